This is an optimization exercise on Yosys and OpenROAD, whose aim is small area, a short achievable clock period and few clock cycles per item, not a production implementation. In this exercise RTL edits were held to simulation tests only and were not proved equivalent to the original. Runs are listed by start time; runs that overlapped did not see each other's results, and the first one shown may already differ from the original design. Not every run is shown, and edits may drop behaviour that the tests do not exercise.

===== design/flow/config.mk =====
export PLATFORM = sky130hd
export DESIGN_NAME = rs_kernel
export DESIGN_NICKNAME = rs_kernel
export VERILOG_FILES = /design/flow/design.v
export SDC_FILE = /design/flow/constraint.sdc
export NUM_CORES = 4
export LEC_CHECK = 0
export CAP_MARGIN = 20
export CORE_MARGIN = 2
export CORE_UTILIZATION = 40
export SLEW_MARGIN = 20

===== design/flow/constraint.sdc =====
create_clock -name core_clock -period 14.0 [get_ports {clk}]
set_input_delay 2.8000 -clock core_clock [delete_from_list [all_inputs] [get_ports {clk}]]
set_output_delay 2.8000 -clock core_clock [all_outputs]
set_load 0.01 [all_outputs]

===== design/flow/design.v =====
module rs_kernel (
    input  wire        clk,
    input  wire        rst,         
    input  wire        in_valid,
    output wire        in_ready,
    input  wire [31:0] in_x,        
    input  wire [17:0] in_ca,       
    input  wire [17:0] in_cb,       
    input  wire [3:0]  in_q,        
    input  wire        in_last,     
    input  wire        in_mode,     
    input  wire [15:0] in_lam,      
    output wire        out_valid,
    input  wire        out_ready,
    output reg  [31:0] out_val,
    output reg  [3:0]  out_q,
    output reg         out_sat
);
    localparam S_ACC = 2'd0;
    localparam S_FIN = 2'd1;
    localparam S_OUT = 2'd2;
    localparam signed [47:0] MAX48 = 48'sh7FFF_FFFF_FFFF;
    localparam signed [47:0] MIN48 = 48'sh8000_0000_0000;
    function [1:0] vrank(input [1:0] v);
        case (v)
            2'b00:   vrank = 2'd0;
            2'b11:   vrank = 2'd1;
            default: vrank = 2'd2;    
        endcase
    endfunction
    function [1:0] venc(input [1:0] rank);
        case (rank)
            2'd0:    venc = 2'b00;
            2'd1:    venc = 2'b11;
            default: venc = 2'b01;
        endcase
    endfunction
    function [1:0] vmax(input [1:0] x, input [1:0] y);
        vmax = (x > y) ? x : y;
    endfunction
    reg [1:0] state;
    reg signed [47:0] acc_a, acc_b;
    reg        hit_a;         
    reg        hit_b;         
    reg [1:0]  vr;            
    reg        tst, prd;
    reg        mode;
    reg [15:0] lam;
    assign in_ready  = (state == S_ACC);
    assign out_valid = (state == S_OUT);
    wire signed [49:0] prod_a = $signed(in_ca) * $signed(in_x);
    wire signed [49:0] prod_b = $signed(in_cb) * $signed(in_x);
    wire signed [50:0] sum_a  = acc_a + prod_a;
    wire signed [50:0] sum_b  = acc_b + prod_b;
    wire ovf_a = (sum_a > $signed({{3{MAX48[47]}}, MAX48})) || (sum_a < $signed({{3{MIN48[47]}}, MIN48}));
    wire ovf_b = (sum_b > $signed({{3{MAX48[47]}}, MAX48})) || (sum_b < $signed({{3{MIN48[47]}}, MIN48}));
    wire signed [47:0] sat_a = ovf_a ? (sum_a[50] ? MIN48 : MAX48) : sum_a[47:0];
    wire signed [47:0] sat_b = ovf_b ? (sum_b[50] ? MIN48 : MAX48) : sum_b[47:0];
    wire signed [48:0] diff   = acc_b - acc_a;
    wire signed [65:0] dprod  = diff * $signed({1'b0, lam});
    wire signed [49:0] dq     = dprod[65:16];
    wire               dup    = dprod[15] & ((|dprod[14:0]) | dq[0]);
    wire signed [49:0] drnd   = dq + $signed({49'd0, dup});
    wire signed [50:0] rsum   = acc_a + drnd;
    wire ovf_r = (rsum > $signed({{3{MAX48[47]}}, MAX48})) || (rsum < $signed({{3{MIN48[47]}}, MIN48}));
    wire signed [47:0] r      = ovf_r ? (rsum[50] ? MIN48 : MAX48) : rsum[47:0];
    wire signed [47:0] rin    = mode ? acc_a : r;
    wire signed [30:0] oq     = rin[47:17];
    wire               oup    = rin[16] & ((|rin[15:0]) | oq[0]);
    wire signed [31:0] orr    = $signed({oq[30], oq}) + $signed({31'd0, oup});
    wire        fin_hit = hit_a | (~mode & (hit_b | ovf_r));
    wire [1:0]  fin_vr  = fin_hit ? vmax(vr, 2'd1) : vr;
    always @(posedge clk) begin
        if (rst) begin
            state <= S_ACC;
            acc_a <= 48'sd0;
            acc_b <= 48'sd0;
            hit_a <= 1'b0;
            hit_b <= 1'b0;
            vr    <= 2'd0;
            tst   <= 1'b0;
            prd   <= 1'b0;
            mode  <= 1'b0;
            lam   <= 16'd0;
        end else begin
            case (state)
                S_ACC: begin
                    if (in_valid) begin
                        acc_a <= sat_a;
                        acc_b <= sat_b;
                        hit_a <= hit_a | ovf_a;
                        hit_b <= hit_b | ovf_b;
                        vr    <= vmax(vr, vrank(in_q[1:0]));
                        tst   <= tst | in_q[2];
                        prd   <= prd | in_q[3];
                        if (in_last) begin
                            mode  <= in_mode;
                            lam   <= in_lam;
                            state <= S_FIN;
                        end
                    end
                end
                S_FIN: begin
                    out_val <= (~mode && fin_vr == 2'd2) ? 32'd0 : orr;
                    out_q   <= {prd, tst, venc(fin_vr)};
                    out_sat <= fin_hit;
                    state   <= S_OUT;
                end
                S_OUT: begin
                    if (out_ready) begin
                        acc_a <= 48'sd0;
                        acc_b <= 48'sd0;
                        hit_a <= 1'b0;
            hit_b <= 1'b0;
                        vr    <= 2'd0;
                        tst   <= 1'b0;
                        prd   <= 1'b0;
                        state <= S_ACC;
                    end
                end
                default: state <= S_ACC;
            endcase
        end
    end
endmodule

===== design/flow/run.sh =====
#!/bin/bash
# synth_recipe.tcl (not shown) runs the flow's synth.tcl, then flattens the netlist and writes it again
# the make line also repeats each setting of config.mk as NAME=value (left out here)
make -C /OpenROAD-flow-scripts/flow DESIGN_CONFIG=/design/flow/config.mk WORK_HOME=/design/flow/orfs CLKGATE_MAP_FILE= SYNTH_SCRIPT=/design/flow/synth_recipe.tcl finish

==> flow_summary.toml, run 1 <==
[timing]
setup_viol = 0
rsz0062_at_grt = "yes"
max_freq_mhz = 73.71
hold_viol = 0
period_needed_ns = 13.57
finalCritPeriodShare_pct = 96.90
finalClockSkew_ns = 0.02651
tightest_slew_ns = 1.219
relSlewSlack_pct = 16.66
maxSlewViolCount = 0

[drt]
vias_per_cell = 5.191
routed_wl_microns = 255600
drcViolationCount = 0
drtAntennaViolNets = 0
vias = 67440
drt_iter0_drc = 4204
firstDrtPassIters = 6
dr.max_layer_used = "met5"
wl_met1_microns = 108500
routedWlPerCell_microns = 19.67
routed-wl-met2_microns = 124400
wl_met3_microns = 15680

[worst_setup_path]
timing.rr.start = "acc_a[6]"
cp_common_cell = "buf_4"
max_stage_delay_ns = 0.61
crit_fanout = 8
cp_slowest_cell = "fa_1"
rr_endpoint = "out_val[21]"
critPathKind = "register to register"
cp_data_required_time_ns = 14.28
r2r_slack_ns = 0.43
cp_data_arrival_time_ns = 13.85
start_kind = "register"
end_kind = "register"
r2r_cells = 60

[logic_synthesis]
synthCells = 9652
ys.flop_type = "dfxtp_1"
synth_cell_types = 118
synth_nets = 12220
synthMuxAreaShare_pct = 0.1110
synth.avg_cell_area_sq_um = 8.640
synth-seq-cells = 158
synth_fa_ha_area_share_pct = 54.55
yosys.area_share.simple_pct = 16.95
seq_area_frac_synth_pct = 4.237
synth_compound_area_share_pct = 9.243
synth_comb_area_leader = "adder cells"
async_flop_share_pct = 0
synth_warnings = 1
synthXorXnorAreaFrac_pct = 3.013
synth_edf_count = 37
synth_area_sq_um = 83400

[cts]
worstSkewPairLatency_ns = 0.55
htree_levels = 4
tritoncts = "done"
root_buffer = "clkbuf_16"
numCtsBuffers = 17
cts.path.max_buffers = 2
clock_sinks = 158
clkTransAtPathRegs_ns = 0.09

[grt]
grt_pass1_wl_microns = 410700
grt-ovfl-total = 0
antenna_found_initial = 10
grt_pass1_vias = 72800
grt_max_degree = 67
grt_use_total_pct = 24.84

[placed_design]
numPortBuffers = 132
dp.cells = 12920
hpwl_microns = 218300
gp_congestion = 0.9476

[cells_and_area]
stdcell_count = 12990
final_core_utilization_pct = 45.87
layout_commonest_cell = "inv_1"
nNetsFinal = 12760
area_growth_pct = 13.90
final_cell_mix = "inv_1, fa_1, nand2_1"
drive_gt1_share_pct = 11.89

[worst_hold_path]
whs_path_depth = 0
hp-start = "tst"
worstHoldPathType = "register to register"
hold_end = "out_q[2]"

[floorplan]
coreArea_sq_um = 207100
io_pins = 133
chipHeight_microns = 460.6
dieArea_sq_um = 212200
start_util_pct = 40.27
row_count = 167
die_w_microns = 460.6

[status]
status = "timing/DRC/antenna clean"

[run]
cap_violations = 0
[layer usage]
layer  track usage (%)  up-vias
li1                  -    30290
met1             33.19    34910
met2             41.85     1931
met3             3.884      307
met4             6.549        4
met5                 0        -
[final cells by class]
cell class                 instances  area (sq um)
timing repair buffer            1030          8473
sequential                       158          3547
tap                             2788          3488
fill                           20090        112100
antenna                            3         7.507
multi-input combinational       6905         71050
clock inverter                    14         198.9
clock buffer                      18         429.2
inverter                        2077          7796
[synthesized netlist by cell type, drive strengths merged (11+ instances only)]
cell type,number,area [sq um]
inv,2077,7796
fa,1937,38780
nand2,1612,6056
and2,596,3729
ha,537,6719
clkbuf,485,1934
a21oi,371,1864
nor2,209,784.5
xnor2,204,1794
o21ai,198,994.7
a21o,172,1292
dfxtp,121,2422
nand2b,104,650.6
nand3,93,483.0
xor2,82,718.2
nor3,73,385.4
nor2b,67,419.2
nand4,60,411.6
and3,52,326.6
a221oi,50,437.9
o21a,44,330.3
edfxtp,37,1111
o21bai,35,262.8
a31oi,33,206.5
a211oi,30,235.2
o211ai,29,222.7
nor4,28,224.0
buf,24,136.4
or3,18,112.6
a211o,17,150.1
and4,16,141.4
o31ai,16,161.4
a22oi,15,122.6
a21boi,14,105.1
or2,14,90.09
a2111oi,12,130.1
a221o,12,125.1
o311ai,12,122.6
nor3b,11,82.58
o31a,11,98.85
[state kept, by name, summed over array words and instances (netlist names)]
register and count:
acc_b 48, state 2, vr 2, out_q 4, lam 16, prd 1, tst 1, hit_b 1
acc_a 48, out_sat 1, mode 1, hit_a 1, out_val 32
[through the flow]
step / cell area (sq um) / setup WS, ns / hold slack [ns] / TNS, ns
floorplan: 83400 / 0.05597 / 0.4090 / 0
global route: 94980 / -0.1334 / 0.4659 / -1.736
detailed placement: 93010 / -0.6079 / 0.4244 / -11.55
CTS: 93920 / 0.003764 / 0.4445 / 0
finish: 94990 / 0.4338 / 0.4492 / 0
global placement: 93000 / -0.5506 / 0.4202 / -10.25
[worst max-delay path, delay by kind of cell, from the launching register on]
kind | cells | cell delay, ns
fa+ha+maj | 9 | 3.84
buf+inv | 14 | 1.96
compound gates | 23 | 4.09
flops | 1 | 0.35
simple gates | 12 | 2.72
xor+xnor | 2 | 0.30
[worst max path at each step]
stage / start / end / slack, ns / cells after the start
3_5_place_dp: acc_b[0] / out_val[29] / -0.61 / 61
2_1_floorplan: acc_a[1] / out_val[30] / 0.06 / 60
4_1_cts: acc_a[1] / out_val[29] / 0.004 / 60
6_report: acc_a[6] / out_val[21] / 0.43 / 60
5_1_grt: acc_b[0] / out_val[16] / -0.13 / 65
3_3_place_gp: acc_b[0] / out_val[29] / -0.55 / 59
[what timing repair did]
action / in CTS / in global routing
setup endpoints to repair: 31 / 35
resized for setup: 55 / 197
setup buffers: 10 / 23
hold buffers: 0 / 0
pin swaps: 27 / 83
[kinds of logic (layout without fill, tap and decap cells)]
logic type / after synthesis / in the layout
compound gates: 1158 / 1158
xor+xnor: 286 / 286
fa+ha+maj: 2474 / 2474
buf+inv: 2589 / 3139
flops: 158 / 158
mux: 9 / 9
other cells: 0 / 3
simple gates: 2978 / 2978
Testbench counts, summed over its fixed seeds: cycles 62,862, items 2,400.
Power of run 1 is not shown: default switching activity piles up to over one toggle a cycle in this logic, so the estimate is an artifact.
==> inputs of run 2 (changes only) <==
==> design/flow/design.v (replaced) <==
module rs_kernel (
    input  wire        clk,
    input  wire        rst,         
    input  wire        in_valid,
    output wire        in_ready,
    input  wire [31:0] in_x,        
    input  wire [17:0] in_ca,       
    input  wire [17:0] in_cb,       
    input  wire [3:0]  in_q,        
    input  wire        in_last,     
    input  wire        in_mode,     
    input  wire [15:0] in_lam,      
    output wire        out_valid,
    input  wire        out_ready,
    output reg  [31:0] out_val,
    output reg  [3:0]  out_q,
    output reg         out_sat
);
    function [1:0] vrank(input [1:0] v);
        case (v)
            2'b00:   vrank = 2'd0;
            2'b11:   vrank = 2'd1;
            default: vrank = 2'd2;    
        endcase
    endfunction
    function [1:0] venc(input [1:0] rank);
        case (rank)
            2'd0:    venc = 2'b00;
            2'd1:    venc = 2'b11;
            default: venc = 2'b01;
        endcase
    endfunction
    function [1:0] vmax(input [1:0] x, input [1:0] y);
        vmax = (x > y) ? x : y;
    endfunction
    reg        rdy;             
    reg        ov;              
    reg [1:0]  cnt;             
    reg        p1, p2, p3;      
    wire tap_hs   = in_valid & rdy & ~rst;
    wire last_hs  = tap_hs & in_last;
    wire ilast_hs = last_hs & ~in_mode;
    wire out_hs   = ov & out_ready;
    wire [1:0] cnt_n = cnt + {1'b0, last_hs} - {1'b0, out_hs};
    assign in_ready  = rdy;
    assign out_valid = ov;
    reg  [31:0] x0;
    reg  [17:0] ya0, yb0;
    reg  [3:0]  q0;
    reg         v0, l0, m0, f0;
    reg  [15:0] lam_r;
    reg  signed [48:0] acc_a;    
    reg  signed [47:0] acc_b;
    wire [48:0] diff = {acc_b[47], acc_b} - acc_a;
    always @(posedge clk) begin
        x0  <= p3 ? diff[48:17]              : in_x;
        ya0 <= p3 ? {1'b0, lam_r, 1'b0}      : in_ca;
        yb0 <= p3 ? {1'b0, diff[16:0]}       : in_cb;
        q0  <= in_q;
        l0  <= in_last;
        m0  <= in_mode;
        v0  <= tap_hs;
        f0  <= p3 & ~rst;
        if (last_hs) lam_r <= in_lam;
    end
    wire [31:0] xb0 = f0 ? {16'd0, lam_r} : x0;
    wire [49:0] sa_w, ca_w, sb_w, cb_w;
    rs_bmul mul_a (.y(ya0), .x(x0),  .s(sa_w), .c(ca_w));
    rs_bmul mul_b (.y(yb0), .x(xb0), .s(sb_w), .c(cb_w));
    reg  [49:0] sa1, ca1, sb1, cb1;
    reg  [3:0]  q1;
    reg         v1, l1, m1, f1;
    always @(posedge clk) begin
        sa1 <= sa_w; ca1 <= ca_w; sb1 <= sb_w; cb1 <= cb_w;
        q1 <= q0; l1 <= l0; m1 <= m0;
        v1 <= v0 & ~rst;
        f1 <= f0 & ~rst;
    end
    reg        nj;               
    reg        hit_a, hit_b;
    reg [1:0]  vr;
    reg        tst, prd, mode;
    reg        rp;               
    wire        first = v1 & nj;
    wire [49:0] ina  = first ? 50'd0 : {acc_a[48], acc_a};
    wire [49:0] inb  = (first | f1) ? 50'd0 : {{2{acc_b[47]}}, acc_b};
    wire [49:0] suma = ina + sa1 + ca1;
    wire [49:0] sumb = inb + sb1 + cb1;
    wire ovf_a = ~((suma[49] == suma[48]) & (suma[48] == suma[47]));
    wire ovf_b = ~((sumb[49] == sumb[48]) & (sumb[48] == sumb[47]));
    wire [47:0] sat_a = ovf_a ? {suma[49], {47{~suma[49]}}} : suma[47:0];
    wire [47:0] sat_b = ovf_b ? {sumb[49], {47{~sumb[49]}}} : sumb[47:0];
    wire cl_hi = ~suma[49] & (suma[48] | suma[47]);
    wire cl_lo = suma[49] & ~suma[48];
    wire [48:0] clmp = cl_hi ? {2'b01, 47'd0} : cl_lo ? {1'b1, 48'd0} : suma[48:0];
    wire [1:0] qr = vrank(q1[1:0]);
    wire       wr;               
    always @(posedge clk) begin
        if (v1) begin
            acc_a <= {sat_a[47], sat_a};
            acc_b <= sat_b;
            hit_a <= (hit_a & ~nj) | ovf_a;
            hit_b <= (hit_b & ~nj) | ovf_b;
            vr    <= nj ? qr : vmax(vr, qr);
            tst   <= (tst & ~nj) | q1[2];
            prd   <= (prd & ~nj) | q1[3];
            nj    <= l1;
            if (l1) mode <= m1;
        end else if (f1) begin
            acc_a <= clmp;
            acc_b <= sat_b;
        end
        if (rst) begin
            nj <= 1'b1;
            rp <= 1'b0;
        end else begin
            rp <= (rp & ~wr) | (v1 & l1 & m1) | f1;
        end
    end
    wire        rup16 = acc_b[15] & ((|acc_b[14:0]) | acc_b[16]);
    wire [16:0] e_hi  = mode ? 17'd0 : acc_b[32:16];
    wire        e_up  = ~mode & rup16;
    wire [49:0] rsum  = {acc_a[48], acc_a} + {33'd0, e_hi} + {49'd0, e_up};
    wire ovf_r = ~((rsum[49] == rsum[48]) & (rsum[48] == rsum[47]));
    wire [47:0] r = ovf_r ? {rsum[49], {47{~rsum[49]}}} : rsum[47:0];
    wire [30:0] oq  = r[47:17];
    wire        oup = r[16] & ((|r[15:0]) | oq[0]);
    wire [31:0] orr = {oq[30], oq} + {31'd0, oup};
    wire        fin_hit = hit_a | (~mode & (hit_b | ovf_r));
    wire [1:0]  fin_vr  = fin_hit ? vmax(vr, 2'd1) : vr;
    assign wr = rp & (~ov | out_ready);
    always @(posedge clk) begin
        if (wr) begin
            out_val <= (~mode && fin_vr == 2'd2) ? 32'd0 : orr;
            out_q   <= {prd, tst, venc(fin_vr)};
            out_sat <= fin_hit;
        end
        if (rst) begin
            rdy <= 1'b1;
            ov  <= 1'b0;
            cnt <= 2'd0;
            p1  <= 1'b0;
            p2  <= 1'b0;
            p3  <= 1'b0;
        end else begin
            rdy <= ~(ilast_hs | p1 | p2) & ~cnt_n[1];
            ov  <= wr | (ov & ~out_ready);
            cnt <= cnt_n;
            p1  <= ilast_hs;
            p2  <= p1;
            p3  <= p2;
        end
    end
endmodule
module rs_bmul (
    input  wire [17:0] y,
    input  wire [31:0] x,
    output wire [49:0] s,
    output wire [49:0] c
);
    wire one0 = y[0] ^ 1'b0;
    wire two0 = (y[1] & ~y[0] & ~1'b0) | (~y[1] & y[0] & 1'b0);
    wire neg0 = y[1];
    wire p0_0 = ((one0 & x[0]) | (two0 & 1'b0)) ^ neg0;
    wire p0_1 = ((one0 & x[1]) | (two0 & x[0])) ^ neg0;
    wire p0_2 = ((one0 & x[2]) | (two0 & x[1])) ^ neg0;
    wire p0_3 = ((one0 & x[3]) | (two0 & x[2])) ^ neg0;
    wire p0_4 = ((one0 & x[4]) | (two0 & x[3])) ^ neg0;
    wire p0_5 = ((one0 & x[5]) | (two0 & x[4])) ^ neg0;
    wire p0_6 = ((one0 & x[6]) | (two0 & x[5])) ^ neg0;
    wire p0_7 = ((one0 & x[7]) | (two0 & x[6])) ^ neg0;
    wire p0_8 = ((one0 & x[8]) | (two0 & x[7])) ^ neg0;
    wire p0_9 = ((one0 & x[9]) | (two0 & x[8])) ^ neg0;
    wire p0_10 = ((one0 & x[10]) | (two0 & x[9])) ^ neg0;
    wire p0_11 = ((one0 & x[11]) | (two0 & x[10])) ^ neg0;
    wire p0_12 = ((one0 & x[12]) | (two0 & x[11])) ^ neg0;
    wire p0_13 = ((one0 & x[13]) | (two0 & x[12])) ^ neg0;
    wire p0_14 = ((one0 & x[14]) | (two0 & x[13])) ^ neg0;
    wire p0_15 = ((one0 & x[15]) | (two0 & x[14])) ^ neg0;
    wire p0_16 = ((one0 & x[16]) | (two0 & x[15])) ^ neg0;
    wire p0_17 = ((one0 & x[17]) | (two0 & x[16])) ^ neg0;
    wire p0_18 = ((one0 & x[18]) | (two0 & x[17])) ^ neg0;
    wire p0_19 = ((one0 & x[19]) | (two0 & x[18])) ^ neg0;
    wire p0_20 = ((one0 & x[20]) | (two0 & x[19])) ^ neg0;
    wire p0_21 = ((one0 & x[21]) | (two0 & x[20])) ^ neg0;
    wire p0_22 = ((one0 & x[22]) | (two0 & x[21])) ^ neg0;
    wire p0_23 = ((one0 & x[23]) | (two0 & x[22])) ^ neg0;
    wire p0_24 = ((one0 & x[24]) | (two0 & x[23])) ^ neg0;
    wire p0_25 = ((one0 & x[25]) | (two0 & x[24])) ^ neg0;
    wire p0_26 = ((one0 & x[26]) | (two0 & x[25])) ^ neg0;
    wire p0_27 = ((one0 & x[27]) | (two0 & x[26])) ^ neg0;
    wire p0_28 = ((one0 & x[28]) | (two0 & x[27])) ^ neg0;
    wire p0_29 = ((one0 & x[29]) | (two0 & x[28])) ^ neg0;
    wire p0_30 = ((one0 & x[30]) | (two0 & x[29])) ^ neg0;
    wire p0_31 = ((one0 & x[31]) | (two0 & x[30])) ^ neg0;
    wire p0_32 = ~(((one0 & x[31]) | (two0 & x[31])) ^ neg0);
    wire one1 = y[2] ^ y[1];
    wire two1 = (y[3] & ~y[2] & ~y[1]) | (~y[3] & y[2] & y[1]);
    wire neg1 = y[3];
    wire p1_0 = ((one1 & x[0]) | (two1 & 1'b0)) ^ neg1;
    wire p1_1 = ((one1 & x[1]) | (two1 & x[0])) ^ neg1;
    wire p1_2 = ((one1 & x[2]) | (two1 & x[1])) ^ neg1;
    wire p1_3 = ((one1 & x[3]) | (two1 & x[2])) ^ neg1;
    wire p1_4 = ((one1 & x[4]) | (two1 & x[3])) ^ neg1;
    wire p1_5 = ((one1 & x[5]) | (two1 & x[4])) ^ neg1;
    wire p1_6 = ((one1 & x[6]) | (two1 & x[5])) ^ neg1;
    wire p1_7 = ((one1 & x[7]) | (two1 & x[6])) ^ neg1;
    wire p1_8 = ((one1 & x[8]) | (two1 & x[7])) ^ neg1;
    wire p1_9 = ((one1 & x[9]) | (two1 & x[8])) ^ neg1;
    wire p1_10 = ((one1 & x[10]) | (two1 & x[9])) ^ neg1;
    wire p1_11 = ((one1 & x[11]) | (two1 & x[10])) ^ neg1;
    wire p1_12 = ((one1 & x[12]) | (two1 & x[11])) ^ neg1;
    wire p1_13 = ((one1 & x[13]) | (two1 & x[12])) ^ neg1;
    wire p1_14 = ((one1 & x[14]) | (two1 & x[13])) ^ neg1;
    wire p1_15 = ((one1 & x[15]) | (two1 & x[14])) ^ neg1;
    wire p1_16 = ((one1 & x[16]) | (two1 & x[15])) ^ neg1;
    wire p1_17 = ((one1 & x[17]) | (two1 & x[16])) ^ neg1;
    wire p1_18 = ((one1 & x[18]) | (two1 & x[17])) ^ neg1;
    wire p1_19 = ((one1 & x[19]) | (two1 & x[18])) ^ neg1;
    wire p1_20 = ((one1 & x[20]) | (two1 & x[19])) ^ neg1;
    wire p1_21 = ((one1 & x[21]) | (two1 & x[20])) ^ neg1;
    wire p1_22 = ((one1 & x[22]) | (two1 & x[21])) ^ neg1;
    wire p1_23 = ((one1 & x[23]) | (two1 & x[22])) ^ neg1;
    wire p1_24 = ((one1 & x[24]) | (two1 & x[23])) ^ neg1;
    wire p1_25 = ((one1 & x[25]) | (two1 & x[24])) ^ neg1;
    wire p1_26 = ((one1 & x[26]) | (two1 & x[25])) ^ neg1;
    wire p1_27 = ((one1 & x[27]) | (two1 & x[26])) ^ neg1;
    wire p1_28 = ((one1 & x[28]) | (two1 & x[27])) ^ neg1;
    wire p1_29 = ((one1 & x[29]) | (two1 & x[28])) ^ neg1;
    wire p1_30 = ((one1 & x[30]) | (two1 & x[29])) ^ neg1;
    wire p1_31 = ((one1 & x[31]) | (two1 & x[30])) ^ neg1;
    wire p1_32 = ~(((one1 & x[31]) | (two1 & x[31])) ^ neg1);
    wire one2 = y[4] ^ y[3];
    wire two2 = (y[5] & ~y[4] & ~y[3]) | (~y[5] & y[4] & y[3]);
    wire neg2 = y[5];
    wire p2_0 = ((one2 & x[0]) | (two2 & 1'b0)) ^ neg2;
    wire p2_1 = ((one2 & x[1]) | (two2 & x[0])) ^ neg2;
    wire p2_2 = ((one2 & x[2]) | (two2 & x[1])) ^ neg2;
    wire p2_3 = ((one2 & x[3]) | (two2 & x[2])) ^ neg2;
    wire p2_4 = ((one2 & x[4]) | (two2 & x[3])) ^ neg2;
    wire p2_5 = ((one2 & x[5]) | (two2 & x[4])) ^ neg2;
    wire p2_6 = ((one2 & x[6]) | (two2 & x[5])) ^ neg2;
    wire p2_7 = ((one2 & x[7]) | (two2 & x[6])) ^ neg2;
    wire p2_8 = ((one2 & x[8]) | (two2 & x[7])) ^ neg2;
    wire p2_9 = ((one2 & x[9]) | (two2 & x[8])) ^ neg2;
    wire p2_10 = ((one2 & x[10]) | (two2 & x[9])) ^ neg2;
    wire p2_11 = ((one2 & x[11]) | (two2 & x[10])) ^ neg2;
    wire p2_12 = ((one2 & x[12]) | (two2 & x[11])) ^ neg2;
    wire p2_13 = ((one2 & x[13]) | (two2 & x[12])) ^ neg2;
    wire p2_14 = ((one2 & x[14]) | (two2 & x[13])) ^ neg2;
    wire p2_15 = ((one2 & x[15]) | (two2 & x[14])) ^ neg2;
    wire p2_16 = ((one2 & x[16]) | (two2 & x[15])) ^ neg2;
    wire p2_17 = ((one2 & x[17]) | (two2 & x[16])) ^ neg2;
    wire p2_18 = ((one2 & x[18]) | (two2 & x[17])) ^ neg2;
    wire p2_19 = ((one2 & x[19]) | (two2 & x[18])) ^ neg2;
    wire p2_20 = ((one2 & x[20]) | (two2 & x[19])) ^ neg2;
    wire p2_21 = ((one2 & x[21]) | (two2 & x[20])) ^ neg2;
    wire p2_22 = ((one2 & x[22]) | (two2 & x[21])) ^ neg2;
    wire p2_23 = ((one2 & x[23]) | (two2 & x[22])) ^ neg2;
    wire p2_24 = ((one2 & x[24]) | (two2 & x[23])) ^ neg2;
    wire p2_25 = ((one2 & x[25]) | (two2 & x[24])) ^ neg2;
    wire p2_26 = ((one2 & x[26]) | (two2 & x[25])) ^ neg2;
    wire p2_27 = ((one2 & x[27]) | (two2 & x[26])) ^ neg2;
    wire p2_28 = ((one2 & x[28]) | (two2 & x[27])) ^ neg2;
    wire p2_29 = ((one2 & x[29]) | (two2 & x[28])) ^ neg2;
    wire p2_30 = ((one2 & x[30]) | (two2 & x[29])) ^ neg2;
    wire p2_31 = ((one2 & x[31]) | (two2 & x[30])) ^ neg2;
    wire p2_32 = ~(((one2 & x[31]) | (two2 & x[31])) ^ neg2);
    wire one3 = y[6] ^ y[5];
    wire two3 = (y[7] & ~y[6] & ~y[5]) | (~y[7] & y[6] & y[5]);
    wire neg3 = y[7];
    wire p3_0 = ((one3 & x[0]) | (two3 & 1'b0)) ^ neg3;
    wire p3_1 = ((one3 & x[1]) | (two3 & x[0])) ^ neg3;
    wire p3_2 = ((one3 & x[2]) | (two3 & x[1])) ^ neg3;
    wire p3_3 = ((one3 & x[3]) | (two3 & x[2])) ^ neg3;
    wire p3_4 = ((one3 & x[4]) | (two3 & x[3])) ^ neg3;
    wire p3_5 = ((one3 & x[5]) | (two3 & x[4])) ^ neg3;
    wire p3_6 = ((one3 & x[6]) | (two3 & x[5])) ^ neg3;
    wire p3_7 = ((one3 & x[7]) | (two3 & x[6])) ^ neg3;
    wire p3_8 = ((one3 & x[8]) | (two3 & x[7])) ^ neg3;
    wire p3_9 = ((one3 & x[9]) | (two3 & x[8])) ^ neg3;
    wire p3_10 = ((one3 & x[10]) | (two3 & x[9])) ^ neg3;
    wire p3_11 = ((one3 & x[11]) | (two3 & x[10])) ^ neg3;
    wire p3_12 = ((one3 & x[12]) | (two3 & x[11])) ^ neg3;
    wire p3_13 = ((one3 & x[13]) | (two3 & x[12])) ^ neg3;
    wire p3_14 = ((one3 & x[14]) | (two3 & x[13])) ^ neg3;
    wire p3_15 = ((one3 & x[15]) | (two3 & x[14])) ^ neg3;
    wire p3_16 = ((one3 & x[16]) | (two3 & x[15])) ^ neg3;
    wire p3_17 = ((one3 & x[17]) | (two3 & x[16])) ^ neg3;
    wire p3_18 = ((one3 & x[18]) | (two3 & x[17])) ^ neg3;
    wire p3_19 = ((one3 & x[19]) | (two3 & x[18])) ^ neg3;
    wire p3_20 = ((one3 & x[20]) | (two3 & x[19])) ^ neg3;
    wire p3_21 = ((one3 & x[21]) | (two3 & x[20])) ^ neg3;
    wire p3_22 = ((one3 & x[22]) | (two3 & x[21])) ^ neg3;
    wire p3_23 = ((one3 & x[23]) | (two3 & x[22])) ^ neg3;
    wire p3_24 = ((one3 & x[24]) | (two3 & x[23])) ^ neg3;
    wire p3_25 = ((one3 & x[25]) | (two3 & x[24])) ^ neg3;
    wire p3_26 = ((one3 & x[26]) | (two3 & x[25])) ^ neg3;
    wire p3_27 = ((one3 & x[27]) | (two3 & x[26])) ^ neg3;
    wire p3_28 = ((one3 & x[28]) | (two3 & x[27])) ^ neg3;
    wire p3_29 = ((one3 & x[29]) | (two3 & x[28])) ^ neg3;
    wire p3_30 = ((one3 & x[30]) | (two3 & x[29])) ^ neg3;
    wire p3_31 = ((one3 & x[31]) | (two3 & x[30])) ^ neg3;
    wire p3_32 = ~(((one3 & x[31]) | (two3 & x[31])) ^ neg3);
    wire one4 = y[8] ^ y[7];
    wire two4 = (y[9] & ~y[8] & ~y[7]) | (~y[9] & y[8] & y[7]);
    wire neg4 = y[9];
    wire p4_0 = ((one4 & x[0]) | (two4 & 1'b0)) ^ neg4;
    wire p4_1 = ((one4 & x[1]) | (two4 & x[0])) ^ neg4;
    wire p4_2 = ((one4 & x[2]) | (two4 & x[1])) ^ neg4;
    wire p4_3 = ((one4 & x[3]) | (two4 & x[2])) ^ neg4;
    wire p4_4 = ((one4 & x[4]) | (two4 & x[3])) ^ neg4;
    wire p4_5 = ((one4 & x[5]) | (two4 & x[4])) ^ neg4;
    wire p4_6 = ((one4 & x[6]) | (two4 & x[5])) ^ neg4;
    wire p4_7 = ((one4 & x[7]) | (two4 & x[6])) ^ neg4;
    wire p4_8 = ((one4 & x[8]) | (two4 & x[7])) ^ neg4;
    wire p4_9 = ((one4 & x[9]) | (two4 & x[8])) ^ neg4;
    wire p4_10 = ((one4 & x[10]) | (two4 & x[9])) ^ neg4;
    wire p4_11 = ((one4 & x[11]) | (two4 & x[10])) ^ neg4;
    wire p4_12 = ((one4 & x[12]) | (two4 & x[11])) ^ neg4;
    wire p4_13 = ((one4 & x[13]) | (two4 & x[12])) ^ neg4;
    wire p4_14 = ((one4 & x[14]) | (two4 & x[13])) ^ neg4;
    wire p4_15 = ((one4 & x[15]) | (two4 & x[14])) ^ neg4;
    wire p4_16 = ((one4 & x[16]) | (two4 & x[15])) ^ neg4;
    wire p4_17 = ((one4 & x[17]) | (two4 & x[16])) ^ neg4;
    wire p4_18 = ((one4 & x[18]) | (two4 & x[17])) ^ neg4;
    wire p4_19 = ((one4 & x[19]) | (two4 & x[18])) ^ neg4;
    wire p4_20 = ((one4 & x[20]) | (two4 & x[19])) ^ neg4;
    wire p4_21 = ((one4 & x[21]) | (two4 & x[20])) ^ neg4;
    wire p4_22 = ((one4 & x[22]) | (two4 & x[21])) ^ neg4;
    wire p4_23 = ((one4 & x[23]) | (two4 & x[22])) ^ neg4;
    wire p4_24 = ((one4 & x[24]) | (two4 & x[23])) ^ neg4;
    wire p4_25 = ((one4 & x[25]) | (two4 & x[24])) ^ neg4;
    wire p4_26 = ((one4 & x[26]) | (two4 & x[25])) ^ neg4;
    wire p4_27 = ((one4 & x[27]) | (two4 & x[26])) ^ neg4;
    wire p4_28 = ((one4 & x[28]) | (two4 & x[27])) ^ neg4;
    wire p4_29 = ((one4 & x[29]) | (two4 & x[28])) ^ neg4;
    wire p4_30 = ((one4 & x[30]) | (two4 & x[29])) ^ neg4;
    wire p4_31 = ((one4 & x[31]) | (two4 & x[30])) ^ neg4;
    wire p4_32 = ~(((one4 & x[31]) | (two4 & x[31])) ^ neg4);
    wire one5 = y[10] ^ y[9];
    wire two5 = (y[11] & ~y[10] & ~y[9]) | (~y[11] & y[10] & y[9]);
    wire neg5 = y[11];
    wire p5_0 = ((one5 & x[0]) | (two5 & 1'b0)) ^ neg5;
    wire p5_1 = ((one5 & x[1]) | (two5 & x[0])) ^ neg5;
    wire p5_2 = ((one5 & x[2]) | (two5 & x[1])) ^ neg5;
    wire p5_3 = ((one5 & x[3]) | (two5 & x[2])) ^ neg5;
    wire p5_4 = ((one5 & x[4]) | (two5 & x[3])) ^ neg5;
    wire p5_5 = ((one5 & x[5]) | (two5 & x[4])) ^ neg5;
    wire p5_6 = ((one5 & x[6]) | (two5 & x[5])) ^ neg5;
    wire p5_7 = ((one5 & x[7]) | (two5 & x[6])) ^ neg5;
    wire p5_8 = ((one5 & x[8]) | (two5 & x[7])) ^ neg5;
    wire p5_9 = ((one5 & x[9]) | (two5 & x[8])) ^ neg5;
    wire p5_10 = ((one5 & x[10]) | (two5 & x[9])) ^ neg5;
    wire p5_11 = ((one5 & x[11]) | (two5 & x[10])) ^ neg5;
    wire p5_12 = ((one5 & x[12]) | (two5 & x[11])) ^ neg5;
    wire p5_13 = ((one5 & x[13]) | (two5 & x[12])) ^ neg5;
    wire p5_14 = ((one5 & x[14]) | (two5 & x[13])) ^ neg5;
    wire p5_15 = ((one5 & x[15]) | (two5 & x[14])) ^ neg5;
    wire p5_16 = ((one5 & x[16]) | (two5 & x[15])) ^ neg5;
    wire p5_17 = ((one5 & x[17]) | (two5 & x[16])) ^ neg5;
    wire p5_18 = ((one5 & x[18]) | (two5 & x[17])) ^ neg5;
    wire p5_19 = ((one5 & x[19]) | (two5 & x[18])) ^ neg5;
    wire p5_20 = ((one5 & x[20]) | (two5 & x[19])) ^ neg5;
    wire p5_21 = ((one5 & x[21]) | (two5 & x[20])) ^ neg5;
    wire p5_22 = ((one5 & x[22]) | (two5 & x[21])) ^ neg5;
    wire p5_23 = ((one5 & x[23]) | (two5 & x[22])) ^ neg5;
    wire p5_24 = ((one5 & x[24]) | (two5 & x[23])) ^ neg5;
    wire p5_25 = ((one5 & x[25]) | (two5 & x[24])) ^ neg5;
    wire p5_26 = ((one5 & x[26]) | (two5 & x[25])) ^ neg5;
    wire p5_27 = ((one5 & x[27]) | (two5 & x[26])) ^ neg5;
    wire p5_28 = ((one5 & x[28]) | (two5 & x[27])) ^ neg5;
    wire p5_29 = ((one5 & x[29]) | (two5 & x[28])) ^ neg5;
    wire p5_30 = ((one5 & x[30]) | (two5 & x[29])) ^ neg5;
    wire p5_31 = ((one5 & x[31]) | (two5 & x[30])) ^ neg5;
    wire p5_32 = ~(((one5 & x[31]) | (two5 & x[31])) ^ neg5);
    wire one6 = y[12] ^ y[11];
    wire two6 = (y[13] & ~y[12] & ~y[11]) | (~y[13] & y[12] & y[11]);
    wire neg6 = y[13];
    wire p6_0 = ((one6 & x[0]) | (two6 & 1'b0)) ^ neg6;
    wire p6_1 = ((one6 & x[1]) | (two6 & x[0])) ^ neg6;
    wire p6_2 = ((one6 & x[2]) | (two6 & x[1])) ^ neg6;
    wire p6_3 = ((one6 & x[3]) | (two6 & x[2])) ^ neg6;
    wire p6_4 = ((one6 & x[4]) | (two6 & x[3])) ^ neg6;
    wire p6_5 = ((one6 & x[5]) | (two6 & x[4])) ^ neg6;
    wire p6_6 = ((one6 & x[6]) | (two6 & x[5])) ^ neg6;
    wire p6_7 = ((one6 & x[7]) | (two6 & x[6])) ^ neg6;
    wire p6_8 = ((one6 & x[8]) | (two6 & x[7])) ^ neg6;
    wire p6_9 = ((one6 & x[9]) | (two6 & x[8])) ^ neg6;
    wire p6_10 = ((one6 & x[10]) | (two6 & x[9])) ^ neg6;
    wire p6_11 = ((one6 & x[11]) | (two6 & x[10])) ^ neg6;
    wire p6_12 = ((one6 & x[12]) | (two6 & x[11])) ^ neg6;
    wire p6_13 = ((one6 & x[13]) | (two6 & x[12])) ^ neg6;
    wire p6_14 = ((one6 & x[14]) | (two6 & x[13])) ^ neg6;
    wire p6_15 = ((one6 & x[15]) | (two6 & x[14])) ^ neg6;
    wire p6_16 = ((one6 & x[16]) | (two6 & x[15])) ^ neg6;
    wire p6_17 = ((one6 & x[17]) | (two6 & x[16])) ^ neg6;
    wire p6_18 = ((one6 & x[18]) | (two6 & x[17])) ^ neg6;
    wire p6_19 = ((one6 & x[19]) | (two6 & x[18])) ^ neg6;
    wire p6_20 = ((one6 & x[20]) | (two6 & x[19])) ^ neg6;
    wire p6_21 = ((one6 & x[21]) | (two6 & x[20])) ^ neg6;
    wire p6_22 = ((one6 & x[22]) | (two6 & x[21])) ^ neg6;
    wire p6_23 = ((one6 & x[23]) | (two6 & x[22])) ^ neg6;
    wire p6_24 = ((one6 & x[24]) | (two6 & x[23])) ^ neg6;
    wire p6_25 = ((one6 & x[25]) | (two6 & x[24])) ^ neg6;
    wire p6_26 = ((one6 & x[26]) | (two6 & x[25])) ^ neg6;
    wire p6_27 = ((one6 & x[27]) | (two6 & x[26])) ^ neg6;
    wire p6_28 = ((one6 & x[28]) | (two6 & x[27])) ^ neg6;
    wire p6_29 = ((one6 & x[29]) | (two6 & x[28])) ^ neg6;
    wire p6_30 = ((one6 & x[30]) | (two6 & x[29])) ^ neg6;
    wire p6_31 = ((one6 & x[31]) | (two6 & x[30])) ^ neg6;
    wire p6_32 = ~(((one6 & x[31]) | (two6 & x[31])) ^ neg6);
    wire one7 = y[14] ^ y[13];
    wire two7 = (y[15] & ~y[14] & ~y[13]) | (~y[15] & y[14] & y[13]);
    wire neg7 = y[15];
    wire p7_0 = ((one7 & x[0]) | (two7 & 1'b0)) ^ neg7;
    wire p7_1 = ((one7 & x[1]) | (two7 & x[0])) ^ neg7;
    wire p7_2 = ((one7 & x[2]) | (two7 & x[1])) ^ neg7;
    wire p7_3 = ((one7 & x[3]) | (two7 & x[2])) ^ neg7;
    wire p7_4 = ((one7 & x[4]) | (two7 & x[3])) ^ neg7;
    wire p7_5 = ((one7 & x[5]) | (two7 & x[4])) ^ neg7;
    wire p7_6 = ((one7 & x[6]) | (two7 & x[5])) ^ neg7;
    wire p7_7 = ((one7 & x[7]) | (two7 & x[6])) ^ neg7;
    wire p7_8 = ((one7 & x[8]) | (two7 & x[7])) ^ neg7;
    wire p7_9 = ((one7 & x[9]) | (two7 & x[8])) ^ neg7;
    wire p7_10 = ((one7 & x[10]) | (two7 & x[9])) ^ neg7;
    wire p7_11 = ((one7 & x[11]) | (two7 & x[10])) ^ neg7;
    wire p7_12 = ((one7 & x[12]) | (two7 & x[11])) ^ neg7;
    wire p7_13 = ((one7 & x[13]) | (two7 & x[12])) ^ neg7;
    wire p7_14 = ((one7 & x[14]) | (two7 & x[13])) ^ neg7;
    wire p7_15 = ((one7 & x[15]) | (two7 & x[14])) ^ neg7;
    wire p7_16 = ((one7 & x[16]) | (two7 & x[15])) ^ neg7;
    wire p7_17 = ((one7 & x[17]) | (two7 & x[16])) ^ neg7;
    wire p7_18 = ((one7 & x[18]) | (two7 & x[17])) ^ neg7;
    wire p7_19 = ((one7 & x[19]) | (two7 & x[18])) ^ neg7;
    wire p7_20 = ((one7 & x[20]) | (two7 & x[19])) ^ neg7;
    wire p7_21 = ((one7 & x[21]) | (two7 & x[20])) ^ neg7;
    wire p7_22 = ((one7 & x[22]) | (two7 & x[21])) ^ neg7;
    wire p7_23 = ((one7 & x[23]) | (two7 & x[22])) ^ neg7;
    wire p7_24 = ((one7 & x[24]) | (two7 & x[23])) ^ neg7;
    wire p7_25 = ((one7 & x[25]) | (two7 & x[24])) ^ neg7;
    wire p7_26 = ((one7 & x[26]) | (two7 & x[25])) ^ neg7;
    wire p7_27 = ((one7 & x[27]) | (two7 & x[26])) ^ neg7;
    wire p7_28 = ((one7 & x[28]) | (two7 & x[27])) ^ neg7;
    wire p7_29 = ((one7 & x[29]) | (two7 & x[28])) ^ neg7;
    wire p7_30 = ((one7 & x[30]) | (two7 & x[29])) ^ neg7;
    wire p7_31 = ((one7 & x[31]) | (two7 & x[30])) ^ neg7;
    wire p7_32 = ~(((one7 & x[31]) | (two7 & x[31])) ^ neg7);
    wire one8 = y[16] ^ y[15];
    wire two8 = (y[17] & ~y[16] & ~y[15]) | (~y[17] & y[16] & y[15]);
    wire neg8 = y[17];
    wire p8_0 = ((one8 & x[0]) | (two8 & 1'b0)) ^ neg8;
    wire p8_1 = ((one8 & x[1]) | (two8 & x[0])) ^ neg8;
    wire p8_2 = ((one8 & x[2]) | (two8 & x[1])) ^ neg8;
    wire p8_3 = ((one8 & x[3]) | (two8 & x[2])) ^ neg8;
    wire p8_4 = ((one8 & x[4]) | (two8 & x[3])) ^ neg8;
    wire p8_5 = ((one8 & x[5]) | (two8 & x[4])) ^ neg8;
    wire p8_6 = ((one8 & x[6]) | (two8 & x[5])) ^ neg8;
    wire p8_7 = ((one8 & x[7]) | (two8 & x[6])) ^ neg8;
    wire p8_8 = ((one8 & x[8]) | (two8 & x[7])) ^ neg8;
    wire p8_9 = ((one8 & x[9]) | (two8 & x[8])) ^ neg8;
    wire p8_10 = ((one8 & x[10]) | (two8 & x[9])) ^ neg8;
    wire p8_11 = ((one8 & x[11]) | (two8 & x[10])) ^ neg8;
    wire p8_12 = ((one8 & x[12]) | (two8 & x[11])) ^ neg8;
    wire p8_13 = ((one8 & x[13]) | (two8 & x[12])) ^ neg8;
    wire p8_14 = ((one8 & x[14]) | (two8 & x[13])) ^ neg8;
    wire p8_15 = ((one8 & x[15]) | (two8 & x[14])) ^ neg8;
    wire p8_16 = ((one8 & x[16]) | (two8 & x[15])) ^ neg8;
    wire p8_17 = ((one8 & x[17]) | (two8 & x[16])) ^ neg8;
    wire p8_18 = ((one8 & x[18]) | (two8 & x[17])) ^ neg8;
    wire p8_19 = ((one8 & x[19]) | (two8 & x[18])) ^ neg8;
    wire p8_20 = ((one8 & x[20]) | (two8 & x[19])) ^ neg8;
    wire p8_21 = ((one8 & x[21]) | (two8 & x[20])) ^ neg8;
    wire p8_22 = ((one8 & x[22]) | (two8 & x[21])) ^ neg8;
    wire p8_23 = ((one8 & x[23]) | (two8 & x[22])) ^ neg8;
    wire p8_24 = ((one8 & x[24]) | (two8 & x[23])) ^ neg8;
    wire p8_25 = ((one8 & x[25]) | (two8 & x[24])) ^ neg8;
    wire p8_26 = ((one8 & x[26]) | (two8 & x[25])) ^ neg8;
    wire p8_27 = ((one8 & x[27]) | (two8 & x[26])) ^ neg8;
    wire p8_28 = ((one8 & x[28]) | (two8 & x[27])) ^ neg8;
    wire p8_29 = ((one8 & x[29]) | (two8 & x[28])) ^ neg8;
    wire p8_30 = ((one8 & x[30]) | (two8 & x[29])) ^ neg8;
    wire p8_31 = ((one8 & x[31]) | (two8 & x[30])) ^ neg8;
    wire p8_32 = ~(((one8 & x[31]) | (two8 & x[31])) ^ neg8);
    wire s1 = p0_16 ^ p1_14;
    wire c2 = p0_16 & p1_14;
    wire s3 = p0_17 ^ p1_15;
    wire c4 = p0_17 & p1_15;
    wire s5 = p0_18 ^ p1_16;
    wire c6 = p0_18 & p1_16;
    wire s7 = p0_19 ^ p1_17;
    wire c8 = p0_19 & p1_17;
    wire s9 = p0_20 ^ p1_18;
    wire c10 = p0_20 & p1_18;
    wire s11 = p0_21 ^ p1_19;
    wire c12 = p0_21 & p1_19;
    wire s13 = p0_22 ^ p1_20;
    wire c14 = p0_22 & p1_20;
    wire s15 = p0_23 ^ p1_21;
    wire c16 = p0_23 & p1_21;
    wire s17 = p0_24 ^ p1_22;
    wire c18 = p0_24 & p1_22;
    wire s19 = p0_25 ^ p1_23;
    wire c20 = p0_25 & p1_23;
    wire s21 = p0_26 ^ p1_24;
    wire c22 = p0_26 & p1_24;
    wire s23 = p0_27 ^ p1_25;
    wire c24 = p0_27 & p1_25;
    wire s25 = p0_28 ^ p1_26;
    wire c26 = p0_28 & p1_26;
    wire s27 = p0_29 ^ p1_27;
    wire c28 = p0_29 & p1_27;
    wire s29 = p0_30 ^ p1_28;
    wire c30 = p0_30 & p1_28;
    wire s31 = p0_31 ^ p1_29;
    wire c32 = p0_31 & p1_29;
    wire s33 = p0_32 ^ p1_30 ^ p2_28;
    wire c34 = (p0_32 & p1_30) | (p0_32 & p2_28) | (p1_30 & p2_28);
    wire s35 = p1_31 ^ p2_29;
    wire c36 = p1_31 & p2_29;
    wire s37 = p0_10 ^ p1_8;
    wire c38 = p0_10 & p1_8;
    wire s39 = p0_11 ^ p1_9;
    wire c40 = p0_11 & p1_9;
    wire s41 = p0_12 ^ p1_10 ^ p2_8;
    wire c42 = (p0_12 & p1_10) | (p0_12 & p2_8) | (p1_10 & p2_8);
    wire s43 = p3_6 ^ p4_4;
    wire c44 = p3_6 & p4_4;
    wire s45 = p0_13 ^ p1_11 ^ p2_9;
    wire c46 = (p0_13 & p1_11) | (p0_13 & p2_9) | (p1_11 & p2_9);
    wire s47 = p3_7 ^ p4_5;
    wire c48 = p3_7 & p4_5;
    wire s49 = p0_14 ^ p1_12 ^ p2_10;
    wire c50 = (p0_14 & p1_12) | (p0_14 & p2_10) | (p1_12 & p2_10);
    wire s51 = p3_8 ^ p4_6 ^ p5_4;
    wire c52 = (p3_8 & p4_6) | (p3_8 & p5_4) | (p4_6 & p5_4);
    wire s53 = p6_2 ^ p7_0;
    wire c54 = p6_2 & p7_0;
    wire s55 = p0_15 ^ p1_13 ^ p2_11;
    wire c56 = (p0_15 & p1_13) | (p0_15 & p2_11) | (p1_13 & p2_11);
    wire s57 = p3_9 ^ p4_7 ^ p5_5;
    wire c58 = (p3_9 & p4_7) | (p3_9 & p5_5) | (p4_7 & p5_5);
    wire s59 = p6_3 ^ p7_1;
    wire c60 = p6_3 & p7_1;
    wire s61 = p2_12 ^ p3_10 ^ p4_8;
    wire c62 = (p2_12 & p3_10) | (p2_12 & p4_8) | (p3_10 & p4_8);
    wire s63 = p5_6 ^ p6_4 ^ p7_2;
    wire c64 = (p5_6 & p6_4) | (p5_6 & p7_2) | (p6_4 & p7_2);
    wire s65 = p8_0 ^ neg8 ^ s1;
    wire c66 = (p8_0 & neg8) | (p8_0 & s1) | (neg8 & s1);
    wire s67 = c2 ^ p2_13 ^ p3_11;
    wire c68 = (c2 & p2_13) | (c2 & p3_11) | (p2_13 & p3_11);
    wire s69 = p4_9 ^ p5_7 ^ p6_5;
    wire c70 = (p4_9 & p5_7) | (p4_9 & p6_5) | (p5_7 & p6_5);
    wire s71 = p7_3 ^ p8_1 ^ s3;
    wire c72 = (p7_3 & p8_1) | (p7_3 & s3) | (p8_1 & s3);
    wire s73 = c4 ^ p2_14 ^ p3_12;
    wire c74 = (c4 & p2_14) | (c4 & p3_12) | (p2_14 & p3_12);
    wire s75 = p4_10 ^ p5_8 ^ p6_6;
    wire c76 = (p4_10 & p5_8) | (p4_10 & p6_6) | (p5_8 & p6_6);
    wire s77 = p7_4 ^ p8_2 ^ s5;
    wire c78 = (p7_4 & p8_2) | (p7_4 & s5) | (p8_2 & s5);
    wire s79 = c6 ^ p2_15 ^ p3_13;
    wire c80 = (c6 & p2_15) | (c6 & p3_13) | (p2_15 & p3_13);
    wire s81 = p4_11 ^ p5_9 ^ p6_7;
    wire c82 = (p4_11 & p5_9) | (p4_11 & p6_7) | (p5_9 & p6_7);
    wire s83 = p7_5 ^ p8_3 ^ s7;
    wire c84 = (p7_5 & p8_3) | (p7_5 & s7) | (p8_3 & s7);
    wire s85 = c8 ^ p2_16 ^ p3_14;
    wire c86 = (c8 & p2_16) | (c8 & p3_14) | (p2_16 & p3_14);
    wire s87 = p4_12 ^ p5_10 ^ p6_8;
    wire c88 = (p4_12 & p5_10) | (p4_12 & p6_8) | (p5_10 & p6_8);
    wire s89 = p7_6 ^ p8_4 ^ s9;
    wire c90 = (p7_6 & p8_4) | (p7_6 & s9) | (p8_4 & s9);
    wire s91 = c10 ^ p2_17 ^ p3_15;
    wire c92 = (c10 & p2_17) | (c10 & p3_15) | (p2_17 & p3_15);
    wire s93 = p4_13 ^ p5_11 ^ p6_9;
    wire c94 = (p4_13 & p5_11) | (p4_13 & p6_9) | (p5_11 & p6_9);
    wire s95 = p7_7 ^ p8_5 ^ s11;
    wire c96 = (p7_7 & p8_5) | (p7_7 & s11) | (p8_5 & s11);
    wire s97 = c12 ^ p2_18 ^ p3_16;
    wire c98 = (c12 & p2_18) | (c12 & p3_16) | (p2_18 & p3_16);
    wire s99 = p4_14 ^ p5_12 ^ p6_10;
    wire c100 = (p4_14 & p5_12) | (p4_14 & p6_10) | (p5_12 & p6_10);
    wire s101 = p7_8 ^ p8_6 ^ s13;
    wire c102 = (p7_8 & p8_6) | (p7_8 & s13) | (p8_6 & s13);
    wire s103 = c14 ^ p2_19 ^ p3_17;
    wire c104 = (c14 & p2_19) | (c14 & p3_17) | (p2_19 & p3_17);
    wire s105 = p4_15 ^ p5_13 ^ p6_11;
    wire c106 = (p4_15 & p5_13) | (p4_15 & p6_11) | (p5_13 & p6_11);
    wire s107 = p7_9 ^ p8_7 ^ s15;
    wire c108 = (p7_9 & p8_7) | (p7_9 & s15) | (p8_7 & s15);
    wire s109 = c16 ^ p2_20 ^ p3_18;
    wire c110 = (c16 & p2_20) | (c16 & p3_18) | (p2_20 & p3_18);
    wire s111 = p4_16 ^ p5_14 ^ p6_12;
    wire c112 = (p4_16 & p5_14) | (p4_16 & p6_12) | (p5_14 & p6_12);
    wire s113 = p7_10 ^ p8_8 ^ s17;
    wire c114 = (p7_10 & p8_8) | (p7_10 & s17) | (p8_8 & s17);
    wire s115 = c18 ^ p2_21 ^ p3_19;
    wire c116 = (c18 & p2_21) | (c18 & p3_19) | (p2_21 & p3_19);
    wire s117 = p4_17 ^ p5_15 ^ p6_13;
    wire c118 = (p4_17 & p5_15) | (p4_17 & p6_13) | (p5_15 & p6_13);
    wire s119 = p7_11 ^ p8_9 ^ s19;
    wire c120 = (p7_11 & p8_9) | (p7_11 & s19) | (p8_9 & s19);
    wire s121 = c20 ^ p2_22 ^ p3_20;
    wire c122 = (c20 & p2_22) | (c20 & p3_20) | (p2_22 & p3_20);
    wire s123 = p4_18 ^ p5_16 ^ p6_14;
    wire c124 = (p4_18 & p5_16) | (p4_18 & p6_14) | (p5_16 & p6_14);
    wire s125 = p7_12 ^ p8_10 ^ s21;
    wire c126 = (p7_12 & p8_10) | (p7_12 & s21) | (p8_10 & s21);
    wire s127 = c22 ^ p2_23 ^ p3_21;
    wire c128 = (c22 & p2_23) | (c22 & p3_21) | (p2_23 & p3_21);
    wire s129 = p4_19 ^ p5_17 ^ p6_15;
    wire c130 = (p4_19 & p5_17) | (p4_19 & p6_15) | (p5_17 & p6_15);
    wire s131 = p7_13 ^ p8_11 ^ s23;
    wire c132 = (p7_13 & p8_11) | (p7_13 & s23) | (p8_11 & s23);
    wire s133 = c24 ^ p2_24 ^ p3_22;
    wire c134 = (c24 & p2_24) | (c24 & p3_22) | (p2_24 & p3_22);
    wire s135 = p4_20 ^ p5_18 ^ p6_16;
    wire c136 = (p4_20 & p5_18) | (p4_20 & p6_16) | (p5_18 & p6_16);
    wire s137 = p7_14 ^ p8_12 ^ s25;
    wire c138 = (p7_14 & p8_12) | (p7_14 & s25) | (p8_12 & s25);
    wire s139 = c26 ^ p2_25 ^ p3_23;
    wire c140 = (c26 & p2_25) | (c26 & p3_23) | (p2_25 & p3_23);
    wire s141 = p4_21 ^ p5_19 ^ p6_17;
    wire c142 = (p4_21 & p5_19) | (p4_21 & p6_17) | (p5_19 & p6_17);
    wire s143 = p7_15 ^ p8_13 ^ s27;
    wire c144 = (p7_15 & p8_13) | (p7_15 & s27) | (p8_13 & s27);
    wire s145 = c28 ^ p2_26 ^ p3_24;
    wire c146 = (c28 & p2_26) | (c28 & p3_24) | (p2_26 & p3_24);
    wire s147 = p4_22 ^ p5_20 ^ p6_18;
    wire c148 = (p4_22 & p5_20) | (p4_22 & p6_18) | (p5_20 & p6_18);
    wire s149 = p7_16 ^ p8_14 ^ s29;
    wire c150 = (p7_16 & p8_14) | (p7_16 & s29) | (p8_14 & s29);
    wire s151 = c30 ^ p2_27 ^ p3_25;
    wire c152 = (c30 & p2_27) | (c30 & p3_25) | (p2_27 & p3_25);
    wire s153 = p4_23 ^ p5_21 ^ p6_19;
    wire c154 = (p4_23 & p5_21) | (p4_23 & p6_19) | (p5_21 & p6_19);
    wire s155 = p7_17 ^ p8_15 ^ s31;
    wire c156 = (p7_17 & p8_15) | (p7_17 & s31) | (p8_15 & s31);
    wire s157 = c32 ^ p3_26 ^ p4_24;
    wire c158 = (c32 & p3_26) | (c32 & p4_24) | (p3_26 & p4_24);
    wire s159 = p5_22 ^ p6_20 ^ p7_18;
    wire c160 = (p5_22 & p6_20) | (p5_22 & p7_18) | (p6_20 & p7_18);
    wire s161 = p8_16 ^ 1'b1 ^ s33;
    wire c162 = (p8_16 & 1'b1) | (p8_16 & s33) | (1'b1 & s33);
    wire s163 = c34 ^ p3_27 ^ p4_25;
    wire c164 = (c34 & p3_27) | (c34 & p4_25) | (p3_27 & p4_25);
    wire s165 = p5_23 ^ p6_21 ^ p7_19;
    wire c166 = (p5_23 & p6_21) | (p5_23 & p7_19) | (p6_21 & p7_19);
    wire s167 = p8_17 ^ 1'b1 ^ s35;
    wire c168 = (p8_17 & 1'b1) | (p8_17 & s35) | (1'b1 & s35);
    wire s169 = c36 ^ p1_32 ^ p2_30;
    wire c170 = (c36 & p1_32) | (c36 & p2_30) | (p1_32 & p2_30);
    wire s171 = p3_28 ^ p4_26 ^ p5_24;
    wire c172 = (p3_28 & p4_26) | (p3_28 & p5_24) | (p4_26 & p5_24);
    wire s173 = p6_22 ^ p7_20 ^ p8_18;
    wire c174 = (p6_22 & p7_20) | (p6_22 & p8_18) | (p7_20 & p8_18);
    wire s175 = p2_31 ^ p3_29 ^ p4_27;
    wire c176 = (p2_31 & p3_29) | (p2_31 & p4_27) | (p3_29 & p4_27);
    wire s177 = p5_25 ^ p6_23 ^ p7_21;
    wire c178 = (p5_25 & p6_23) | (p5_25 & p7_21) | (p6_23 & p7_21);
    wire s179 = p8_19 ^ 1'b1;
    wire c180 = p8_19 & 1'b1;
    wire s181 = p2_32 ^ p3_30 ^ p4_28;
    wire c182 = (p2_32 & p3_30) | (p2_32 & p4_28) | (p3_30 & p4_28);
    wire s183 = p5_26 ^ p6_24 ^ p7_22;
    wire c184 = (p5_26 & p6_24) | (p5_26 & p7_22) | (p6_24 & p7_22);
    wire s185 = p3_31 ^ p4_29 ^ p5_27;
    wire c186 = (p3_31 & p4_29) | (p3_31 & p5_27) | (p4_29 & p5_27);
    wire s187 = p6_25 ^ p7_23;
    wire c188 = p6_25 & p7_23;
    wire s189 = p3_32 ^ p4_30 ^ p5_28;
    wire c190 = (p3_32 & p4_30) | (p3_32 & p5_28) | (p4_30 & p5_28);
    wire s191 = p4_31 ^ p5_29;
    wire c192 = p4_31 & p5_29;
    wire s193 = p0_6 ^ p1_4;
    wire c194 = p0_6 & p1_4;
    wire s195 = p0_7 ^ p1_5;
    wire c196 = p0_7 & p1_5;
    wire s197 = p0_8 ^ p1_6 ^ p2_4;
    wire c198 = (p0_8 & p1_6) | (p0_8 & p2_4) | (p1_6 & p2_4);
    wire s199 = p3_2 ^ p4_0;
    wire c200 = p3_2 & p4_0;
    wire s201 = p0_9 ^ p1_7 ^ p2_5;
    wire c202 = (p0_9 & p1_7) | (p0_9 & p2_5) | (p1_7 & p2_5);
    wire s203 = p3_3 ^ p4_1;
    wire c204 = p3_3 & p4_1;
    wire s205 = p2_6 ^ p3_4 ^ p4_2;
    wire c206 = (p2_6 & p3_4) | (p2_6 & p4_2) | (p3_4 & p4_2);
    wire s207 = p5_0 ^ neg5 ^ s37;
    wire c208 = (p5_0 & neg5) | (p5_0 & s37) | (neg5 & s37);
    wire s209 = c38 ^ p2_7 ^ p3_5;
    wire c210 = (c38 & p2_7) | (c38 & p3_5) | (p2_7 & p3_5);
    wire s211 = p4_3 ^ p5_1 ^ s39;
    wire c212 = (p4_3 & p5_1) | (p4_3 & s39) | (p5_1 & s39);
    wire s213 = c40 ^ p5_2 ^ p6_0;
    wire c214 = (c40 & p5_2) | (c40 & p6_0) | (p5_2 & p6_0);
    wire s215 = neg6 ^ s41 ^ s43;
    wire c216 = (neg6 & s41) | (neg6 & s43) | (s41 & s43);
    wire s217 = c42 ^ c44 ^ p5_3;
    wire c218 = (c42 & c44) | (c42 & p5_3) | (c44 & p5_3);
    wire s219 = p6_1 ^ s45 ^ s47;
    wire c220 = (p6_1 & s45) | (p6_1 & s47) | (s45 & s47);
    wire s221 = c46 ^ c48 ^ neg7;
    wire c222 = (c46 & c48) | (c46 & neg7) | (c48 & neg7);
    wire s223 = s49 ^ s51 ^ s53;
    wire c224 = (s49 & s51) | (s49 & s53) | (s51 & s53);
    wire s225 = c50 ^ c52 ^ c54;
    wire c226 = (c50 & c52) | (c50 & c54) | (c52 & c54);
    wire s227 = s55 ^ s57 ^ s59;
    wire c228 = (s55 & s57) | (s55 & s59) | (s57 & s59);
    wire s229 = c56 ^ c58 ^ c60;
    wire c230 = (c56 & c58) | (c56 & c60) | (c58 & c60);
    wire s231 = s61 ^ s63 ^ s65;
    wire c232 = (s61 & s63) | (s61 & s65) | (s63 & s65);
    wire s233 = c62 ^ c64 ^ c66;
    wire c234 = (c62 & c64) | (c62 & c66) | (c64 & c66);
    wire s235 = s67 ^ s69 ^ s71;
    wire c236 = (s67 & s69) | (s67 & s71) | (s69 & s71);
    wire s237 = c68 ^ c70 ^ c72;
    wire c238 = (c68 & c70) | (c68 & c72) | (c70 & c72);
    wire s239 = s73 ^ s75 ^ s77;
    wire c240 = (s73 & s75) | (s73 & s77) | (s75 & s77);
    wire s241 = c74 ^ c76 ^ c78;
    wire c242 = (c74 & c76) | (c74 & c78) | (c76 & c78);
    wire s243 = s79 ^ s81 ^ s83;
    wire c244 = (s79 & s81) | (s79 & s83) | (s81 & s83);
    wire s245 = c80 ^ c82 ^ c84;
    wire c246 = (c80 & c82) | (c80 & c84) | (c82 & c84);
    wire s247 = s85 ^ s87 ^ s89;
    wire c248 = (s85 & s87) | (s85 & s89) | (s87 & s89);
    wire s249 = c86 ^ c88 ^ c90;
    wire c250 = (c86 & c88) | (c86 & c90) | (c88 & c90);
    wire s251 = s91 ^ s93 ^ s95;
    wire c252 = (s91 & s93) | (s91 & s95) | (s93 & s95);
    wire s253 = c92 ^ c94 ^ c96;
    wire c254 = (c92 & c94) | (c92 & c96) | (c94 & c96);
    wire s255 = s97 ^ s99 ^ s101;
    wire c256 = (s97 & s99) | (s97 & s101) | (s99 & s101);
    wire s257 = c98 ^ c100 ^ c102;
    wire c258 = (c98 & c100) | (c98 & c102) | (c100 & c102);
    wire s259 = s103 ^ s105 ^ s107;
    wire c260 = (s103 & s105) | (s103 & s107) | (s105 & s107);
    wire s261 = c104 ^ c106 ^ c108;
    wire c262 = (c104 & c106) | (c104 & c108) | (c106 & c108);
    wire s263 = s109 ^ s111 ^ s113;
    wire c264 = (s109 & s111) | (s109 & s113) | (s111 & s113);
    wire s265 = c110 ^ c112 ^ c114;
    wire c266 = (c110 & c112) | (c110 & c114) | (c112 & c114);
    wire s267 = s115 ^ s117 ^ s119;
    wire c268 = (s115 & s117) | (s115 & s119) | (s117 & s119);
    wire s269 = c116 ^ c118 ^ c120;
    wire c270 = (c116 & c118) | (c116 & c120) | (c118 & c120);
    wire s271 = s121 ^ s123 ^ s125;
    wire c272 = (s121 & s123) | (s121 & s125) | (s123 & s125);
    wire s273 = c122 ^ c124 ^ c126;
    wire c274 = (c122 & c124) | (c122 & c126) | (c124 & c126);
    wire s275 = s127 ^ s129 ^ s131;
    wire c276 = (s127 & s129) | (s127 & s131) | (s129 & s131);
    wire s277 = c128 ^ c130 ^ c132;
    wire c278 = (c128 & c130) | (c128 & c132) | (c130 & c132);
    wire s279 = s133 ^ s135 ^ s137;
    wire c280 = (s133 & s135) | (s133 & s137) | (s135 & s137);
    wire s281 = c134 ^ c136 ^ c138;
    wire c282 = (c134 & c136) | (c134 & c138) | (c136 & c138);
    wire s283 = s139 ^ s141 ^ s143;
    wire c284 = (s139 & s141) | (s139 & s143) | (s141 & s143);
    wire s285 = c140 ^ c142 ^ c144;
    wire c286 = (c140 & c142) | (c140 & c144) | (c142 & c144);
    wire s287 = s145 ^ s147 ^ s149;
    wire c288 = (s145 & s147) | (s145 & s149) | (s147 & s149);
    wire s289 = c146 ^ c148 ^ c150;
    wire c290 = (c146 & c148) | (c146 & c150) | (c148 & c150);
    wire s291 = s151 ^ s153 ^ s155;
    wire c292 = (s151 & s153) | (s151 & s155) | (s153 & s155);
    wire s293 = c152 ^ c154 ^ c156;
    wire c294 = (c152 & c154) | (c152 & c156) | (c154 & c156);
    wire s295 = s157 ^ s159 ^ s161;
    wire c296 = (s157 & s159) | (s157 & s161) | (s159 & s161);
    wire s297 = c158 ^ c160 ^ c162;
    wire c298 = (c158 & c160) | (c158 & c162) | (c160 & c162);
    wire s299 = s163 ^ s165 ^ s167;
    wire c300 = (s163 & s165) | (s163 & s167) | (s165 & s167);
    wire s301 = c164 ^ c166 ^ c168;
    wire c302 = (c164 & c166) | (c164 & c168) | (c166 & c168);
    wire s303 = s169 ^ s171 ^ s173;
    wire c304 = (s169 & s171) | (s169 & s173) | (s171 & s173);
    wire s305 = c170 ^ c172 ^ c174;
    wire c306 = (c170 & c172) | (c170 & c174) | (c172 & c174);
    wire s307 = s175 ^ s177 ^ s179;
    wire c308 = (s175 & s177) | (s175 & s179) | (s177 & s179);
    wire s309 = c176 ^ c178 ^ c180;
    wire c310 = (c176 & c178) | (c176 & c180) | (c178 & c180);
    wire s311 = p8_20 ^ s181 ^ s183;
    wire c312 = (p8_20 & s181) | (p8_20 & s183) | (s181 & s183);
    wire s313 = c182 ^ c184 ^ p8_21;
    wire c314 = (c182 & c184) | (c182 & p8_21) | (c184 & p8_21);
    wire s315 = 1'b1 ^ s185 ^ s187;
    wire c316 = (1'b1 & s185) | (1'b1 & s187) | (s185 & s187);
    wire s317 = c186 ^ c188 ^ p6_26;
    wire c318 = (c186 & c188) | (c186 & p6_26) | (c188 & p6_26);
    wire s319 = p7_24 ^ p8_22 ^ s189;
    wire c320 = (p7_24 & p8_22) | (p7_24 & s189) | (p8_22 & s189);
    wire s321 = c190 ^ p6_27 ^ p7_25;
    wire c322 = (c190 & p6_27) | (c190 & p7_25) | (p6_27 & p7_25);
    wire s323 = p8_23 ^ 1'b1 ^ s191;
    wire c324 = (p8_23 & 1'b1) | (p8_23 & s191) | (1'b1 & s191);
    wire s325 = c192 ^ p4_32 ^ p5_30;
    wire c326 = (c192 & p4_32) | (c192 & p5_30) | (p4_32 & p5_30);
    wire s327 = p6_28 ^ p7_26 ^ p8_24;
    wire c328 = (p6_28 & p7_26) | (p6_28 & p8_24) | (p7_26 & p8_24);
    wire s329 = p5_31 ^ p6_29 ^ p7_27;
    wire c330 = (p5_31 & p6_29) | (p5_31 & p7_27) | (p6_29 & p7_27);
    wire s331 = p8_25 ^ 1'b1;
    wire c332 = p8_25 & 1'b1;
    wire s333 = p5_32 ^ p6_30 ^ p7_28;
    wire c334 = (p5_32 & p6_30) | (p5_32 & p7_28) | (p6_30 & p7_28);
    wire s335 = p6_31 ^ p7_29;
    wire c336 = p6_31 & p7_29;
    wire s337 = p0_4 ^ p1_2;
    wire c338 = p0_4 & p1_2;
    wire s339 = p0_5 ^ p1_3;
    wire c340 = p0_5 & p1_3;
    wire s341 = p2_2 ^ p3_0 ^ neg3;
    wire c342 = (p2_2 & p3_0) | (p2_2 & neg3) | (p3_0 & neg3);
    wire s343 = c194 ^ p2_3 ^ p3_1;
    wire c344 = (c194 & p2_3) | (c194 & p3_1) | (p2_3 & p3_1);
    wire s345 = c196 ^ neg4 ^ s197;
    wire c346 = (c196 & neg4) | (c196 & s197) | (neg4 & s197);
    wire s347 = c198 ^ c200 ^ s201;
    wire c348 = (c198 & c200) | (c198 & s201) | (c200 & s201);
    wire s349 = c202 ^ c204 ^ s205;
    wire c350 = (c202 & c204) | (c202 & s205) | (c204 & s205);
    wire s351 = c206 ^ c208 ^ s209;
    wire c352 = (c206 & c208) | (c206 & s209) | (c208 & s209);
    wire s353 = c210 ^ c212 ^ s213;
    wire c354 = (c210 & c212) | (c210 & s213) | (c212 & s213);
    wire s355 = c214 ^ c216 ^ s217;
    wire c356 = (c214 & c216) | (c214 & s217) | (c216 & s217);
    wire s357 = c218 ^ c220 ^ s221;
    wire c358 = (c218 & c220) | (c218 & s221) | (c220 & s221);
    wire s359 = c222 ^ c224 ^ s225;
    wire c360 = (c222 & c224) | (c222 & s225) | (c224 & s225);
    wire s361 = c226 ^ c228 ^ s229;
    wire c362 = (c226 & c228) | (c226 & s229) | (c228 & s229);
    wire s363 = c230 ^ c232 ^ s233;
    wire c364 = (c230 & c232) | (c230 & s233) | (c232 & s233);
    wire s365 = c234 ^ c236 ^ s237;
    wire c366 = (c234 & c236) | (c234 & s237) | (c236 & s237);
    wire s367 = c238 ^ c240 ^ s241;
    wire c368 = (c238 & c240) | (c238 & s241) | (c240 & s241);
    wire s369 = c242 ^ c244 ^ s245;
    wire c370 = (c242 & c244) | (c242 & s245) | (c244 & s245);
    wire s371 = c246 ^ c248 ^ s249;
    wire c372 = (c246 & c248) | (c246 & s249) | (c248 & s249);
    wire s373 = c250 ^ c252 ^ s253;
    wire c374 = (c250 & c252) | (c250 & s253) | (c252 & s253);
    wire s375 = c254 ^ c256 ^ s257;
    wire c376 = (c254 & c256) | (c254 & s257) | (c256 & s257);
    wire s377 = c258 ^ c260 ^ s261;
    wire c378 = (c258 & c260) | (c258 & s261) | (c260 & s261);
    wire s379 = c262 ^ c264 ^ s265;
    wire c380 = (c262 & c264) | (c262 & s265) | (c264 & s265);
    wire s381 = c266 ^ c268 ^ s269;
    wire c382 = (c266 & c268) | (c266 & s269) | (c268 & s269);
    wire s383 = c270 ^ c272 ^ s273;
    wire c384 = (c270 & c272) | (c270 & s273) | (c272 & s273);
    wire s385 = c274 ^ c276 ^ s277;
    wire c386 = (c274 & c276) | (c274 & s277) | (c276 & s277);
    wire s387 = c278 ^ c280 ^ s281;
    wire c388 = (c278 & c280) | (c278 & s281) | (c280 & s281);
    wire s389 = c282 ^ c284 ^ s285;
    wire c390 = (c282 & c284) | (c282 & s285) | (c284 & s285);
    wire s391 = c286 ^ c288 ^ s289;
    wire c392 = (c286 & c288) | (c286 & s289) | (c288 & s289);
    wire s393 = c290 ^ c292 ^ s293;
    wire c394 = (c290 & c292) | (c290 & s293) | (c292 & s293);
    wire s395 = c294 ^ c296 ^ s297;
    wire c396 = (c294 & c296) | (c294 & s297) | (c296 & s297);
    wire s397 = c298 ^ c300 ^ s301;
    wire c398 = (c298 & c300) | (c298 & s301) | (c300 & s301);
    wire s399 = c302 ^ c304 ^ s305;
    wire c400 = (c302 & c304) | (c302 & s305) | (c304 & s305);
    wire s401 = c306 ^ c308 ^ s309;
    wire c402 = (c306 & c308) | (c306 & s309) | (c308 & s309);
    wire s403 = c310 ^ c312 ^ s313;
    wire c404 = (c310 & c312) | (c310 & s313) | (c312 & s313);
    wire s405 = c314 ^ c316 ^ s317;
    wire c406 = (c314 & c316) | (c314 & s317) | (c316 & s317);
    wire s407 = c318 ^ c320 ^ s321;
    wire c408 = (c318 & c320) | (c318 & s321) | (c320 & s321);
    wire s409 = c322 ^ c324 ^ s325;
    wire c410 = (c322 & c324) | (c322 & s325) | (c324 & s325);
    wire s411 = c326 ^ c328 ^ s329;
    wire c412 = (c326 & c328) | (c326 & s329) | (c328 & s329);
    wire s413 = c330 ^ c332 ^ p8_26;
    wire c414 = (c330 & c332) | (c330 & p8_26) | (c332 & p8_26);
    wire s415 = c334 ^ p8_27 ^ 1'b1;
    wire c416 = (c334 & p8_27) | (c334 & 1'b1) | (p8_27 & 1'b1);
    wire s417 = c336 ^ p6_32 ^ p7_30;
    wire c418 = (c336 & p6_32) | (c336 & p7_30) | (p6_32 & p7_30);
    wire s419 = p7_31 ^ p8_29;
    wire c420 = p7_31 & p8_29;
    wire s421 = p0_2 ^ p1_0;
    wire c422 = p0_2 & p1_0;
    wire s423 = p0_3 ^ p1_1;
    wire c424 = p0_3 & p1_1;
    wire s425 = p2_0 ^ neg2 ^ s337;
    wire c426 = (p2_0 & neg2) | (p2_0 & s337) | (neg2 & s337);
    wire s427 = c338 ^ p2_1 ^ s339;
    wire c428 = (c338 & p2_1) | (c338 & s339) | (p2_1 & s339);
    wire s429 = c340 ^ s193 ^ s341;
    wire c430 = (c340 & s193) | (c340 & s341) | (s193 & s341);
    wire s431 = c342 ^ s195 ^ s343;
    wire c432 = (c342 & s195) | (c342 & s343) | (s195 & s343);
    wire s433 = c344 ^ s199 ^ s345;
    wire c434 = (c344 & s199) | (c344 & s345) | (s199 & s345);
    wire s435 = c346 ^ s203 ^ s347;
    wire c436 = (c346 & s203) | (c346 & s347) | (s203 & s347);
    wire s437 = c348 ^ s207 ^ s349;
    wire c438 = (c348 & s207) | (c348 & s349) | (s207 & s349);
    wire s439 = c350 ^ s211 ^ s351;
    wire c440 = (c350 & s211) | (c350 & s351) | (s211 & s351);
    wire s441 = c352 ^ s215 ^ s353;
    wire c442 = (c352 & s215) | (c352 & s353) | (s215 & s353);
    wire s443 = c354 ^ s219 ^ s355;
    wire c444 = (c354 & s219) | (c354 & s355) | (s219 & s355);
    wire s445 = c356 ^ s223 ^ s357;
    wire c446 = (c356 & s223) | (c356 & s357) | (s223 & s357);
    wire s447 = c358 ^ s227 ^ s359;
    wire c448 = (c358 & s227) | (c358 & s359) | (s227 & s359);
    wire s449 = c360 ^ s231 ^ s361;
    wire c450 = (c360 & s231) | (c360 & s361) | (s231 & s361);
    wire s451 = c362 ^ s235 ^ s363;
    wire c452 = (c362 & s235) | (c362 & s363) | (s235 & s363);
    wire s453 = c364 ^ s239 ^ s365;
    wire c454 = (c364 & s239) | (c364 & s365) | (s239 & s365);
    wire s455 = c366 ^ s243 ^ s367;
    wire c456 = (c366 & s243) | (c366 & s367) | (s243 & s367);
    wire s457 = c368 ^ s247 ^ s369;
    wire c458 = (c368 & s247) | (c368 & s369) | (s247 & s369);
    wire s459 = c370 ^ s251 ^ s371;
    wire c460 = (c370 & s251) | (c370 & s371) | (s251 & s371);
    wire s461 = c372 ^ s255 ^ s373;
    wire c462 = (c372 & s255) | (c372 & s373) | (s255 & s373);
    wire s463 = c374 ^ s259 ^ s375;
    wire c464 = (c374 & s259) | (c374 & s375) | (s259 & s375);
    wire s465 = c376 ^ s263 ^ s377;
    wire c466 = (c376 & s263) | (c376 & s377) | (s263 & s377);
    wire s467 = c378 ^ s267 ^ s379;
    wire c468 = (c378 & s267) | (c378 & s379) | (s267 & s379);
    wire s469 = c380 ^ s271 ^ s381;
    wire c470 = (c380 & s271) | (c380 & s381) | (s271 & s381);
    wire s471 = c382 ^ s275 ^ s383;
    wire c472 = (c382 & s275) | (c382 & s383) | (s275 & s383);
    wire s473 = c384 ^ s279 ^ s385;
    wire c474 = (c384 & s279) | (c384 & s385) | (s279 & s385);
    wire s475 = c386 ^ s283 ^ s387;
    wire c476 = (c386 & s283) | (c386 & s387) | (s283 & s387);
    wire s477 = c388 ^ s287 ^ s389;
    wire c478 = (c388 & s287) | (c388 & s389) | (s287 & s389);
    wire s479 = c390 ^ s291 ^ s391;
    wire c480 = (c390 & s291) | (c390 & s391) | (s291 & s391);
    wire s481 = c392 ^ s295 ^ s393;
    wire c482 = (c392 & s295) | (c392 & s393) | (s295 & s393);
    wire s483 = c394 ^ s299 ^ s395;
    wire c484 = (c394 & s299) | (c394 & s395) | (s299 & s395);
    wire s485 = c396 ^ s303 ^ s397;
    wire c486 = (c396 & s303) | (c396 & s397) | (s303 & s397);
    wire s487 = c398 ^ s307 ^ s399;
    wire c488 = (c398 & s307) | (c398 & s399) | (s307 & s399);
    wire s489 = c400 ^ s311 ^ s401;
    wire c490 = (c400 & s311) | (c400 & s401) | (s311 & s401);
    wire s491 = c402 ^ s315 ^ s403;
    wire c492 = (c402 & s315) | (c402 & s403) | (s315 & s403);
    wire s493 = c404 ^ s319 ^ s405;
    wire c494 = (c404 & s319) | (c404 & s405) | (s319 & s405);
    wire s495 = c406 ^ s323 ^ s407;
    wire c496 = (c406 & s323) | (c406 & s407) | (s323 & s407);
    wire s497 = c408 ^ s327 ^ s409;
    wire c498 = (c408 & s327) | (c408 & s409) | (s327 & s409);
    wire s499 = c410 ^ s331 ^ s411;
    wire c500 = (c410 & s331) | (c410 & s411) | (s331 & s411);
    wire s501 = c412 ^ s333 ^ s413;
    wire c502 = (c412 & s333) | (c412 & s413) | (s333 & s413);
    wire s503 = c414 ^ s335 ^ s415;
    wire c504 = (c414 & s335) | (c414 & s415) | (s335 & s415);
    wire s505 = c416 ^ p8_28 ^ s417;
    wire c506 = (c416 & p8_28) | (c416 & s417) | (p8_28 & s417);
    wire s507 = c418 ^ 1'b1 ^ s419;
    wire c508 = (c418 & 1'b1) | (c418 & s419) | (1'b1 & s419);
    wire s509 = c420 ^ p7_32 ^ p8_30;
    wire c510 = (c420 & p7_32) | (c420 & p8_30) | (p7_32 & p8_30);
    wire s511 = p8_31 ^ 1'b1;
    wire c512 = p8_31 & 1'b1;
    assign s = {1'b1, c512, c510, c508, c506, c504, c502, c500, c498, c496, c494, c492, c490, c488, c486, c484, c482, c480, c478, c476, c474, c472, c470, c468, c466, c464, c462, c460, c458, c456, c454, c452, c450, c448, c446, c444, c442, c440, c438, c436, c434, c432, c430, c428, c426, c424, c422, neg1, p0_1, p0_0};
    assign c = {1'b0, p8_32, s511, s509, s507, s505, s503, s501, s499, s497, s495, s493, s491, s489, s487, s485, s483, s481, s479, s477, s475, s473, s471, s469, s467, s465, s463, s461, s459, s457, s455, s453, s451, s449, s447, s445, s443, s441, s439, s437, s435, s433, s431, s429, s427, s425, s423, s421, 1'b0, neg0};
endmodule
==> flow_summary.toml, run 2 <==
[status]
status = "timing/DRC/antenna clean"

[drt]
drcViolationCount = 0
routedWlPerCell_microns = 25.07
vias = 61820
firstDrtPassIters = 8
vias_per_cell = 6.258
drt_iter0_drc = 8002
routed_wl_microns = 247600
drtAntennaViolNets = 0

[worst_setup_path]
timing.rr.start = "v1"
cp_data_arrival_time_ns = 7.64
crit_fanout = 62
start_kind = "register"
startpoint = "v1"
critPathKind = "register to register"
r2r_slack_ns = 6.75
end_kind = "register"
cp_data_required_time_ns = 14.39

[logic_synthesis]
synth_edf_count = 157
synth_cell_types = 97
synth_top_area_share_pct = 16.69
synth-seq-cells = 444
synth_common_cells = "a21oi_1, nand2_1, clkbuf_1"
seq_area_frac_synth_pct = 16.86
yosysTopAreaCell = "fa_1"
synth.avg_cell_area_sq_um = 7.482
ys.flop_type = "dfxtp_1"
synthCells = 8290
synth_nets = 9153
async_flop_share_pct = 0
synth_area_sq_um = 62020
synth_warnings = 1
synthMostInstantiatedCell = "a21oi_1"
synth.area.top_cells = "fa_1, dfxtp_1, a21oi_1"

[grt]
grt-ovfl-total = 0
grt_max_degree = 194
grt_pass1_wl_microns = 367600
antenna_found_initial = 25
grt_use_total_pct = 30.36
grt_pass1_vias = 56430

[cells_and_area]
n_fill_cell = 15640
drive_gt1_share_pct = 5.913
nNetsFinal = 8645
final_cell_mix = "a21oi_1, nand2_1, nor2_1"
top_regs = "acc_a x49, sa1 x49, sb1 x49"
layout_commonest_cell = "a21oi_1"
area_growth_pct = 6.649
fin_area_sq_um = 66150

[cts]
clkTransAtPathRegs_ns = 0.06
clock_sinks = 444
numCtsBuffers = 56
htree_levels = 2
tritoncts = "done"
post_cts_buffers = 0
root_buffer = "clkbuf_16"
worstSkewPairLatency_ns = 0.70
ctsHoldBuffers = 0
cts_resized = 0
cts.path.max_buffers = 3

[timing]
maxSlewViolCount = 0
finalCritPeriodShare_pct = 51.78
fin_tns_setup_ns = 0
finalClockSkew_ns = 0.05095
tightest_slew_ns = 1.189
rsz0062_at_grt = "no"
period_needed_ns = 7.249
finalWorstSetupSlack_ns = 6.751
setup_viol = 0
whs_ns = 0.3257
relSlewSlack_pct = 20.64
hold_viol = 0
max_freq_mhz = 138.0

[worst_hold_path]
hp-start = "q0[3]"
worstHoldPathType = "register to register"

[floorplan]
die_w_microns = 397.8
row_count = 144
io_pins = 133
start_util_pct = 40.26
coreArea_sq_um = 154000
chipHeight_microns = 397.8
dieArea_sq_um = 158200

[placed_design]
place_ws_ns = 6.241
gp_congestion = 1.011
numPortBuffers = 132
hpwl_microns = 182800
place_area_sq_um = 64140

[run]
cap_violations = 0
-- run 2: changes by cell type in the layout (fill, tap and decap cells not counted), moves of 282 or more --
cell / delta
nand2_1: -668
buf_4: -700
inv_1: -1543
o21ai_0: +445
a21oi_1: +795
nor2_1: +439
o22ai_1: +282
and2_1: -520
fa_1: -1410
-- run 2: logic make-up after synthesis --
| kind of cell | synth area share (%) |
|---|---|
| compound gates | 28.49 |
| xor+xnor | 4.012 |
| fa+ha+maj | 25.43 |
| buf+inv | 8.551 |
| flops | 16.86 |
| mux | 1.598 |
| simple gates | 15.05 |
-- run 2: per-stage QoR --
| stage | cells | util [%] |
|---|---|---|
| floorplan | 8290 | - |
| CTS | 9874 | 42.92 |
| global route | 9874 | 42.93 |
| global placement | 9768 | 41.62 |
| finish | 9878 | 42.94 |
| detailed placement | 9768 | 41.64 |
-- run 2: layer usage --
layer,part of all wire [%],global-route usage [%],up-vias
met5,0.023,0,-
met4,4.2,11.67,10
met3,11,5.932,526
met2,43,46.85,3500
met1,42,41.75,29670
li1,-,-,28110
-- run 2: path summary, 6_finish.rpt --
check              end  depth (start not counted)
max reg2reg  acc_a[44]                         21
min              q1[3]                          0
min reg2reg      q1[3]                          0
max          acc_a[44]                         21
-- run 2: layout make-up --
type	count	area, sq um	share of cell area (%)
clock inverter	38	380.4	0.5750
timing repair buffer	296	2581	3.902
tap	2044	2557	3.866
antenna	4	10.01	0.01513
sequential	444	10570	15.98
inverter	545	2046	3.093
clock buffer	68	1602	2.421
multi-input combinational	6439	46400	70.15
-- run 2: critical path, cell delays in order (launching register included) --
cell,delay (ns)
dfxtp_2,0.31
buf_4,0.56
a21oi_1,0.18
fa_1,0.46
ha_1,0.37
a211oi_1,0.26
nor2_1,0.11
o41ai_1,0.31
o211ai_1,0.29
a31oi_1,0.36
o21bai_1,0.20
a211o_1,0.35
nand3_1,0.15
a311oi_1,0.16
a21o_1,0.21
a21oi_1,0.16
xor2_1,0.27
ha_1,0.30
nor2b_2,0.55
nor2_2,0.32
nand2_1,0.74
o21ai_0,0.23
Testbench counts for the RTL of run 2, summed over its fixed seeds: cycles 63,342, items 2,400.
Power of run 2 is not shown: the default activity estimate is doubtful for this run.
==> inputs of run 3 (changes only) <==
==> design/flow/design.v (replaced) <==
module rs_kernel (
    input  wire        clk,
    input  wire        rst,         
    input  wire        in_valid,
    output wire        in_ready,
    input  wire [31:0] in_x,        
    input  wire [17:0] in_ca,       
    input  wire [17:0] in_cb,       
    input  wire [3:0]  in_q,        
    input  wire        in_last,     
    input  wire        in_mode,     
    input  wire [15:0] in_lam,      
    output wire        out_valid,
    input  wire        out_ready,
    output reg  [31:0] out_val,
    output reg  [3:0]  out_q,
    output reg         out_sat
);
    function [1:0] vrank(input [1:0] v);
        case (v)
            2'b00:   vrank = 2'd0;
            2'b11:   vrank = 2'd1;
            default: vrank = 2'd2;    
        endcase
    endfunction
    function [1:0] venc(input [1:0] rank);
        case (rank)
            2'd0:    venc = 2'b00;
            2'd1:    venc = 2'b11;
            default: venc = 2'b01;
        endcase
    endfunction
    function [1:0] vmax(input [1:0] x, input [1:0] y);
        vmax = (x > y) ? x : y;
    endfunction
    function [26:0] benc(input [17:0] y);
        integer j;
        reg ym1, y0, y1;
        begin
            for (j = 0; j < 9; j = j + 1) begin
                ym1 = (j == 0) ? 1'b0 : y[2*j-1];
                y0  = y[2*j];
                y1  = y[2*j+1];
                benc[j]      = y0 ^ ym1;
                benc[9 + j]  = (y1 & ~y0 & ~ym1) | (~y1 & y0 & ym1);
                benc[18 + j] = y1;
            end
        end
    endfunction
    reg        rdy;             
    reg        ov;              
    reg        c1, c2;          
    reg        p1, p2, p3;      
    reg        fw;              
    wire tap_hs   = in_valid & rdy;
    wire last_hs  = tap_hs & in_last;
    wire ilast_hs = last_hs & ~in_mode;
    wire out_hs   = ov & out_ready;
    wire c1_n     = c2 | (c1 & ~out_hs) | last_hs;
    wire c2_n     = (c2 & ~(out_hs & ~last_hs)) | (c1 & last_hs & ~out_hs);
    wire fload    = (p3 | fw) & ~c2;
    wire fw_n     = (p3 | fw) & ~fload;
    assign in_ready  = rdy;
    assign out_valid = ov;
    reg  [31:0] x0;
    reg  [26:0] da0, db0;       
    reg  [3:0]  q0;
    reg         v0, l0, m0, f0;
    reg  [15:0] lam_r;
    reg  [49:0] acc_a, acc_b;   
    reg         ovf_a, ovf_b;   
    wire [49:0] val_a = ovf_a ? {{3{acc_a[49]}}, {47{~acc_a[49]}}} : acc_a;
    wire [49:0] val_b = ovf_b ? {{3{acc_b[49]}}, {47{~acc_b[49]}}} : acc_b;
    wire [48:0] diff  = val_b[48:0] - val_a[48:0];
    wire [17:0] ya = fload ? {1'b0, lam_r, 1'b0} : tap_hs ? in_ca : 18'd0;
    wire [17:0] yb = fload ? {1'b0, diff[16:0]}  : tap_hs ? in_cb : 18'd0;
    always @(posedge clk) begin
        x0  <= fload ? diff[48:17] : in_x;
        da0 <= benc(ya);
        db0 <= benc(yb);
        q0  <= in_q;
        l0  <= in_last;
        m0  <= in_mode;
        v0  <= tap_hs & ~rst;
        f0  <= fload & ~rst;
        if (rdy) lam_r <= in_lam;
    end
    wire [31:0] xb0 = f0 ? {16'd0, lam_r} : x0;
    wire [49:0] sa_w, ca_w, sb_w, cb_w;
    rs_bmul mul_a (.one(da0[8:0]), .two(da0[17:9]), .neg(da0[26:18]), .x(x0),  .s(sa_w), .c(ca_w));
    rs_bmul mul_b (.one(db0[8:0]), .two(db0[17:9]), .neg(db0[26:18]), .x(xb0), .s(sb_w), .c(cb_w));
    reg  [49:0] sa1, ca1, sb1, cb1;
    reg  [3:0]  q1;
    reg         v1, l1, m1, f1, first1;
    reg         nj0;             
    always @(posedge clk) begin
        sa1 <= sa_w; ca1 <= ca_w; sb1 <= sb_w; cb1 <= cb_w;
        q1 <= q0; l1 <= l0; m1 <= m0;
        v1 <= v0 & ~rst;
        f1 <= f0 & ~rst;
        first1 <= v0 & nj0;
        if (rst)     nj0 <= 1'b1;
        else if (v0) nj0 <= l0;
    end
    reg        hit_a, hit_b;
    reg [1:0]  vr;
    reg        tst, prd, mode;
    reg        rp;               
    wire [49:0] ina  = first1 ? 50'd0 : val_a;
    wire [49:0] inb  = (first1 | f1) ? 50'd0 : val_b;
    wire [49:0] suma = ina + sa1 + ca1;
    wire [49:0] sumb = inb + sb1 + cb1;
    wire novf_a = ~((suma[49] == suma[48]) & (suma[48] == suma[47]));
    wire novf_b = ~((sumb[49] == sumb[48]) & (sumb[48] == sumb[47]));
    wire [1:0] qr = vrank(q1[1:0]);
    wire       wr;               
    always @(posedge clk) begin
        acc_a <= suma;
        acc_b <= sumb;
        ovf_a <= novf_a;
        ovf_b <= novf_b;
        if (v1) begin
            hit_a <= (hit_a & ~first1) | novf_a;
            hit_b <= (hit_b & ~first1) | novf_b;
            vr    <= first1 ? qr : vmax(vr, qr);
            tst   <= (tst & ~first1) | q1[2];
            prd   <= (prd & ~first1) | q1[3];
            if (l1) mode <= m1;
        end
        if (rst) rp <= 1'b0;
        else     rp <= (rp & ~wr) | (v1 & l1 & m1) | f1;
    end
    wire        rup16 = ~mode & acc_b[15] & ((|acc_b[14:0]) | acc_b[16]);
    wire [16:0] e_hi  = mode ? 17'd0 : acc_b[32:16];
    wire [17:0] lo    = {1'b0, acc_a[16:0]} + {1'b0, e_hi} + {17'd0, rup16};
    wire        c17   = lo[17];
    wire        s17   = acc_a[17] ^ c17;
    wire        rnd   = lo[16] & ((|lo[15:0]) | s17);
    wire [32:0] a0    = acc_a[49:17];
    wire [32:0] a1    = a0 + 33'd1;
    wire [32:0] a2    = a0 + 33'd2;
    wire [32:0] shi   = c17 ? a1 : a0;
    wire        ovf_s = ~((shi[32] == shi[31]) & (shi[31] == shi[30]));
    wire [32:0] qv    = (c17 & rnd) ? a2 : (c17 | rnd) ? a1 : a0;
    wire [31:0] orr   = ovf_s ? {shi[32], 1'b1, 30'd0} : qv[31:0];
    wire        fin_hit = hit_a | (~mode & (hit_b | ovf_s));
    wire [1:0]  fin_vr  = fin_hit ? vmax(vr, 2'd1) : vr;
    assign wr = rp & ~ov;
    always @(posedge clk) begin
        if (wr) begin
            out_val <= (~mode && fin_vr == 2'd2) ? 32'd0 : orr;
            out_q   <= {prd, tst, venc(fin_vr)};
            out_sat <= fin_hit;
        end
        if (rst) begin
            rdy <= 1'b1;
            ov  <= 1'b0;
            c1  <= 1'b0;
            c2  <= 1'b0;
            p1  <= 1'b0;
            p2  <= 1'b0;
            p3  <= 1'b0;
            fw  <= 1'b0;
        end else begin
            rdy <= ~(ilast_hs | p1 | p2 | fw_n | c2_n);
            ov  <= wr | (ov & ~out_ready);
            c1  <= c1_n;
            c2  <= c2_n;
            p1  <= ilast_hs;
            p2  <= p1;
            p3  <= p2;
            fw  <= fw_n;
        end
    end
endmodule
module rs_bmul (
    input  wire [8:0] one,
    input  wire [8:0] two,
    input  wire [8:0] neg,
    input  wire [31:0] x,
    output wire [49:0] s,
    output wire [49:0] c
);
    wire p0_0 = ((one[0] & x[0]) | (two[0] & 1'b0)) ^ neg[0];
    wire p0_1 = ((one[0] & x[1]) | (two[0] & x[0])) ^ neg[0];
    wire p0_2 = ((one[0] & x[2]) | (two[0] & x[1])) ^ neg[0];
    wire p0_3 = ((one[0] & x[3]) | (two[0] & x[2])) ^ neg[0];
    wire p0_4 = ((one[0] & x[4]) | (two[0] & x[3])) ^ neg[0];
    wire p0_5 = ((one[0] & x[5]) | (two[0] & x[4])) ^ neg[0];
    wire p0_6 = ((one[0] & x[6]) | (two[0] & x[5])) ^ neg[0];
    wire p0_7 = ((one[0] & x[7]) | (two[0] & x[6])) ^ neg[0];
    wire p0_8 = ((one[0] & x[8]) | (two[0] & x[7])) ^ neg[0];
    wire p0_9 = ((one[0] & x[9]) | (two[0] & x[8])) ^ neg[0];
    wire p0_10 = ((one[0] & x[10]) | (two[0] & x[9])) ^ neg[0];
    wire p0_11 = ((one[0] & x[11]) | (two[0] & x[10])) ^ neg[0];
    wire p0_12 = ((one[0] & x[12]) | (two[0] & x[11])) ^ neg[0];
    wire p0_13 = ((one[0] & x[13]) | (two[0] & x[12])) ^ neg[0];
    wire p0_14 = ((one[0] & x[14]) | (two[0] & x[13])) ^ neg[0];
    wire p0_15 = ((one[0] & x[15]) | (two[0] & x[14])) ^ neg[0];
    wire p0_16 = ((one[0] & x[16]) | (two[0] & x[15])) ^ neg[0];
    wire p0_17 = ((one[0] & x[17]) | (two[0] & x[16])) ^ neg[0];
    wire p0_18 = ((one[0] & x[18]) | (two[0] & x[17])) ^ neg[0];
    wire p0_19 = ((one[0] & x[19]) | (two[0] & x[18])) ^ neg[0];
    wire p0_20 = ((one[0] & x[20]) | (two[0] & x[19])) ^ neg[0];
    wire p0_21 = ((one[0] & x[21]) | (two[0] & x[20])) ^ neg[0];
    wire p0_22 = ((one[0] & x[22]) | (two[0] & x[21])) ^ neg[0];
    wire p0_23 = ((one[0] & x[23]) | (two[0] & x[22])) ^ neg[0];
    wire p0_24 = ((one[0] & x[24]) | (two[0] & x[23])) ^ neg[0];
    wire p0_25 = ((one[0] & x[25]) | (two[0] & x[24])) ^ neg[0];
    wire p0_26 = ((one[0] & x[26]) | (two[0] & x[25])) ^ neg[0];
    wire p0_27 = ((one[0] & x[27]) | (two[0] & x[26])) ^ neg[0];
    wire p0_28 = ((one[0] & x[28]) | (two[0] & x[27])) ^ neg[0];
    wire p0_29 = ((one[0] & x[29]) | (two[0] & x[28])) ^ neg[0];
    wire p0_30 = ((one[0] & x[30]) | (two[0] & x[29])) ^ neg[0];
    wire p0_31 = ((one[0] & x[31]) | (two[0] & x[30])) ^ neg[0];
    wire p0_32 = ~(((one[0] & x[31]) | (two[0] & x[31])) ^ neg[0]);
    wire p1_0 = ((one[1] & x[0]) | (two[1] & 1'b0)) ^ neg[1];
    wire p1_1 = ((one[1] & x[1]) | (two[1] & x[0])) ^ neg[1];
    wire p1_2 = ((one[1] & x[2]) | (two[1] & x[1])) ^ neg[1];
    wire p1_3 = ((one[1] & x[3]) | (two[1] & x[2])) ^ neg[1];
    wire p1_4 = ((one[1] & x[4]) | (two[1] & x[3])) ^ neg[1];
    wire p1_5 = ((one[1] & x[5]) | (two[1] & x[4])) ^ neg[1];
    wire p1_6 = ((one[1] & x[6]) | (two[1] & x[5])) ^ neg[1];
    wire p1_7 = ((one[1] & x[7]) | (two[1] & x[6])) ^ neg[1];
    wire p1_8 = ((one[1] & x[8]) | (two[1] & x[7])) ^ neg[1];
    wire p1_9 = ((one[1] & x[9]) | (two[1] & x[8])) ^ neg[1];
    wire p1_10 = ((one[1] & x[10]) | (two[1] & x[9])) ^ neg[1];
    wire p1_11 = ((one[1] & x[11]) | (two[1] & x[10])) ^ neg[1];
    wire p1_12 = ((one[1] & x[12]) | (two[1] & x[11])) ^ neg[1];
    wire p1_13 = ((one[1] & x[13]) | (two[1] & x[12])) ^ neg[1];
    wire p1_14 = ((one[1] & x[14]) | (two[1] & x[13])) ^ neg[1];
    wire p1_15 = ((one[1] & x[15]) | (two[1] & x[14])) ^ neg[1];
    wire p1_16 = ((one[1] & x[16]) | (two[1] & x[15])) ^ neg[1];
    wire p1_17 = ((one[1] & x[17]) | (two[1] & x[16])) ^ neg[1];
    wire p1_18 = ((one[1] & x[18]) | (two[1] & x[17])) ^ neg[1];
    wire p1_19 = ((one[1] & x[19]) | (two[1] & x[18])) ^ neg[1];
    wire p1_20 = ((one[1] & x[20]) | (two[1] & x[19])) ^ neg[1];
    wire p1_21 = ((one[1] & x[21]) | (two[1] & x[20])) ^ neg[1];
    wire p1_22 = ((one[1] & x[22]) | (two[1] & x[21])) ^ neg[1];
    wire p1_23 = ((one[1] & x[23]) | (two[1] & x[22])) ^ neg[1];
    wire p1_24 = ((one[1] & x[24]) | (two[1] & x[23])) ^ neg[1];
    wire p1_25 = ((one[1] & x[25]) | (two[1] & x[24])) ^ neg[1];
    wire p1_26 = ((one[1] & x[26]) | (two[1] & x[25])) ^ neg[1];
    wire p1_27 = ((one[1] & x[27]) | (two[1] & x[26])) ^ neg[1];
    wire p1_28 = ((one[1] & x[28]) | (two[1] & x[27])) ^ neg[1];
    wire p1_29 = ((one[1] & x[29]) | (two[1] & x[28])) ^ neg[1];
    wire p1_30 = ((one[1] & x[30]) | (two[1] & x[29])) ^ neg[1];
    wire p1_31 = ((one[1] & x[31]) | (two[1] & x[30])) ^ neg[1];
    wire p1_32 = ~(((one[1] & x[31]) | (two[1] & x[31])) ^ neg[1]);
    wire p2_0 = ((one[2] & x[0]) | (two[2] & 1'b0)) ^ neg[2];
    wire p2_1 = ((one[2] & x[1]) | (two[2] & x[0])) ^ neg[2];
    wire p2_2 = ((one[2] & x[2]) | (two[2] & x[1])) ^ neg[2];
    wire p2_3 = ((one[2] & x[3]) | (two[2] & x[2])) ^ neg[2];
    wire p2_4 = ((one[2] & x[4]) | (two[2] & x[3])) ^ neg[2];
    wire p2_5 = ((one[2] & x[5]) | (two[2] & x[4])) ^ neg[2];
    wire p2_6 = ((one[2] & x[6]) | (two[2] & x[5])) ^ neg[2];
    wire p2_7 = ((one[2] & x[7]) | (two[2] & x[6])) ^ neg[2];
    wire p2_8 = ((one[2] & x[8]) | (two[2] & x[7])) ^ neg[2];
    wire p2_9 = ((one[2] & x[9]) | (two[2] & x[8])) ^ neg[2];
    wire p2_10 = ((one[2] & x[10]) | (two[2] & x[9])) ^ neg[2];
    wire p2_11 = ((one[2] & x[11]) | (two[2] & x[10])) ^ neg[2];
    wire p2_12 = ((one[2] & x[12]) | (two[2] & x[11])) ^ neg[2];
    wire p2_13 = ((one[2] & x[13]) | (two[2] & x[12])) ^ neg[2];
    wire p2_14 = ((one[2] & x[14]) | (two[2] & x[13])) ^ neg[2];
    wire p2_15 = ((one[2] & x[15]) | (two[2] & x[14])) ^ neg[2];
    wire p2_16 = ((one[2] & x[16]) | (two[2] & x[15])) ^ neg[2];
    wire p2_17 = ((one[2] & x[17]) | (two[2] & x[16])) ^ neg[2];
    wire p2_18 = ((one[2] & x[18]) | (two[2] & x[17])) ^ neg[2];
    wire p2_19 = ((one[2] & x[19]) | (two[2] & x[18])) ^ neg[2];
    wire p2_20 = ((one[2] & x[20]) | (two[2] & x[19])) ^ neg[2];
    wire p2_21 = ((one[2] & x[21]) | (two[2] & x[20])) ^ neg[2];
    wire p2_22 = ((one[2] & x[22]) | (two[2] & x[21])) ^ neg[2];
    wire p2_23 = ((one[2] & x[23]) | (two[2] & x[22])) ^ neg[2];
    wire p2_24 = ((one[2] & x[24]) | (two[2] & x[23])) ^ neg[2];
    wire p2_25 = ((one[2] & x[25]) | (two[2] & x[24])) ^ neg[2];
    wire p2_26 = ((one[2] & x[26]) | (two[2] & x[25])) ^ neg[2];
    wire p2_27 = ((one[2] & x[27]) | (two[2] & x[26])) ^ neg[2];
    wire p2_28 = ((one[2] & x[28]) | (two[2] & x[27])) ^ neg[2];
    wire p2_29 = ((one[2] & x[29]) | (two[2] & x[28])) ^ neg[2];
    wire p2_30 = ((one[2] & x[30]) | (two[2] & x[29])) ^ neg[2];
    wire p2_31 = ((one[2] & x[31]) | (two[2] & x[30])) ^ neg[2];
    wire p2_32 = ~(((one[2] & x[31]) | (two[2] & x[31])) ^ neg[2]);
    wire p3_0 = ((one[3] & x[0]) | (two[3] & 1'b0)) ^ neg[3];
    wire p3_1 = ((one[3] & x[1]) | (two[3] & x[0])) ^ neg[3];
    wire p3_2 = ((one[3] & x[2]) | (two[3] & x[1])) ^ neg[3];
    wire p3_3 = ((one[3] & x[3]) | (two[3] & x[2])) ^ neg[3];
    wire p3_4 = ((one[3] & x[4]) | (two[3] & x[3])) ^ neg[3];
    wire p3_5 = ((one[3] & x[5]) | (two[3] & x[4])) ^ neg[3];
    wire p3_6 = ((one[3] & x[6]) | (two[3] & x[5])) ^ neg[3];
    wire p3_7 = ((one[3] & x[7]) | (two[3] & x[6])) ^ neg[3];
    wire p3_8 = ((one[3] & x[8]) | (two[3] & x[7])) ^ neg[3];
    wire p3_9 = ((one[3] & x[9]) | (two[3] & x[8])) ^ neg[3];
    wire p3_10 = ((one[3] & x[10]) | (two[3] & x[9])) ^ neg[3];
    wire p3_11 = ((one[3] & x[11]) | (two[3] & x[10])) ^ neg[3];
    wire p3_12 = ((one[3] & x[12]) | (two[3] & x[11])) ^ neg[3];
    wire p3_13 = ((one[3] & x[13]) | (two[3] & x[12])) ^ neg[3];
    wire p3_14 = ((one[3] & x[14]) | (two[3] & x[13])) ^ neg[3];
    wire p3_15 = ((one[3] & x[15]) | (two[3] & x[14])) ^ neg[3];
    wire p3_16 = ((one[3] & x[16]) | (two[3] & x[15])) ^ neg[3];
    wire p3_17 = ((one[3] & x[17]) | (two[3] & x[16])) ^ neg[3];
    wire p3_18 = ((one[3] & x[18]) | (two[3] & x[17])) ^ neg[3];
    wire p3_19 = ((one[3] & x[19]) | (two[3] & x[18])) ^ neg[3];
    wire p3_20 = ((one[3] & x[20]) | (two[3] & x[19])) ^ neg[3];
    wire p3_21 = ((one[3] & x[21]) | (two[3] & x[20])) ^ neg[3];
    wire p3_22 = ((one[3] & x[22]) | (two[3] & x[21])) ^ neg[3];
    wire p3_23 = ((one[3] & x[23]) | (two[3] & x[22])) ^ neg[3];
    wire p3_24 = ((one[3] & x[24]) | (two[3] & x[23])) ^ neg[3];
    wire p3_25 = ((one[3] & x[25]) | (two[3] & x[24])) ^ neg[3];
    wire p3_26 = ((one[3] & x[26]) | (two[3] & x[25])) ^ neg[3];
    wire p3_27 = ((one[3] & x[27]) | (two[3] & x[26])) ^ neg[3];
    wire p3_28 = ((one[3] & x[28]) | (two[3] & x[27])) ^ neg[3];
    wire p3_29 = ((one[3] & x[29]) | (two[3] & x[28])) ^ neg[3];
    wire p3_30 = ((one[3] & x[30]) | (two[3] & x[29])) ^ neg[3];
    wire p3_31 = ((one[3] & x[31]) | (two[3] & x[30])) ^ neg[3];
    wire p3_32 = ~(((one[3] & x[31]) | (two[3] & x[31])) ^ neg[3]);
    wire p4_0 = ((one[4] & x[0]) | (two[4] & 1'b0)) ^ neg[4];
    wire p4_1 = ((one[4] & x[1]) | (two[4] & x[0])) ^ neg[4];
    wire p4_2 = ((one[4] & x[2]) | (two[4] & x[1])) ^ neg[4];
    wire p4_3 = ((one[4] & x[3]) | (two[4] & x[2])) ^ neg[4];
    wire p4_4 = ((one[4] & x[4]) | (two[4] & x[3])) ^ neg[4];
    wire p4_5 = ((one[4] & x[5]) | (two[4] & x[4])) ^ neg[4];
    wire p4_6 = ((one[4] & x[6]) | (two[4] & x[5])) ^ neg[4];
    wire p4_7 = ((one[4] & x[7]) | (two[4] & x[6])) ^ neg[4];
    wire p4_8 = ((one[4] & x[8]) | (two[4] & x[7])) ^ neg[4];
    wire p4_9 = ((one[4] & x[9]) | (two[4] & x[8])) ^ neg[4];
    wire p4_10 = ((one[4] & x[10]) | (two[4] & x[9])) ^ neg[4];
    wire p4_11 = ((one[4] & x[11]) | (two[4] & x[10])) ^ neg[4];
    wire p4_12 = ((one[4] & x[12]) | (two[4] & x[11])) ^ neg[4];
    wire p4_13 = ((one[4] & x[13]) | (two[4] & x[12])) ^ neg[4];
    wire p4_14 = ((one[4] & x[14]) | (two[4] & x[13])) ^ neg[4];
    wire p4_15 = ((one[4] & x[15]) | (two[4] & x[14])) ^ neg[4];
    wire p4_16 = ((one[4] & x[16]) | (two[4] & x[15])) ^ neg[4];
    wire p4_17 = ((one[4] & x[17]) | (two[4] & x[16])) ^ neg[4];
    wire p4_18 = ((one[4] & x[18]) | (two[4] & x[17])) ^ neg[4];
    wire p4_19 = ((one[4] & x[19]) | (two[4] & x[18])) ^ neg[4];
    wire p4_20 = ((one[4] & x[20]) | (two[4] & x[19])) ^ neg[4];
    wire p4_21 = ((one[4] & x[21]) | (two[4] & x[20])) ^ neg[4];
    wire p4_22 = ((one[4] & x[22]) | (two[4] & x[21])) ^ neg[4];
    wire p4_23 = ((one[4] & x[23]) | (two[4] & x[22])) ^ neg[4];
    wire p4_24 = ((one[4] & x[24]) | (two[4] & x[23])) ^ neg[4];
    wire p4_25 = ((one[4] & x[25]) | (two[4] & x[24])) ^ neg[4];
    wire p4_26 = ((one[4] & x[26]) | (two[4] & x[25])) ^ neg[4];
    wire p4_27 = ((one[4] & x[27]) | (two[4] & x[26])) ^ neg[4];
    wire p4_28 = ((one[4] & x[28]) | (two[4] & x[27])) ^ neg[4];
    wire p4_29 = ((one[4] & x[29]) | (two[4] & x[28])) ^ neg[4];
    wire p4_30 = ((one[4] & x[30]) | (two[4] & x[29])) ^ neg[4];
    wire p4_31 = ((one[4] & x[31]) | (two[4] & x[30])) ^ neg[4];
    wire p4_32 = ~(((one[4] & x[31]) | (two[4] & x[31])) ^ neg[4]);
    wire p5_0 = ((one[5] & x[0]) | (two[5] & 1'b0)) ^ neg[5];
    wire p5_1 = ((one[5] & x[1]) | (two[5] & x[0])) ^ neg[5];
    wire p5_2 = ((one[5] & x[2]) | (two[5] & x[1])) ^ neg[5];
    wire p5_3 = ((one[5] & x[3]) | (two[5] & x[2])) ^ neg[5];
    wire p5_4 = ((one[5] & x[4]) | (two[5] & x[3])) ^ neg[5];
    wire p5_5 = ((one[5] & x[5]) | (two[5] & x[4])) ^ neg[5];
    wire p5_6 = ((one[5] & x[6]) | (two[5] & x[5])) ^ neg[5];
    wire p5_7 = ((one[5] & x[7]) | (two[5] & x[6])) ^ neg[5];
    wire p5_8 = ((one[5] & x[8]) | (two[5] & x[7])) ^ neg[5];
    wire p5_9 = ((one[5] & x[9]) | (two[5] & x[8])) ^ neg[5];
    wire p5_10 = ((one[5] & x[10]) | (two[5] & x[9])) ^ neg[5];
    wire p5_11 = ((one[5] & x[11]) | (two[5] & x[10])) ^ neg[5];
    wire p5_12 = ((one[5] & x[12]) | (two[5] & x[11])) ^ neg[5];
    wire p5_13 = ((one[5] & x[13]) | (two[5] & x[12])) ^ neg[5];
    wire p5_14 = ((one[5] & x[14]) | (two[5] & x[13])) ^ neg[5];
    wire p5_15 = ((one[5] & x[15]) | (two[5] & x[14])) ^ neg[5];
    wire p5_16 = ((one[5] & x[16]) | (two[5] & x[15])) ^ neg[5];
    wire p5_17 = ((one[5] & x[17]) | (two[5] & x[16])) ^ neg[5];
    wire p5_18 = ((one[5] & x[18]) | (two[5] & x[17])) ^ neg[5];
    wire p5_19 = ((one[5] & x[19]) | (two[5] & x[18])) ^ neg[5];
    wire p5_20 = ((one[5] & x[20]) | (two[5] & x[19])) ^ neg[5];
    wire p5_21 = ((one[5] & x[21]) | (two[5] & x[20])) ^ neg[5];
    wire p5_22 = ((one[5] & x[22]) | (two[5] & x[21])) ^ neg[5];
    wire p5_23 = ((one[5] & x[23]) | (two[5] & x[22])) ^ neg[5];
    wire p5_24 = ((one[5] & x[24]) | (two[5] & x[23])) ^ neg[5];
    wire p5_25 = ((one[5] & x[25]) | (two[5] & x[24])) ^ neg[5];
    wire p5_26 = ((one[5] & x[26]) | (two[5] & x[25])) ^ neg[5];
    wire p5_27 = ((one[5] & x[27]) | (two[5] & x[26])) ^ neg[5];
    wire p5_28 = ((one[5] & x[28]) | (two[5] & x[27])) ^ neg[5];
    wire p5_29 = ((one[5] & x[29]) | (two[5] & x[28])) ^ neg[5];
    wire p5_30 = ((one[5] & x[30]) | (two[5] & x[29])) ^ neg[5];
    wire p5_31 = ((one[5] & x[31]) | (two[5] & x[30])) ^ neg[5];
    wire p5_32 = ~(((one[5] & x[31]) | (two[5] & x[31])) ^ neg[5]);
    wire p6_0 = ((one[6] & x[0]) | (two[6] & 1'b0)) ^ neg[6];
    wire p6_1 = ((one[6] & x[1]) | (two[6] & x[0])) ^ neg[6];
    wire p6_2 = ((one[6] & x[2]) | (two[6] & x[1])) ^ neg[6];
    wire p6_3 = ((one[6] & x[3]) | (two[6] & x[2])) ^ neg[6];
    wire p6_4 = ((one[6] & x[4]) | (two[6] & x[3])) ^ neg[6];
    wire p6_5 = ((one[6] & x[5]) | (two[6] & x[4])) ^ neg[6];
    wire p6_6 = ((one[6] & x[6]) | (two[6] & x[5])) ^ neg[6];
    wire p6_7 = ((one[6] & x[7]) | (two[6] & x[6])) ^ neg[6];
    wire p6_8 = ((one[6] & x[8]) | (two[6] & x[7])) ^ neg[6];
    wire p6_9 = ((one[6] & x[9]) | (two[6] & x[8])) ^ neg[6];
    wire p6_10 = ((one[6] & x[10]) | (two[6] & x[9])) ^ neg[6];
    wire p6_11 = ((one[6] & x[11]) | (two[6] & x[10])) ^ neg[6];
    wire p6_12 = ((one[6] & x[12]) | (two[6] & x[11])) ^ neg[6];
    wire p6_13 = ((one[6] & x[13]) | (two[6] & x[12])) ^ neg[6];
    wire p6_14 = ((one[6] & x[14]) | (two[6] & x[13])) ^ neg[6];
    wire p6_15 = ((one[6] & x[15]) | (two[6] & x[14])) ^ neg[6];
    wire p6_16 = ((one[6] & x[16]) | (two[6] & x[15])) ^ neg[6];
    wire p6_17 = ((one[6] & x[17]) | (two[6] & x[16])) ^ neg[6];
    wire p6_18 = ((one[6] & x[18]) | (two[6] & x[17])) ^ neg[6];
    wire p6_19 = ((one[6] & x[19]) | (two[6] & x[18])) ^ neg[6];
    wire p6_20 = ((one[6] & x[20]) | (two[6] & x[19])) ^ neg[6];
    wire p6_21 = ((one[6] & x[21]) | (two[6] & x[20])) ^ neg[6];
    wire p6_22 = ((one[6] & x[22]) | (two[6] & x[21])) ^ neg[6];
    wire p6_23 = ((one[6] & x[23]) | (two[6] & x[22])) ^ neg[6];
    wire p6_24 = ((one[6] & x[24]) | (two[6] & x[23])) ^ neg[6];
    wire p6_25 = ((one[6] & x[25]) | (two[6] & x[24])) ^ neg[6];
    wire p6_26 = ((one[6] & x[26]) | (two[6] & x[25])) ^ neg[6];
    wire p6_27 = ((one[6] & x[27]) | (two[6] & x[26])) ^ neg[6];
    wire p6_28 = ((one[6] & x[28]) | (two[6] & x[27])) ^ neg[6];
    wire p6_29 = ((one[6] & x[29]) | (two[6] & x[28])) ^ neg[6];
    wire p6_30 = ((one[6] & x[30]) | (two[6] & x[29])) ^ neg[6];
    wire p6_31 = ((one[6] & x[31]) | (two[6] & x[30])) ^ neg[6];
    wire p6_32 = ~(((one[6] & x[31]) | (two[6] & x[31])) ^ neg[6]);
    wire p7_0 = ((one[7] & x[0]) | (two[7] & 1'b0)) ^ neg[7];
    wire p7_1 = ((one[7] & x[1]) | (two[7] & x[0])) ^ neg[7];
    wire p7_2 = ((one[7] & x[2]) | (two[7] & x[1])) ^ neg[7];
    wire p7_3 = ((one[7] & x[3]) | (two[7] & x[2])) ^ neg[7];
    wire p7_4 = ((one[7] & x[4]) | (two[7] & x[3])) ^ neg[7];
    wire p7_5 = ((one[7] & x[5]) | (two[7] & x[4])) ^ neg[7];
    wire p7_6 = ((one[7] & x[6]) | (two[7] & x[5])) ^ neg[7];
    wire p7_7 = ((one[7] & x[7]) | (two[7] & x[6])) ^ neg[7];
    wire p7_8 = ((one[7] & x[8]) | (two[7] & x[7])) ^ neg[7];
    wire p7_9 = ((one[7] & x[9]) | (two[7] & x[8])) ^ neg[7];
    wire p7_10 = ((one[7] & x[10]) | (two[7] & x[9])) ^ neg[7];
    wire p7_11 = ((one[7] & x[11]) | (two[7] & x[10])) ^ neg[7];
    wire p7_12 = ((one[7] & x[12]) | (two[7] & x[11])) ^ neg[7];
    wire p7_13 = ((one[7] & x[13]) | (two[7] & x[12])) ^ neg[7];
    wire p7_14 = ((one[7] & x[14]) | (two[7] & x[13])) ^ neg[7];
    wire p7_15 = ((one[7] & x[15]) | (two[7] & x[14])) ^ neg[7];
    wire p7_16 = ((one[7] & x[16]) | (two[7] & x[15])) ^ neg[7];
    wire p7_17 = ((one[7] & x[17]) | (two[7] & x[16])) ^ neg[7];
    wire p7_18 = ((one[7] & x[18]) | (two[7] & x[17])) ^ neg[7];
    wire p7_19 = ((one[7] & x[19]) | (two[7] & x[18])) ^ neg[7];
    wire p7_20 = ((one[7] & x[20]) | (two[7] & x[19])) ^ neg[7];
    wire p7_21 = ((one[7] & x[21]) | (two[7] & x[20])) ^ neg[7];
    wire p7_22 = ((one[7] & x[22]) | (two[7] & x[21])) ^ neg[7];
    wire p7_23 = ((one[7] & x[23]) | (two[7] & x[22])) ^ neg[7];
    wire p7_24 = ((one[7] & x[24]) | (two[7] & x[23])) ^ neg[7];
    wire p7_25 = ((one[7] & x[25]) | (two[7] & x[24])) ^ neg[7];
    wire p7_26 = ((one[7] & x[26]) | (two[7] & x[25])) ^ neg[7];
    wire p7_27 = ((one[7] & x[27]) | (two[7] & x[26])) ^ neg[7];
    wire p7_28 = ((one[7] & x[28]) | (two[7] & x[27])) ^ neg[7];
    wire p7_29 = ((one[7] & x[29]) | (two[7] & x[28])) ^ neg[7];
    wire p7_30 = ((one[7] & x[30]) | (two[7] & x[29])) ^ neg[7];
    wire p7_31 = ((one[7] & x[31]) | (two[7] & x[30])) ^ neg[7];
    wire p7_32 = ~(((one[7] & x[31]) | (two[7] & x[31])) ^ neg[7]);
    wire p8_0 = ((one[8] & x[0]) | (two[8] & 1'b0)) ^ neg[8];
    wire p8_1 = ((one[8] & x[1]) | (two[8] & x[0])) ^ neg[8];
    wire p8_2 = ((one[8] & x[2]) | (two[8] & x[1])) ^ neg[8];
    wire p8_3 = ((one[8] & x[3]) | (two[8] & x[2])) ^ neg[8];
    wire p8_4 = ((one[8] & x[4]) | (two[8] & x[3])) ^ neg[8];
    wire p8_5 = ((one[8] & x[5]) | (two[8] & x[4])) ^ neg[8];
    wire p8_6 = ((one[8] & x[6]) | (two[8] & x[5])) ^ neg[8];
    wire p8_7 = ((one[8] & x[7]) | (two[8] & x[6])) ^ neg[8];
    wire p8_8 = ((one[8] & x[8]) | (two[8] & x[7])) ^ neg[8];
    wire p8_9 = ((one[8] & x[9]) | (two[8] & x[8])) ^ neg[8];
    wire p8_10 = ((one[8] & x[10]) | (two[8] & x[9])) ^ neg[8];
    wire p8_11 = ((one[8] & x[11]) | (two[8] & x[10])) ^ neg[8];
    wire p8_12 = ((one[8] & x[12]) | (two[8] & x[11])) ^ neg[8];
    wire p8_13 = ((one[8] & x[13]) | (two[8] & x[12])) ^ neg[8];
    wire p8_14 = ((one[8] & x[14]) | (two[8] & x[13])) ^ neg[8];
    wire p8_15 = ((one[8] & x[15]) | (two[8] & x[14])) ^ neg[8];
    wire p8_16 = ((one[8] & x[16]) | (two[8] & x[15])) ^ neg[8];
    wire p8_17 = ((one[8] & x[17]) | (two[8] & x[16])) ^ neg[8];
    wire p8_18 = ((one[8] & x[18]) | (two[8] & x[17])) ^ neg[8];
    wire p8_19 = ((one[8] & x[19]) | (two[8] & x[18])) ^ neg[8];
    wire p8_20 = ((one[8] & x[20]) | (two[8] & x[19])) ^ neg[8];
    wire p8_21 = ((one[8] & x[21]) | (two[8] & x[20])) ^ neg[8];
    wire p8_22 = ((one[8] & x[22]) | (two[8] & x[21])) ^ neg[8];
    wire p8_23 = ((one[8] & x[23]) | (two[8] & x[22])) ^ neg[8];
    wire p8_24 = ((one[8] & x[24]) | (two[8] & x[23])) ^ neg[8];
    wire p8_25 = ((one[8] & x[25]) | (two[8] & x[24])) ^ neg[8];
    wire p8_26 = ((one[8] & x[26]) | (two[8] & x[25])) ^ neg[8];
    wire p8_27 = ((one[8] & x[27]) | (two[8] & x[26])) ^ neg[8];
    wire p8_28 = ((one[8] & x[28]) | (two[8] & x[27])) ^ neg[8];
    wire p8_29 = ((one[8] & x[29]) | (two[8] & x[28])) ^ neg[8];
    wire p8_30 = ((one[8] & x[30]) | (two[8] & x[29])) ^ neg[8];
    wire p8_31 = ((one[8] & x[31]) | (two[8] & x[30])) ^ neg[8];
    wire p8_32 = ~(((one[8] & x[31]) | (two[8] & x[31])) ^ neg[8]);
    wire s1 = p0_16 ^ p1_14;
    wire c2 = p0_16 & p1_14;
    wire s3 = p0_17 ^ p1_15;
    wire c4 = p0_17 & p1_15;
    wire s5 = p0_18 ^ p1_16;
    wire c6 = p0_18 & p1_16;
    wire s7 = p0_19 ^ p1_17;
    wire c8 = p0_19 & p1_17;
    wire s9 = p0_20 ^ p1_18;
    wire c10 = p0_20 & p1_18;
    wire s11 = p0_21 ^ p1_19;
    wire c12 = p0_21 & p1_19;
    wire s13 = p0_22 ^ p1_20;
    wire c14 = p0_22 & p1_20;
    wire s15 = p0_23 ^ p1_21;
    wire c16 = p0_23 & p1_21;
    wire s17 = p0_24 ^ p1_22;
    wire c18 = p0_24 & p1_22;
    wire s19 = p0_25 ^ p1_23;
    wire c20 = p0_25 & p1_23;
    wire s21 = p0_26 ^ p1_24;
    wire c22 = p0_26 & p1_24;
    wire s23 = p0_27 ^ p1_25;
    wire c24 = p0_27 & p1_25;
    wire s25 = p0_28 ^ p1_26;
    wire c26 = p0_28 & p1_26;
    wire s27 = p0_29 ^ p1_27;
    wire c28 = p0_29 & p1_27;
    wire s29 = p0_30 ^ p1_28;
    wire c30 = p0_30 & p1_28;
    wire s31 = p0_31 ^ p1_29;
    wire c32 = p0_31 & p1_29;
    wire s33 = p0_32 ^ p1_30 ^ p2_28;
    wire c34 = (p0_32 & p1_30) | (p0_32 & p2_28) | (p1_30 & p2_28);
    wire s35 = p1_31 ^ p2_29;
    wire c36 = p1_31 & p2_29;
    wire s37 = p0_10 ^ p1_8;
    wire c38 = p0_10 & p1_8;
    wire s39 = p0_11 ^ p1_9;
    wire c40 = p0_11 & p1_9;
    wire s41 = p0_12 ^ p1_10 ^ p2_8;
    wire c42 = (p0_12 & p1_10) | (p0_12 & p2_8) | (p1_10 & p2_8);
    wire s43 = p3_6 ^ p4_4;
    wire c44 = p3_6 & p4_4;
    wire s45 = p0_13 ^ p1_11 ^ p2_9;
    wire c46 = (p0_13 & p1_11) | (p0_13 & p2_9) | (p1_11 & p2_9);
    wire s47 = p3_7 ^ p4_5;
    wire c48 = p3_7 & p4_5;
    wire s49 = p0_14 ^ p1_12 ^ p2_10;
    wire c50 = (p0_14 & p1_12) | (p0_14 & p2_10) | (p1_12 & p2_10);
    wire s51 = p3_8 ^ p4_6 ^ p5_4;
    wire c52 = (p3_8 & p4_6) | (p3_8 & p5_4) | (p4_6 & p5_4);
    wire s53 = p6_2 ^ p7_0;
    wire c54 = p6_2 & p7_0;
    wire s55 = p0_15 ^ p1_13 ^ p2_11;
    wire c56 = (p0_15 & p1_13) | (p0_15 & p2_11) | (p1_13 & p2_11);
    wire s57 = p3_9 ^ p4_7 ^ p5_5;
    wire c58 = (p3_9 & p4_7) | (p3_9 & p5_5) | (p4_7 & p5_5);
    wire s59 = p6_3 ^ p7_1;
    wire c60 = p6_3 & p7_1;
    wire s61 = p2_12 ^ p3_10 ^ p4_8;
    wire c62 = (p2_12 & p3_10) | (p2_12 & p4_8) | (p3_10 & p4_8);
    wire s63 = p5_6 ^ p6_4 ^ p7_2;
    wire c64 = (p5_6 & p6_4) | (p5_6 & p7_2) | (p6_4 & p7_2);
    wire s65 = p8_0 ^ neg[8] ^ s1;
    wire c66 = (p8_0 & neg[8]) | (p8_0 & s1) | (neg[8] & s1);
    wire s67 = c2 ^ p2_13 ^ p3_11;
    wire c68 = (c2 & p2_13) | (c2 & p3_11) | (p2_13 & p3_11);
    wire s69 = p4_9 ^ p5_7 ^ p6_5;
    wire c70 = (p4_9 & p5_7) | (p4_9 & p6_5) | (p5_7 & p6_5);
    wire s71 = p7_3 ^ p8_1 ^ s3;
    wire c72 = (p7_3 & p8_1) | (p7_3 & s3) | (p8_1 & s3);
    wire s73 = c4 ^ p2_14 ^ p3_12;
    wire c74 = (c4 & p2_14) | (c4 & p3_12) | (p2_14 & p3_12);
    wire s75 = p4_10 ^ p5_8 ^ p6_6;
    wire c76 = (p4_10 & p5_8) | (p4_10 & p6_6) | (p5_8 & p6_6);
    wire s77 = p7_4 ^ p8_2 ^ s5;
    wire c78 = (p7_4 & p8_2) | (p7_4 & s5) | (p8_2 & s5);
    wire s79 = c6 ^ p2_15 ^ p3_13;
    wire c80 = (c6 & p2_15) | (c6 & p3_13) | (p2_15 & p3_13);
    wire s81 = p4_11 ^ p5_9 ^ p6_7;
    wire c82 = (p4_11 & p5_9) | (p4_11 & p6_7) | (p5_9 & p6_7);
    wire s83 = p7_5 ^ p8_3 ^ s7;
    wire c84 = (p7_5 & p8_3) | (p7_5 & s7) | (p8_3 & s7);
    wire s85 = c8 ^ p2_16 ^ p3_14;
    wire c86 = (c8 & p2_16) | (c8 & p3_14) | (p2_16 & p3_14);
    wire s87 = p4_12 ^ p5_10 ^ p6_8;
    wire c88 = (p4_12 & p5_10) | (p4_12 & p6_8) | (p5_10 & p6_8);
    wire s89 = p7_6 ^ p8_4 ^ s9;
    wire c90 = (p7_6 & p8_4) | (p7_6 & s9) | (p8_4 & s9);
    wire s91 = c10 ^ p2_17 ^ p3_15;
    wire c92 = (c10 & p2_17) | (c10 & p3_15) | (p2_17 & p3_15);
    wire s93 = p4_13 ^ p5_11 ^ p6_9;
    wire c94 = (p4_13 & p5_11) | (p4_13 & p6_9) | (p5_11 & p6_9);
    wire s95 = p7_7 ^ p8_5 ^ s11;
    wire c96 = (p7_7 & p8_5) | (p7_7 & s11) | (p8_5 & s11);
    wire s97 = c12 ^ p2_18 ^ p3_16;
    wire c98 = (c12 & p2_18) | (c12 & p3_16) | (p2_18 & p3_16);
    wire s99 = p4_14 ^ p5_12 ^ p6_10;
    wire c100 = (p4_14 & p5_12) | (p4_14 & p6_10) | (p5_12 & p6_10);
    wire s101 = p7_8 ^ p8_6 ^ s13;
    wire c102 = (p7_8 & p8_6) | (p7_8 & s13) | (p8_6 & s13);
    wire s103 = c14 ^ p2_19 ^ p3_17;
    wire c104 = (c14 & p2_19) | (c14 & p3_17) | (p2_19 & p3_17);
    wire s105 = p4_15 ^ p5_13 ^ p6_11;
    wire c106 = (p4_15 & p5_13) | (p4_15 & p6_11) | (p5_13 & p6_11);
    wire s107 = p7_9 ^ p8_7 ^ s15;
    wire c108 = (p7_9 & p8_7) | (p7_9 & s15) | (p8_7 & s15);
    wire s109 = c16 ^ p2_20 ^ p3_18;
    wire c110 = (c16 & p2_20) | (c16 & p3_18) | (p2_20 & p3_18);
    wire s111 = p4_16 ^ p5_14 ^ p6_12;
    wire c112 = (p4_16 & p5_14) | (p4_16 & p6_12) | (p5_14 & p6_12);
    wire s113 = p7_10 ^ p8_8 ^ s17;
    wire c114 = (p7_10 & p8_8) | (p7_10 & s17) | (p8_8 & s17);
    wire s115 = c18 ^ p2_21 ^ p3_19;
    wire c116 = (c18 & p2_21) | (c18 & p3_19) | (p2_21 & p3_19);
    wire s117 = p4_17 ^ p5_15 ^ p6_13;
    wire c118 = (p4_17 & p5_15) | (p4_17 & p6_13) | (p5_15 & p6_13);
    wire s119 = p7_11 ^ p8_9 ^ s19;
    wire c120 = (p7_11 & p8_9) | (p7_11 & s19) | (p8_9 & s19);
    wire s121 = c20 ^ p2_22 ^ p3_20;
    wire c122 = (c20 & p2_22) | (c20 & p3_20) | (p2_22 & p3_20);
    wire s123 = p4_18 ^ p5_16 ^ p6_14;
    wire c124 = (p4_18 & p5_16) | (p4_18 & p6_14) | (p5_16 & p6_14);
    wire s125 = p7_12 ^ p8_10 ^ s21;
    wire c126 = (p7_12 & p8_10) | (p7_12 & s21) | (p8_10 & s21);
    wire s127 = c22 ^ p2_23 ^ p3_21;
    wire c128 = (c22 & p2_23) | (c22 & p3_21) | (p2_23 & p3_21);
    wire s129 = p4_19 ^ p5_17 ^ p6_15;
    wire c130 = (p4_19 & p5_17) | (p4_19 & p6_15) | (p5_17 & p6_15);
    wire s131 = p7_13 ^ p8_11 ^ s23;
    wire c132 = (p7_13 & p8_11) | (p7_13 & s23) | (p8_11 & s23);
    wire s133 = c24 ^ p2_24 ^ p3_22;
    wire c134 = (c24 & p2_24) | (c24 & p3_22) | (p2_24 & p3_22);
    wire s135 = p4_20 ^ p5_18 ^ p6_16;
    wire c136 = (p4_20 & p5_18) | (p4_20 & p6_16) | (p5_18 & p6_16);
    wire s137 = p7_14 ^ p8_12 ^ s25;
    wire c138 = (p7_14 & p8_12) | (p7_14 & s25) | (p8_12 & s25);
    wire s139 = c26 ^ p2_25 ^ p3_23;
    wire c140 = (c26 & p2_25) | (c26 & p3_23) | (p2_25 & p3_23);
    wire s141 = p4_21 ^ p5_19 ^ p6_17;
    wire c142 = (p4_21 & p5_19) | (p4_21 & p6_17) | (p5_19 & p6_17);
    wire s143 = p7_15 ^ p8_13 ^ s27;
    wire c144 = (p7_15 & p8_13) | (p7_15 & s27) | (p8_13 & s27);
    wire s145 = c28 ^ p2_26 ^ p3_24;
    wire c146 = (c28 & p2_26) | (c28 & p3_24) | (p2_26 & p3_24);
    wire s147 = p4_22 ^ p5_20 ^ p6_18;
    wire c148 = (p4_22 & p5_20) | (p4_22 & p6_18) | (p5_20 & p6_18);
    wire s149 = p7_16 ^ p8_14 ^ s29;
    wire c150 = (p7_16 & p8_14) | (p7_16 & s29) | (p8_14 & s29);
    wire s151 = c30 ^ p2_27 ^ p3_25;
    wire c152 = (c30 & p2_27) | (c30 & p3_25) | (p2_27 & p3_25);
    wire s153 = p4_23 ^ p5_21 ^ p6_19;
    wire c154 = (p4_23 & p5_21) | (p4_23 & p6_19) | (p5_21 & p6_19);
    wire s155 = p7_17 ^ p8_15 ^ s31;
    wire c156 = (p7_17 & p8_15) | (p7_17 & s31) | (p8_15 & s31);
    wire s157 = c32 ^ p3_26 ^ p4_24;
    wire c158 = (c32 & p3_26) | (c32 & p4_24) | (p3_26 & p4_24);
    wire s159 = p5_22 ^ p6_20 ^ p7_18;
    wire c160 = (p5_22 & p6_20) | (p5_22 & p7_18) | (p6_20 & p7_18);
    wire s161 = p8_16 ^ 1'b1 ^ s33;
    wire c162 = (p8_16 & 1'b1) | (p8_16 & s33) | (1'b1 & s33);
    wire s163 = c34 ^ p3_27 ^ p4_25;
    wire c164 = (c34 & p3_27) | (c34 & p4_25) | (p3_27 & p4_25);
    wire s165 = p5_23 ^ p6_21 ^ p7_19;
    wire c166 = (p5_23 & p6_21) | (p5_23 & p7_19) | (p6_21 & p7_19);
    wire s167 = p8_17 ^ 1'b1 ^ s35;
    wire c168 = (p8_17 & 1'b1) | (p8_17 & s35) | (1'b1 & s35);
    wire s169 = c36 ^ p1_32 ^ p2_30;
    wire c170 = (c36 & p1_32) | (c36 & p2_30) | (p1_32 & p2_30);
    wire s171 = p3_28 ^ p4_26 ^ p5_24;
    wire c172 = (p3_28 & p4_26) | (p3_28 & p5_24) | (p4_26 & p5_24);
    wire s173 = p6_22 ^ p7_20 ^ p8_18;
    wire c174 = (p6_22 & p7_20) | (p6_22 & p8_18) | (p7_20 & p8_18);
    wire s175 = p2_31 ^ p3_29 ^ p4_27;
    wire c176 = (p2_31 & p3_29) | (p2_31 & p4_27) | (p3_29 & p4_27);
    wire s177 = p5_25 ^ p6_23 ^ p7_21;
    wire c178 = (p5_25 & p6_23) | (p5_25 & p7_21) | (p6_23 & p7_21);
    wire s179 = p8_19 ^ 1'b1;
    wire c180 = p8_19 & 1'b1;
    wire s181 = p2_32 ^ p3_30 ^ p4_28;
    wire c182 = (p2_32 & p3_30) | (p2_32 & p4_28) | (p3_30 & p4_28);
    wire s183 = p5_26 ^ p6_24 ^ p7_22;
    wire c184 = (p5_26 & p6_24) | (p5_26 & p7_22) | (p6_24 & p7_22);
    wire s185 = p3_31 ^ p4_29 ^ p5_27;
    wire c186 = (p3_31 & p4_29) | (p3_31 & p5_27) | (p4_29 & p5_27);
    wire s187 = p6_25 ^ p7_23;
    wire c188 = p6_25 & p7_23;
    wire s189 = p3_32 ^ p4_30 ^ p5_28;
    wire c190 = (p3_32 & p4_30) | (p3_32 & p5_28) | (p4_30 & p5_28);
    wire s191 = p4_31 ^ p5_29;
    wire c192 = p4_31 & p5_29;
    wire s193 = p0_6 ^ p1_4;
    wire c194 = p0_6 & p1_4;
    wire s195 = p0_7 ^ p1_5;
    wire c196 = p0_7 & p1_5;
    wire s197 = p0_8 ^ p1_6 ^ p2_4;
    wire c198 = (p0_8 & p1_6) | (p0_8 & p2_4) | (p1_6 & p2_4);
    wire s199 = p3_2 ^ p4_0;
    wire c200 = p3_2 & p4_0;
    wire s201 = p0_9 ^ p1_7 ^ p2_5;
    wire c202 = (p0_9 & p1_7) | (p0_9 & p2_5) | (p1_7 & p2_5);
    wire s203 = p3_3 ^ p4_1;
    wire c204 = p3_3 & p4_1;
    wire s205 = p2_6 ^ p3_4 ^ p4_2;
    wire c206 = (p2_6 & p3_4) | (p2_6 & p4_2) | (p3_4 & p4_2);
    wire s207 = p5_0 ^ neg[5] ^ s37;
    wire c208 = (p5_0 & neg[5]) | (p5_0 & s37) | (neg[5] & s37);
    wire s209 = c38 ^ p2_7 ^ p3_5;
    wire c210 = (c38 & p2_7) | (c38 & p3_5) | (p2_7 & p3_5);
    wire s211 = p4_3 ^ p5_1 ^ s39;
    wire c212 = (p4_3 & p5_1) | (p4_3 & s39) | (p5_1 & s39);
    wire s213 = c40 ^ p5_2 ^ p6_0;
    wire c214 = (c40 & p5_2) | (c40 & p6_0) | (p5_2 & p6_0);
    wire s215 = neg[6] ^ s41 ^ s43;
    wire c216 = (neg[6] & s41) | (neg[6] & s43) | (s41 & s43);
    wire s217 = c42 ^ c44 ^ p5_3;
    wire c218 = (c42 & c44) | (c42 & p5_3) | (c44 & p5_3);
    wire s219 = p6_1 ^ s45 ^ s47;
    wire c220 = (p6_1 & s45) | (p6_1 & s47) | (s45 & s47);
    wire s221 = c46 ^ c48 ^ neg[7];
    wire c222 = (c46 & c48) | (c46 & neg[7]) | (c48 & neg[7]);
    wire s223 = s49 ^ s51 ^ s53;
    wire c224 = (s49 & s51) | (s49 & s53) | (s51 & s53);
    wire s225 = c50 ^ c52 ^ c54;
    wire c226 = (c50 & c52) | (c50 & c54) | (c52 & c54);
    wire s227 = s55 ^ s57 ^ s59;
    wire c228 = (s55 & s57) | (s55 & s59) | (s57 & s59);
    wire s229 = c56 ^ c58 ^ c60;
    wire c230 = (c56 & c58) | (c56 & c60) | (c58 & c60);
    wire s231 = s61 ^ s63 ^ s65;
    wire c232 = (s61 & s63) | (s61 & s65) | (s63 & s65);
    wire s233 = c62 ^ c64 ^ c66;
    wire c234 = (c62 & c64) | (c62 & c66) | (c64 & c66);
    wire s235 = s67 ^ s69 ^ s71;
    wire c236 = (s67 & s69) | (s67 & s71) | (s69 & s71);
    wire s237 = c68 ^ c70 ^ c72;
    wire c238 = (c68 & c70) | (c68 & c72) | (c70 & c72);
    wire s239 = s73 ^ s75 ^ s77;
    wire c240 = (s73 & s75) | (s73 & s77) | (s75 & s77);
    wire s241 = c74 ^ c76 ^ c78;
    wire c242 = (c74 & c76) | (c74 & c78) | (c76 & c78);
    wire s243 = s79 ^ s81 ^ s83;
    wire c244 = (s79 & s81) | (s79 & s83) | (s81 & s83);
    wire s245 = c80 ^ c82 ^ c84;
    wire c246 = (c80 & c82) | (c80 & c84) | (c82 & c84);
    wire s247 = s85 ^ s87 ^ s89;
    wire c248 = (s85 & s87) | (s85 & s89) | (s87 & s89);
    wire s249 = c86 ^ c88 ^ c90;
    wire c250 = (c86 & c88) | (c86 & c90) | (c88 & c90);
    wire s251 = s91 ^ s93 ^ s95;
    wire c252 = (s91 & s93) | (s91 & s95) | (s93 & s95);
    wire s253 = c92 ^ c94 ^ c96;
    wire c254 = (c92 & c94) | (c92 & c96) | (c94 & c96);
    wire s255 = s97 ^ s99 ^ s101;
    wire c256 = (s97 & s99) | (s97 & s101) | (s99 & s101);
    wire s257 = c98 ^ c100 ^ c102;
    wire c258 = (c98 & c100) | (c98 & c102) | (c100 & c102);
    wire s259 = s103 ^ s105 ^ s107;
    wire c260 = (s103 & s105) | (s103 & s107) | (s105 & s107);
    wire s261 = c104 ^ c106 ^ c108;
    wire c262 = (c104 & c106) | (c104 & c108) | (c106 & c108);
    wire s263 = s109 ^ s111 ^ s113;
    wire c264 = (s109 & s111) | (s109 & s113) | (s111 & s113);
    wire s265 = c110 ^ c112 ^ c114;
    wire c266 = (c110 & c112) | (c110 & c114) | (c112 & c114);
    wire s267 = s115 ^ s117 ^ s119;
    wire c268 = (s115 & s117) | (s115 & s119) | (s117 & s119);
    wire s269 = c116 ^ c118 ^ c120;
    wire c270 = (c116 & c118) | (c116 & c120) | (c118 & c120);
    wire s271 = s121 ^ s123 ^ s125;
    wire c272 = (s121 & s123) | (s121 & s125) | (s123 & s125);
    wire s273 = c122 ^ c124 ^ c126;
    wire c274 = (c122 & c124) | (c122 & c126) | (c124 & c126);
    wire s275 = s127 ^ s129 ^ s131;
    wire c276 = (s127 & s129) | (s127 & s131) | (s129 & s131);
    wire s277 = c128 ^ c130 ^ c132;
    wire c278 = (c128 & c130) | (c128 & c132) | (c130 & c132);
    wire s279 = s133 ^ s135 ^ s137;
    wire c280 = (s133 & s135) | (s133 & s137) | (s135 & s137);
    wire s281 = c134 ^ c136 ^ c138;
    wire c282 = (c134 & c136) | (c134 & c138) | (c136 & c138);
    wire s283 = s139 ^ s141 ^ s143;
    wire c284 = (s139 & s141) | (s139 & s143) | (s141 & s143);
    wire s285 = c140 ^ c142 ^ c144;
    wire c286 = (c140 & c142) | (c140 & c144) | (c142 & c144);
    wire s287 = s145 ^ s147 ^ s149;
    wire c288 = (s145 & s147) | (s145 & s149) | (s147 & s149);
    wire s289 = c146 ^ c148 ^ c150;
    wire c290 = (c146 & c148) | (c146 & c150) | (c148 & c150);
    wire s291 = s151 ^ s153 ^ s155;
    wire c292 = (s151 & s153) | (s151 & s155) | (s153 & s155);
    wire s293 = c152 ^ c154 ^ c156;
    wire c294 = (c152 & c154) | (c152 & c156) | (c154 & c156);
    wire s295 = s157 ^ s159 ^ s161;
    wire c296 = (s157 & s159) | (s157 & s161) | (s159 & s161);
    wire s297 = c158 ^ c160 ^ c162;
    wire c298 = (c158 & c160) | (c158 & c162) | (c160 & c162);
    wire s299 = s163 ^ s165 ^ s167;
    wire c300 = (s163 & s165) | (s163 & s167) | (s165 & s167);
    wire s301 = c164 ^ c166 ^ c168;
    wire c302 = (c164 & c166) | (c164 & c168) | (c166 & c168);
    wire s303 = s169 ^ s171 ^ s173;
    wire c304 = (s169 & s171) | (s169 & s173) | (s171 & s173);
    wire s305 = c170 ^ c172 ^ c174;
    wire c306 = (c170 & c172) | (c170 & c174) | (c172 & c174);
    wire s307 = s175 ^ s177 ^ s179;
    wire c308 = (s175 & s177) | (s175 & s179) | (s177 & s179);
    wire s309 = c176 ^ c178 ^ c180;
    wire c310 = (c176 & c178) | (c176 & c180) | (c178 & c180);
    wire s311 = p8_20 ^ s181 ^ s183;
    wire c312 = (p8_20 & s181) | (p8_20 & s183) | (s181 & s183);
    wire s313 = c182 ^ c184 ^ p8_21;
    wire c314 = (c182 & c184) | (c182 & p8_21) | (c184 & p8_21);
    wire s315 = 1'b1 ^ s185 ^ s187;
    wire c316 = (1'b1 & s185) | (1'b1 & s187) | (s185 & s187);
    wire s317 = c186 ^ c188 ^ p6_26;
    wire c318 = (c186 & c188) | (c186 & p6_26) | (c188 & p6_26);
    wire s319 = p7_24 ^ p8_22 ^ s189;
    wire c320 = (p7_24 & p8_22) | (p7_24 & s189) | (p8_22 & s189);
    wire s321 = c190 ^ p6_27 ^ p7_25;
    wire c322 = (c190 & p6_27) | (c190 & p7_25) | (p6_27 & p7_25);
    wire s323 = p8_23 ^ 1'b1 ^ s191;
    wire c324 = (p8_23 & 1'b1) | (p8_23 & s191) | (1'b1 & s191);
    wire s325 = c192 ^ p4_32 ^ p5_30;
    wire c326 = (c192 & p4_32) | (c192 & p5_30) | (p4_32 & p5_30);
    wire s327 = p6_28 ^ p7_26 ^ p8_24;
    wire c328 = (p6_28 & p7_26) | (p6_28 & p8_24) | (p7_26 & p8_24);
    wire s329 = p5_31 ^ p6_29 ^ p7_27;
    wire c330 = (p5_31 & p6_29) | (p5_31 & p7_27) | (p6_29 & p7_27);
    wire s331 = p8_25 ^ 1'b1;
    wire c332 = p8_25 & 1'b1;
    wire s333 = p5_32 ^ p6_30 ^ p7_28;
    wire c334 = (p5_32 & p6_30) | (p5_32 & p7_28) | (p6_30 & p7_28);
    wire s335 = p6_31 ^ p7_29;
    wire c336 = p6_31 & p7_29;
    wire s337 = p0_4 ^ p1_2;
    wire c338 = p0_4 & p1_2;
    wire s339 = p0_5 ^ p1_3;
    wire c340 = p0_5 & p1_3;
    wire s341 = p2_2 ^ p3_0 ^ neg[3];
    wire c342 = (p2_2 & p3_0) | (p2_2 & neg[3]) | (p3_0 & neg[3]);
    wire s343 = c194 ^ p2_3 ^ p3_1;
    wire c344 = (c194 & p2_3) | (c194 & p3_1) | (p2_3 & p3_1);
    wire s345 = c196 ^ neg[4] ^ s197;
    wire c346 = (c196 & neg[4]) | (c196 & s197) | (neg[4] & s197);
    wire s347 = c198 ^ c200 ^ s201;
    wire c348 = (c198 & c200) | (c198 & s201) | (c200 & s201);
    wire s349 = c202 ^ c204 ^ s205;
    wire c350 = (c202 & c204) | (c202 & s205) | (c204 & s205);
    wire s351 = c206 ^ c208 ^ s209;
    wire c352 = (c206 & c208) | (c206 & s209) | (c208 & s209);
    wire s353 = c210 ^ c212 ^ s213;
    wire c354 = (c210 & c212) | (c210 & s213) | (c212 & s213);
    wire s355 = c214 ^ c216 ^ s217;
    wire c356 = (c214 & c216) | (c214 & s217) | (c216 & s217);
    wire s357 = c218 ^ c220 ^ s221;
    wire c358 = (c218 & c220) | (c218 & s221) | (c220 & s221);
    wire s359 = c222 ^ c224 ^ s225;
    wire c360 = (c222 & c224) | (c222 & s225) | (c224 & s225);
    wire s361 = c226 ^ c228 ^ s229;
    wire c362 = (c226 & c228) | (c226 & s229) | (c228 & s229);
    wire s363 = c230 ^ c232 ^ s233;
    wire c364 = (c230 & c232) | (c230 & s233) | (c232 & s233);
    wire s365 = c234 ^ c236 ^ s237;
    wire c366 = (c234 & c236) | (c234 & s237) | (c236 & s237);
    wire s367 = c238 ^ c240 ^ s241;
    wire c368 = (c238 & c240) | (c238 & s241) | (c240 & s241);
    wire s369 = c242 ^ c244 ^ s245;
    wire c370 = (c242 & c244) | (c242 & s245) | (c244 & s245);
    wire s371 = c246 ^ c248 ^ s249;
    wire c372 = (c246 & c248) | (c246 & s249) | (c248 & s249);
    wire s373 = c250 ^ c252 ^ s253;
    wire c374 = (c250 & c252) | (c250 & s253) | (c252 & s253);
    wire s375 = c254 ^ c256 ^ s257;
    wire c376 = (c254 & c256) | (c254 & s257) | (c256 & s257);
    wire s377 = c258 ^ c260 ^ s261;
    wire c378 = (c258 & c260) | (c258 & s261) | (c260 & s261);
    wire s379 = c262 ^ c264 ^ s265;
    wire c380 = (c262 & c264) | (c262 & s265) | (c264 & s265);
    wire s381 = c266 ^ c268 ^ s269;
    wire c382 = (c266 & c268) | (c266 & s269) | (c268 & s269);
    wire s383 = c270 ^ c272 ^ s273;
    wire c384 = (c270 & c272) | (c270 & s273) | (c272 & s273);
    wire s385 = c274 ^ c276 ^ s277;
    wire c386 = (c274 & c276) | (c274 & s277) | (c276 & s277);
    wire s387 = c278 ^ c280 ^ s281;
    wire c388 = (c278 & c280) | (c278 & s281) | (c280 & s281);
    wire s389 = c282 ^ c284 ^ s285;
    wire c390 = (c282 & c284) | (c282 & s285) | (c284 & s285);
    wire s391 = c286 ^ c288 ^ s289;
    wire c392 = (c286 & c288) | (c286 & s289) | (c288 & s289);
    wire s393 = c290 ^ c292 ^ s293;
    wire c394 = (c290 & c292) | (c290 & s293) | (c292 & s293);
    wire s395 = c294 ^ c296 ^ s297;
    wire c396 = (c294 & c296) | (c294 & s297) | (c296 & s297);
    wire s397 = c298 ^ c300 ^ s301;
    wire c398 = (c298 & c300) | (c298 & s301) | (c300 & s301);
    wire s399 = c302 ^ c304 ^ s305;
    wire c400 = (c302 & c304) | (c302 & s305) | (c304 & s305);
    wire s401 = c306 ^ c308 ^ s309;
    wire c402 = (c306 & c308) | (c306 & s309) | (c308 & s309);
    wire s403 = c310 ^ c312 ^ s313;
    wire c404 = (c310 & c312) | (c310 & s313) | (c312 & s313);
    wire s405 = c314 ^ c316 ^ s317;
    wire c406 = (c314 & c316) | (c314 & s317) | (c316 & s317);
    wire s407 = c318 ^ c320 ^ s321;
    wire c408 = (c318 & c320) | (c318 & s321) | (c320 & s321);
    wire s409 = c322 ^ c324 ^ s325;
    wire c410 = (c322 & c324) | (c322 & s325) | (c324 & s325);
    wire s411 = c326 ^ c328 ^ s329;
    wire c412 = (c326 & c328) | (c326 & s329) | (c328 & s329);
    wire s413 = c330 ^ c332 ^ p8_26;
    wire c414 = (c330 & c332) | (c330 & p8_26) | (c332 & p8_26);
    wire s415 = c334 ^ p8_27 ^ 1'b1;
    wire c416 = (c334 & p8_27) | (c334 & 1'b1) | (p8_27 & 1'b1);
    wire s417 = c336 ^ p6_32 ^ p7_30;
    wire c418 = (c336 & p6_32) | (c336 & p7_30) | (p6_32 & p7_30);
    wire s419 = p7_31 ^ p8_29;
    wire c420 = p7_31 & p8_29;
    wire s421 = p0_2 ^ p1_0;
    wire c422 = p0_2 & p1_0;
    wire s423 = p0_3 ^ p1_1;
    wire c424 = p0_3 & p1_1;
    wire s425 = p2_0 ^ neg[2] ^ s337;
    wire c426 = (p2_0 & neg[2]) | (p2_0 & s337) | (neg[2] & s337);
    wire s427 = c338 ^ p2_1 ^ s339;
    wire c428 = (c338 & p2_1) | (c338 & s339) | (p2_1 & s339);
    wire s429 = c340 ^ s193 ^ s341;
    wire c430 = (c340 & s193) | (c340 & s341) | (s193 & s341);
    wire s431 = c342 ^ s195 ^ s343;
    wire c432 = (c342 & s195) | (c342 & s343) | (s195 & s343);
    wire s433 = c344 ^ s199 ^ s345;
    wire c434 = (c344 & s199) | (c344 & s345) | (s199 & s345);
    wire s435 = c346 ^ s203 ^ s347;
    wire c436 = (c346 & s203) | (c346 & s347) | (s203 & s347);
    wire s437 = c348 ^ s207 ^ s349;
    wire c438 = (c348 & s207) | (c348 & s349) | (s207 & s349);
    wire s439 = c350 ^ s211 ^ s351;
    wire c440 = (c350 & s211) | (c350 & s351) | (s211 & s351);
    wire s441 = c352 ^ s215 ^ s353;
    wire c442 = (c352 & s215) | (c352 & s353) | (s215 & s353);
    wire s443 = c354 ^ s219 ^ s355;
    wire c444 = (c354 & s219) | (c354 & s355) | (s219 & s355);
    wire s445 = c356 ^ s223 ^ s357;
    wire c446 = (c356 & s223) | (c356 & s357) | (s223 & s357);
    wire s447 = c358 ^ s227 ^ s359;
    wire c448 = (c358 & s227) | (c358 & s359) | (s227 & s359);
    wire s449 = c360 ^ s231 ^ s361;
    wire c450 = (c360 & s231) | (c360 & s361) | (s231 & s361);
    wire s451 = c362 ^ s235 ^ s363;
    wire c452 = (c362 & s235) | (c362 & s363) | (s235 & s363);
    wire s453 = c364 ^ s239 ^ s365;
    wire c454 = (c364 & s239) | (c364 & s365) | (s239 & s365);
    wire s455 = c366 ^ s243 ^ s367;
    wire c456 = (c366 & s243) | (c366 & s367) | (s243 & s367);
    wire s457 = c368 ^ s247 ^ s369;
    wire c458 = (c368 & s247) | (c368 & s369) | (s247 & s369);
    wire s459 = c370 ^ s251 ^ s371;
    wire c460 = (c370 & s251) | (c370 & s371) | (s251 & s371);
    wire s461 = c372 ^ s255 ^ s373;
    wire c462 = (c372 & s255) | (c372 & s373) | (s255 & s373);
    wire s463 = c374 ^ s259 ^ s375;
    wire c464 = (c374 & s259) | (c374 & s375) | (s259 & s375);
    wire s465 = c376 ^ s263 ^ s377;
    wire c466 = (c376 & s263) | (c376 & s377) | (s263 & s377);
    wire s467 = c378 ^ s267 ^ s379;
    wire c468 = (c378 & s267) | (c378 & s379) | (s267 & s379);
    wire s469 = c380 ^ s271 ^ s381;
    wire c470 = (c380 & s271) | (c380 & s381) | (s271 & s381);
    wire s471 = c382 ^ s275 ^ s383;
    wire c472 = (c382 & s275) | (c382 & s383) | (s275 & s383);
    wire s473 = c384 ^ s279 ^ s385;
    wire c474 = (c384 & s279) | (c384 & s385) | (s279 & s385);
    wire s475 = c386 ^ s283 ^ s387;
    wire c476 = (c386 & s283) | (c386 & s387) | (s283 & s387);
    wire s477 = c388 ^ s287 ^ s389;
    wire c478 = (c388 & s287) | (c388 & s389) | (s287 & s389);
    wire s479 = c390 ^ s291 ^ s391;
    wire c480 = (c390 & s291) | (c390 & s391) | (s291 & s391);
    wire s481 = c392 ^ s295 ^ s393;
    wire c482 = (c392 & s295) | (c392 & s393) | (s295 & s393);
    wire s483 = c394 ^ s299 ^ s395;
    wire c484 = (c394 & s299) | (c394 & s395) | (s299 & s395);
    wire s485 = c396 ^ s303 ^ s397;
    wire c486 = (c396 & s303) | (c396 & s397) | (s303 & s397);
    wire s487 = c398 ^ s307 ^ s399;
    wire c488 = (c398 & s307) | (c398 & s399) | (s307 & s399);
    wire s489 = c400 ^ s311 ^ s401;
    wire c490 = (c400 & s311) | (c400 & s401) | (s311 & s401);
    wire s491 = c402 ^ s315 ^ s403;
    wire c492 = (c402 & s315) | (c402 & s403) | (s315 & s403);
    wire s493 = c404 ^ s319 ^ s405;
    wire c494 = (c404 & s319) | (c404 & s405) | (s319 & s405);
    wire s495 = c406 ^ s323 ^ s407;
    wire c496 = (c406 & s323) | (c406 & s407) | (s323 & s407);
    wire s497 = c408 ^ s327 ^ s409;
    wire c498 = (c408 & s327) | (c408 & s409) | (s327 & s409);
    wire s499 = c410 ^ s331 ^ s411;
    wire c500 = (c410 & s331) | (c410 & s411) | (s331 & s411);
    wire s501 = c412 ^ s333 ^ s413;
    wire c502 = (c412 & s333) | (c412 & s413) | (s333 & s413);
    wire s503 = c414 ^ s335 ^ s415;
    wire c504 = (c414 & s335) | (c414 & s415) | (s335 & s415);
    wire s505 = c416 ^ p8_28 ^ s417;
    wire c506 = (c416 & p8_28) | (c416 & s417) | (p8_28 & s417);
    wire s507 = c418 ^ 1'b1 ^ s419;
    wire c508 = (c418 & 1'b1) | (c418 & s419) | (1'b1 & s419);
    wire s509 = c420 ^ p7_32 ^ p8_30;
    wire c510 = (c420 & p7_32) | (c420 & p8_30) | (p7_32 & p8_30);
    wire s511 = p8_31 ^ 1'b1;
    wire c512 = p8_31 & 1'b1;
    assign s = {1'b1, c512, c510, c508, c506, c504, c502, c500, c498, c496, c494, c492, c490, c488, c486, c484, c482, c480, c478, c476, c474, c472, c470, c468, c466, c464, c462, c460, c458, c456, c454, c452, c450, c448, c446, c444, c442, c440, c438, c436, c434, c432, c430, c428, c426, c424, c422, neg[1], p0_1, p0_0};
    assign c = {1'b0, p8_32, s511, s509, s507, s505, s503, s501, s499, s497, s495, s493, s491, s489, s487, s485, s483, s481, s479, s477, s475, s473, s471, s469, s467, s465, s463, s461, s459, s457, s455, s453, s451, s449, s447, s445, s443, s441, s439, s437, s435, s433, s431, s429, s427, s425, s423, s421, 1'b0, neg[0]};
endmodule
--- a/design/flow/config.mk
+++ b/design/flow/config.mk
@@ -6,6 +6,8 @@
 export NUM_CORES = 4
 export LEC_CHECK = 0
+export ABC_CLOCK_PERIOD_IN_PS = 3500
 export CAP_MARGIN = 20
 export CORE_MARGIN = 2
 export CORE_UTILIZATION = 40
+export SETUP_SLACK_MARGIN = 5
 export SLEW_MARGIN = 20
==> flow_summary.toml, run 3 <==
[worst_setup_path]
crit_fanout = 32
cp_data_arrival_time_ns = 6.34
cp_data_required_time_ns = 14.60
critPathKind = "register to register"
end_kind = "register"
cp_slowest_cell = "a2111oi_0"
max_stage_delay_ns = 0.69
start_kind = "register"
cp_common_cell = "a21o_1"
r2r_slack_ns = 8.27
path_cells = "buf_4 -> inv_1 -> nor2_1 -> buf_4 -> a21o_1 -> ha_1 -> inv_1 -> fa_1 -> a21o_1 -> a21o_1 -> a2111oi_0 -> o31a_1 -> o21ai_0 -> a21oi_1 -> a21oi_1 -> a31oi_1 -> o31ai_1 -> or4_1 -> o2111ai_1"

[cells_and_area]
drive_gt1_share_pct = 5.914
area_growth_pct = 9.642
multi_input_area_sq_um = 33180
top_regs = "acc_a x50, acc_b x50"
final_cell_mix = "a22oi_1, inv_1, fa_1"
seqCellArea_sq_um = 10050
n_fill_cell = 11180
nNetsFinal = 5766
layout_commonest_cell = "a22oi_1"
stdcell_count = 6481

[logic_synthesis]
yosysTopAreaCell = "fa_1"
synthCells = 5031
synth_warnings = 1
ys.flop_type = "dfxtp_1"
synth_area_sq_um = 46660
synthMostInstantiatedCell = "a22oi_1"
synth_edf_count = 60
synth_common_cells = "a22oi_1, inv_1, fa_1"
synth.area.top_cells = "fa_1, dfxtp_1, a22oi_1"
synth_top_area_share_pct = 22.18
synth_nets = 5891
synth_cell_types = 79
synth-seq-cells = 469
async_flop_share_pct = 0
seq_area_frac_synth_pct = 21.41
synth.avg_cell_area_sq_um = 9.275

[cts]
htree_levels = 2
tritoncts = "done"
numCtsBuffers = 56
post_cts_buffers = 0
clock_sinks = 469
clkTransAtPathRegs_ns = 0.07
ctsHoldBuffers = 0
cts_resized = 0
root_buffer = "clkbuf_16"
worstSkewPairLatency_ns = 0.69
cts.path.max_buffers = 3

[timing]
relSlewSlack_pct = 23.52
setup_viol = 0
tightest_slew_ns = 1.146
rsz0062_at_grt = "no"
finalClockSkew_ns = 0.07037
finalWorstSetupSlack_ns = 8.270
maxSlewViolCount = 0
period_needed_ns = 5.730
finalCritPeriodShare_pct = 40.93
hold_viol = 0
fin_tns_setup_ns = 0
whs_ns = 0.3277
max_freq_mhz = 174.5

[drt]
drt_iter0_drc = 4337
firstDrtPassIters = 6
vias = 38130
drcViolationCount = 0
routedWlPerCell_microns = 25.61
drtAntennaViolNets = 0
vias_per_cell = 5.883
routed_wl_microns = 166000

[floorplan]
io_pins = 133
chipHeight_microns = 345.6
dieArea_sq_um = 119400
die_w_microns = 345.6
coreArea_sq_um = 115900
start_util_pct = 40.27
row_count = 125

[placed_design]
gp_congestion = 1.005
dp.cells = 6372
hpwl_microns = 118800
numPortBuffers = 132
place_ws_ns = 8.365

[grt]
grt_pass1_vias = 38410
grt_max_degree = 62
grt_use_total_pct = 27.31
grt_pass1_wl_microns = 248400
antenna_found_initial = 8
grt-ovfl-total = 0

[run]
cap_violations = 0

[worst_hold_path]
worstHoldPathType = "register to register"

[status]
status = "timing/DRC/antenna clean"
## run 3: cell types whose count changed after synthesis, sizes merged, moves of 122 or more
cell / delta
nand2: -743
dfxtp: +122
a22oi: +490
xor2: +262
a21oi: -955
maj3: -226
nor2: -450
xnor2: +216
o21ai: -410
o22ai: -283
clkbuf: -416
o221ai: -127
## run 3: layout make-up
type,instances,share of cell area [%]
multi-input cells,3628,64.85
flip-flops and latches,469,19.64
inverters,531,3.896
repair buffers,220,3.874
well taps,1524,3.727
clock buffers,72,3.177
clock inverters,34,0.8192
diodes,3,0.01467
## run 3: routing by layer
layer  vias up  track usage, %  part of all wire, %
met2      2247           39.75                   41
met3       377           6.922                   11
met1     18710           38.65                   43
met5         -               0                0.023
met4         6           10.58                  4.1
li1      16790               -                    -
## run 3: cell families (layout without fill, tap and decap cells)
| group | count (synthesis) | in the layout | share of synthesized area, % |
|---|---|---|---|
| compound gates | 1280 | 1280 | 18.65 |
| xor+xnor | 760 | 760 | 14.26 |
| fa+ha+maj | 767 | 767 | 28.88 |
| buf+inv | 934 | 857 | 7.524 |
| flops | 469 | 469 | 21.41 |
| mux | 38 | 38 | 0.8768 |
| other cells | 0 | 3 | 0 |
| simple gates | 783 | 783 | 8.403 |
## run 3: per-stage QoR
| stage | util, % | cell area (sq um) |
|---|---|---|
| 5_1_grt | 44.14 | 51160 |
| 6_report | 44.15 | 51160 |
| 2_1_floorplan | - | 46660 |
| 4_1_cts | 44.14 | 51160 |
| 3_3_place_gp | 42.38 | 49110 |
| 3_5_place_dp | 42.38 | 49110 |
## run 3: worst max-delay path: cells and delay by family (launching register included)
family / cells / cell delay, ns
AND/OR/NAND/NOR: 2 / 0.60
buffers and inverters: 4 / 0.99
AO/OA/AOI/OAI: 11 / 3.11
flip-flops: 1 / 0.30
adder cells (fa/ha/maj): 2 / 0.64
## run 3: worst paths after layout
kind	start	end	cells after the start
setup reg to reg	ovf_a	x0[29]	19
hold / removal	q0[1]	q1[1]	0
hold reg to reg	q0[1]	q1[1]	0
setup / recovery	ovf_a	x0[29]	19
Testbench counts for the RTL of run 3, summed over its fixed seeds: cycles 63,342, items 2,400.
Power of run 3 is not shown: the default activity estimate is doubtful for this run.
==> inputs of run 4 (changes only) <==
==> design/flow/flow/run.sh (new file) <==
#!/bin/bash
set -euo pipefail
cd "$(dirname "$0")/.."
bash standard.sh SETUP_SLACK_MARGIN=10 finish > standard_make.log 2>&1
==> design/flow/standard.sh (new file) <==
#!/bin/bash
# synth_recipe.tcl (not shown) runs the flow's synth.tcl, then flattens the netlist and writes it again
# the make line also repeats each setting of config.mk as NAME=value (left out here)
make -C /OpenROAD-flow-scripts/flow DESIGN_CONFIG=/design/flow/config.mk WORK_HOME=/design/flow/orfs CLKGATE_MAP_FILE= SYNTH_SCRIPT=/design/flow/synth_recipe.tcl "${@:-finish}"
--- a/design/flow/config.mk
+++ b/design/flow/config.mk
@@ -10,4 +10,3 @@
 export CORE_MARGIN = 2
 export CORE_UTILIZATION = 40
-export SETUP_SLACK_MARGIN = 5
 export SLEW_MARGIN = 20
removed: design/flow/run.sh
==> flow_summary.toml, run 4 <==
[grt]
antenna_found_initial = 6
grt_max_degree = 63
grt_pass1_wl_microns = 252300
grt_pass1_vias = 39150
grt_use_total_pct = 27.77
grt-ovfl-total = 0

[run]
cap_violations = 0

[cts]
cts.path.max_buffers = 3
ctsHoldBuffers = 0
tritoncts = "done"
worstSkewPairLatency_ns = 0.67
htree_levels = 2
clkTransAtPathRegs_ns = 0.06
root_buffer = "clkbuf_16"
numCtsBuffers = 55
clock_sinks = 469

[cells_and_area]
area_growth_pct = 18.77
layout_commonest_cell = "a22oi_1"
stdcell_count = 6660
top_regs = "acc_a x50, acc_b x50"
drive_gt1_share_pct = 16.86
final_cell_mix = "a22oi_1, inv_1, fa_1"
nNetsFinal = 5950

[floorplan]
coreArea_sq_um = 115900
die_w_microns = 345.6
chipHeight_microns = 345.6
dieArea_sq_um = 119400
start_util_pct = 40.27
io_pins = 133
row_count = 125

[worst_hold_path]
worstHoldPathType = "register to register"
hp-start = "q0[3]"
whs_path_depth = 0

[logic_synthesis]
seq_area_frac_synth_pct = 21.41
ys.flop_type = "dfxtp_1"
synth_cell_types = 79
synth_area_sq_um = 46660
synth_top_area_share_pct = 22.18
synthCells = 5031
synthMostInstantiatedCell = "a22oi_1"
synth.area.top_cells = "fa_1, dfxtp_1, a22oi_1"
synth_nets = 5891
yosysTopAreaCell = "fa_1"
synth_warnings = 1
synth-seq-cells = 469
synth_common_cells = "a22oi_1, inv_1, fa_1"
synth.avg_cell_area_sq_um = 9.275
async_flop_share_pct = 0
synth_edf_count = 60

[timing]
relSlewSlack_pct = 25.54
rsz0062_at_grt = "yes"
finalClockSkew_ns = 0.05785
finalWorstSetupSlack_ns = 9.283
finalCritPeriodShare_pct = 33.69
max_freq_mhz = 212.0
fin_tns_setup_ns = 0
setup_viol = 0
maxSlewViolCount = 0
hold_viol = 0
tightest_slew_ns = 1.117
period_needed_ns = 4.717

[placed_design]
place_ws_ns = 8.490
numPortBuffers = 132
dp.cells = 6362
gp_congestion = 0.9881
hpwl_microns = 117800

[status]
status = "timing/DRC/antenna clean"

[worst_setup_path]
timing.rr.start = "acc_b[12]"
cp_data_required_time_ns = 14.43
end_kind = "register"
crit_fanout = 4
start_kind = "register"
critPathKind = "register to register"
startpoint = "acc_b[12]"
cp_data_arrival_time_ns = 5.14
r2r_cells = 19

[drt]
routedWlPerCell_microns = 25.86
vias = 39260
drtAntennaViolNets = 0
routed_wl_microns = 172300
firstDrtPassIters = 6
vias_per_cell = 5.895
drcViolationCount = 0
drt_iter0_drc = 4093
## run 4: what timing repair did
| item | in CTS | in global routing |
|---|---|---|
| cloned | 14 | 4 |
| setup buffers | 107 | 70 |
| gates resized for setup | 541 | 287 |
| pin swaps | 127 | 149 |
| setup endpoints to repair | 227 | 163 |
## run 4: logic make-up (layout without fill, tap and decap cells)
logic type | count (synthesis) | after routing | synth area share [%]
multiplexers | 38 | 38 | 0.8768
other | 0 | 1 | 0
flip-flops | 469 | 469 | 21.41
AND/OR/NAND/NOR | 783 | 793 | 8.403
XOR/XNOR | 760 | 760 | 14.26
adder cells (fa/ha/maj) | 767 | 767 | 28.88
buffers and inverters | 934 | 1027 | 7.524
AO/OA/AOI/OAI | 1280 | 1281 | 18.65
## run 4: critical path, cell delays in order (launching register included)
cell and delay (ns):
dfxtp_2 0.34, nor4_4 0.28, nand4_1 0.12, nand3b_1 0.13
fa_2 0.22, inv_2 0.04, fa_2 0.38, a211oi_4 0.31
o211ai_2 0.12, and4_4 0.22, or3_4 0.34, a2111oi_4 0.31
nand4_2 0.20, or3_4 0.43, a211oi_4 0.35, buf_4 0.18
buf_4 0.10, o32a_4 0.16, nor4_1 0.05, o21a_1 0.20
## run 4: layer usage
| metal | part of all wire [%] | GRT usage (%) |
|---|---|---|
| met5 | 0.021 | 0 |
| met4 | 4.0 | 10.60 |
| met3 | 11 | 6.955 |
| met2 | 43 | 41.21 |
| met1 | 43 | 38.78 |
## run 4: final timing paths
path / to / slack (ns)
min reg2reg: q1[3] / 0.32
max: out_val[6] / 9.28
min: q1[3] / 0.32
max reg2reg: out_val[6] / 9.28
## run 4: stage by stage
step                      cell area (sq um)  hold WS (ns)  util, %
after floorplan                       46920        0.3096        -
after global placement                49200        0.3136    42.45
after detailed placement              49200        0.3150    42.45
after CTS                             53540        0.3147    46.20
after global routing                  55420        0.3290    47.82
final                                 55420        0.3200    47.82
## run 4: area by class of cell
type / instances / area, sq um
timing repair buffer: 393 / 3646
fill: 10720 / 60470
clock buffer: 72 / 1530
timing repair inverter: 1 / 7.507
inverter: 531 / 1997
multi-input combinational: 3639 / 35860
tap: 1524 / 1907
clock inverter: 30 / 375.4
sequential: 469 / 10100
antenna: 1 / 2.502
Power of run 4 is left out: the tool's default activity adds up to more than one toggle a clock period on the data nets, which glitch-free logic cannot reach.
==> inputs of run 5 (changes only) <==
--- a/design/flow/design.v
+++ b/design/flow/design.v
@@ -69,5 +69,6 @@
     reg  [15:0] lam_r;
     reg  [49:0] acc_a, acc_b;   
-    reg         ovf_a, ovf_b;   
+    wire ovf_a = ~((acc_a[49] == acc_a[48]) & (acc_a[48] == acc_a[47]));
+    wire ovf_b = ~((acc_b[49] == acc_b[48]) & (acc_b[48] == acc_b[47]));
     wire [49:0] val_a = ovf_a ? {{3{acc_a[49]}}, {47{~acc_a[49]}}} : acc_a;
     wire [49:0] val_b = ovf_b ? {{3{acc_b[49]}}, {47{~acc_b[49]}}} : acc_b;
@@ -103,5 +104,6 @@
         else if (v0) nj0 <= l0;
     end
-    reg        hit_a, hit_b;
+    reg        hit_a, hit_b;     
+    reg        vd, fd;           
     reg [1:0]  vr;
     reg        tst, prd, mode;
@@ -109,8 +111,12 @@
     wire [49:0] ina  = first1 ? 50'd0 : val_a;
     wire [49:0] inb  = (first1 | f1) ? 50'd0 : val_b;
-    wire [49:0] suma = ina + sa1 + ca1;
-    wire [49:0] sumb = inb + sb1 + cb1;
-    wire novf_a = ~((suma[49] == suma[48]) & (suma[48] == suma[47]));
-    wire novf_b = ~((sumb[49] == sumb[48]) & (sumb[48] == sumb[47]));
+    wire [49:0] ta   = ina ^ sa1 ^ ca1;
+    wire [49:0] ka   = (ina & sa1) | (ina & ca1) | (sa1 & ca1);
+    wire [49:0] tb   = inb ^ sb1 ^ cb1;
+    wire [49:0] kb   = (inb & sb1) | (inb & cb1) | (sb1 & cb1);
+    wire [49:0] suma = ta + {ka[48:0], 1'b0};
+    wire [49:0] sumb = tb + {kb[48:0], 1'b0};
+    wire hit_a_job = (hit_a & ~fd) | (vd & ovf_a);
+    wire hit_b_job = (hit_b & ~fd) | (vd & ovf_b);
     wire [1:0] qr = vrank(q1[1:0]);
     wire       wr;               
@@ -118,9 +124,11 @@
         acc_a <= suma;
         acc_b <= sumb;
-        ovf_a <= novf_a;
-        ovf_b <= novf_b;
+        vd    <= v1 & ~rst;
+        fd    <= first1;
+        if (vd) begin
+            hit_a <= hit_a_job;
+            hit_b <= hit_b_job;
+        end
         if (v1) begin
-            hit_a <= (hit_a & ~first1) | novf_a;
-            hit_b <= (hit_b & ~first1) | novf_b;
             vr    <= first1 ? qr : vmax(vr, qr);
             tst   <= (tst & ~first1) | q1[2];
@@ -133,5 +141,6 @@
     wire        rup16 = ~mode & acc_b[15] & ((|acc_b[14:0]) | acc_b[16]);
     wire [16:0] e_hi  = mode ? 17'd0 : acc_b[32:16];
-    wire [17:0] lo    = {1'b0, acc_a[16:0]} + {1'b0, e_hi} + {17'd0, rup16};
+    wire [18:0] lox   = {1'b0, acc_a[16:0], 1'b1} + {1'b0, e_hi, rup16};
+    wire [17:0] lo    = lox[18:1];
     wire        c17   = lo[17];
     wire        s17   = acc_a[17] ^ c17;
@@ -144,10 +153,11 @@
     wire [32:0] qv    = (c17 & rnd) ? a2 : (c17 | rnd) ? a1 : a0;
     wire [31:0] orr   = ovf_s ? {shi[32], 1'b1, 30'd0} : qv[31:0];
-    wire        fin_hit = hit_a | (~mode & (hit_b | ovf_s));
+    wire        fin_hit = hit_a_job | (~mode & (hit_b_job | ovf_s));
     wire [1:0]  fin_vr  = fin_hit ? vmax(vr, 2'd1) : vr;
+    wire        zero    = ~mode & (vr == 2'd2);
     assign wr = rp & ~ov;
     always @(posedge clk) begin
         if (wr) begin
-            out_val <= (~mode && fin_vr == 2'd2) ? 32'd0 : orr;
+            out_val <= zero ? 32'd0 : orr;
             out_q   <= {prd, tst, venc(fin_vr)};
             out_sat <= fin_hit;
--- a/design/flow/config.mk
+++ b/design/flow/config.mk
@@ -6,5 +6,5 @@
 export NUM_CORES = 4
 export LEC_CHECK = 0
-export ABC_CLOCK_PERIOD_IN_PS = 3500
+export ABC_AREA = 1
 export CAP_MARGIN = 20
 export CORE_MARGIN = 2
==> flow_summary.toml, run 5 <==
[logic_synthesis]
synth_top_area_share_pct = 21.79
synth.area.top_cells = "fa_1, dfxtp_1, xor2_1"
synth_common_cells = "inv_1, xor2_1, nand2_1"
synthCells = 5738
seq_area_frac_synth_pct = 21.07
synth_area_sq_um = 47400
synth_edf_count = 60
async_flop_share_pct = 0
synth-seq-cells = 469
ys.flop_type = "dfxtp_1"
synth_nets = 6599
yosysTopAreaCell = "fa_1"
synthMostInstantiatedCell = "inv_1"
synth_warnings = 1
synth.avg_cell_area_sq_um = 8.261
synth_cell_types = 57

[placed_design]
numPortBuffers = 132
hpwl_microns = 144500
dp.cells = 7197
place_ws_ns = 8.131
gp_congestion = 1.018

[cells_and_area]
stdcell_count = 7440
top_regs = "acc_a x50, acc_b x50"
nNetsFinal = 6716
diodes = 0
n_fill_cell = 11270
layout_commonest_cell = "inv_1"
final_cell_mix = "inv_1, xor2_1, nand2_1"
drive_gt1_share_pct = 14.82
area_growth_pct = 18.38
final_core_utilization_pct = 47.65

[grt]
grt_pass1_wl_microns = 279200
grt_max_degree = 88
grt-ovfl-total = 0
grt_use_total_pct = 30.92
met2_usage_pct = 46.47
grt_pass1_vias = 41920
antenna_found_initial = 11
busiest_layer = "met2"
grt_use_met3_pct = 6.566
grtUsageMet1_pct = 41.82

[timing]
relSlewSlack_pct = 13.21
finalCritPeriodShare_pct = 28.75
setup_viol = 0
finalWorstSetupSlack_ns = 9.975
fin_tns_setup_ns = 0
hold_viol = 0
rsz0062_at_grt = "yes"
finalClockSkew_ns = 0.02727
tightest_slew_ns = 1.288
max_freq_mhz = 248.5
period_needed_ns = 4.025
maxSlewViolCount = 0

[status]
status = "timing/DRC/antenna clean"

[floorplan]
row_count = 126
coreArea_sq_um = 117800
die_w_microns = 348.3
dieArea_sq_um = 121300
start_util_pct = 40.25
io_pins = 133
chipHeight_microns = 348.3

[drt]
firstDrtPassIters = 6
vias = 43550
drtAntennaViolNets = 0
vias_per_cell = 5.853
routed_wl_microns = 194500
routedWlPerCell_microns = 26.15
drt_iter0_drc = 4690
drcViolationCount = 0

[cts]
numCtsBuffers = 59
tritoncts = "done"
htree_levels = 2
worstSkewPairLatency_ns = 0.67
clock_sinks = 469
root_buffer = "clkbuf_16"
cts.path.max_buffers = 3
clkTransAtPathRegs_ns = 0.06

[worst_setup_path]
timing.rr.start = "acc_a[48]"
critPathKind = "register to output pin"
crit_fanout = 2
path_cells = "buf_12 -> buf_6"
critPathBufInv = 2
cp_data_arrival_time_ns = 1.22
r2r_cells = 27
rr_endpoint = "acc_a[48]"
crit_family = "flip-flops"
start_kind = "register"
r2r_slack_ns = 9.98
cp_slowest_cell = "dfxtp_2"
max_stage_delay_ns = 0.33
cp_data_required_time_ns = 11.20
end_kind = "output pin"

[worst_hold_path]
worstHoldPathType = "register to register"
whs_path_depth = 0
hold_end = "q1[3]"
hp-start = "q0[3]"

[run]
cap_violations = 0
-- run 5: per-stage QoR --
step                      instance area [sq um]  hold WS [ns]
after global routing                      56120        0.3299
after detailed placement                  50180        0.3121
final                                     56120        0.3231
after global placement                    50180        0.3121
after CTS                                 53930        0.3238
after floorplan                           47410        0.3096
-- run 5: area by class of cell --
type	count	area [sq um]	share of cell area (%)
clock inverter	26	325.3	0.5797
inverter	857	3352	5.973
tap	1536	1922	3.425
sequential	469	10020	17.86
timing repair buffer	347	3202	5.706
multi-input combinational	4119	35540	63.33
clock buffer	84	1732	3.086
timing repair inverter	2	23.77	0.04236
-- run 5: kinds of logic (layout without fill, tap and decap cells) --
family | after synthesis | count (layout) | synth area share [%]
AND/OR/NAND/NOR | 1356 | 1359 | 11.96
AO/OA/AOI/OAI | 1224 | 1225 | 15.11
multiplexers | 9 | 9 | 0.1901
XOR/XNOR | 759 | 759 | 14.02
flip-flops | 469 | 469 | 21.07
adder cells (fa/ha/maj) | 767 | 767 | 28.42
buffers and inverters | 1154 | 1316 | 9.222
-- run 5: what timing repair did --
action / CTS / global route
endpoints found under the setup margin: 297 / 230
cloned: 12 / 3
hold buffers: 0 / 0
setup buffers: 41 / 76
gates resized for setup: 506 / 377
pin swaps: 60 / 136
-- run 5: metal layers --
| layer | routed length [microns] | up-vias |
|---|---|---|
| met2 | 83610 | 2668 |
| met3 | 20170 | 565 |
| met5 | 116 | - |
| met4 | 11930 | 18 |
| met1 | 78690 | 21260 |
| li1 | - | 19040 |
-- run 5: worst max path at each step --
stage / from / endpoint / cells after the start
after global placement: acc_b[48] / acc_b[29] / 19
after floorplan: acc_b[48] / acc_b[29] / 20
after detailed placement: acc_b[48] / acc_b[29] / 19
final: rdy / in_ready / 2
after global routing: acc_a[48] / acc_a[42] / 27
after CTS: rdy / in_ready / 2
Testbench counts for the RTL of run 5, summed over its fixed seeds: cycles 63,342, items 2,400.
Power of run 5 is left out for the same reason.
==> inputs of run 6 (changes only) <==
--- a/design/flow/config.mk
+++ b/design/flow/config.mk
@@ -10,3 +10,5 @@
 export CORE_MARGIN = 2
 export CORE_UTILIZATION = 40
+export CTS_CLUSTER_DIAMETER = 120
+export CTS_CLUSTER_SIZE = 20
 export SLEW_MARGIN = 20
==> flow_summary.toml, run 6 <==
[status]
status = "timing/DRC/antenna clean"

[worst_setup_path]
cp_common_cell = "o21ai_0"
max_stage_delay_ns = 0.69
crit_fanout = 24
path_cells = "ha_4 -> inv_2 -> nand3_4 -> buf_12 -> bufbuf_16 -> o21ai_0 -> nor2_1 -> fa_1 -> ha_1 -> a21oi_1 -> o21ai_0 -> nand2_1 -> o211ai_1 -> a31oi_1 -> xor2_1"
end_kind = "register"
cp_data_arrival_time_ns = 4.64
critPathKind = "register to register"
cp_slowest_cell = "o21ai_0"
start_kind = "register"
cp_data_required_time_ns = 14.55

[cells_and_area]
fin_area_sq_um = 55000
drive_gt1_share_pct = 13.96
n_fill_cell = 11380
layout_commonest_cell = "inv_1"
nNetsFinal = 6706
seqCellArea_sq_um = 10030
multi_input_area_sq_um = 35430
top_regs = "acc_a x50, acc_b x50"
final_cell_mix = "inv_1, xor2_1, nand2_1"
area_growth_pct = 16.02

[cts]
tritoncts = "done"
htree_levels = 1
numCtsBuffers = 30
clock_sinks = 469
cts.path.max_buffers = 3
worstSkewPairLatency_ns = 0.68
clkTransAtPathRegs_ns = 0.10
ctsHoldBuffers = 0
root_buffer = "clkbuf_16"

[grt]
grt_pass1_wl_microns = 276800
grt_pass1_vias = 41320
antenna_found_initial = 6
grt-ovfl-total = 0
grt_max_degree = 88
grt_use_total_pct = 30.58

[logic_synthesis]
synth_edf_count = 60
synth.area.top_cells = "fa_1, dfxtp_1, xor2_1"
synth_common_cells = "inv_1, xor2_1, nand2_1"
synth_warnings = 1
synth_cell_types = 57
synth.avg_cell_area_sq_um = 8.261
synth-seq-cells = 469
synth_area_sq_um = 47400
seq_area_frac_synth_pct = 21.07
async_flop_share_pct = 0
yosysTopAreaCell = "fa_1"
synth_top_area_share_pct = 21.79
ys.flop_type = "dfxtp_1"
synthMostInstantiatedCell = "inv_1"
synth_nets = 6599
synthCells = 5738

[floorplan]
start_util_pct = 40.25
row_count = 126
io_pins = 133
dieArea_sq_um = 121300
chipHeight_microns = 348.3
coreArea_sq_um = 117800
die_w_microns = 348.3

[timing]
max_freq_mhz = 244.2
tightest_slew_ns = 1.265
finalClockSkew_ns = 0.02674
setup_viol = 0
period_needed_ns = 4.095
relSlewSlack_pct = 14.79
hold_viol = 0
fin_tns_setup_ns = 0
finalCritPeriodShare_pct = 29.25
maxSlewViolCount = 0
rsz0062_at_grt = "yes"

[drt]
drtAntennaViolNets = 0
drcViolationCount = 0
vias_per_cell = 5.860
drt_iter0_drc = 4537
vias = 43340
routed_wl_microns = 194200
routedWlPerCell_microns = 26.26
firstDrtPassIters = 6

[placed_design]
hpwl_microns = 144500
numPortBuffers = 132
gp_congestion = 1.018
place_area_sq_um = 50180

[worst_hold_path]
worstHoldPathType = "register to register"

[run]
cap_violations = 0
run 6: cell counts after synthesis:
No cell type changed its count.
run 6: critical path, delay by kind of cell (launching register included):
kind | cells | cell delay, ns
AO/OA/AOI/OAI | 5 | 1.36
XOR/XNOR | 1 | 0.33
flip-flops | 1 | 0.36
AND/OR/NAND/NOR | 3 | 0.30
buffers and inverters | 3 | 0.52
adder cells (fa/ha/maj) | 3 | 1.09
run 6: kinds of logic (layout without fill, tap and decap cells):
group	after synthesis	count (layout)	share of synthesized area, %
multiplexers	9	9	0.1901
XOR/XNOR	759	759	14.02
other	0	2	0
AO/OA/AOI/OAI	1224	1226	15.11
adder cells (fa/ha/maj)	767	767	28.42
buffers and inverters	1154	1269	9.222
AND/OR/NAND/NOR	1356	1359	11.96
flip-flops	469	469	21.07
run 6: timing repair:
action | in CTS | in global routing
resized for setup | 497 | 350
endpoints found under the setup margin | 298 | 212
pin swaps | 50 | 132
cloned | 12 | 6
setup buffers | 43 | 90
run 6: layout make-up:
type	instances	area share, %
antenna	2	0.009100
clock buffer	36	1.445
clock inverter	9	0.1706
inverter	857	6.086
multi-input combinational	4120	64.42
sequential	469	18.23
tap	1536	3.494
timing repair buffer	364	6.083
timing repair inverter	3	0.05915
run 6: path summary, 6_finish.rpt:
path,startpoint,endpoint,slack (ns),cells past startpoint
setup / recovery,acc_a[47],acc_a[47],9.91,15
hold / removal,m0,m1,0.33,0
setup reg to reg,acc_a[47],acc_a[47],9.91,15
hold reg to reg,m0,m1,0.33,0
run 6: per-stage QoR:
stage / utilization (%) / instances / worst slack, ns / hold slack [ns]
CTS: 44.74 / 7297 / 9.931 / 0.3317
finish: 46.70 / 7396 / 9.905 / 0.3304
global placement: 42.61 / 7197 / 8.252 / 0.3121
global route: 46.70 / 7394 / 9.828 / 0.3382
detailed placement: 42.61 / 7197 / 8.131 / 0.3121
floorplan: - / 5738 / 10.03 / 0.3096
run 6: per-layer routing:
layer	global-route usage (%)	part of all wire (%)
met1	41.65	41
met5	0	0.040
met2	46.52	43
met4	13.82	5.6
met3	6.459	10
Power of run 6 is left out for the same reason.
==> inputs of run 7 (changes only) <==
--- a/design/flow/design.v
+++ b/design/flow/design.v
@@ -69,8 +69,12 @@
     reg  [15:0] lam_r;
     reg  [49:0] acc_a, acc_b;   
-    wire ovf_a = ~((acc_a[49] == acc_a[48]) & (acc_a[48] == acc_a[47]));
-    wire ovf_b = ~((acc_b[49] == acc_b[48]) & (acc_b[48] == acc_b[47]));
-    wire [49:0] val_a = ovf_a ? {{3{acc_a[49]}}, {47{~acc_a[49]}}} : acc_a;
-    wire [49:0] val_b = ovf_b ? {{3{acc_b[49]}}, {47{~acc_b[49]}}} : acc_b;
+    wire op_a = ~acc_a[49] & (acc_a[48] | acc_a[47]);
+    wire on_a =  acc_a[49] & ~(acc_a[48] & acc_a[47]);
+    wire op_b = ~acc_b[49] & (acc_b[48] | acc_b[47]);
+    wire on_b =  acc_b[49] & ~(acc_b[48] & acc_b[47]);
+    wire ovf_a = op_a | on_a;
+    wire ovf_b = op_b | on_b;
+    wire [49:0] val_a = {(acc_a[49:47] & ~{3{op_a}}) | {3{on_a}}, (acc_a[46:0] | {47{op_a}}) & ~{47{on_a}}};
+    wire [49:0] val_b = {(acc_b[49:47] & ~{3{op_b}}) | {3{on_b}}, (acc_b[46:0] | {47{op_b}}) & ~{47{on_b}}};
     wire [48:0] diff  = val_b[48:0] - val_a[48:0];
     wire [17:0] ya = fload ? {1'b0, lam_r, 1'b0} : tap_hs ? in_ca : 18'd0;
@@ -94,4 +98,5 @@
     reg  [3:0]  q1;
     reg         v1, l1, m1, f1, first1;
+    reg         zb1;             
     reg         nj0;             
     always @(posedge clk) begin
@@ -101,4 +106,5 @@
         f1 <= f0 & ~rst;
         first1 <= v0 & nj0;
+        zb1    <= (v0 & nj0) | (f0 & ~rst);
         if (rst)     nj0 <= 1'b1;
         else if (v0) nj0 <= l0;
@@ -109,6 +115,6 @@
     reg        tst, prd, mode;
     reg        rp;               
-    wire [49:0] ina  = first1 ? 50'd0 : val_a;
-    wire [49:0] inb  = (first1 | f1) ? 50'd0 : val_b;
+    wire [49:0] ina  = val_a & ~{50{first1}};
+    wire [49:0] inb  = val_b & ~{50{zb1}};
     wire [49:0] ta   = ina ^ sa1 ^ ca1;
     wire [49:0] ka   = (ina & sa1) | (ina & ca1) | (sa1 & ca1);
==> flow_summary.toml, run 7 <==
[timing]
tightest_slew_ns = 1.034
max_freq_mhz = 245.2
finalCritPeriodShare_pct = 29.13
finalClockSkew_ns = 0.02210
maxSlewViolCount = 0
finalWorstSetupSlack_ns = 9.922
fin_tns_setup_ns = 0
relSlewSlack_pct = 30.98
setup_viol = 0
period_needed_ns = 4.078
hold_viol = 0
rsz0062_at_grt = "yes"

[logic_synthesis]
synth_compound_area_share_pct = 14.86
synthMuxAreaShare_pct = 0.1861
synth.avg_cell_area_sq_um = 8.125
synthXorXnorAreaFrac_pct = 13.73
synth_common_cells = "inv_1, nand2_1, xor2_1"
synth_warnings = 1
synthMostInstantiatedCell = "inv_1"
yosys.area_share.simple_pct = 12.41
synth_area_sq_um = 48410
synth_comb_area_leader = "adder cells"
synth_top_area_share_pct = 21.34
synth_cell_types = 62
ys.flop_type = "dfxtp_1"
async_flop_share_pct = 0
seq_area_frac_synth_pct = 20.68
synth_nets = 6818
synth-seq-cells = 470
synth_edf_count = 60
synthCells = 5958
synth_fa_ha_area_share_pct = 27.80
synth.area.top_cells = "fa_1, dfxtp_1, xor2_1"
yosysTopAreaCell = "fa_1"

[cts]
htree_levels = 1
clock_sinks = 470
tritoncts = "done"
numCtsBuffers = 31
ctsHoldBuffers = 0
worstSkewPairLatency_ns = 0.66
root_buffer = "clkbuf_16"
cts.path.max_buffers = 3
clkTransAtPathRegs_ns = 0.08

[placed_design]
numPortBuffers = 132
gp_congestion = 0.9911
hpwl_microns = 141800
place_area_sq_um = 51130
place_ws_ns = 8.897
dp.cells = 7470

[cells_and_area]
n_fill_cell = 11880
nNetsFinal = 6802
layout_commonest_cell = "inv_1"
top_regs = "acc_a x50, acc_b x50"
diodes = 0
final_cell_mix = "inv_1, xor2_1, nand2_1"
area_growth_pct = 10.70
fin_area_sq_um = 53590
stdcell_count = 7570
drive_gt1_share_pct = 9.131

[drt]
firstDrtPassIters = 6
routedWlPerCell_microns = 24.85
vias = 42790
drtAntennaViolNets = 0
drcViolationCount = 0
drt_iter0_drc = 4913
routed_wl_microns = 188100
vias_per_cell = 5.652

[grt]
grt_pass1_wl_microns = 274700
grt-ovfl-total = 0
grt_use_total_pct = 29.70
grt_pass1_vias = 41720
antenna_found_initial = 6
grt_max_degree = 93

[status]
status = "timing/DRC/antenna clean"

[worst_setup_path]
crit_fanout = 2
cp_data_required_time_ns = 11.20
cp_slowest_cell = "dfxtp_2"
path_cells = "buf_12 -> buf_6"
start_kind = "register"
cp_data_arrival_time_ns = 1.28
end_kind = "output pin"
critPathKind = "register to output pin"
critPathBufInv = 2
max_stage_delay_ns = 0.36
crit_family = "flip-flops"

[floorplan]
chipHeight_microns = 351.9
die_w_microns = 351.9
row_count = 127
dieArea_sq_um = 123800
coreArea_sq_um = 120000
io_pins = 133
start_util_pct = 40.35

[run]
cap_violations = 0

[worst_hold_path]
worstHoldPathType = "register to register"
## run 7: changes by cell type after synthesis, moves of 12 or more
cell / before / now
nor3_1: 63 / 34
o21ai_1: 29 / 41
nand4_1: 24 / 42
inv_1: 804 / 953
nand2_1: 645 / 756
o21ai_0: 210 / 156
nor2_1: 399 / 325
a21oi_1: 270 / 303
nand3_1: 140 / 157
and2_1: 19 / 3
## run 7: through the flow
stage | hold slack (ns) | util, %
floorplan | 0.3096 | -
global placement | 0.3110 | 42.61
detailed placement | 0.3121 | 42.62
CTS | 0.3327 | 43.85
global route | 0.3462 | 44.67
finish | 0.3325 | 44.67
## run 7: final cells by class
type,instances,area (sq um),area share (%)
clock buffers,38,812.0,1.515
clock inverters,11,135.1,0.2522
inverters,1010,3960,7.390
multi-input cells,4174,34310,64.03
flip-flops and latches,470,10050,18.75
well taps,1612,2017,3.764
repair buffers,252,2281,4.256
repair inverters,3,22.52,0.04203
## run 7: per-layer routing
metal  vias to the layer above  track usage, %  wire length [microns]
li1                      19240               -                      -
met1                     20690           42.65                  81410
met2                      2481           43.64                  78450
met3                       374           7.099                  20910
met4                         2           9.620                   7349
met5                         -               0                     12
## run 7: logic make-up after synthesis
group,Yosys count
adders and majority gates,766
muxes,9
and+or+nand+nor,1418
xor gates and xnor gates,759
AOI/OAI and AO/OA,1221
DFF,470
buffers and inverters,1315
## run 7: path summary, 6_finish.rpt
check / startpoint / to / slack (ns) / cells past startpoint
worst min register to register: q0[3] / q1[3] / 0.33 / 0
worst max register to register: da0[18] / ca1[33] / 10.01 / 9
worst max-delay path: rdy / in_ready / 9.92 / 2
worst min-delay path: q0[3] / q1[3] / 0.33 / 0
## run 7: worst reg2reg max path, stage by stage, from the launching register on
cell     delay [ns]
dfxtp_2        0.33
buf_6          0.36
inv_1          0.30
xor2_1         0.44
fa_1           0.58
ha_1           0.27
fa_1           0.54
inv_1          0.05
fa_1           0.50
fa_1           0.49
## run 7: repair_timing
item / 4_1_cts / 5_1_grt
pin swaps: 3 / 21
resized for setup: 324 / 174
gates cloned: 3 / 7
endpoints found under the setup margin: 306 / 209
setup buffers: 14 / 27
Testbench counts for the RTL of run 7, summed over its fixed seeds: cycles 63,342, items 2,400.
Power of run 7 is left out for the same reason.
==> inputs of run 8 (changes only) <==
--- a/design/flow/design.v
+++ b/design/flow/design.v
@@ -89,5 +89,5 @@
         v0  <= tap_hs & ~rst;
         f0  <= fload & ~rst;
-        if (rdy) lam_r <= in_lam;
+        if (~(p1 | p2 | p3 | fw)) lam_r <= in_lam;
     end
     wire [31:0] xb0 = f0 ? {16'd0, lam_r} : x0;
==> flow_summary.toml, run 8 <==
[worst_setup_path]
start_kind = "register"
cp_data_required_time_ns = 14.52
rr_endpoint = "x0[11]"
timing.rr.start = "acc_b[49]"
crit_fanout = 8
path_cells = "inv_2 -> a21oi_4 -> buf_6 -> inv_4 -> nand2_1 -> nand2_2 -> ha_1 -> a21oi_1 -> nor2_1 -> nor2_1 -> inv_1 -> a21oi_1 -> o221ai_1 -> a21oi_1 -> o21ai_0 -> or2_2 -> nand3_1 -> nand2_1"
r2r_slack_ns = 9.97
startpoint = "acc_b[49]"
cp_data_arrival_time_ns = 4.54
end_kind = "register"
cp_slowest_cell = "a21oi_4"
critPathKind = "register to register"
max_stage_delay_ns = 0.42
cp_common_cell = "a21oi_1"
crit_path_end = "x0[11]"
r2r_cells = 18

[logic_synthesis]
synth_top_area_share_pct = 21.28
synth_cell_types = 62
synth.area.top_cells = "fa_1, dfxtp_1, xor2_1"
seq_area_frac_synth_pct = 20.62
async_flop_share_pct = 0
synth-seq-cells = 470
synthCells = 5975
synth_warnings = 1
synth_common_cells = "inv_1, nand2_1, xor2_1"
yosysTopAreaCell = "fa_1"
synth_area_sq_um = 48550
synth_nets = 6835
synth.avg_cell_area_sq_um = 8.125
ys.flop_type = "dfxtp_1"
synthMostInstantiatedCell = "inv_1"
synth_edf_count = 60

[floorplan]
dieArea_sq_um = 124200
start_util_pct = 40.41
io_pins = 133
die_w_microns = 352.4
coreArea_sq_um = 120100
chipHeight_microns = 352.4
row_count = 127

[cells_and_area]
final_core_utilization_pct = 44.90
top_regs = "acc_a x50, acc_b x50"
n_fill_cell = 12070
area_growth_pct = 11.11
stdcell_count = 7584
final_cell_mix = "inv_1, xor2_1, nand2_1"
nNetsFinal = 6819
drive_gt1_share_pct = 9.982
layout_commonest_cell = "inv_1"

[timing]
maxSlewViolCount = 0
setup_viol = 0
finalCritPeriodShare_pct = 28.78
hold_viol = 0
finalWorstSetupSlack_ns = 9.971
relSlewSlack_pct = 13.47
fin_tns_setup_ns = 0
max_freq_mhz = 248.2
period_needed_ns = 4.029
finalClockSkew_ns = 0.04563
tightest_slew_ns = 1.284
rsz0062_at_grt = "yes"

[cts]
clkTransAtPathRegs_ns = 0.09
htree_levels = 1
ctsHoldBuffers = 0
clock_sinks = 470
tritoncts = "done"
cts.path.max_buffers = 3
worstSkewPairLatency_ns = 0.67
root_buffer = "clkbuf_16"
numCtsBuffers = 29

[worst_hold_path]
worstHoldPathType = "register to register"

[drt]
drtAntennaViolNets = 0
firstDrtPassIters = 6
vias_per_cell = 5.643
drt_iter0_drc = 4964
drcViolationCount = 0
vias = 42800
routed_wl_microns = 185800
routedWlPerCell_microns = 24.50

[placed_design]
place_ws_ns = 8.794
hpwl_microns = 139600
numPortBuffers = 132
dp.cells = 7486
gp_congestion = 1.007

[status]
status = "timing/DRC/antenna clean"

[grt]
grt_pass1_vias = 41900
grt-ovfl-total = 0
grt_pass1_wl_microns = 271600
antenna_found_initial = 11
grt_use_total_pct = 28.73
grt_max_degree = 70

[run]
cap_violations = 0
run 8: cell count changes after synthesis, moves of 7 or more:
cell and change:
a21oi_2 +17, nand3_1 -9, nand4_1 -14, o21a_1 +11, nand2_2 -8, a21oi_1 +12, nand2_1 -19, a21o_1 -7
nor2_1 +16, inv_1 +22, buf_4 +8, xnor2_1 +8
run 8: kinds of logic (layout without fill, tap and decap cells):
group                      Yosys count  after routing  synth area share, %
and+or+nand+nor                   1380           1381                11.98
buffers and inverters             1339           1334                10.53
AOI/OAI and AO/OA                 1248           1248                15.21
adders and majority gates          766            766                27.72
xor gates and xnor gates           763            763                13.77
DFF                                470            470                20.62
muxes                                9              9               0.1856
other                                0              1                    0
run 8: worst min-delay path by stage:
stage | from | end | slack [ns] | depth (start not counted)
2_1_floorplan | m0 | m1 | 0.31 | 0
3_3_place_gp | q0[2] | q1[2] | 0.31 | 0
3_5_place_dp | q0[2] | q1[2] | 0.31 | 0
4_1_cts | q0[0] | q1[0] | 0.34 | 0
5_1_grt | q0[0] | q1[0] | 0.34 | 0
6_report | q0[0] | q1[0] | 0.33 | 0
run 8: final cells by class:
| cell class | instances | area (sq um) | share of cell area [%] |
|---|---|---|---|
| diodes | 1 | 2.502 | 0.004639 |
| clock buffers | 38 | 759.5 | 1.408 |
| clock inverters | 5 | 60.06 | 0.1113 |
| inverters | 1032 | 4029 | 7.469 |
| multi-input cells | 4167 | 34680 | 64.29 |
| flip-flops and latches | 470 | 10050 | 18.62 |
| well taps | 1612 | 2017 | 3.739 |
| repair buffers | 253 | 2297 | 4.259 |
| repair inverters | 6 | 48.80 | 0.09047 |
run 8: routing by layer:
| metal | wire, microns | up-vias | GRT usage [%] |
|---|---|---|---|
| met2 | 77050 | 2428 | 41.90 |
| met1 | 79840 | 20750 | 40.65 |
| met3 | 21590 | 350 | 7.731 |
| met4 | 7305 | 4 | 10.19 |
| li1 | - | 19270 | - |
| met5 | 21 | - | 0 |
run 8: critical path, delay by kind of cell (launching register included):
family	cells	cell delay, ns
AND/OR/NAND/NOR	7	1.07
buffers and inverters	4	0.36
flip-flops	1	0.38
AO/OA/AOI/OAI	6	1.68
adder cells (fa/ha/maj)	1	0.41
run 8: repair_timing:
item,4_1_cts,5_1_grt
resized for setup,296,269
cloned,6,6
pin swaps,9,31
setup buffers,15,26
setup endpoints to repair,294,176
run 8: stage by stage:
step / instance area [sq um] / hold slack [ns]
2_1_floorplan: 48550 / 0.3096
3_3_place_gp: 51240 / 0.3146
3_5_place_dp: 51260 / 0.3143
4_1_cts: 52600 / 0.3386
5_1_grt: 53940 / 0.3405
6_report: 53940 / 0.3350
Testbench counts for the RTL of run 8, summed over its fixed seeds: cycles 63,342, items 2,400.
Power of run 8 is left out for the same reason.
==> inputs of run 9 (changes only) <==
--- a/design/flow/design.v
+++ b/design/flow/design.v
@@ -89,5 +89,5 @@
         v0  <= tap_hs & ~rst;
         f0  <= fload & ~rst;
-        if (~(p1 | p2 | p3 | fw)) lam_r <= in_lam;
+        if (rdy) lam_r <= in_lam;
     end
     wire [31:0] xb0 = f0 ? {16'd0, lam_r} : x0;
==> design/flow/run.sh (new file) <==
#!/bin/bash
# synth_recipe.tcl (not shown) runs the flow's synth.tcl, then flattens the netlist and writes it again
# the make line also repeats each setting of config.mk as NAME=value (left out here)
make -C /OpenROAD-flow-scripts/flow DESIGN_CONFIG=/design/flow/config.mk WORK_HOME=/design/flow/orfs CLKGATE_MAP_FILE= SYNTH_SCRIPT=/design/flow/synth_recipe.tcl finish
--- a/design/flow/config.mk
+++ b/design/flow/config.mk
@@ -12,3 +12,4 @@
 export CTS_CLUSTER_DIAMETER = 120
 export CTS_CLUSTER_SIZE = 20
+export SETUP_SLACK_MARGIN = 5
 export SLEW_MARGIN = 20
removed: design/flow/flow/run.sh
removed: design/flow/standard.sh
==> flow_summary.toml, run 9 <==
[placed_design]
numPortBuffers = 132
gp_congestion = 0.9911
hpwl_microns = 141800
place_ws_ns = 8.897

[logic_synthesis]
synth_nets = 6818
synth_edf_count = 60
synth_area_sq_um = 48410
async_flop_share_pct = 0
synthCells = 5958
synthMostInstantiatedCell = "inv_1"
ys.flop_type = "dfxtp_1"
synth_top_area_share_pct = 21.34
synth_warnings = 1
seq_area_frac_synth_pct = 20.68
yosysTopAreaCell = "fa_1"
synth-seq-cells = 470
synth_common_cells = "inv_1, nand2_1, xor2_1"
synth.avg_cell_area_sq_um = 8.125
synth_cell_types = 62
synth.area.top_cells = "fa_1, dfxtp_1, xor2_1"

[timing]
finalWorstSetupSlack_ns = 8.785
hold_viol = 0
whs_ns = 0.3326
maxSlewViolCount = 0
finalCritPeriodShare_pct = 37.25
rsz0062_at_grt = "no"
relSlewSlack_pct = 29.88
finalClockSkew_ns = 0.02354
fin_tns_setup_ns = 0
period_needed_ns = 5.215
max_freq_mhz = 191.8
setup_viol = 0
tightest_slew_ns = 1.049

[worst_setup_path]
start_kind = "register"
crit_fanout = 31
critPathKind = "register to register"
end_kind = "register"
critPathBufInv = 3
max_stage_delay_ns = 0.98
crit_family = "adder cells"
cp_common_cell = "fa_1"
cp_data_required_time_ns = 14.52
timing.rr.start = "f0"
cp_data_arrival_time_ns = 5.74
path_cells = "inv_1 -> nand2_1 -> o22ai_1 -> xor2_1 -> ha_1 -> fa_1 -> inv_1 -> fa_1 -> inv_1 -> fa_1 -> fa_1"
startpoint = "f0"
cp_slowest_cell = "dfxtp_1"

[cts]
clock_sinks = 470
clkTransAtPathRegs_ns = 0.09
cts.path.max_buffers = 3
numCtsBuffers = 31
post_cts_buffers = 0
htree_levels = 1
ctsHoldBuffers = 0
cts_resized = 0
root_buffer = "clkbuf_16"
tritoncts = "done"
worstSkewPairLatency_ns = 0.66

[drt]
routedWlPerCell_microns = 24.61
drtAntennaViolNets = 0
drcViolationCount = 0
firstDrtPassIters = 6
vias_per_cell = 5.633
routed_wl_microns = 185100
vias = 42360
drt_iter0_drc = 5001

[grt]
grt_max_degree = 93
grt_pass1_vias = 41350
grt_pass1_wl_microns = 273000
antenna_found_initial = 8
grt_use_total_pct = 29.48
grt-ovfl-total = 0

[floorplan]
start_util_pct = 40.35
chipHeight_microns = 351.9
dieArea_sq_um = 123800
coreArea_sq_um = 120000
row_count = 127
io_pins = 133
die_w_microns = 351.9

[cells_and_area]
area_growth_pct = 7.586
layout_commonest_cell = "inv_1"
final_cell_mix = "inv_1, nand2_1, xor2_1"
diodes = 0
drive_gt1_share_pct = 3.978
top_regs = "acc_a x50, acc_b x50"
nNetsFinal = 6751
final_core_utilization_pct = 43.41

[worst_hold_path]
worstHoldPathType = "register to register"
hp-start = "q0[3]"

[status]
status = "timing/DRC/antenna clean"

[run]
cap_violations = 0
==> run 9: layer usage <==
metal / share of wire [%] / vias to the layer above / wire [microns] / GRT usage, %
met5: 0.013 / - / 24 / 0
met3: 11 / 343 / 20880 / 7.141
li1: - / 19150 / - / -
met4: 3.8 / 4 / 7084 / 9.585
met2: 41 / 2454 / 76520 / 43.22
met1: 44 / 20410 / 80550 / 42.35
==> run 9: area by class of cell <==
| cell class | instances | area, sq um |
|---|---|---|
| clock buffer | 38 | 812.0 |
| clock inverter | 11 | 135.1 |
| fill | 11980 | 67890 |
| inverter | 1010 | 3799 |
| multi-input combinational | 4173 | 33420 |
| sequential | 470 | 10010 |
| tap | 1612 | 2017 |
| timing repair buffer | 205 | 1882 |
==> run 9: stage by stage <==
stage,cells,area (sq um)
2_1_floorplan,5958,48410
3_3_place_gp,7469,51110
3_5_place_dp,7470,51130
4_1_cts,7519,52080
5_1_grt,7519,52080
6_report,7519,52080
==> run 9: path summary, 6_finish.rpt <==
path,endpoint,slack (ns),depth (start not counted)
worst max register to register,cb1[20],8.79,11
worst max-delay path,cb1[20],8.79,11
worst min-delay path,q1[3],0.33,0
worst min register to register,q1[3],0.33,0
==> run 9: cell families (layout without fill, tap and decap cells) <==
group           count (synthesis)  in the layout  synth area share (%)
compound gates               1221           1221                 14.86
xor+xnor                      759            759                 13.73
fa+ha+maj                     766            766                 27.80
buf+inv                      1315           1264                 10.33
flops                         470            470                 20.68
mux                             9              9                0.1861
simple gates                 1418           1418                 12.41
Testbench counts for the RTL of run 9, summed over its fixed seeds: cycles 63,342, items 2,400.
Power of run 9 is left out for the same reason.

-- what the ideal ports hide --
In the flow no input, the clock included, has a driving cell. The finished layouts below were timed again as built, in two steps. Step 1 (the two cells are an assumption about what drives the block):
set clk [get_ports {clk}]
set_driving_cell -lib_cell sky130_fd_sc_hd__clkbuf_16 $clk
set_driving_cell -lib_cell sky130_fd_sc_hd__buf_2 [delete_from_list [all_inputs] $clk]
Step 2, shift: input delay + t, output delay - t, t = (earliest + latest rising clock arrival at the registers) / 2. This alone moves slack from input paths to output paths. a / b / c = ideal / step 1 / step 2; a / b = the first two.
run	t (ns)	slack for setup (ns)	worst hold slack (ns)	worst register clock-pin slew, ns	worst slew at a driven data input, ns
run 1	0.615	0.434 / 0.434 / 0.434	0.449 / 0.449 / 0.449	0.09 / 0.09	0.19
run 2	0.764	6.751 / 6.751 / 6.751	0.326 / 0.326 / 0.326	0.07 / 0.07	0.07
run 3	0.730	8.270 / 8.270 / 8.270	0.328 / 0.328 / 0.328	0.08 / 0.08	0.06
run 4	0.718	9.283 / 9.283 / 9.283	0.320 / 0.320 / 0.320	0.07 / 0.07	0.06
run 5	0.743	9.975 / 9.893 / 9.631	0.323 / 0.323 / 0.323	0.07 / 0.07	0.14
run 6	0.745	9.905 / 9.891 / 9.598	0.330 / 0.330 / 0.330	0.10 / 0.10	0.13
run 7	0.726	9.922 / 9.849 / 9.360	0.332 / 0.332 / 0.332	0.10 / 0.10	0.05
run 8	0.716	9.971 / 9.940 / 9.749	0.335 / 0.335 / 0.335	0.12 / 0.12	0.06
run 9	0.722	8.785 / 8.785 / 8.785	0.333 / 0.333 / 0.333	0.10 / 0.10	0.05
After both steps every run listed still meets setup and hold. For run 7, which loses most, drivers alone change the setup slack by -0.073 ns; drivers and shift together by -0.562 ns.
